What follows belongs to an exercise in optimizing a design on an open flow for small area and a short achievable clock period; a production flow would make more cautious choices.
At most, simulation tests tie the RTL to the original design; equivalence was not proved.
Runs are listed by start time; runs that overlapped did not see each other's results, and the first one shown may already differ from the original design.
Not every run is shown, and edits may drop behaviour that the tests do not exercise.
The RTL of run 2 was laid out without a check of its function.
Power and IR drop assume default switching activity.

`design/flow/constraint.sdc`:
```
create_clock -name core_clock -period 20.0 [get_ports {clk}]
set_input_delay 4.0000 -clock core_clock [delete_from_list [all_inputs] [get_ports {clk}]]
set_output_delay 4.0000 -clock core_clock [all_outputs]
set_load 0.01 [all_outputs]
```
`design/flow/config.mk`:
```
export PLATFORM = sky130hd
export DESIGN_NAME = cledon_narrow
export DESIGN_NICKNAME = cledon_narrow
export VERILOG_FILES = /design/flow/design.v
export SDC_FILE = /design/flow/constraint.sdc
export NUM_CORES = 4
export LEC_CHECK = 0
export CAP_MARGIN = 20
export CORE_MARGIN = 2
export CORE_UTILIZATION = 40
export SLEW_MARGIN = 20
```
`design/flow/design.v`:
```
module cledon_narrow_lane (
    input  wire [31:0] x,         
    input  wire [3:0]  fmt,       
    input  wire [1:0]  rnd,       
    input  wire        strict,    
    input  wire [7:0]  scale_k,   
    input  wire [15:0] draw,      
    output reg  [15:0] code,      
    output reg         sat,
    output reg         nan_in,
    output reg         strict_nan,
    output wire        nonzero,
    output wire        flushed
);
    localparam [3:0] F_BF16 = 4'h0, F_FP16 = 4'h1, F_E4M3 = 4'h3,
                     F_E5M2 = 4'h4, F_INT8 = 4'hB;
    wire        s    = x[31];
    wire [7:0]  ex   = x[30:23];
    wire [22:0] man  = x[22:0];
    wire is_nan  = (ex == 8'hFF) && (man != 23'd0);
    wire is_inf  = (ex == 8'hFF) && (man == 23'd0);
    wire is_zero = (ex == 8'h00) && (man == 23'd0);
    wire is_sub  = (ex == 8'h00) && (man != 23'd0);
    reg [4:0] lead;
    integer i;
    always @(*) begin
        lead = 5'd0;
        for (i = 0; i < 23; i = i + 1)
            if (man[i]) lead = i[4:0];
    end
    wire [23:0] sig = is_sub ? ({1'b0, man} << (5'd23 - lead)) : {1'b1, man};
    wire signed [10:0] ev = is_sub ? ($signed({6'd0, lead}) - 11'sd149)
                                   : ($signed({3'd0, ex}) - 11'sd127);
    reg        is_int;
    reg        scaled;
    reg [3:0]  mbits;
    reg signed [10:0] emin;
    reg [14:0] maxcode;
    reg [15:0] nancode;
    reg [4:0]  width;
    always @(*) begin
        is_int = 1'b0; scaled = 1'b0;
        mbits = 4'd7; emin = -11'sd126; maxcode = 15'h7F7F; nancode = 16'h7FC0; width = 5'd16;
        case (fmt)
            F_BF16: begin mbits = 4'd7;  emin = -11'sd126; maxcode = 15'h7F7F; nancode = 16'h7FC0; width = 5'd16; end
            F_FP16: begin mbits = 4'd10; emin = -11'sd14;  maxcode = 15'h7BFF; nancode = 16'h7E00; width = 5'd16; end
            F_E4M3: begin mbits = 4'd3;  emin = -11'sd6;   maxcode = 15'h007E; nancode = 16'h007F; width = 5'd8; scaled = 1'b1; end
            F_E5M2: begin mbits = 4'd2;  emin = -11'sd14;  maxcode = 15'h007B; nancode = 16'h007E; width = 5'd8; scaled = 1'b1; end
            F_INT8: begin mbits = 4'd0;  emin = 11'sd0;    maxcode = 15'h007F; nancode = 16'h0000; width = 5'd8; scaled = 1'b1; is_int = 1'b1; end
            default: ;
        endcase
    end
    wire signed [10:0] evs  = ev + (scaled ? {{3{scale_k[7]}}, scale_k} : 11'sd0);
    wire signed [10:0] eeff = (evs > emin) ? evs : emin;
    wire signed [11:0] sh_f = $signed({eeff[10], eeff}) - $signed({8'd0, mbits})
                              - $signed({evs[10], evs}) + 12'sd23;
    wire signed [11:0] sh_i = 12'sd23 - $signed({evs[10], evs});
    wire signed [11:0] sh   = is_int ? sh_i : sh_f;
    wire int_big = is_int && (evs >= 11'sd7);    
    wire [6:0] shamt = (sh > 12'sd72) ? 7'd72 : (sh < 12'sd0 ? 7'd0 : sh[6:0]);
    wire [71:0] ext = {sig, 48'd0} >> shamt;
    wire [23:0] q   = ext[71:48];
    wire [47:0] fr  = ext[47:0];
    wire [16:0] sr_sum = {1'b0, fr[47:32]} + {1'b0, draw};
    reg up;
    always @(*) begin
        case (rnd)
            2'd0:    up = fr[47] & ((|fr[46:0]) | q[0]);
            2'd1:    up = sr_sum[16];
            default: up = 1'b0;
        endcase
    end
    wire [24:0] mag = {1'b0, q} + {24'd0, up};
    wire [10:0] eoff = eeff - emin;
    wire [31:0] code_raw = is_int ? {7'd0, mag} : (({21'd0, eoff} << mbits) + {7'd0, mag});
    wire overflow = int_big || (code_raw > {17'd0, maxcode});
    wire finite_nz = !is_nan && !is_inf && !is_zero;
    assign nonzero = finite_nz;
    assign flushed = finite_nz && !overflow && (code_raw == 32'd0);
    function [15:0] apply_sign;
        input        neg;
        input [14:0] m;
        input        integer_fmt;
        input [4:0]  w;
        begin
            if (integer_fmt)
                apply_sign = neg ? {8'd0, 8'd0 - m[7:0]} : {8'd0, m[7:0]};
            else if (w == 5'd8)
                apply_sign = {8'd0, neg, m[6:0]};
            else
                apply_sign = {neg, m};
        end
    endfunction
    always @(*) begin
        sat = 1'b0; nan_in = 1'b0; strict_nan = 1'b0;
        if (is_nan) begin
            code = nancode;
            nan_in = 1'b1;
            strict_nan = strict && !is_int;
        end else if (is_inf || overflow) begin
            if (strict && !is_int) begin
                code = nancode;
                strict_nan = 1'b1;
            end else begin
                code = apply_sign(s, maxcode, is_int, width);
                sat = 1'b1;
            end
        end else if (is_zero) begin
            code = apply_sign(s, 15'd0, is_int, width);
        end else begin
            code = apply_sign(s, code_raw[14:0], is_int, width);
        end
    end
endmodule
module cledon_narrow (
    input  wire         clk,
    input  wire         rst,           
    input  wire         cfg_load,      
    input  wire [31:0]  cfg_seed,
    input  wire         in_valid,
    input  wire [127:0] in_data,       
    input  wire [3:0]   in_fmt,
    input  wire [1:0]   in_rnd,
    input  wire         in_strict,
    input  wire [7:0]   in_scale,
    output reg          out_valid,
    output reg  [63:0]  out_code,      
    output reg  [3:0]   out_sat,
    output reg  [3:0]   out_nan_in,
    output reg  [3:0]   out_strict_nan,
    output reg  [3:0]   out_nonzero,
    output reg  [3:0]   out_flushed
);
    function [31:0] lfsr16;
        input [31:0] st;
        integer n;
        begin
            lfsr16 = st;
            for (n = 0; n < 16; n = n + 1)
                lfsr16 = lfsr16[0] ? ((lfsr16 >> 1) ^ 32'h8020_0003) : (lfsr16 >> 1);
        end
    endfunction
    reg  [31:0] state;
    wire [31:0] st0 = cfg_load ? cfg_seed : state;
    wire [31:0] st1 = lfsr16(st0);
    wire [31:0] st2 = lfsr16(st1);
    wire [31:0] st3 = lfsr16(st2);
    wire [31:0] st4 = lfsr16(st3);
    wire take_draws = in_valid && (in_rnd == 2'd1);
    always @(posedge clk) begin
        if (rst)
            state <= 32'h0000_0001;
        else if (take_draws)
            state <= st4;
        else
            state <= st0;
    end
    reg         s1_valid;
    reg [127:0] s1_data;
    reg [3:0]   s1_fmt;
    reg [1:0]   s1_rnd;
    reg         s1_strict;
    reg [7:0]   s1_scale;
    reg [63:0]  s1_draw;
    always @(posedge clk) begin
        if (rst)
            s1_valid <= 1'b0;
        else
            s1_valid <= in_valid;
        s1_data   <= in_data;
        s1_fmt    <= in_fmt;
        s1_rnd    <= in_rnd;
        s1_strict <= in_strict;
        s1_scale  <= in_scale;
        s1_draw   <= {st4[15:0], st3[15:0], st2[15:0], st1[15:0]};
    end
    wire [63:0] c_code;
    wire [3:0]  c_sat, c_nan_in, c_strict_nan, c_nonzero, c_flushed;
    genvar g;
    generate
        for (g = 0; g < 4; g = g + 1) begin : lane
            cledon_narrow_lane u_lane (
                .x          (s1_data[32*g +: 32]),
                .fmt        (s1_fmt),
                .rnd        (s1_rnd),
                .strict     (s1_strict),
                .scale_k    (s1_scale),
                .draw       (s1_draw[16*g +: 16]),
                .code       (c_code[16*g +: 16]),
                .sat        (c_sat[g]),
                .nan_in     (c_nan_in[g]),
                .strict_nan (c_strict_nan[g]),
                .nonzero    (c_nonzero[g]),
                .flushed    (c_flushed[g])
            );
        end
    endgenerate
    always @(posedge clk) begin
        if (rst)
            out_valid <= 1'b0;
        else
            out_valid <= s1_valid;
        out_code       <= c_code;
        out_sat        <= c_sat;
        out_nan_in     <= c_nan_in;
        out_strict_nan <= c_strict_nan;
        out_nonzero    <= c_nonzero;
        out_flushed    <= c_flushed;
    end
endmodule
```
`design/flow/run.sh`:
```
#!/bin/bash
# synth_recipe.tcl (not shown) runs the flow's synth.tcl, then flattens the netlist and writes it again
# the make line also repeats each setting of config.mk as NAME=value (left out here)
make -C /OpenROAD-flow-scripts/flow DESIGN_CONFIG=/design/flow/config.mk WORK_HOME=/design/flow/orfs CLKGATE_MAP_FILE= SYNTH_SCRIPT=/design/flow/synth_recipe.tcl finish
```
==> flow_summary_export.csv, run 1 <==
group,metric,value,unit
outcome,status,"complete, no violations",
synthesis,ys_types,133,
drt,vias_per_cell,6.47,
synthesis,syn_area,53500,um2
timing,fin_skew,0.0494,ns
floorplanning,die-width,370,um
synthesis,async_flop_share,0,%
synthesis,ys_top_cells_by_area,"dfxtp_1 (12%), ha_1 (11%), nor2_1 (5.5%), nand2_1 (4.8%), a21oi_1 (4.8%)",
timing,period_needed,19.20,ns
clock_tree,clockBufferDepth,3,
synthesis,ys_seq_elements,325,
floorplanning,start_util,40.2,%
clock_tree,clkTransAtPathRegs,0.06,ns
global_route,grt_pass1_wl,370000,um
drt,drc,0,
timing,setup_viol,0,
timing,layout_setup_ws,0.804,ns
drt,num_vias,61700,
global_route,grt_use_total,35.0,%
run,maxCapViolations,0,
drt,routed_wl,251000,um
worst_setup_path,worst_ep_arrival_time,19.78,ns
clock_tree,postCtsHoldBufs,0,
clock_tree,worstSkewPairLatency,0.67,ns
global_route,gr-total-overflow,0,
layout,syn_to_final_growth,14.7,%
worst_setup_path,criticalPathCategory,"flop to flop",
floorplanning,dieArea,137000,um2
global_route,antenna_found_initial,14,
worst_setup_path,worst_ep_required_time,20.58,ns
drt,drtIter0Drc,7570,
clock_tree,ctsRootBufferMaster,"clkbuf_16",
floorplanning,core-area,133000,um2
synthesis,yosysWarnings,2,
worst_setup_path,end_kind,"flop",
timing,hold_ws,0.434,ns
clock_tree,ctsHtreeMaxLevel,2,
timing,setup_tns,0,ns
timing,clock.fmax,52.1,MHz
drt,wl_per_cell,26.3,um
floorplanning,io_pins,264,
placed_design,port_buffers,263,
placed_design,placed_cell_area,59100,um2
synthesis,synth_flop_cell,"dfxtp_1",
floorplanning,row_count,134,
placed_design,gp_congestion,1.04,
worst_setup_path,cp_slowest_stage_delay,0.78,ns
synthesis,synth-edff-count,0,
synthesis,synth_top_cell_by_area,"dfxtp_1",
clock_tree,clock-sinks,325,
synthesis,postSynthCellCount,7489,
placed_design,dp_hpwl,200000,um
floorplanning,die_y,370,um
layout,drive_gt1_share,10.1,%
worst_setup_path,critPathSlowestCell,"a21oi_1",
timing,tightest_slew,1.25,ns
worst_setup_path,startpoint_type,"flop",
drt,drt_pre_antenna_iters,6,
layout,design_area,61300,um2
timing,period_share,96.0,%
worst_setup_path,critPathMostFrequentCell,"ha_1",
clock_tree,tritoncts,"built",
hold_path,hp-class,"flop to flop",
global_route,grt_pass1_vias,57300,
layout,fin_nets,8394,
worst_setup_path,path_max_fanout,21,
synthesis,synth.top_cell.area_share,12.2,%
synthesis,seq_area_frac_synth,12.2,%
drt,drtAntennaViolNets,0,
placed_design,dp_slack,0.141,ns
timing,finalMaxSlewViolations,0,
timing,hold_viol,0,
global_route,grt_max_degree,113,
synthesis,syn_area_per_cell,7.14,um2
timing,slew_headroom,16.0,%
clock_tree,numCtsBuffers,46,
critical path: cells and delay by family, from the launching register on:
kind                     cells  cell delay, ns
buffers and inverters        7            1.09
XOR/XNOR                     1            0.10
multiplexers                 3            0.98
AND/OR/NAND/NOR             15            3.78
adder cells (fa/ha/maj)     10            3.03
flip-flops                   1            0.58
AO/OA/AOI/OAI               42            9.50
timing repair:
| action | CTS | global route |
|---|---|---|
| setup endpoints to repair | 0 | 76 |
| gates resized for setup | 0 | 87 |
| setup buffers | 0 | 17 |
stage by stage:
step	instances	utilization (%)
after global placement	9435	44.4
after floorplan	7504	-
after detailed placement	9435	44.4
final	9536	46.1
after CTS	9516	45.7
after global routing	9534	46.1
placed cells by master (no fill, tap or decap), types with 29 or more instances in the layout:
master,n
a211o_1,36
a211oi_1,147
a21boi_0,45
a21o_1,105
a21oi_1,504
a221oi_1,32
a22oi_1,42
a31oi_1,79
and2_1,58
and3_1,56
buf_4,313
clkbuf_16,46
clkdlybuf4s50_1,262
dfxtp_1,318
ha_1,454
inv_1,334
mux2_2,76
mux2i_1,214
nand2_1,683
nand2b_1,80
nand3_1,248
nand4_1,83
nor2_1,776
nor2b_1,69
nor3_1,229
nor4_1,100
o2111ai_1,34
o211ai_1,130
o21a_1,111
o21ai_0,470
o21ai_1,46
o221ai_1,29
o22ai_1,98
o31a_1,30
o31ai_1,70
or2_2,48
or3_1,65
or4_1,44
xnor2_1,278
xor2_1,154
state kept, by name, summed over array words and instances, names as in the netlist, 8 cells and up:
name and flops:
out_code 64, s1_data 128, s1_draw 64, s1_scale 8, state 32
layer usage:
metal	vias to the layer above	GRT usage [%]	part of all wire (%)
met1	29500	49.9	45
met2	3253	52.4	42
met4	10	12.7	4.1
met3	455	5.64	9.1
met5	-	0	0.026
li1	28500	-	-
cells by family (layout without fill, tap and decap cells):
family	Yosys count	after routing	share of synthesized area (%)
multiplexers	302	302	5.97
adder cells (fa/ha/maj)	482	482	11.7
other	1	18	0.00702
XOR/XNOR	487	487	9.17
flip-flops	325	325	12.2
buffers and inverters	756	1017	5.72
AO/OA/AOI/OAI	2425	2426	30.6
AND/OR/NAND/NOR	2711	2711	24.6
worst paths after layout:
check,depth (start not counted),startpoint,endpoint,slack (ns)
hold / removal,1,s1_valid$_SDFF_PP0_,out_valid$_SDFF_PP0_,0.43
setup reg to reg,78,s1_data[19]$_DFF_P_,out_code[6]$_DFF_P_,0.80
hold reg to reg,1,s1_valid$_SDFF_PP0_,out_valid$_SDFF_PP0_,0.43
setup / recovery,78,s1_data[19]$_DFF_P_,out_code[6]$_DFF_P_,0.80
synth_stat cells (154+ instances only):
library cell	number
xor2_1	154
ha_1	454
dfxtp_1	325
o21ai_0	485
xnor2_1	278
nor3_1	238
inv_1	334
a21oi_1	512
nand3_1	248
nand2_1	684
nor2_1	782
mux2i_1	218
clkbuf_1	249
layout make-up:
class	count	area, um2
Antenna cell	2	5.00
Clock buffer	52	1200
Clock inverter	29	522
Fill cell	13800	71800
Inverter	351	1330
Multi-Input combinational cell	6424	44400
Sequential cell	325	6520
Tap cell	1768	2210
Timing Repair Buffer	585	5140
Power of run 1 is not shown: default switching activity piles up to over one toggle a cycle in this logic, so the estimate is an artifact.
==> run 2, diff against run 1 <==
==> design/flow/design.v (replaced) <==
module cledon_narrow_lane (
    input  wire        clk,
    input  wire [31:0] x,
    input  wire        f_i8,      
    input  wire [9:0]  c6,        
    input  wire [9:0]  dn1,       
    input  wire [5:0]  n17,       
    input  wire [5:0]  n16,       
    input  wire [3:0]  fsel,      
    input  wire        r_ne,
    input  wire        r_sr,
    input  wire [15:0] draw,
    input  wire        b_bf, b_fp16, b_e4, b_e5, b_i8,
    input  wire        b_strict,
    output reg  [15:0] code,
    output reg         sat,
    output reg         nan_in,
    output reg         strict_nan,
    output reg         nonzero,
    output reg         flushed
);
    wire        s   = x[31];
    wire [7:0]  E   = x[30:23];
    wire [22:0] M   = x[22:0];
    wire        h   = |E;
    wire        e_ff = &E;
    wire        m_nz = |M;
    wire        is_nan = e_ff & m_nz;
    wire        is_inf = e_ff & !m_nz;
    wire        nz     = !e_ff & (h | m_nz);
    wire [23:0] sig = {h, M};
    reg [4:0] lz;
    integer i;
    always @(*) begin
        lz = 5'd0;
        for (i = 0; i < 23; i = i + 1)
            if (M[i]) lz = 5'd22 - i[4:0];
    end
    reg [4:0] tz;
    always @(*) begin
        tz = 5'd0;
        for (i = 23; i >= 0; i = i - 1)
            if (sig[i]) tz = i[4:0];
    end
    wire [7:0] Ee = {E[7:1], E[0] | !h};
    wire signed [9:0] bexp = $signed(dn1) + (h ? $signed({2'b00, E}) : -$signed({5'd0, lz}));
    wire normal = !f_i8 && (h | m_nz) && (bexp > 10'sd0);
    wire signed [9:0] nsh6 = h ? $signed({4'd0, n17}) : ($signed({4'd0, n16}) - $signed({5'd0, lz}));
    wire signed [9:0] dsh6 = $signed(c6) - $signed({2'b00, Ee});
    wire signed [9:0] shc  = normal ? nsh6 : dsh6;
    wire        shz = shc[9] | (|shc[8:6]);        
    wire [33:0] wide = {sig, 10'd0};
    wire [33:0] win  = shz ? 34'd0 : (wide >> shc[5:0]);
    wire [10:0] q    = win[26:16];
    wire [15:0] fr   = win[15:0];
    wire sticky = ({1'b0, tz} < ({1'b0, shc[5:0]} + 7'd5)) | shz;
    wire up_sr  = fr > ~draw;
    wire up = r_ne ? (fr[15] & (sticky | q[0])) : (r_sr & up_sr);
    reg [14:0] cpre;
    always @(*) begin
        cpre = {4'd0, q};
        if (normal)
            case (1'b1)
                fsel[3]: cpre = {bexp[7:0], q[6:0]};
                fsel[2]: cpre = {bexp[4:0], q[9:0]};
                fsel[1]: cpre = {8'd0, bexp[3:0], q[2:0]};
                default: cpre = {8'd0, bexp[4:0], q[1:0]};
            endcase
    end
    wire ebig = normal && (fsel[1] ? (|bexp[8:4]) : fsel[3] ? bexp[8] : (|bexp[8:5]));
    wire int_big = f_i8 && (dsh6 < 10'sd11);
    wire big = is_inf | (nz & (ebig | int_big));
    reg        b_s, b_up, b_nan, b_big, b_nz;
    reg [14:0] b_cpre;
    always @(posedge clk) begin
        b_s    <= s;
        b_up   <= up;
        b_nan  <= is_nan;
        b_big  <= big;
        b_nz   <= nz;
        b_cpre <= cpre;
    end
    reg [14:0] maxc;
    always @(*) begin
        case (1'b1)
            b_fp16:  maxc = 15'h7BFF;
            b_e4:    maxc = 15'h007E;
            b_e5:    maxc = 15'h007B;
            b_i8:    maxc = 15'h007F;
            default: maxc = 15'h7F7F;
        endcase
    end
    wire ovf  = b_big | (b_cpre > maxc) | ((b_cpre == maxc) & b_up);
    wire neg_i = b_i8 & b_s;
    wire [14:0] sum  = (b_cpre ^ {15{neg_i}}) + {14'd0, b_up ^ neg_i};
    wire [15:0] nanc = b_fp16 ? 16'h7E00 : b_e4 ? 16'h007F : b_e5 ? 16'h007E : b_i8 ? 16'h0000 : 16'h7FC0;
    wire [15:0] satc = b_fp16 ? {b_s, 15'h7BFF} : b_e4 ? {8'd0, b_s, 7'h7E} : b_e5 ? {8'd0, b_s, 7'h7B}
                     : b_i8 ? (b_s ? 16'h0081 : 16'h007F) : {b_s, 15'h7F7F};
    wire [15:0] numc = b_i8 ? {8'd0, sum[7:0]} : (b_e4 | b_e5) ? {8'd0, b_s, sum[6:0]} : {b_s, sum};
    wire strict_f = b_strict & !b_i8;
    always @(*) begin
        sat = 1'b0; nan_in = 1'b0; strict_nan = 1'b0;
        nonzero = b_nz;
        flushed = b_nz & !ovf & (b_cpre == 15'd0) & !b_up;
        if (b_nan) begin
            code = nanc; nan_in = 1'b1; strict_nan = strict_f;
        end else if (ovf) begin
            if (strict_f) begin code = nanc; strict_nan = 1'b1; end
            else begin code = satc; sat = 1'b1; end
        end else
            code = numc;
    end
endmodule
module cledon_narrow (
    input  wire         clk,
    input  wire         rst,           
    input  wire         cfg_load,      
    input  wire [31:0]  cfg_seed,
    input  wire         in_valid,
    input  wire [127:0] in_data,       
    input  wire [3:0]   in_fmt,
    input  wire [1:0]   in_rnd,
    input  wire         in_strict,
    input  wire [7:0]   in_scale,
    output reg          out_valid,
    output reg  [63:0]  out_code,      
    output reg  [3:0]   out_sat,
    output reg  [3:0]   out_nan_in,
    output reg  [3:0]   out_strict_nan,
    output reg  [3:0]   out_nonzero,
    output reg  [3:0]   out_flushed
);
    function [31:0] lfsr16;
        input [31:0] st;
        integer n;
        begin
            lfsr16 = st;
            for (n = 0; n < 16; n = n + 1)
                lfsr16 = lfsr16[0] ? ((lfsr16 >> 1) ^ 32'h8020_0003) : (lfsr16 >> 1);
        end
    endfunction
    reg  [31:0] st_r;
    reg         took_r;
    wire [31:0] st1 = lfsr16(st_r);
    wire [31:0] st2 = lfsr16(st1);
    wire [31:0] st3 = lfsr16(st2);
    wire [31:0] st4 = lfsr16(st3);
    wire [31:0] held = took_r ? st4 : st_r;
    always @(posedge clk) begin
        if (rst) begin
            st_r   <= 32'h0000_0001;
            took_r <= 1'b0;
        end else begin
            st_r   <= cfg_load ? cfg_seed : held;
            took_r <= in_valid && (in_rnd == 2'd1);
        end
    end
    reg         a_valid;
    reg [127:0] a_data;
    reg         a_fp16, a_e4, a_e5, a_i8;
    reg         a_ne, a_sr, a_strict;
    reg [7:0]   a_k;
    always @(posedge clk) begin
        if (rst)
            a_valid <= 1'b0;
        else
            a_valid <= in_valid;
        a_data   <= in_data;
        a_fp16   <= (in_fmt == 4'h1);
        a_e4     <= (in_fmt == 4'h3);
        a_e5     <= (in_fmt == 4'h4);
        a_i8     <= (in_fmt == 4'hB);
        a_ne     <= (in_rnd == 2'd0);
        a_sr     <= (in_rnd == 2'd1);
        a_strict <= in_strict;
        a_k      <= in_scale;
    end
    wire       a_bf = !(a_fp16 | a_e4 | a_e5 | a_i8);
    wire [9:0] kx   = {{2{a_k[7]}}, a_k};
    reg  [9:0] c6, dn1;
    reg  [5:0] n17, n16;
    always @(*) begin
        case (1'b1)
            a_fp16:  begin c6 = 10'd120;       dn1 = -10'sd112;     n17 = 6'd7;  n16 = 6'd6;  end
            a_e4:    begin c6 = 10'd135 - kx;  dn1 = kx - 10'd120;  n17 = 6'd14; n16 = 6'd13; end
            a_e5:    begin c6 = 10'd128 - kx;  dn1 = kx - 10'd112;  n17 = 6'd15; n16 = 6'd14; end
            a_i8:    begin c6 = 10'd144 - kx;  dn1 = 10'd0;         n17 = 6'd0;  n16 = 6'd0;  end
            default: begin c6 = 10'd11;        dn1 = 10'd0;         n17 = 6'd10; n16 = 6'd9;  end
        endcase
    end
    reg b_valid, b_bf, b_fp16, b_e4, b_e5, b_i8, b_strict;
    always @(posedge clk) begin
        if (rst)
            b_valid <= 1'b0;
        else
            b_valid <= a_valid;
        b_bf     <= a_bf;
        b_fp16   <= a_fp16;
        b_e4     <= a_e4;
        b_e5     <= a_e5;
        b_i8     <= a_i8;
        b_strict <= a_strict;
    end
    wire [63:0] draws = {st4[15:0], st3[15:0], st2[15:0], st1[15:0]};
    wire [63:0] c_code;
    wire [3:0]  c_sat, c_nan_in, c_strict_nan, c_nonzero, c_flushed;
    genvar g;
    generate
        for (g = 0; g < 4; g = g + 1) begin : lane
            cledon_narrow_lane u_lane (
                .clk        (clk),
                .x          (a_data[32*g +: 32]),
                .f_i8       (a_i8),
                .c6         (c6),
                .dn1        (dn1),
                .n17        (n17),
                .n16        (n16),
                .fsel       ({a_bf, a_fp16, a_e4, a_e5}),
                .r_ne       (a_ne),
                .r_sr       (a_sr),
                .draw       (draws[16*g +: 16]),
                .b_bf       (b_bf),
                .b_fp16     (b_fp16),
                .b_e4       (b_e4),
                .b_e5       (b_e5),
                .b_i8       (b_i8),
                .b_strict   (b_strict),
                .code       (c_code[16*g +: 16]),
                .sat        (c_sat[g]),
                .nan_in     (c_nan_in[g]),
                .strict_nan (c_strict_nan[g]),
                .nonzero    (c_nonzero[g]),
                .flushed    (c_flushed[g])
            );
        end
    endgenerate
    always @(posedge clk) begin
        if (rst)
            out_valid <= 1'b0;
        else
            out_valid <= b_valid;
        out_code       <= c_code;
        out_sat        <= c_sat;
        out_nan_in     <= c_nan_in;
        out_strict_nan <= c_strict_nan;
        out_nonzero    <= c_nonzero;
        out_flushed    <= c_flushed;
    end
endmodule
==> run 2 against run 1 <==
Against the previous run: clock skew shrank 0.030 ns; clock-buffer cell count grew 1; register-to-register slack better by 8.9 ns; global-route usage is 7.7 points lower; synthesized cell count shrank 47%; critical path depth is 33 lower; first-iteration DRC count fell by 60%; final area fell by 40%; via count shrank 50%; critical path type unchanged.
==> flow_summary_export.csv, run 2 <==
group,metric,value,unit
clock_tree,numCtsBuffers,44,
clock_tree,ctsHtreeMaxLevel,2,
clock_tree,ctsRootBufferMaster,"clkbuf_16",
clock_tree,cts_resized,0,
worst_setup_path,timing.rr.end,"lane[2].u_lane.b_up$_DFF_P_",
synthesis,yosysWarnings,2,
synthesis,yosys.area_share.simple,17.8,%
worst_setup_path,r2r_cells,45,
synthesis,synth_flop_cell,"dfxtp_1",
global_route,grt_pass1_vias,28500,
synthesis,syn_area_per_cell,7.92,um2
global_route,antenna_found_initial,0,
hold_path,min_path_cells,0,
drt,vias_per_cell,5.91,
timing,clock.fmax,97.0,MHz
worst_setup_path,worst_ep_arrival_time,10.78,ns
global_route,grt_use_total,27.3,%
timing,hold_viol,0,
timing,slew_headroom,13.9,%
layout,layout_common_cells,"nor2_1 (353), dfxtp_1 (346), a21oi_1 (329), mux2i_1 (279), xnor2_1 (278)",
synthesis,ys_types,89,
worst_setup_path,startpoint_type,"flop",
layout,syn_to_final_growth,15.9,%
placed_design,dp_hpwl,89900,um
outcome,status,"complete, no violations",
timing,hold_ws,0.327,ns
synthesis,synth_xor_area_share,12.2,%
clock_tree,clock-sinks,348,
global_route,gr-total-overflow,0,
clock_tree,worstSkewPairLatency,0.59,ns
drt,drtAntennaViolNets,0,
layout,largest_reg_flops,128,
clock_tree,tritoncts,"built",
drt,drc,0,
synthesis,async_flop_share,0,%
worst_setup_path,path_buf_inv,2,
worst_setup_path,r2r_start,"a_data[64]$_DFF_P_",
timing,fin_skew,0.0196,ns
layout,regArea,6970,um2
timing,finalMaxSlewViolations,0,
clock_tree,postCtsHoldBufs,0,
run,maxCapViolations,0,
layout,largest-register,"a_data",
synthesis,synth.top_cell.area_share,22.0,%
timing,tightest_slew,1.29,ns
floorplanning,start_util,40.2,%
layout,fin_nets,4542,
worst_setup_path,end_kind,"flop",
drt,drtIter0Drc,3016,
floorplanning,die_y,285,um
synthesis,synth-edff-count,0,
clock_tree,clkTransAtPathRegs,0.06,ns
synthesis,postSynthCellCount,3994,
worst_setup_path,critPathLaunch,"a_data[64]$_DFF_P_",
floorplanning,dieArea,81400,um2
worst_setup_path,cp_slowest_stage_delay,0.72,ns
layout,fillers,7814,
synthesis,yosysMostFrequentCell,"nor2_1",
layout,final_common_cell,"nor2_1",
worst_setup_path,critPathMostFrequentCell,"nor3_1",
layout,drive_gt1_share,6.62,%
worst_setup_path,critPathSlowestCell,"clkinv_1",
placed_design,gp_congestion,0.980,
worst_setup_path,rrSetupSlack,9.69,ns
timing,layout_setup_ws,9.69,ns
hold_path,min_to,"b_strict$_DFF_P_",
clock_tree,clockBufferDepth,3,
floorplanning,core-area,78600,um2
synthesis,syn_area,31600,um2
timing,period_share,51.6,%
synthesis,yosys.area_share.adder,9.74,%
synthesis,yosys-top-cells-count,"nor2_1 (357), dfxtp_1 (348), a21oi_1 (329)",
global_route,grt_max_degree,50,
global_route,grt_pass1_wl,175000,um
drt,drt_pre_antenna_iters,7,
timing,setup_tns,0,ns
synthesis,synth_top_cell_by_area,"dfxtp_1",
placed_design,port_buffers,263,
layout,multi_input_area,23200,um2
drt,num_vias,30800,
floorplanning,row_count,103,
floorplanning,io_pins,264,
hold_path,holdCritStartpoint,"a_strict$_DFF_P_",
timing,setup_viol,0,
layout,largestRegisters,"a_data (128), out_code (64), lane.u_lane.b_cpre (60)",
drt,routed_wl,115000,um
synthesis,synth_comb_area_leader,"compound AO/OA/AOI/OAI gates",
synthesis,ys_seq_elements,348,
timing,rsz0062_at_grt,"false",
floorplanning,die-width,285,um
synthesis,synth_compound_area_share,21.5,%
worst_setup_path,critPathTopFamily,"compound AO/OA/AOI/OAI gates",
synthesis,yosys-mux-area-fraction,11.9,%
drt,wl_per_cell,22.2,um
clock_tree,post_cts_buffers,0,
worst_setup_path,worst_ep_required_time,20.47,ns
synthesis,ys_top_cells_by_area,"dfxtp_1 (22%), mux2i_1 (9.0%), ha_1 (9.0%), xnor2_1 (7.7%), a21oi_1 (5.2%)",
hold_path,hp-class,"flop to flop",
placed_design,dp_slack,9.85,ns
worst_setup_path,path_max_fanout,23,
synthesis,seq_area_frac_synth,22.0,%
layout,diodes,0,
timing,period_needed,10.31,ns
worst_setup_path,criticalPathCategory,"flop to flop",
run 2: cell types whose count changed in the layout (fill, tap and decap cells not counted), moves of 120 or more:
cell and change:
a21oi_1 -175, buf_4 -262, ha_1 -227, inv_1 -162
nand2_1 -410, nand3_1 -170, nor2_1 -423, o211ai_1 -120
o21ai_0 -260
run 2: final cells by class:
type                       count  area share, %
clock buffer                  53           3.20
clock inverter                25          0.795
inverter                     180           1.84
multi-input combinational   3236           63.3
sequential                   348           19.0
tap                         1050           3.58
timing repair buffer         314           8.23
run 2: cells by family (layout without fill, tap and decap cells):
kind of cell	count (synthesis)	in the layout
AND/OR/NAND/NOR	1181	1181
AO/OA/AOI/OAI	1058	1058
buffers and inverters	410	572
XOR/XNOR	400	400
multiplexers	358	358
flip-flops	348	348
adder cells (fa/ha/maj)	239	239
run 2: worst max-delay path by stage:
stage,end,depth (start not counted)
6_report,lane[2].u_lane.b_up$_DFF_P_,45
5_1_grt,lane[2].u_lane.b_up$_DFF_P_,45
4_1_cts,lane[2].u_lane.b_up$_DFF_P_,45
3_5_place_dp,lane[2].u_lane.b_up$_DFF_P_,45
3_3_place_gp,lane[2].u_lane.b_up$_DFF_P_,46
2_1_floorplan,lane[2].u_lane.b_up$_DFF_P_,45
run 2: layer usage:
layer  wire length (um)  track usage [%]
met5                  0                0
met2              50300             42.7
met1              52400             38.7
met3               8700             3.38
met4               4090             8.78
run 2: through the flow:
| step | std cells | cell area [um2] | utilization, % |
|---|---|---|---|
| 6_report | 5206 | 36700 | 46.6 |
| 5_1_grt | 5206 | 36700 | 46.6 |
| 4_1_cts | 5205 | 36700 | 46.6 |
| 3_5_place_dp | 5127 | 35200 | 44.8 |
| 3_3_place_gp | 5127 | 35200 | 44.8 |
| 2_1_floorplan | 3994 | 31600 | - |
Power of run 2 is left out for the same reason.
==> run 3, diff against run 2 <==
==> design/flow/design.v (replaced) <==
module cledon_narrow_lane (
    input  wire        clk,
    input  wire [31:0] x,
    input  wire        a_bf, a_fp16, a_e4, a_e5, a_i8,
    input  wire [7:0]  a_kk,      
    input  wire [4:0]  a_qs,      
    input  wire [5:0]  a_v6,      
    input  wire        a_v6z,     
    input  wire        r_ne,
    input  wire        r_sr,
    input  wire [15:0] draw,
    input  wire        b_fp16, b_e4, b_e5, b_i8,
    input  wire        b_strict,
    output reg  [15:0] code,
    output reg         sat,
    output reg         nan_in,
    output reg         strict_nan,
    output reg         nonzero,
    output reg         flushed
);
    wire        s    = x[31];
    wire [7:0]  E    = x[30:23];
    wire [22:0] M    = x[22:0];
    wire        h    = |E;
    wire        e_ff = &E;
    wire        m_nz = |M;
    wire        is_nan = e_ff & m_nz;
    wire        is_inf = e_ff & !m_nz;
    wire        nz     = !e_ff & (h | m_nz);
    wire [23:0] sig  = {h, M};
    reg [4:0] p;
    integer i;
    always @(*) begin
        p = 5'd0;
        for (i = 0; i < 23; i = i + 1)
            if (M[i]) p = i[4:0];
    end
    reg [4:0] tz;
    always @(*) begin
        tz = 5'd0;
        for (i = 23; i >= 0; i = i - 1)
            if (sig[i]) tz = i[4:0];
    end
    wire signed [9:0] S = $signed({2'b00, E}) + $signed({{2{a_kk[7]}}, a_kk});
    wire norm_h = a_bf | (a_fp16 & (S > 10'sd112)) | (a_e4 & (S > 10'sd120)) | (a_e5 & (S > 10'sd112));
    wire shz_h  = (a_fp16 & (S < 10'sd57)) | (a_e4 & (S < 10'sd72)) | (a_e5 & (S < 10'sd65)) | (a_i8 & (S < 10'sd81));
    wire [5:0] cm  = a_fp16 ? 6'd56 : a_e4 ? 6'd7 : a_e5 ? 6'd0 : 6'd16;
    wire [5:0] dlo = cm - S[5:0];
    wire [5:0] n17 = a_fp16 ? 6'd7 : a_e4 ? 6'd14 : a_e5 ? 6'd15 : 6'd10;
    wire ebig   = norm_h & ((a_e4 & (S > 10'sd135)) | ((a_fp16 | a_e5) & (S > 10'sd143)));
    wire int_big = a_i8 & (S > 10'sd133);
    wire [7:0] bexp_h = a_bf ? E : a_e4 ? {4'd0, ~S[3], S[2:0]} : {3'd0, ~S[4], S[3:0]};
    wire norm_s = p > a_qs;
    wire [4:0] bexp_s = p - a_qs;
    wire [5:0] nsh_s  = {1'b0, p} - (a_e4 ? 6'd9 : 6'd8);
    wire normal = h ? norm_h : norm_s;
    wire [5:0] shc = h ? (norm_h ? n17 : dlo) : (norm_s ? nsh_s : a_v6);
    wire shz = !normal & (h ? shz_h : a_v6z);
    wire [33:0] wide = {sig, 10'd0};
    wire [33:0] win  = wide >> shc;
    wire [9:0]  q    = shz ? 10'd0 : win[25:16];
    wire [15:0] fr   = shz ? 16'd0 : win[15:0];
    wire [5:0]  tzm5 = {1'b0, tz} - 6'd5;
    wire sticky = tzm5[5] | (tzm5 < shc) | shz;
    wire up_sr  = fr > ~draw;
    wire up = r_ne ? (fr[15] & (sticky | q[0])) : (r_sr & up_sr);
    wire [7:0] bexp = h ? bexp_h : {3'd0, bexp_s};
    reg [14:0] cpre;
    always @(*) begin
        cpre = {5'd0, q};
        if (normal)
            case (1'b1)
                a_bf:    cpre = {bexp, q[6:0]};
                a_fp16:  cpre = {bexp[4:0], q[9:0]};
                a_e4:    cpre = {8'd0, bexp[3:0], q[2:0]};
                default: cpre = {8'd0, bexp[4:0], q[1:0]};
            endcase
    end
    wire big = is_inf | (nz & (ebig | int_big));
    reg        b_s, b_up, b_nan, b_big, b_nz;
    reg [14:0] b_cpre;
    always @(posedge clk) begin
        b_s    <= s;
        b_up   <= up;
        b_nan  <= is_nan;
        b_big  <= big;
        b_nz   <= nz;
        b_cpre <= cpre;
    end
    reg [14:0] maxc;
    always @(*) begin
        case (1'b1)
            b_fp16:  maxc = 15'h7BFF;
            b_e4:    maxc = 15'h007E;
            b_e5:    maxc = 15'h007B;
            b_i8:    maxc = 15'h007F;
            default: maxc = 15'h7F7F;
        endcase
    end
    wire ovf   = b_big | (b_cpre > maxc) | ((b_cpre == maxc) & b_up);
    wire neg_i = b_i8 & b_s;
    wire [14:0] sum  = (b_cpre ^ {15{neg_i}}) + {14'd0, b_up ^ neg_i};
    wire [15:0] nanc = b_fp16 ? 16'h7E00 : b_e4 ? 16'h007F : b_e5 ? 16'h007E : b_i8 ? 16'h0000 : 16'h7FC0;
    wire [15:0] satc = b_fp16 ? {b_s, 15'h7BFF} : b_e4 ? {8'd0, b_s, 7'h7E} : b_e5 ? {8'd0, b_s, 7'h7B}
                     : b_i8 ? (b_s ? 16'h0081 : 16'h007F) : {b_s, 15'h7F7F};
    wire [15:0] numc = b_i8 ? {8'd0, sum[7:0]} : (b_e4 | b_e5) ? {8'd0, b_s, sum[6:0]} : {b_s, sum};
    wire strict_f = b_strict & !b_i8;
    always @(*) begin
        sat = 1'b0; nan_in = 1'b0; strict_nan = 1'b0;
        nonzero = b_nz;
        flushed = b_nz & !ovf & (b_cpre == 15'd0) & !b_up;
        if (b_nan) begin
            code = nanc; nan_in = 1'b1; strict_nan = strict_f;
        end else if (ovf) begin
            if (strict_f) begin code = nanc; strict_nan = 1'b1; end
            else begin code = satc; sat = 1'b1; end
        end else
            code = numc;
    end
endmodule
module cledon_narrow (
    input  wire         clk,
    input  wire         rst,           
    input  wire         cfg_load,      
    input  wire [31:0]  cfg_seed,
    input  wire         in_valid,
    input  wire [127:0] in_data,       
    input  wire [3:0]   in_fmt,
    input  wire [1:0]   in_rnd,
    input  wire         in_strict,
    input  wire [7:0]   in_scale,
    output reg          out_valid,
    output reg  [63:0]  out_code,      
    output reg  [3:0]   out_sat,
    output reg  [3:0]   out_nan_in,
    output reg  [3:0]   out_strict_nan,
    output reg  [3:0]   out_nonzero,
    output reg  [3:0]   out_flushed
);
    reg  [31:0] st_r;
    reg         took_r;
    wire [15:0] lf_s1, lf_s2, lf_s3;
    wire [31:0] lf_s4;
    wire lf_x0 = st_r[1] ^ st_r[12];
    wire lf_x1 = st_r[0] ^ st_r[11];
    wire lf_x2 = st_r[2] ^ st_r[5];
    wire lf_x3 = st_r[22] ^ st_r[28];
    wire lf_x4 = st_r[23] ^ st_r[29];
    wire lf_x5 = st_r[21] ^ st_r[27];
    wire lf_x6 = st_r[18] ^ st_r[24];
    wire lf_x7 = st_r[3] ^ st_r[6];
    wire lf_x8 = st_r[7] ^ st_r[13];
    wire lf_x9 = st_r[19] ^ st_r[25];
    wire lf_x10 = st_r[8] ^ st_r[14];
    wire lf_x11 = st_r[10] ^ st_r[16];
    wire lf_x12 = st_r[20] ^ st_r[26];
    wire lf_x13 = st_r[9] ^ st_r[15];
    wire lf_x14 = st_r[17] ^ lf_x1;
    wire lf_x15 = st_r[30] ^ lf_x6;
    wire lf_x16 = st_r[31] ^ lf_x9;
    wire lf_x17 = st_r[4] ^ lf_x0;
    wire lf_x18 = lf_x2 ^ lf_x10;
    wire lf_x19 = lf_x3 ^ lf_x5;
    wire lf_x20 = lf_x8 ^ lf_x11;
    wire lf_x21 = lf_x7 ^ lf_x13;
    wire lf_x22 = lf_x4 ^ lf_x12;
    wire lf_x23 = lf_x14 ^ lf_x22;
    wire lf_x24 = lf_x3 ^ lf_x16;
    wire lf_x25 = lf_x17 ^ lf_x20;
    wire lf_x26 = st_r[1] ^ st_r[4];
    wire lf_x27 = lf_x4 ^ lf_x15;
    wire lf_x28 = st_r[8] ^ lf_x2;
    wire lf_x29 = st_r[24] ^ st_r[30];
    wire lf_x30 = st_r[9] ^ lf_x7;
    wire lf_x31 = st_r[6] ^ lf_x19;
    wire lf_x32 = st_r[3] ^ lf_x18;
    wire lf_x33 = lf_x5 ^ lf_x15;
    wire lf_x34 = lf_x12 ^ lf_x16;
    wire lf_x35 = lf_x14 ^ lf_x18;
    wire lf_x36 = lf_x17 ^ lf_x21;
    wire lf_x37 = st_r[11] ^ st_r[17];
    wire lf_x38 = st_r[4] ^ st_r[12];
    wire lf_x39 = st_r[17] ^ st_r[21];
    wire lf_x40 = lf_x0 ^ lf_x10;
    wire lf_x41 = st_r[2] ^ lf_x8;
    wire lf_x42 = st_r[7] ^ st_r[16];
    wire lf_x43 = st_r[16] ^ st_r[20];
    wire lf_x44 = st_r[7] ^ st_r[10];
    wire lf_x45 = st_r[0] ^ lf_x39;
    wire lf_x46 = st_r[15] ^ lf_x28;
    wire lf_x47 = st_r[5] ^ lf_x23;
    wire lf_x48 = st_r[14] ^ lf_x36;
    wire lf_x49 = st_r[9] ^ st_r[13];
    wire lf_x50 = st_r[6] ^ st_r[17];
    wire lf_x51 = st_r[25] ^ st_r[31];
    wire lf_x52 = st_r[3] ^ st_r[15];
    wire lf_x53 = st_r[19] ^ st_r[22];
    wire lf_x54 = st_r[5] ^ st_r[17];
    wire lf_x55 = st_r[2] ^ st_r[3];
    wire lf_x56 = st_r[26] ^ lf_x5;
    wire lf_x57 = st_r[15] ^ lf_x7;
    wire lf_x58 = lf_x9 ^ lf_x12;
    wire lf_x59 = st_r[31] ^ lf_x6;
    wire lf_x60 = st_r[14] ^ lf_x2;
    wire lf_x61 = lf_x10 ^ lf_x13;
    wire lf_x62 = st_r[6] ^ lf_x8;
    wire lf_x63 = lf_x11 ^ lf_x29;
    wire lf_x64 = st_r[23] ^ lf_x15;
    wire lf_x65 = lf_x9 ^ lf_x20;
    wire lf_x66 = st_r[8] ^ lf_x19;
    wire lf_x67 = st_r[10] ^ lf_x41;
    wire lf_x68 = lf_x11 ^ lf_x14;
    wire lf_x69 = lf_x21 ^ lf_x38;
    wire lf_x70 = lf_x15 ^ lf_x16;
    wire lf_x71 = st_r[0] ^ lf_x21;
    wire lf_x72 = st_r[29] ^ lf_x33;
    wire lf_x73 = lf_x18 ^ lf_x23;
    wire lf_x74 = lf_x24 ^ lf_x37;
    wire lf_x75 = lf_x35 ^ lf_x43;
    wire lf_x76 = st_r[5] ^ lf_x25;
    wire lf_x77 = st_r[4] ^ lf_x32;
    wire lf_x78 = lf_x0 ^ lf_x24;
    wire lf_x79 = st_r[2] ^ st_r[14];
    wire lf_x80 = st_r[1] ^ st_r[24];
    wire lf_x81 = st_r[7] ^ st_r[18];
    wire lf_x82 = st_r[13] ^ st_r[16];
    wire lf_x83 = st_r[18] ^ st_r[21];
    wire lf_x84 = st_r[23] ^ st_r[30];
    wire lf_x85 = lf_x1 ^ lf_x53;
    wire lf_x86 = st_r[30] ^ lf_x26;
    wire lf_x87 = st_r[13] ^ lf_x1;
    wire lf_x88 = st_r[8] ^ lf_x13;
    wire lf_x89 = st_r[16] ^ lf_x8;
    wire lf_x90 = st_r[5] ^ lf_x4;
    wire lf_x91 = st_r[22] ^ lf_x6;
    wire lf_x92 = st_r[0] ^ lf_x7;
    wire lf_x93 = st_r[8] ^ lf_x1;
    wire lf_x94 = lf_x29 ^ lf_x51;
    wire lf_x95 = lf_x11 ^ lf_x13;
    wire lf_x96 = lf_x4 ^ lf_x79;
    wire lf_x97 = st_r[28] ^ lf_x22;
    wire lf_x98 = lf_x40 ^ lf_x41;
    wire lf_x99 = st_r[19] ^ lf_x30;
    wire lf_x100 = st_r[9] ^ lf_x17;
    wire lf_x101 = lf_x0 ^ lf_x30;
    wire lf_x102 = lf_x3 ^ lf_x45;
    wire lf_x103 = lf_x1 ^ lf_x19;
    wire lf_x104 = lf_x5 ^ lf_x57;
    wire lf_x105 = st_r[12] ^ lf_x22;
    wire lf_x106 = st_r[10] ^ lf_x32;
    wire lf_x107 = st_r[19] ^ lf_x25;
    wire lf_x108 = lf_x20 ^ lf_x34;
    wire lf_x109 = lf_x27 ^ lf_x68;
    wire lf_x110 = st_r[20] ^ lf_x67;
    wire lf_x111 = lf_x23 ^ lf_x40;
    wire lf_x112 = lf_x24 ^ lf_x27;
    wire lf_x113 = lf_x34 ^ lf_x44;
    wire lf_x114 = lf_x20 ^ lf_x46;
    wire lf_x115 = lf_x47 ^ lf_x69;
    wire lf_x116 = st_r[27] ^ lf_x74;
    wire lf_x117 = lf_x62 ^ lf_x78;
    wire lf_x118 = lf_x19 ^ lf_x73;
    wire lf_x119 = lf_x71 ^ lf_x25;
    wire lf_x120 = st_r[12] ^ lf_x21;
    wire lf_x121 = lf_x35 ^ lf_x120;
    wire lf_x122 = st_r[0] ^ st_r[22];
    wire lf_x123 = st_r[0] ^ st_r[1];
    wire lf_x124 = st_r[23] ^ lf_x123;
    wire lf_x125 = st_r[2] ^ lf_x80;
    wire lf_x126 = st_r[0] ^ st_r[25];
    wire lf_x127 = lf_x55 ^ lf_x126;
    wire lf_x128 = st_r[0] ^ st_r[3];
    wire lf_x129 = st_r[26] ^ lf_x128;
    wire lf_x130 = lf_x26 ^ lf_x129;
    wire lf_x131 = st_r[27] ^ lf_x2;
    wire lf_x132 = lf_x26 ^ lf_x131;
    wire lf_x133 = st_r[28] ^ lf_x2;
    wire lf_x134 = lf_x133 ^ lf_x92;
    wire lf_x135 = st_r[7] ^ st_r[29];
    wire lf_x136 = lf_x135 ^ lf_x26;
    wire lf_x137 = lf_x136 ^ lf_x92;
    wire lf_x138 = st_r[7] ^ lf_x86;
    wire lf_x139 = lf_x28 ^ lf_x138;
    wire lf_x140 = st_r[0] ^ st_r[31];
    wire lf_x141 = lf_x140 ^ lf_x28;
    wire lf_x142 = lf_x30 ^ lf_x141;
    wire lf_x143 = st_r[1] ^ st_r[14];
    wire lf_x144 = lf_x143 ^ lf_x89;
    wire lf_x145 = lf_x144 ^ lf_x24;
    wire lf_x146 = lf_x145 ^ lf_x47;
    wire lf_x147 = st_r[11] ^ st_r[12];
    wire lf_x148 = lf_x147 ^ lf_x89;
    wire lf_x149 = lf_x148 ^ lf_x31;
    wire lf_x150 = lf_x46 ^ lf_x70;
    wire lf_x151 = lf_x149 ^ lf_x150;
    wire lf_x152 = st_r[5] ^ lf_x93;
    wire lf_x153 = lf_x101 ^ lf_x152;
    wire lf_x154 = st_r[6] ^ lf_x67;
    wire lf_x155 = lf_x100 ^ lf_x154;
    wire lf_x156 = lf_x1 ^ lf_x8;
    wire lf_x157 = lf_x156 ^ lf_x106;
    wire lf_x158 = lf_x1 ^ lf_x10;
    wire lf_x159 = lf_x158 ^ lf_x36;
    wire lf_x160 = lf_x2 ^ lf_x13;
    wire lf_x161 = lf_x160 ^ lf_x25;
    wire lf_x162 = st_r[13] ^ lf_x7;
    wire lf_x163 = lf_x11 ^ lf_x162;
    wire lf_x164 = lf_x35 ^ lf_x163;
    wire lf_x165 = lf_x81 ^ lf_x14;
    wire lf_x166 = lf_x165 ^ lf_x48;
    wire lf_x167 = st_r[18] ^ lf_x46;
    wire lf_x168 = lf_x167 ^ lf_x107;
    wire lf_x169 = st_r[13] ^ lf_x99;
    wire lf_x170 = lf_x169 ^ lf_x75;
    wire lf_x171 = st_r[18] ^ st_r[20];
    wire lf_x172 = lf_x171 ^ lf_x44;
    wire lf_x173 = lf_x45 ^ lf_x172;
    wire lf_x174 = lf_x173 ^ lf_x48;
    wire lf_x175 = lf_x83 ^ lf_x26;
    wire lf_x176 = lf_x175 ^ lf_x85;
    wire lf_x177 = lf_x176 ^ lf_x114;
    wire lf_x178 = st_r[23] ^ lf_x53;
    wire lf_x179 = lf_x178 ^ lf_x101;
    wire lf_x180 = lf_x179 ^ lf_x75;
    wire lf_x181 = st_r[23] ^ lf_x39;
    wire lf_x182 = lf_x6 ^ lf_x181;
    wire lf_x183 = lf_x36 ^ lf_x182;
    wire lf_x184 = lf_x110 ^ lf_x183;
    wire lf_x185 = st_r[11] ^ st_r[21];
    wire lf_x186 = lf_x185 ^ lf_x91;
    wire lf_x187 = lf_x186 ^ lf_x65;
    wire lf_x188 = lf_x187 ^ lf_x77;
    wire lf_x189 = st_r[30] ^ lf_x5;
    wire lf_x190 = lf_x61 ^ lf_x189;
    wire lf_x191 = lf_x90 ^ lf_x190;
    wire lf_x192 = lf_x68 ^ lf_x191;
    wire lf_x193 = st_r[0] ^ lf_x40;
    wire lf_x194 = lf_x59 ^ lf_x90;
    wire lf_x195 = lf_x193 ^ lf_x194;
    wire lf_x196 = lf_x31 ^ lf_x195;
    wire lf_x197 = lf_x80 ^ lf_x31;
    wire lf_x198 = lf_x35 ^ lf_x65;
    wire lf_x199 = lf_x197 ^ lf_x198;
    wire lf_x200 = st_r[2] ^ st_r[25];
    wire lf_x201 = lf_x3 ^ lf_x200;
    wire lf_x202 = lf_x81 ^ lf_x21;
    wire lf_x203 = lf_x201 ^ lf_x202;
    wire lf_x204 = lf_x111 ^ lf_x203;
    wire lf_x205 = lf_x55 ^ lf_x56;
    wire lf_x206 = lf_x88 ^ lf_x27;
    wire lf_x207 = lf_x205 ^ lf_x107;
    wire lf_x208 = lf_x206 ^ lf_x207;
    wire lf_x209 = st_r[20] ^ lf_x49;
    wire lf_x210 = lf_x63 ^ lf_x209;
    wire lf_x211 = lf_x210 ^ lf_x77;
    wire lf_x212 = lf_x116 ^ lf_x211;
    wire lf_x213 = st_r[10] ^ st_r[14];
    wire lf_x214 = st_r[28] ^ lf_x51;
    wire lf_x215 = lf_x83 ^ lf_x213;
    wire lf_x216 = lf_x214 ^ lf_x215;
    wire lf_x217 = lf_x216 ^ lf_x115;
    wire lf_x218 = st_r[6] ^ st_r[15];
    wire lf_x219 = st_r[26] ^ lf_x218;
    wire lf_x220 = lf_x85 ^ lf_x219;
    wire lf_x221 = lf_x220 ^ lf_x72;
    wire lf_x222 = lf_x76 ^ lf_x221;
    wire lf_x223 = st_r[27] ^ lf_x84;
    wire lf_x224 = lf_x223 ^ lf_x75;
    wire lf_x225 = lf_x224 ^ lf_x117;
    wire lf_x226 = lf_x21 ^ lf_x45;
    wire lf_x227 = lf_x59 ^ lf_x98;
    wire lf_x228 = lf_x97 ^ lf_x226;
    wire lf_x229 = lf_x227 ^ lf_x228;
    wire lf_x230 = st_r[22] ^ lf_x26;
    wire lf_x231 = lf_x55 ^ lf_x230;
    wire lf_x232 = lf_x61 ^ lf_x231;
    wire lf_x233 = lf_x65 ^ lf_x232;
    wire lf_x234 = lf_x72 ^ lf_x233;
    wire lf_x235 = lf_x12 ^ lf_x84;
    wire lf_x236 = lf_x235 ^ lf_x95;
    wire lf_x237 = lf_x236 ^ lf_x74;
    wire lf_x238 = lf_x77 ^ lf_x237;
    wire lf_x239 = lf_x5 ^ lf_x11;
    wire lf_x240 = lf_x239 ^ lf_x59;
    wire lf_x241 = lf_x240 ^ lf_x115;
    wire lf_x242 = lf_x9 ^ lf_x14;
    wire lf_x243 = lf_x15 ^ lf_x242;
    wire lf_x244 = lf_x31 ^ lf_x243;
    wire lf_x245 = lf_x76 ^ lf_x244;
    wire lf_x246 = st_r[18] ^ lf_x73;
    wire lf_x247 = lf_x117 ^ lf_x246;
    wire lf_x248 = st_r[19] ^ lf_x22;
    wire lf_x249 = lf_x98 ^ lf_x248;
    wire lf_x250 = lf_x33 ^ lf_x71;
    wire lf_x251 = lf_x249 ^ lf_x250;
    wire lf_x252 = st_r[16] ^ lf_x49;
    wire lf_x253 = lf_x17 ^ lf_x56;
    wire lf_x254 = lf_x252 ^ lf_x94;
    wire lf_x255 = lf_x253 ^ lf_x254;
    wire lf_x256 = lf_x60 ^ lf_x63;
    wire lf_x257 = lf_x100 ^ lf_x102;
    wire lf_x258 = lf_x256 ^ lf_x257;
    wire lf_x259 = st_r[22] ^ lf_x2;
    wire lf_x260 = lf_x259 ^ lf_x56;
    wire lf_x261 = lf_x260 ^ lf_x69;
    wire lf_x262 = lf_x109 ^ lf_x261;
    wire lf_x263 = lf_x7 ^ lf_x64;
    wire lf_x264 = lf_x263 ^ lf_x76;
    wire lf_x265 = lf_x116 ^ lf_x264;
    wire lf_x266 = lf_x6 ^ lf_x37;
    wire lf_x267 = lf_x38 ^ lf_x266;
    wire lf_x268 = lf_x16 ^ lf_x18;
    wire lf_x269 = lf_x62 ^ lf_x97;
    wire lf_x270 = lf_x267 ^ lf_x268;
    wire lf_x271 = lf_x269 ^ lf_x270;
    wire lf_x272 = st_r[5] ^ st_r[12];
    wire lf_x273 = lf_x8 ^ lf_x10;
    wire lf_x274 = lf_x272 ^ lf_x273;
    wire lf_x275 = lf_x58 ^ lf_x274;
    wire lf_x276 = lf_x71 ^ lf_x275;
    wire lf_x277 = lf_x72 ^ lf_x276;
    wire lf_x278 = lf_x61 ^ lf_x86;
    wire lf_x279 = lf_x278 ^ lf_x31;
    wire lf_x280 = lf_x108 ^ lf_x279;
    wire lf_x281 = st_r[7] ^ st_r[31];
    wire lf_x282 = lf_x281 ^ lf_x95;
    wire lf_x283 = lf_x282 ^ lf_x118;
    wire lf_x284 = lf_x0 ^ lf_x21;
    wire lf_x285 = lf_x284 ^ lf_x66;
    wire lf_x286 = lf_x109 ^ lf_x285;
    wire lf_x287 = st_r[2] ^ st_r[9];
    wire lf_x288 = lf_x287 ^ lf_x14;
    wire lf_x289 = lf_x25 ^ lf_x288;
    wire lf_x290 = lf_x112 ^ lf_x289;
    wire lf_x291 = st_r[13] ^ lf_x0;
    wire lf_x292 = lf_x291 ^ lf_x23;
    wire lf_x293 = lf_x70 ^ lf_x106;
    wire lf_x294 = lf_x292 ^ lf_x293;
    wire lf_x295 = st_r[2] ^ lf_x87;
    wire lf_x296 = lf_x33 ^ lf_x34;
    wire lf_x297 = lf_x295 ^ lf_x296;
    wire lf_x298 = lf_x48 ^ lf_x297;
    wire lf_x299 = lf_x52 ^ lf_x19;
    wire lf_x300 = lf_x60 ^ lf_x25;
    wire lf_x301 = lf_x34 ^ lf_x299;
    wire lf_x302 = lf_x300 ^ lf_x301;
    wire lf_x303 = st_r[4] ^ lf_x82;
    wire lf_x304 = lf_x303 ^ lf_x57;
    wire lf_x305 = lf_x304 ^ lf_x118;
    wire lf_x306 = lf_x42 ^ lf_x54;
    wire lf_x307 = lf_x19 ^ lf_x306;
    wire lf_x308 = lf_x27 ^ lf_x307;
    wire lf_x309 = lf_x48 ^ lf_x308;
    wire lf_x310 = st_r[4] ^ lf_x50;
    wire lf_x311 = lf_x310 ^ lf_x114;
    wire lf_x312 = lf_x112 ^ lf_x311;
    wire lf_x313 = lf_x10 ^ lf_x42;
    wire lf_x314 = lf_x30 ^ lf_x313;
    wire lf_x315 = lf_x314 ^ lf_x70;
    wire lf_x316 = lf_x47 ^ lf_x315;
    wire lf_x317 = lf_x50 ^ lf_x17;
    wire lf_x318 = lf_x88 ^ lf_x33;
    wire lf_x319 = lf_x317 ^ lf_x113;
    wire lf_x320 = lf_x318 ^ lf_x319;
    wire lf_x321 = st_r[9] ^ st_r[18];
    wire lf_x322 = lf_x321 ^ lf_x28;
    wire lf_x323 = lf_x103 ^ lf_x322;
    wire lf_x324 = lf_x108 ^ lf_x323;
    wire lf_x325 = st_r[10] ^ lf_x19;
    wire lf_x326 = lf_x99 ^ lf_x325;
    wire lf_x327 = lf_x111 ^ lf_x326;
    wire lf_x328 = lf_x13 ^ lf_x17;
    wire lf_x329 = lf_x103 ^ lf_x27;
    wire lf_x330 = lf_x328 ^ lf_x110;
    wire lf_x331 = lf_x329 ^ lf_x330;
    wire lf_x332 = st_r[21] ^ lf_x4;
    wire lf_x333 = lf_x63 ^ lf_x332;
    wire lf_x334 = lf_x87 ^ lf_x32;
    wire lf_x335 = lf_x333 ^ lf_x78;
    wire lf_x336 = lf_x334 ^ lf_x335;
    wire lf_x337 = st_r[22] ^ lf_x37;
    wire lf_x338 = lf_x43 ^ lf_x96;
    wire lf_x339 = lf_x337 ^ lf_x104;
    wire lf_x340 = lf_x338 ^ lf_x339;
    wire lf_x341 = lf_x38 ^ lf_x42;
    wire lf_x342 = lf_x52 ^ lf_x341;
    wire lf_x343 = lf_x102 ^ lf_x64;
    wire lf_x344 = lf_x342 ^ lf_x343;
    wire lf_x345 = st_r[8] ^ lf_x54;
    wire lf_x346 = lf_x4 ^ lf_x82;
    wire lf_x347 = lf_x26 ^ lf_x346;
    wire lf_x348 = lf_x16 ^ lf_x345;
    wire lf_x349 = lf_x91 ^ lf_x347;
    wire lf_x350 = lf_x348 ^ lf_x349;
    wire lf_x351 = st_r[9] ^ lf_x50;
    wire lf_x352 = lf_x58 ^ lf_x60;
    wire lf_x353 = lf_x351 ^ lf_x64;
    wire lf_x354 = lf_x352 ^ lf_x353;
    wire lf_x355 = lf_x6 ^ lf_x104;
    wire lf_x356 = lf_x355 ^ lf_x113;
    wire lf_x357 = st_r[4] ^ st_r[11];
    wire lf_x358 = lf_x357 ^ lf_x42;
    wire lf_x359 = lf_x358 ^ lf_x58;
    wire lf_x360 = lf_x66 ^ lf_x359;
    wire lf_x361 = st_r[0] ^ st_r[9];
    wire lf_x362 = lf_x361 ^ lf_x54;
    wire lf_x363 = lf_x362 ^ lf_x105;
    wire lf_x364 = lf_x66 ^ lf_x363;
    wire lf_x365 = st_r[1] ^ st_r[10];
    wire lf_x366 = lf_x365 ^ lf_x49;
    wire lf_x367 = lf_x366 ^ lf_x27;
    wire lf_x368 = lf_x31 ^ lf_x367;
    wire lf_x369 = st_r[11] ^ lf_x44;
    wire lf_x370 = lf_x29 ^ lf_x96;
    wire lf_x371 = lf_x369 ^ lf_x370;
    wire lf_x372 = lf_x24 ^ lf_x371;
    wire lf_x373 = lf_x52 ^ lf_x93;
    wire lf_x374 = lf_x94 ^ lf_x105;
    wire lf_x375 = lf_x373 ^ lf_x374;
    assign lf_s1[0] = lf_x119;
    assign lf_s1[1] = lf_x121;
    assign lf_s1[2] = st_r[18];
    assign lf_s1[3] = st_r[19];
    assign lf_s1[4] = st_r[20];
    assign lf_s1[5] = st_r[21];
    assign lf_s1[6] = lf_x122;
    assign lf_s1[7] = lf_x124;
    assign lf_s1[8] = lf_x125;
    assign lf_s1[9] = lf_x127;
    assign lf_s1[10] = lf_x130;
    assign lf_s1[11] = lf_x132;
    assign lf_s1[12] = lf_x134;
    assign lf_s1[13] = lf_x137;
    assign lf_s1[14] = lf_x139;
    assign lf_s1[15] = lf_x142;
    assign lf_s2[0] = lf_x146;
    assign lf_s2[1] = lf_x151;
    assign lf_s2[2] = lf_x153;
    assign lf_s2[3] = lf_x155;
    assign lf_s2[4] = lf_x157;
    assign lf_s2[5] = lf_x159;
    assign lf_s2[6] = lf_x161;
    assign lf_s2[7] = lf_x164;
    assign lf_s2[8] = lf_x166;
    assign lf_s2[9] = lf_x168;
    assign lf_s2[10] = lf_x170;
    assign lf_s2[11] = lf_x174;
    assign lf_s2[12] = lf_x177;
    assign lf_s2[13] = lf_x180;
    assign lf_s2[14] = lf_x184;
    assign lf_s2[15] = lf_x188;
    assign lf_s3[0] = lf_x192;
    assign lf_s3[1] = lf_x196;
    assign lf_s3[2] = lf_x199;
    assign lf_s3[3] = lf_x204;
    assign lf_s3[4] = lf_x208;
    assign lf_s3[5] = lf_x212;
    assign lf_s3[6] = lf_x217;
    assign lf_s3[7] = lf_x222;
    assign lf_s3[8] = lf_x225;
    assign lf_s3[9] = lf_x229;
    assign lf_s3[10] = lf_x234;
    assign lf_s3[11] = lf_x238;
    assign lf_s3[12] = lf_x241;
    assign lf_s3[13] = lf_x245;
    assign lf_s3[14] = lf_x247;
    assign lf_s3[15] = lf_x251;
    assign lf_s4[0] = lf_x255;
    assign lf_s4[1] = lf_x258;
    assign lf_s4[2] = lf_x262;
    assign lf_s4[3] = lf_x265;
    assign lf_s4[4] = lf_x271;
    assign lf_s4[5] = lf_x277;
    assign lf_s4[6] = lf_x280;
    assign lf_s4[7] = lf_x283;
    assign lf_s4[8] = lf_x286;
    assign lf_s4[9] = lf_x290;
    assign lf_s4[10] = lf_x294;
    assign lf_s4[11] = lf_x298;
    assign lf_s4[12] = lf_x302;
    assign lf_s4[13] = lf_x305;
    assign lf_s4[14] = lf_x309;
    assign lf_s4[15] = lf_x312;
    assign lf_s4[16] = lf_x316;
    assign lf_s4[17] = lf_x320;
    assign lf_s4[18] = lf_x324;
    assign lf_s4[19] = lf_x327;
    assign lf_s4[20] = lf_x331;
    assign lf_s4[21] = lf_x336;
    assign lf_s4[22] = lf_x340;
    assign lf_s4[23] = lf_x344;
    assign lf_s4[24] = lf_x350;
    assign lf_s4[25] = lf_x354;
    assign lf_s4[26] = lf_x356;
    assign lf_s4[27] = lf_x360;
    assign lf_s4[28] = lf_x364;
    assign lf_s4[29] = lf_x368;
    assign lf_s4[30] = lf_x372;
    assign lf_s4[31] = lf_x375;
    wire [31:0] held = took_r ? lf_s4 : st_r;
    always @(posedge clk) begin
        if (rst) begin
            st_r   <= 32'h0000_0001;
            took_r <= 1'b0;
        end else begin
            st_r   <= cfg_load ? cfg_seed : held;
            took_r <= in_valid && (in_rnd == 2'd1);
        end
    end
    reg         a_valid;
    reg [127:0] a_data;
    reg         a_fp16, a_e4, a_e5, a_i8;
    reg         a_ne, a_sr, a_strict;
    reg [7:0]   a_kk;                        
    wire        in_scaled = (in_fmt == 4'h3) | (in_fmt == 4'h4) | (in_fmt == 4'hB);
    always @(posedge clk) begin
        if (rst)
            a_valid <= 1'b0;
        else
            a_valid <= in_valid;
        a_data   <= in_data;
        a_fp16   <= (in_fmt == 4'h1);
        a_e4     <= (in_fmt == 4'h3);
        a_e5     <= (in_fmt == 4'h4);
        a_i8     <= (in_fmt == 4'hB);
        a_ne     <= (in_rnd == 2'd0);
        a_sr     <= (in_rnd == 2'd1);
        a_strict <= in_strict;
        a_kk     <= in_scaled ? in_scale : 8'd0;
    end
    wire       a_bf = !(a_fp16 | a_e4 | a_e5 | a_i8);
    wire signed [9:0] kx = {{2{a_kk[7]}}, a_kk};
    wire signed [9:0] qv = (a_e4 ? 10'sd142 : 10'sd134) - kx;
    wire [4:0] a_qs = ((a_e4 | a_e5) && (qv < 10'sd23)) ? qv[4:0] : 5'd31;
    wire signed [9:0] v6 = (a_e4 ? 10'sd134 : a_e5 ? 10'sd127 : a_i8 ? 10'sd143 : a_fp16 ? 10'sd119 : 10'sd10)
                           - kx;
    wire       a_v6z = (v6 > 10'sd63);
    reg b_valid, b_fp16, b_e4, b_e5, b_i8, b_strict;
    always @(posedge clk) begin
        if (rst)
            b_valid <= 1'b0;
        else
            b_valid <= a_valid;
        b_fp16   <= a_fp16;
        b_e4     <= a_e4;
        b_e5     <= a_e5;
        b_i8     <= a_i8;
        b_strict <= a_strict;
    end
    wire [63:0] draws = {lf_s4[15:0], lf_s3, lf_s2, lf_s1};
    wire [63:0] c_code;
    wire [3:0]  c_sat, c_nan_in, c_strict_nan, c_nonzero, c_flushed;
    genvar g;
    generate
        for (g = 0; g < 4; g = g + 1) begin : lane
            cledon_narrow_lane u_lane (
                .clk        (clk),
                .x          (a_data[32*g +: 32]),
                .a_bf       (a_bf),
                .a_fp16     (a_fp16),
                .a_e4       (a_e4),
                .a_e5       (a_e5),
                .a_i8       (a_i8),
                .a_kk       (a_kk),
                .a_qs       (a_qs),
                .a_v6       (v6[5:0]),
                .a_v6z      (a_v6z),
                .r_ne       (a_ne),
                .r_sr       (a_sr),
                .draw       (draws[16*g +: 16]),
                .b_fp16     (b_fp16),
                .b_e4       (b_e4),
                .b_e5       (b_e5),
                .b_i8       (b_i8),
                .b_strict   (b_strict),
                .code       (c_code[16*g +: 16]),
                .sat        (c_sat[g]),
                .nan_in     (c_nan_in[g]),
                .strict_nan (c_strict_nan[g]),
                .nonzero    (c_nonzero[g]),
                .flushed    (c_flushed[g])
            );
        end
    endgenerate
    always @(posedge clk) begin
        if (rst)
            out_valid <= 1'b0;
        else
            out_valid <= b_valid;
        out_code       <= c_code;
        out_sat        <= c_sat;
        out_nan_in     <= c_nan_in;
        out_strict_nan <= c_strict_nan;
        out_nonzero    <= c_nonzero;
        out_flushed    <= c_flushed;
    end
endmodule
==> run 3 against run 2 <==
Against the previous run: still clean; global-route usage increased by 0.54 points; wire length increased by 6.7%; critical path type unchanged; non-clock buffer count increased by 2; area after synthesis increased by 4.7%; sequential share of layout area decreased by 0.74 points; highest routed layer unchanged.
==> flow_summary_export.csv, run 3 <==
group,metric,value,unit
synthesis,yosys-top-cells-count,"xnor2_1 (415), nor2_1 (356), dfxtp_1 (348)",
global_route,antenna_found_initial,3,
layout,largestRegisters,"a_data (128), out_code (64), lane.u_lane.b_cpre (60)",
worst_setup_path,path_buf_inv,5,
timing,setup_viol,0,
timing,period_needed,8.47,ns
layout,largest-register,"a_data",
clock_tree,tritoncts,"built",
worst_setup_path,path_max_fanout,45,
timing,slew_headroom,28.9,%
synthesis,yosys-mux-area-fraction,10.6,%
synthesis,async_flop_share,0,%
worst_setup_path,criticalPathCategory,"flop to flop",
clock_tree,ctsHtreeMaxLevel,2,
power_and_ir_drop,combPwrFrac,53.8,%
synthesis,ys_top_cells_by_area,"dfxtp_1 (21%), xnor2_1 (11%), mux2i_1 (9.0%), ha_1 (8.5%), a21oi_1 (4.7%)",
run,maxCapViolations,0,
timing,finalMaxSlewViolations,0,
drt,wl_per_cell,22.7,um
layout,largest_reg_flops,128,
synthesis,synth_flop_cell,"dfxtp_1",
floorplanning,dieArea,85100,um2
layout,syn_to_final_growth,15.1,%
worst_setup_path,critPathTopFamily,"compound AO/OA/AOI/OAI gates",
layout,final_common_cell,"xnor2_1",
timing,clock.fmax,118,MHz
worst_setup_path,worst_ep_arrival_time,8.94,ns
clock_tree,clkTransAtPathRegs,0.07,ns
synthesis,ys_types,100,
drt,drc,0,
floorplanning,start_util,40.4,%
synthesis,ys_seq_elements,348,
timing,hold_ws,0.327,ns
global_route,grt_max_degree,64,
global_route,gr-total-overflow,0,
clock_tree,cts_resized,0,
clock_tree,post_cts_buffers,0,
clock_tree,postCtsHoldBufs,0,
synthesis,synth-edff-count,0,
drt,vias_per_cell,6.00,
clock_tree,clockBufferDepth,3,
floorplanning,die_y,292,um
placed_design,dp_hpwl,97700,um
floorplanning,core-area,82000,um2
global_route,grt_use_total,27.8,%
drt,drtAntennaViolNets,0,
synthesis,synth.top_cell.area_share,21.0,%
drt,num_vias,32600,
power_and_ir_drop,p_int,2.15,mW
worst_setup_path,critPathMostFrequentCell,"o21a_1",
placed_design,gp_congestion,0.997,
power_and_ir_drop,power_frac_seq,24.5,%
layout,utilization,46.5,%
synthesis,synth_compound_area_share,23.8,%
worst_setup_path,startpoint_type,"flop",
synthesis,yosysWarnings,2,
drt,routed_wl,123000,um
floorplanning,io_pins,264,
timing,setup_tns,0,ns
power_and_ir_drop,power_frac_clock,21.7,%
worst_setup_path,cp_slowest_stage_delay,0.77,ns
timing,period_share,42.4,%
power_and_ir_drop,switching_share,42.8,%
worst_setup_path,worst_ep_required_time,20.47,ns
outcome,status,"complete, no violations",
synthesis,synth_top_cell_by_area,"dfxtp_1",
power_and_ir_drop,peakVddDrop,0.0726,mV
power_and_ir_drop,p_leak,15.3,nW
floorplanning,row_count,105,
global_route,grt_pass1_vias,30700,
synthesis,seq_area_frac_synth,21.0,%
global_route,grt_pass1_wl,186000,um
synthesis,synth_comb_area_leader,"compound AO/OA/AOI/OAI gates",
synthesis,yosys.area_share.simple,17.0,%
layout,layout_common_cells,"xnor2_1 (415), nor2_1 (354), dfxtp_1 (347), a21oi_1 (307), mux2i_1 (299)",
synthesis,yosys.area_share.adder,9.08,%
worst_setup_path,end_kind,"flop",
power_and_ir_drop,p_per_area,98.5,nW/um2
clock_tree,ctsRootBufferMaster,"clkbuf_16",
layout,drive_gt1_share,5.54,%
drt,drtIter0Drc,2855,
worst_setup_path,critPathSlowestCell,"xnor2_1",
timing,rsz0062_at_grt,"false",
clock_tree,numCtsBuffers,42,
synthesis,synth_xor_area_share,14.2,%
synthesis,syn_area_per_cell,7.95,um2
layout,fin_nets,4734,
hold_path,hp-class,"flop to flop",
timing,hold_viol,0,
clock_tree,clock-sinks,348,
floorplanning,die-width,292,um
synthesis,yosysMostFrequentCell,"xnor2_1",
power_and_ir_drop,p_sw,1.61,mW
synthesis,postSynthCellCount,4168,
clock_tree,worstSkewPairLatency,0.61,ns
placed_design,port_buffers,263,
timing,fin_skew,0.0342,ns
synthesis,syn_area,33100,um2
timing,tightest_slew,1.07,ns
drt,drt_pre_antenna_iters,7,
==> run 3: cell count changes after synthesis, moves of 17 or more <==
cell      previous run  this run
xor2_1              95       118
clkbuf_1           188       153
nand2b_1            59        38
a21oi_1            329       308
o211ai_1            10        39
mux2_2              65        34
xnor2_1            278       415
nand3_1             78        59
inv_1              172       135
nor3_1             147        90
buf_2                7        24
nand2_1            273       290
o21a_1              16        50
==> run 3: final cells by class <==
type | instances | area [um2]
diodes | 1 | 2.50
clock buffers | 53 | 1160
clock inverters | 22 | 300
fillers | 8264 | 43800
inverters | 147 | 562
multi-input cells | 3466 | 24800
flip-flops and latches | 348 | 6970
well taps | 1070 | 1340
repair buffers | 316 | 3030
==> run 3: metrics by stage <==
step	area, um2	std cells	power, mW	setup slack (ns)
floorplan	33100	4168	2.26	13.01
finish	38100	5423	3.76	11.53
global route	38100	5422	3.99	10.90
global placement	36700	5347	2.91	11.86
detailed placement	36700	5347	2.91	11.73
CTS	38100	5422	3.75	11.70
==> run 3: power by group through the flow <==
stage	Combinational (mW)	Clock [mW]	Sequential [mW]
2_1_floorplan	1.37	0	0.889
3_3_place_gp	1.98	0	0.931
3_5_place_dp	1.98	0	0.932
4_1_cts	1.99	0.842	0.917
5_1_grt	2.20	0.867	0.932
6_report	2.02	0.817	0.919
==> run 3: per-layer routing <==
| metal | vias up | track usage (%) | part of all wire [%] |
|---|---|---|---|
| met3 | 255 | 3.76 | 7.9 |
| met1 | 15300 | 37.9 | 44 |
| met4 | 0 | 10.5 | 4.1 |
| li1 | 15500 | - | - |
| met5 | - | 0 | 0 |
| met2 | 1497 | 44.5 | 44 |
==> run 3: logic make-up (layout without fill, tap and decap cells) <==
family,after synthesis,in the layout
AOI/OAI and AO/OA,1186,1186
adders and majority gates,235,235
DFF,348,348
muxes,340,340
xor gates and xnor gates,534,534
buffers and inverters,354,538
other,0,1
and+or+nand+nor,1171,1171
==> run 3: worst paths after layout <==
kind | startpoint | endpoint | slack (ns) | cells past startpoint
setup / recovery | a_fp16$_DFF_P_ | lane[2].u_lane.b_up$_DFF_P_ | 11.53 | 32
hold / removal | a_data[127]$_DFF_P_ | lane[3].u_lane.b_s$_DFF_P_ | 0.33 | 0
setup reg to reg | a_fp16$_DFF_P_ | lane[2].u_lane.b_up$_DFF_P_ | 11.53 | 32
hold reg to reg | a_data[127]$_DFF_P_ | lane[3].u_lane.b_s$_DFF_P_ | 0.33 | 0
==> run 4, diff against run 3 <==
==> design/flow/flow/run.sh (new file) <==
#!/bin/bash
# Own layout flow: the standard ORFS flow, with timing repair asked to reach a
# setup slack well above what the 20 ns clock needs, so that it sizes up and buffers
# the long paths. Constraints (SDC) and everything else are the standard ones.
set -euo pipefail
export SETUP_SLACK_MARGIN=14.5
bash standard.sh > standard_flow.log 2>&1
==> design/flow/standard.sh (new file) <==
#!/bin/bash
# synth_recipe.tcl (not shown) runs the flow's synth.tcl, then flattens the netlist and writes it again
# the make line also repeats each setting of config.mk as NAME=value (left out here)
make -C /OpenROAD-flow-scripts/flow DESIGN_CONFIG=/design/flow/config.mk WORK_HOME=/design/flow/orfs CLKGATE_MAP_FILE= SYNTH_SCRIPT=/design/flow/synth_recipe.tcl "${@:-finish}"
removed: design/flow/run.sh
==> run 4 against run 3 <==
Against the previous run: area after synthesis is the same; sequential power is essentially flat; non-clock buffer count grew 104; critical path depth grew 5; hold slack lost 0.0013 ns; fmax grew 17%; worst setup slack gained 1.2 ns; wire length grew 3.1%; sequential share of layout area shrank 1.0 points; clock-buffer cell count shrank 2; combinational power grew 5%; cell count grew 2.0%; critical endpoint is now lane[1].u_lane.b_up$_DFF_P_.
==> flow_summary_export.csv, run 4 <==
group,metric,value,unit
drt,drc,0,
clock_tree,numCtsBuffers,42,
clock_tree,worstSkewPairLatency,0.60,ns
synthesis,yosysMostFrequentCell,"xnor2_1",
layout,syn_to_final_growth,22.4,%
drt,routed_wl,127000,um
synthesis,synth-edff-count,0,
synthesis,yosysWarnings,2,
synthesis,ys_seq_elements,348,
worst_setup_path,critPathMostFrequentCell,"o21a_1",
synthesis,synth_top_cell_by_area,"dfxtp_1",
placed_design,placed_cell_area,36800,um2
power_and_ir_drop,peakVddDrop,0.0784,mV
drt,drt_pre_antenna_iters,6,
floorplanning,die-width,292,um
global_route,grt_pass1_wl,190000,um
placed_design,dp_hpwl,97300,um
global_route,busiest_layer,"met2",
timing,fin_skew,0.0274,ns
power_and_ir_drop,p_per_area,96.0,nW/um2
placed_design,port_buffers,263,
worst_setup_path,worst_ep_arrival_time,7.72,ns
clock_tree,clkTransAtPathRegs,0.07,ns
clock_tree,ctsRootBufferMaster,"clkbuf_16",
floorplanning,row_count,105,
drt,wl_per_cell,22.9,um
worst_setup_path,path_max_fanout,6,
layout,fin_nets,4842,
timing,setup_tns,0,ns
layout,largest-register,"a_data",
clock_tree,clockBufferDepth,3,
timing,period_needed,7.24,ns
synthesis,seq_area_frac_synth,21.0,%
timing,finalMaxSlewViolations,0,
worst_setup_path,critPathSlowestCell,"or3_1",
placed_design,gp_congestion,0.996,
drt,vias_per_cell,6.02,
synthesis,async_flop_share,0,%
global_route,antenna_found_initial,5,
layout,largestRegisters,"a_data (128), out_code (64), lane.u_lane.b_cpre (60)",
floorplanning,die_y,292,um
worst_setup_path,cp_slowest_stage_delay,0.39,ns
global_route,grt_max_degree,64,
power_and_ir_drop,p_total,3.89,mW
clock_tree,tritoncts,"built",
timing,clock.fmax,138,MHz
floorplanning,start_util,40.4,%
layout,design_area,40500,um2
layout,fillers,8012,
layout,drive_gt1_share,12.1,%
synthesis,syn_area_per_cell,7.95,um2
global_route,gr-total-overflow,0,
floorplanning,core-area,82000,um2
layout,largest_reg_flops,128,
placed_design,dp_slack,12.01,ns
global_route,use_met2,44.8,%
drt,drtIter0Drc,3403,
timing,hold_viol,0,
synthesis,yosys-top-cells-count,"xnor2_1 (415), nor2_1 (356), dfxtp_1 (348)",
global_route,grt_use_met3,4.58,%
worst_setup_path,criticalPathCategory,"flop to flop",
clock_tree,clock-sinks,348,
worst_setup_path,worst_ep_required_time,20.48,ns
drt,num_vias,33300,
synthesis,synth.top_cell.area_share,21.0,%
synthesis,postSynthCellCount,4168,
synthesis,ys_top_cells_by_area,"dfxtp_1 (21%), xnor2_1 (11%), mux2i_1 (9.0%), ha_1 (8.5%), a21oi_1 (4.7%)",
floorplanning,dieArea,85100,um2
hold_path,hp-class,"flop to flop",
layout,layout_common_cells,"xnor2_1 (411), nor2_1 (342), dfxtp_1 (332), a21oi_1 (292), nand2_1 (284)",
global_route,grt_pass1_vias,31000,
global_route,grt_util_met1,39.0,%
timing,layout_setup_ws,12.76,ns
timing,period_share,36.2,%
worst_setup_path,startpoint_type,"flop",
layout,final_common_cell,"xnor2_1",
synthesis,synth_flop_cell,"dfxtp_1",
synthesis,syn_area,33100,um2
timing,tightest_slew,1.16,ns
floorplanning,io_pins,264,
timing,rsz0062_at_grt,"true",
synthesis,ys_types,100,
drt,drtAntennaViolNets,0,
power_and_ir_drop,p_leak,16.2,nW
run,maxCapViolations,0,
timing,hold_ws,0.326,ns
timing,setup_viol,0,
outcome,status,"complete, no violations",
worst_setup_path,end_kind,"flop",
clock_tree,ctsHtreeMaxLevel,2,
timing,slew_headroom,22.1,%
global_route,grt_use_total,28.5,%
[run 4: cells by family after synthesis]
logic type | after synthesis | synth area share (%)
AOI/OAI and AO/OA | 1186 | 23.8
and+or+nand+nor | 1171 | 17.0
xor gates and xnor gates | 534 | 14.2
buffers and inverters | 354 | 4.30
DFF | 348 | 21.0
muxes | 340 | 10.6
adders and majority gates | 235 | 9.08
[run 4: per-layer routing]
layer / vias to the layer above / part of all wire, % / wire length (um)
li1: 15700 / - / -
met1: 15700 / 43 / 55200
met2: 1611 / 44 / 56100
met3: 278 / 8.0 / 10200
met4: 2 / 4.3 / 5430
met5: - / 0.011 / 14
[run 4: critical path: cells and delay by family (launching register included)]
family | cells | cell delay [ns]
adder cells (fa/ha/maj) | 3 | 0.79
AND/OR/NAND/NOR | 9 | 1.51
flip-flops | 1 | 0.35
multiplexers | 2 | 0.37
buffers and inverters | 3 | 0.51
AO/OA/AOI/OAI | 20 | 3.60
[run 4: final cells by class]
class                           count  area, um2  area share [%]
Timing Repair inverter              2       15.0          0.0370
Clock inverter                     27        373           0.920
Clock buffer                       51       1160            2.85
Tap cell                         1070       1340            3.30
Multi-Input combinational cell   3468      25900            64.0
Timing Repair Buffer              420       4080            10.1
Inverter                          147        628            1.55
Antenna cell                        1       2.50         0.00617
Sequential cell                   348       7000            17.3
[run 4: per-stage QoR]
stage	instances	util, %
final	5534	49.4
after global routing	5534	49.4
after CTS	5498	48.4
after detailed placement	5343	44.9
after global placement	5343	44.9
after floorplan	4168	-
[run 4: power breakdown]
group          leakage [nW]  internal, mW  switching, mW
combinational          12.5         0.945           1.18
sequential             2.91         0.793          0.128
clock                 0.728         0.507          0.337
total                  16.2          2.24           1.65
[run 4: what timing repair did]
action	in CTS	in global routing
pin swaps	37	49
gates cloned	9	2
hold buffers	0	0
setup buffers	68	33
hold endpoints to repair	0	0
setup endpoints to repair	44	30
resized for setup	159	133
[run 4: worst paths after layout]
kind                                         start                     endpoint  slack (ns)  cells past startpoint
worst max-delay path                  a_e4$_DFF_P_  lane[1].u_lane.b_up$_DFF_P_       12.76                     37
worst min-delay path            a_data[63]$_DFF_P_   lane[1].u_lane.b_s$_DFF_P_        0.33                      0
worst max register to register        a_e4$_DFF_P_  lane[1].u_lane.b_up$_DFF_P_       12.76                     37
worst min register to register  a_data[63]$_DFF_P_   lane[1].u_lane.b_s$_DFF_P_        0.33                      0
==> run 5, diff against run 4 <==
--- a/design/flow/design.v
+++ b/design/flow/design.v
@@ -3,11 +3,13 @@
     input  wire [31:0] x,
     input  wire        a_bf, a_fp16, a_e4, a_e5, a_i8,
     input  wire [7:0]  a_kk,      
+    input  wire [9:0]  a_tk,      
+    input  wire [5:0]  a_cmk,     
     input  wire [4:0]  a_qs,      
     input  wire [5:0]  a_v6,      
     input  wire        a_v6z,     
-    input  wire        r_ne,
-    input  wire        r_sr,
+    input  wire        b_ne,
+    input  wire        b_sr,
     input  wire [15:0] draw,
     input  wire        b_fp16, b_e4, b_e5, b_i8,
     input  wire        b_strict,
@@ -42,10 +44,9 @@
             if (sig[i]) tz = i[4:0];
     end
     wire signed [9:0] S = $signed({2'b00, E}) + $signed({{2{a_kk[7]}}, a_kk});
-    wire norm_h = a_bf | (a_fp16 & (S > 10'sd112)) | (a_e4 & (S > 10'sd120)) | (a_e5 & (S > 10'sd112));
+    wire norm_h = $signed({2'b00, E}) > $signed(a_tk);
     wire shz_h  = (a_fp16 & (S < 10'sd57)) | (a_e4 & (S < 10'sd72)) | (a_e5 & (S < 10'sd65)) | (a_i8 & (S < 10'sd81));
-    wire [5:0] cm  = a_fp16 ? 6'd56 : a_e4 ? 6'd7 : a_e5 ? 6'd0 : 6'd16;
-    wire [5:0] dlo = cm - S[5:0];
+    wire [5:0] dlo = a_cmk - E[5:0];
     wire [5:0] n17 = a_fp16 ? 6'd7 : a_e4 ? 6'd14 : a_e5 ? 6'd15 : 6'd10;
     wire ebig   = norm_h & ((a_e4 & (S > 10'sd135)) | ((a_fp16 | a_e5) & (S > 10'sd143)));
     wire int_big = a_i8 & (S > 10'sd133);
@@ -61,9 +62,7 @@
     wire [9:0]  q    = shz ? 10'd0 : win[25:16];
     wire [15:0] fr   = shz ? 16'd0 : win[15:0];
     wire [5:0]  tzm5 = {1'b0, tz} - 6'd5;
-    wire sticky = tzm5[5] | (tzm5 < shc) | shz;
-    wire up_sr  = fr > ~draw;
-    wire up = r_ne ? (fr[15] & (sticky | q[0])) : (r_sr & up_sr);
+    wire sticky = tzm5[5] | (tzm5 < shc) | shz;    
     wire [7:0] bexp = h ? bexp_h : {3'd0, bexp_s};
     reg [14:0] cpre;
     always @(*) begin
@@ -77,16 +76,19 @@
             endcase
     end
     wire big = is_inf | (nz & (ebig | int_big));
-    reg        b_s, b_up, b_nan, b_big, b_nz;
+    reg        b_s, b_sticky, b_nan, b_big, b_nz;
     reg [14:0] b_cpre;
+    reg [15:0] b_fr;
     always @(posedge clk) begin
-        b_s    <= s;
-        b_up   <= up;
-        b_nan  <= is_nan;
-        b_big  <= big;
-        b_nz   <= nz;
-        b_cpre <= cpre;
+        b_s      <= s;
+        b_sticky <= sticky;
+        b_nan    <= is_nan;
+        b_big    <= big;
+        b_nz     <= nz;
+        b_cpre   <= cpre;
+        b_fr     <= fr;
     end
+    wire b_up = b_ne ? (b_fr[15] & (b_sticky | b_cpre[0])) : (b_sr & (b_fr > ~draw));
     reg [14:0] maxc;
     always @(*) begin
         case (1'b1)
@@ -97,25 +99,37 @@
             default: maxc = 15'h7F7F;
         endcase
     end
-    wire ovf   = b_big | (b_cpre > maxc) | ((b_cpre == maxc) & b_up);
+    wire gt    = b_cpre > maxc;
+    wire eq    = b_cpre == maxc;
     wire neg_i = b_i8 & b_s;
-    wire [14:0] sum  = (b_cpre ^ {15{neg_i}}) + {14'd0, b_up ^ neg_i};
+    wire [14:0] cx   = b_cpre ^ {15{neg_i}};
+    wire [14:0] inc  = cx + 15'd1;
+    wire [14:0] sum0 = neg_i ? inc : cx;       
+    wire [14:0] sum1 = neg_i ? cx  : inc;      
     wire [15:0] nanc = b_fp16 ? 16'h7E00 : b_e4 ? 16'h007F : b_e5 ? 16'h007E : b_i8 ? 16'h0000 : 16'h7FC0;
     wire [15:0] satc = b_fp16 ? {b_s, 15'h7BFF} : b_e4 ? {8'd0, b_s, 7'h7E} : b_e5 ? {8'd0, b_s, 7'h7B}
                      : b_i8 ? (b_s ? 16'h0081 : 16'h007F) : {b_s, 15'h7F7F};
-    wire [15:0] numc = b_i8 ? {8'd0, sum[7:0]} : (b_e4 | b_e5) ? {8'd0, b_s, sum[6:0]} : {b_s, sum};
     wire strict_f = b_strict & !b_i8;
+    function [20:0] result;     
+        input        ovf;
+        input [14:0] sm;
+        input        zero;       
+        reg   [15:0] numc;
+        begin
+            numc = b_i8 ? {8'd0, sm[7:0]} : (b_e4 | b_e5) ? {8'd0, b_s, sm[6:0]} : {b_s, sm};
+            if (b_nan)
+                result = {nanc, 1'b0, 1'b1, strict_f, 1'b0};
+            else if (ovf)
+                result = strict_f ? {nanc, 1'b0, 1'b0, 1'b1, 1'b0} : {satc, 1'b1, 1'b0, 1'b0, 1'b0};
+            else
+                result = {numc, 1'b0, 1'b0, 1'b0, b_nz & zero};
+        end
+    endfunction
+    wire [20:0] res0 = result(b_big | gt,      sum0, b_cpre == 15'd0);
+    wire [20:0] res1 = result(b_big | gt | eq, sum1, 1'b0);
     always @(*) begin
-        sat = 1'b0; nan_in = 1'b0; strict_nan = 1'b0;
         nonzero = b_nz;
-        flushed = b_nz & !ovf & (b_cpre == 15'd0) & !b_up;
-        if (b_nan) begin
-            code = nanc; nan_in = 1'b1; strict_nan = strict_f;
-        end else if (ovf) begin
-            if (strict_f) begin code = nanc; strict_nan = 1'b1; end
-            else begin code = satc; sat = 1'b1; end
-        end else
-            code = numc;
+        {code, sat, nan_in, strict_nan, flushed} = b_up ? res1 : res0;
     end
 endmodule
 module cledon_narrow (
@@ -138,7 +152,8 @@
     output reg  [3:0]   out_flushed
 );
     reg  [31:0] st_r;
-    reg         took_r;
+    reg         a_load, a_took, b_took;
+    reg  [31:0] a_seed;
     wire [15:0] lf_s1, lf_s2, lf_s3;
     wire [31:0] lf_s4;
     wire lf_x0 = st_r[1] ^ st_r[12];
@@ -597,45 +612,63 @@
     assign lf_s4[29] = lf_x368;
     assign lf_s4[30] = lf_x372;
     assign lf_s4[31] = lf_x375;
-    wire [31:0] held = took_r ? lf_s4 : st_r;
+    wire [31:0] held = b_took ? lf_s4 : st_r;
+    wire [31:0] st0  = a_load ? a_seed : held;    
     always @(posedge clk) begin
-        if (rst) begin
-            st_r   <= 32'h0000_0001;
-            took_r <= 1'b0;
-        end else begin
-            st_r   <= cfg_load ? cfg_seed : held;
-            took_r <= in_valid && (in_rnd == 2'd1);
-        end
+        a_load <= rst | cfg_load;
+        a_seed <= rst ? 32'h0000_0001 : cfg_seed;
+        a_took <= !rst && in_valid && (in_rnd == 2'd1);
+        b_took <= a_took;
+        st_r   <= st0;
     end
     reg         a_valid;
     reg [127:0] a_data;
     reg         a_fp16, a_e4, a_e5, a_i8;
     reg         a_ne, a_sr, a_strict;
-    reg [7:0]   a_kk;                        
-    wire        in_scaled = (in_fmt == 4'h3) | (in_fmt == 4'h4) | (in_fmt == 4'hB);
+    reg [7:0]   a_kk;        
+    reg [9:0]   a_tk;        
+    reg [5:0]   a_cmk;       
+    reg [4:0]   a_qs;        
+    reg [5:0]   a_v6;        
+    reg         a_v6z;       
+    wire i_fp16 = (in_fmt == 4'h1);
+    wire i_e4   = (in_fmt == 4'h3);
+    wire i_e5   = (in_fmt == 4'h4);
+    wire i_i8   = (in_fmt == 4'hB);
+    wire signed [9:0] kx = {{2{in_scale[7]}}, in_scale};
+    wire signed [9:0] tk = i_fp16 ? 10'sd112 : i_e4 ? 10'sd120 - kx : i_e5 ? 10'sd112 - kx
+                         : i_i8 ? 10'sd511 : 10'sd0;
+    wire [5:0] cmk = i_fp16 ? 6'd56 : i_e4 ? 6'd7 - in_scale[5:0] : i_e5 ? 6'd0 - in_scale[5:0]
+                   : 6'd16 - in_scale[5:0];
+    wire [4:0] qs = (i_e4 && in_scale[7:3] == 5'b01111) ? 5'd14 - in_scale[4:0]
+                  : (i_e5 && in_scale[7:4] == 4'b0111)  ? 5'd6  - in_scale[4:0] : 5'd31;
+    wire [5:0] v6 = i_e4 ? 6'd6 - in_scale[5:0] : i_e5 ? ~in_scale[5:0] : i_i8 ? 6'd15 - in_scale[5:0] : 6'd10;
+    wire       s_pos = !in_scale[7];
+    wire       v6z = i_fp16 | (i_e4 & !(s_pos & (in_scale[6:0] >= 7'd71)))
+                   | (i_e5 & !(s_pos & in_scale[6]))
+                   | (i_i8 & !(s_pos & (in_scale[6:0] >= 7'd80)));
     always @(posedge clk) begin
         if (rst)
             a_valid <= 1'b0;
         else
             a_valid <= in_valid;
         a_data   <= in_data;
-        a_fp16   <= (in_fmt == 4'h1);
-        a_e4     <= (in_fmt == 4'h3);
-        a_e5     <= (in_fmt == 4'h4);
-        a_i8     <= (in_fmt == 4'hB);
+        a_fp16   <= i_fp16;
+        a_e4     <= i_e4;
+        a_e5     <= i_e5;
+        a_i8     <= i_i8;
         a_ne     <= (in_rnd == 2'd0);
         a_sr     <= (in_rnd == 2'd1);
         a_strict <= in_strict;
-        a_kk     <= in_scaled ? in_scale : 8'd0;
+        a_kk     <= (i_e4 | i_e5 | i_i8) ? in_scale : 8'd0;
+        a_tk     <= tk;
+        a_cmk    <= cmk;
+        a_qs     <= qs;
+        a_v6     <= v6;
+        a_v6z    <= v6z;
     end
-    wire       a_bf = !(a_fp16 | a_e4 | a_e5 | a_i8);
-    wire signed [9:0] kx = {{2{a_kk[7]}}, a_kk};
-    wire signed [9:0] qv = (a_e4 ? 10'sd142 : 10'sd134) - kx;
-    wire [4:0] a_qs = ((a_e4 | a_e5) && (qv < 10'sd23)) ? qv[4:0] : 5'd31;
-    wire signed [9:0] v6 = (a_e4 ? 10'sd134 : a_e5 ? 10'sd127 : a_i8 ? 10'sd143 : a_fp16 ? 10'sd119 : 10'sd10)
-                           - kx;
-    wire       a_v6z = (v6 > 10'sd63);
-    reg b_valid, b_fp16, b_e4, b_e5, b_i8, b_strict;
+    wire a_bf = !(a_fp16 | a_e4 | a_e5 | a_i8);
+    reg b_valid, b_fp16, b_e4, b_e5, b_i8, b_strict, b_ne, b_sr;
     always @(posedge clk) begin
         if (rst)
             b_valid <= 1'b0;
@@ -646,6 +679,8 @@
         b_e5     <= a_e5;
         b_i8     <= a_i8;
         b_strict <= a_strict;
+        b_ne     <= a_ne;
+        b_sr     <= a_sr;
     end
     wire [63:0] draws = {lf_s4[15:0], lf_s3, lf_s2, lf_s1};
     wire [63:0] c_code;
@@ -662,11 +697,13 @@
                 .a_e5       (a_e5),
                 .a_i8       (a_i8),
                 .a_kk       (a_kk),
+                .a_tk       (a_tk),
+                .a_cmk      (a_cmk),
                 .a_qs       (a_qs),
-                .a_v6       (v6[5:0]),
+                .a_v6       (a_v6),
                 .a_v6z      (a_v6z),
-                .r_ne       (a_ne),
-                .r_sr       (a_sr),
+                .b_ne       (b_ne),
+                .b_sr       (b_sr),
                 .draw       (draws[16*g +: 16]),
                 .b_fp16     (b_fp16),
                 .b_e4       (b_e4),
==> run 5 against run 4 <==
Against the previous run: via count grew 8.0%; sequential share of layout area grew 5.2 points; hold slack is essentially flat; final area grew 8.4%; global-route usage shrank 0.20 points; largest cell class unchanged; register-to-register slack gained 1.9 ns.
==> flow_summary_export.csv, run 5 <==
group,metric,value,unit
floorplanning,die-width,311,um
global_route,gr-total-overflow,0,
layout,largest_reg_flops,128,
floorplanning,io_pins,264,
layout,fin_nets,5148,
global_route,grt_max_degree,44,
synthesis,synth_compound_area_share,23.8,%
placed_design,dp_hpwl,111000,um
drt,drtAntennaViolNets,0,
placed_design,dp_slack,13.50,ns
synthesis,synth-edff-count,32,
worst_setup_path,r2r_start,"a_data[1]$_DFF_P_",
synthesis,syn_area_per_cell,8.38,um2
worst_setup_path,crit_chain,"dlygate4sd2_1, clkinv_2, ha_1, a21oi_1, nand3_1, xnor2_1, a21oi_1, a21oi_1",
synthesis,ys_seq_elements,476,
layout,syn_to_final_growth,16.2,%
worst_setup_path,worst_ep_arrival_time,5.90,ns
placed_design,port_buffers,263,
outcome,status,"complete, no violations",
timing,fin_skew,0.0150,ns
worst_setup_path,criticalPathCategory,"input port to flop",
timing,rsz0062_at_grt,"true",
global_route,grt_pass1_wl,212000,um
clock_tree,numCtsBuffers,54,
synthesis,yosys.area_share.simple,16.0,%
drt,num_vias,36000,
worst_setup_path,startpoint_type,"input port",
synthesis,yosys-mux-area-fraction,8.81,%
clock_tree,clock-sinks,476,
placed_design,gp_congestion,1.03,
synthesis,ys_types,119,
worst_setup_path,r2r_cells,21,
layout,layout_common_cells,"dfxtp_1 (444), a21oi_1 (342), xnor2_1 (340), nor2_1 (310), nand2_1 (310)",
clock_tree,ctsRootBufferMaster,"clkbuf_16",
global_route,antenna_found_initial,18,
worst_setup_path,end_kind,"flop",
clock_tree,clkTransAtPathRegs,0.06,ns
synthesis,syn_area,37800,um2
floorplanning,die_y,311,um
synthesis,postSynthCellCount,4512,
layout,drive_gt1_share,9.04,%
synthesis,synth_top_cell_by_area,"dfxtp_1",
hold_path,hp-class,"flop to flop",
worst_setup_path,cp_slowest_stage_delay,0.57,ns
synthesis,ys_top_cells_by_area,"dfxtp_1 (24%), ha_1 (8.5%), xnor2_1 (8.3%), mux2i_1 (6.5%), a21oi_1 (4.5%)",
timing,tightest_slew,1.06,ns
synthesis,yosys.area_share.adder,9.17,%
layout,largestRegisters,"a_data (128), lane.u_lane.b_fr (64), out_code (64)",
worst_setup_path,worst_ep_required_time,20.53,ns
drt,drtIter0Drc,3883,
run,maxCapViolations,0,
synthesis,async_flop_share,0,%
synthesis,yosysMostFrequentCell,"dfxtp_1",
layout,largest-register,"a_data",
global_route,grt_pass1_vias,33800,
layout,final_common_cell,"dfxtp_1",
floorplanning,row_count,112,
timing,clock.fmax,186,MHz
drt,vias_per_cell,5.99,
worst_setup_path,timing.rr.end,"lane[0].u_lane.b_fr[1]$_SDFF_PP0_",
timing,slew_headroom,29.2,%
synthesis,synth_flop_cell,"dfxtp_1",
layout,design_area,43900,um2
clock_tree,clockBufferDepth,3,
hold_path,min_path_cells,0,
synthesis,synth.top_cell.area_share,23.5,%
drt,drt_pre_antenna_iters,6,
timing,setup_tns,0,ns
synthesis,synth_xor_area_share,11.7,%
worst_setup_path,path_max_fanout,13,
timing,layout_setup_ws,14.62,ns
timing,period_share,26.9,%
floorplanning,dieArea,97000,um2
placed_design,placed_cell_area,41400,um2
timing,hold_viol,0,
drt,routed_wl,143000,um
drt,wl_per_cell,23.8,um
synthesis,seq_area_frac_synth,26.0,%
clock_tree,tritoncts,"built",
worst_setup_path,critPathSlowestCell,"dlygate4sd2_1",
synthesis,yosysWarnings,2,
timing,setup_viol,0,
clock_tree,ctsHtreeMaxLevel,2,
synthesis,synth_comb_area_leader,"compound AO/OA/AOI/OAI gates",
drt,drc,0,
worst_setup_path,rrSetupSlack,14.64,ns
synthesis,yosys-top-cells-count,"dfxtp_1 (444), xnor2_1 (357), a21oi_1 (342)",
worst_setup_path,endpoint,"a_tk[7]$_SDFF_PP0_",
global_route,grt_use_total,28.3,%
timing,period_needed,5.38,ns
worst_setup_path,critPathLaunch,"in_scale[3]",
worst_setup_path,critPathMostFrequentCell,"a21oi_1",
clock_tree,worstSkewPairLatency,0.65,ns
timing,finalMaxSlewViolations,0,
floorplanning,start_util,40.5,%
floorplanning,core-area,93500,um2
[run 5: cell types whose count changed after synthesis, moves of 27 or more]
cell	delta
ha_1	+33
buf_2	+41
nor2_1	-43
o22ai_1	+28
edfxtp_1	+32
nand3_1	+42
xnor2_1	-58
a21oi_1	+34
mux2_2	+27
dfxtp_1	+96
mux2i_1	-54
[run 5: worst min-delay path by stage]
stage	startpoint	slack [ns]	endpoint
2_1_floorplan	a_ne$_DFF_P_	0.31	b_ne$_DFF_P_
3_3_place_gp	a_data[63]$_DFF_P_	0.31	lane[1].u_lane.b_s$_DFF_P_
3_5_place_dp	a_data[63]$_DFF_P_	0.31	lane[1].u_lane.b_s$_DFF_P_
4_1_cts	a_sr$_DFF_P_	0.33	b_sr$_DFF_P_
5_1_grt	a_took$_DFF_P_	0.34	b_took$_DFF_P_
6_report	a_sr$_DFF_P_	0.33	b_sr$_DFF_P_
[run 5: layer usage]
layer	share of wire, %	track usage [%]
met1	43	38.2
met2	43	43.6
met3	9.0	5.46
met4	4.4	12.4
met5	0.061	0
[run 5: metrics by stage]
step / instances / hold WS (ns) / util (%)
finish: 6003 / 0.326 / 47.0
global route: 5997 / 0.339 / 47.0
CTS: 5956 / 0.326 / 46.3
detailed placement: 5851 / 0.312 / 44.2
global placement: 5851 / 0.313 / 44.2
floorplan: 4512 / 0.310 / -
[run 5: worst max-delay path: cells and delay by family]
family          cells  cell delay [ns]
buf+inv             2             0.90
compound gates      3             0.43
fa+ha+maj           1             0.28
xor+xnor            1             0.15
simple gates        1             0.13
[run 5: cells by family after synthesis]
logic type / after synthesis
compound gates: 1327
xor+xnor: 493
fa+ha+maj: 270
buf+inv: 399
flops: 476
mux: 316
simple gates: 1231
[run 5: cell type report]
type	count	area, um2
multi-input cells	3638	26800
clock buffers	71	1530
well taps	1254	1570
diodes	6	15.0
repair buffers	351	3210
fillers	9297	49500
clock inverters	29	303
inverters	177	691
flip-flops and latches	476	9850
repair inverters	1	7.51
[run 5: repair_timing]
item	CTS	global route
setup buffers	3	41
pin swaps	1	5
setup endpoints to repair	193	138
hold buffers	0	0
resized for setup	119	55
cloned	2	0
Power of run 5 is not shown: the default activity estimate is doubtful for this run.
==> run 6, diff against run 5 <==
--- a/design/flow/config.mk
+++ b/design/flow/config.mk
@@ -7,5 +7,5 @@
 export LEC_CHECK = 0
 export CAP_MARGIN = 20
 export CORE_MARGIN = 2
-export CORE_UTILIZATION = 40
+export CORE_UTILIZATION = 65
 export SLEW_MARGIN = 20
==> run 6 against run 5 <==
Against the previous run: hold slack improved by 0.00064 ns; global-route usage rose by 14 points; wire length shrank 6.8%.
==> flow_summary_export.csv, run 6 <==
group,metric,value,unit
worst_setup_path,path_max_fanout,1,
floorplanning,row_count,88,
timing,hold_viol,0,
synthesis,synth_top_cell_by_area,"dfxtp_1",
synthesis,syn_area,37800,um2
worst_setup_path,cp_slowest_stage_delay,0.53,ns
worst_setup_path,cp_num_cells,1,
floorplanning,io_pins,264,
drt,wl_per_cell,24.4,um
worst_setup_path,critPathSlowestCell,"clkdlybuf4s50_1",
layout,drive_gt1_share,8.12,%
timing,setup_tns,0,ns
floorplanning,die_y,245,um
timing,fin_skew,0.0253,ns
synthesis,synth-edff-count,32,
synthesis,postSynthCellCount,4512,
clock_tree,clkTransAtPathRegs,0.06,ns
timing,period_share,27.3,%
global_route,grt_pass1_vias,33800,
worst_setup_path,path_buf_inv,1,
clock_tree,worstSkewPairLatency,0.63,ns
synthesis,yosys-mux-area-fraction,8.81,%
clock_tree,ctsHtreeMaxLevel,2,
layout,layout_common_cells,"dfxtp_1 (444), a21oi_1 (341), xnor2_1 (341), nor2_1 (311), nand2_1 (310)",
clock_tree,ctsRootBufferMaster,"clkbuf_16",
worst_setup_path,end_kind,"primary output",
drt,drtAntennaViolNets,0,
synthesis,yosys.area_share.simple,16.0,%
worst_setup_path,startpoint_type,"flop",
synthesis,async_flop_share,0,%
layout,fin_nets,5116,
drt,drt_pre_antenna_iters,8,
timing,tightest_slew,1.16,ns
clock_tree,tritoncts,"built",
drt,num_vias,37400,
global_route,grt_max_degree,46,
synthesis,yosys.area_share.adder,9.17,%
synthesis,yosysMostFrequentCell,"dfxtp_1",
worst_setup_path,worst_ep_arrival_time,1.47,ns
floorplanning,core-area,57600,um2
global_route,grt_use_total,42.4,%
worst_setup_path,critPathTopFamily,"buffers and inverters",
hold_path,hp-class,"flop to flop",
global_route,gr-total-overflow,0,
timing,period_needed,5.47,ns
placed_design,gp_congestion,1.06,
floorplanning,dieArea,60100,um2
outcome,status,"complete, no violations",
layout,largest-register,"a_data",
hold_path,min_path_cells,0,
timing,rsz0062_at_grt,"true",
layout,largest_reg_flops,128,
floorplanning,die-width,245,um
clock_tree,numCtsBuffers,49,
run,maxCapViolations,0,
worst_setup_path,r2r_start,"st_r[14]$_DFFE_PP_",
synthesis,synth_comb_area_leader,"compound AO/OA/AOI/OAI gates",
synthesis,ys_top_cells_by_area,"dfxtp_1 (24%), ha_1 (8.5%), xnor2_1 (8.3%), mux2i_1 (6.5%), a21oi_1 (4.5%)",
synthesis,ys_types,119,
synthesis,ys_seq_elements,476,
timing,finalMaxSlewViolations,0,
drt,vias_per_cell,6.83,
drt,routed_wl,133000,um
worst_setup_path,timing.rr.end,"out_code[47]$_DFF_P_",
placed_design,dp_hpwl,99200,um
clock_tree,clockBufferDepth,3,
synthesis,yosysWarnings,2,
layout,fillers,4373,
synthesis,seq_area_frac_synth,26.0,%
hold_path,min_to,"b_sr$_DFF_P_",
worst_setup_path,worst_ep_required_time,16.00,ns
layout,syn_to_final_growth,13.9,%
placed_design,port_buffers,263,
drt,drc,0,
global_route,grt_pass1_wl,199000,um
synthesis,synth_flop_cell,"dfxtp_1",
layout,final_common_cell,"dfxtp_1",
worst_setup_path,r2r_cells,16,
synthesis,synth_compound_area_share,23.8,%
worst_setup_path,crit_chain,"clkdlybuf4s50_1",
synthesis,syn_area_per_cell,8.38,um2
timing,slew_headroom,22.1,%
global_route,antenna_found_initial,6,
timing,clock.fmax,183,MHz
hold_path,holdCritStartpoint,"a_sr$_DFF_P_",
timing,setup_viol,0,
worst_setup_path,rrSetupSlack,14.60,ns
layout,largestRegisters,"a_data (128), lane.u_lane.b_fr (64), out_code (64)",
synthesis,synth_xor_area_share,11.7,%
drt,drtIter0Drc,5369,
synthesis,synth.top_cell.area_share,23.5,%
floorplanning,start_util,65.7,%
worst_setup_path,criticalPathCategory,"flop to primary output",
clock_tree,clock-sinks,476,
synthesis,yosys-top-cells-count,"dfxtp_1 (444), xnor2_1 (357), a21oi_1 (342)",
run 6: cell counts after synthesis:
No cell type changed its count.
run 6: worst max path at each step:
stage / start / to / slack [ns]
floorplan: in_fmt[0] / a_qs[4]$_DFF_P_ / 14.46
global placement: in_fmt[3] / a_tk[5]$_SDFF_PP1_ / 13.50
detailed placement: in_fmt[0] / a_qs[4]$_DFF_P_ / 13.47
CTS: out_code[6]$_DFF_P_ / out_code[6] / 14.50
global route: st_r[2]$_DFFE_PP_ / out_code[47]$_DFF_P_ / 14.30
finish: out_flushed[0]$_SDFF_PP0_ / out_flushed[0] / 14.53
run 6: layer usage:
layer  global-route usage [%]  vias to the layer above  wire [um]
met4                     22.5                        6       8430
met5                        0                        -         43
met3                     9.65                      525      16700
met1                     57.4                    17400      52200
met2                     62.6                     2580      56000
li1                         -                    16900          -
run 6: worst register-to-register path: stages, from the launching register on:
cell and delay [ns]:
edfxtp_1 0.64, xnor2_1 0.69, xnor2_2 0.27, xnor2_2 0.35
xor2_1 0.51, xnor2_1 0.24, xnor2_1 0.31, ha_1 0.30
o21a_1 0.11, o21ai_0 0.14, a21oi_1 0.08, o22ai_2 0.48
nor4_1 0.12, buf_4 0.19, nor2_1 0.32, a21oi_1 0.13
a2111oi_0 0.42
run 6: timing repair:
action | in CTS | in global routing
cloned | 2 | 1
pin swaps | 1 | 7
gates resized for setup | 41 | 68
hold buffers | 0 | 0
setup buffers | 3 | 27
endpoints found under the setup margin | 145 | 141
run 6: cell type report:
type / count / area (um2) / share of cell area, %
antenna: 1 / 2.50 / 0.00581
clock buffer: 63 / 1330 / 3.08
clock inverter: 26 / 365 / 0.848
inverter: 177 / 687 / 1.59
multi-input combinational: 3638 / 26800 / 62.1
sequential: 476 / 9850 / 22.9
tap: 765 / 957 / 2.22
timing repair buffer: 323 / 3130 / 7.26
timing repair inverter: 2 / 12.5 / 0.0290
run 6: cell families after synthesis:
logic type               after synthesis
AO/OA/AOI/OAI                       1327
AND/OR/NAND/NOR                     1231
XOR/XNOR                             493
flip-flops                           476
buffers and inverters                399
multiplexers                         316
adder cells (fa/ha/maj)              270
run 6: through the flow:
| step | std cells | util (%) | cell area (um2) | setup WS, ns | hold WS (ns) |
|---|---|---|---|---|---|
| 2_1_floorplan | 4512 | - | 37800 | 14.46 | 0.310 |
| 3_3_place_gp | 5348 | 70.6 | 40600 | 13.50 | 0.311 |
| 3_5_place_dp | 5348 | 70.6 | 40600 | 13.47 | 0.314 |
| 4_1_cts | 5442 | 73.8 | 42500 | 14.50 | 0.329 |
| 5_1_grt | 5470 | 74.8 | 43100 | 14.30 | 0.337 |
| 6_report | 5471 | 74.8 | 43100 | 14.53 | 0.326 |
Power of run 6 is not shown: the default activity estimate is doubtful for this run.
==> run 7, diff against run 6 <==
--- a/design/flow/design.v
+++ b/design/flow/design.v
@@ -55,14 +55,14 @@
     wire [4:0] bexp_s = p - a_qs;
     wire [5:0] nsh_s  = {1'b0, p} - (a_e4 ? 6'd9 : 6'd8);
     wire normal = h ? norm_h : norm_s;
-    wire [5:0] shc = h ? (norm_h ? n17 : dlo) : (norm_s ? nsh_s : a_v6);
     wire shz = !normal & (h ? shz_h : a_v6z);
+    wire [5:0] shc = shz ? 6'd63 : h ? (norm_h ? n17 : dlo) : (norm_s ? nsh_s : a_v6);
     wire [33:0] wide = {sig, 10'd0};
     wire [33:0] win  = wide >> shc;
-    wire [9:0]  q    = shz ? 10'd0 : win[25:16];
-    wire [15:0] fr   = shz ? 16'd0 : win[15:0];
+    wire [9:0]  q    = win[25:16];
+    wire [15:0] fr   = win[15:0];
     wire [5:0]  tzm5 = {1'b0, tz} - 6'd5;
-    wire sticky = tzm5[5] | (tzm5 < shc) | shz;    
+    wire sticky = tzm5[5] | (tzm5 < shc);    
     wire [7:0] bexp = h ? bexp_h : {3'd0, bexp_s};
     reg [14:0] cpre;
     always @(*) begin
==> design/flow/flow/run.sh (replaced) <==
#!/bin/bash
# Own layout flow: the standard ORFS flow (standard.sh, unchanged synthesis and
# constraints) with two changes in how the layout is made:
#  - timing repair is asked for a setup slack well above what the 20 ns clock needs,
#    so that it sizes up and buffers the long paths;
#  - the port buffers are plain buf_2 cells instead of the default delay buffers.
set -euo pipefail
export SETUP_SLACK_MARGIN=14.5
export BUFFER_PORTS_ARGS="-buffer_cell sky130_fd_sc_hd__buf_2"
bash standard.sh > standard_flow.log 2>&1
--- a/design/flow/config.mk
+++ b/design/flow/config.mk
@@ -7,5 +7,5 @@
 export LEC_CHECK = 0
 export CAP_MARGIN = 20
 export CORE_MARGIN = 2
-export CORE_UTILIZATION = 65
+export CORE_UTILIZATION = 40
 export SLEW_MARGIN = 20
==> run 7 against run 6 <==
Against the previous run: largest cell class unchanged; sequential cell count unchanged; register-to-register slack better by 0.03 ns; global-route usage down 12 points; non-clock buffer count up 40; clock-buffer cell count up 2; hold slack better by 0.0032 ns; via count up 6.1%; utilization down 29 points; critical path depth up 16; clock skew up 0.040 ns; final area up 2.6%.
==> flow_summary_export.csv, run 7 <==
group,metric,value,unit
layout,fillers,9577,
global_route,antenna_found_initial,8,
drt,drtIter0Drc,4956,
layout,largest_reg_flops,128,
floorplanning,dieArea,99800,um2
worst_setup_path,worst_ep_arrival_time,6.01,ns
clock_tree,tritoncts,"built",
global_route,grt_pass1_vias,36500,
clock_tree,ctsHtreeMaxLevel,2,
clock_tree,worstSkewPairLatency,0.70,ns
floorplanning,core-area,96600,um2
layout,drive_gt1_share,14.5,%
floorplanning,row_count,114,
global_route,grt_pass1_wl,230000,um
timing,setup_viol,0,
floorplanning,io_pins,264,
timing,period_share,26.9,%
synthesis,yosysMostFrequentCell,"dfxtp_1",
worst_setup_path,path_max_fanout,13,
clock_tree,numCtsBuffers,54,
worst_setup_path,startpoint_type,"flop",
outcome,status,"complete, no violations",
synthesis,ys_top_cells_by_area,"dfxtp_1 (23%), xnor2_1 (8.4%), ha_1 (8.3%), a21oi_1 (4.9%), nor2_1 (3.7%)",
worst_setup_path,worst_ep_required_time,20.63,ns
drt,drc,0,
global_route,grt_use_total,30.0,%
drt,num_vias,39700,
clock_tree,ctsRootBufferMaster,"clkbuf_16",
clock_tree,clkTransAtPathRegs,0.07,ns
layout,final_common_cell,"dfxtp_1",
layout,largest-register,"a_data",
synthesis,synth_top_cell_by_area,"dfxtp_1",
floorplanning,start_util,40.3,%
synthesis,ys_seq_elements,476,
worst_setup_path,criticalPathCategory,"flop to flop",
drt,drtAntennaViolNets,0,
layout,fin_nets,5468,
layout,layout_common_cells,"dfxtp_1 (435), nor2_1 (375), a21oi_1 (372), xnor2_1 (358), nand2_1 (333)",
floorplanning,die-width,316,um
layout,syn_to_final_growth,13.6,%
timing,slew_headroom,21.0,%
synthesis,syn_area_per_cell,7.92,um2
synthesis,postSynthCellCount,4914,
drt,vias_per_cell,6.25,
timing,fin_skew,0.0654,ns
floorplanning,die_y,316,um
layout,utilization,45.8,%
synthesis,seq_area_frac_synth,25.3,%
timing,tightest_slew,1.18,ns
drt,drt_pre_antenna_iters,8,
synthesis,async_flop_share,0,%
synthesis,synth_flop_cell,"dfxtp_1",
clock_tree,clockBufferDepth,3,
placed_design,gp_congestion,1.04,
clock_tree,postCtsHoldBufs,0,
synthesis,yosys-top-cells-count,"dfxtp_1 (444), nor2_1 (384), a21oi_1 (377)",
run,maxCapViolations,0,
placed_design,dp_hpwl,120000,um
synthesis,synth-edff-count,32,
timing,clock.fmax,186,MHz
timing,setup_tns,0,ns
synthesis,synth.top_cell.area_share,22.8,%
drt,routed_wl,156000,um
synthesis,syn_area,38900,um2
timing,hold_viol,0,
global_route,gr-total-overflow,0,
synthesis,ys_types,102,
placed_design,port_buffers,263,
synthesis,yosysWarnings,2,
timing,finalMaxSlewViolations,0,
global_route,grt_max_degree,45,
layout,largestRegisters,"a_data (128), lane.u_lane.b_fr (64), out_code (64)",
worst_setup_path,end_kind,"flop",
timing,rsz0062_at_grt,"false",
drt,wl_per_cell,24.7,um
timing,period_needed,5.37,ns
hold_path,hp-class,"flop to flop",
clock_tree,clock-sinks,476,
-- run 7: cell types whose count changed after synthesis, sizes merged, moves of 28 or more --
cell | previous run | this run
a21oi | 344 | 378
buf | 93 | 63
clkbuf | 129 | 255
inv | 173 | 201
mux2i | 248 | 118
nand2 | 314 | 348
nor2 | 320 | 385
o211ai | 40 | 70
o21ai | 240 | 280
o22ai | 68 | 99
-- run 7: layout make-up --
cell class / instances / area (um2) / area share, %
flip-flops and latches: 476 / 9860 / 22.3
multi-input cells: 3919 / 28000 / 63.3
repair buffers: 363 / 2110 / 4.78
clock buffers: 65 / 1450 / 3.29
repair inverters: 2 / 10.0 / 0.0226
diodes: 5 / 12.5 / 0.0283
well taps: 1276 / 1600 / 3.61
inverters: 203 / 808 / 1.83
clock inverters: 33 / 364 / 0.824
-- run 7: final timing paths --
check | start | endpoint | slack (ns) | cells after the start
worst max-delay path | st_r[10]$_DFFE_PP_ | out_code[55]$_DFF_P_ | 14.63 | 17
worst min register to register | a_sr$_DFF_P_ | b_sr$_DFF_P_ | 0.33 | 0
worst max register to register | st_r[10]$_DFFE_PP_ | out_code[55]$_DFF_P_ | 14.63 | 17
worst min-delay path | a_sr$_DFF_P_ | b_sr$_DFF_P_ | 0.33 | 0
-- run 7: cells by family after synthesis --
kind of cell | count (synthesis) | synth area share (%)
AO/OA/AOI/OAI | 1593 | 27.6
AND/OR/NAND/NOR | 1390 | 17.3
XOR/XNOR | 496 | 11.2
multiplexers | 168 | 4.48
flip-flops | 476 | 25.3
adder cells (fa/ha/maj) | 270 | 8.92
buffers and inverters | 521 | 5.19
-- run 7: critical path, cell delays in order, from the launching register on --
cell and delay, ns:
edfxtp_1 0.75, xnor2_4 0.24, xnor2_1 0.65, xnor2_1 0.16, xnor2_1 0.17, xnor2_1 0.48
ha_1 0.35, nor2b_1 0.13, o21a_1 0.16, o21a_1 0.16, o21ai_0 0.14, a21oi_1 0.08
a2111oi_0 0.41, o21a_2 0.44, mux2i_2 0.39, nor2_1 0.10, a2111o_1 0.39, nand3_1 0.06
-- run 7: timing repair --
item | 4_1_cts | 5_1_grt
resized for setup | 76 | 108
setup buffers | 10 | 32
pin swaps | 5 | 6
cloned | 3 | 2
setup endpoints to repair | 175 | 142
-- run 7: routing by layer --
layer / routed length (um) / track usage (%) / vias up
met4: 7550 / 12.9 / 2
met3: 14100 / 4.52 / 376
met5: 13 / 0 / -
met1: 66400 / 41.1 / 18800
met2: 68400 / 46.8 / 2226
li1: - / - / 18300
-- run 7: per-stage QoR --
step                std cells  hold WS, ns  worst slack, ns  area (um2)
floorplan                4914        0.310            14.52       38900
finish                   6342        0.330            14.63       44200
CTS                      6303        0.330            14.51       43400
global placement         6191        0.312            13.56       41100
global route             6339        0.333            14.46       44200
detailed placement       6192        0.312            13.60       41100
Power of run 7 is not shown: the default activity estimate is doubtful for this run.
==> run 8, diff against run 7 <==
--- a/design/flow/flow/run.sh
+++ b/design/flow/flow/run.sh
@@ -5,6 +5,6 @@
 #    so that it sizes up and buffers the long paths;
 #  - the port buffers are plain buf_2 cells instead of the default delay buffers.
 set -euo pipefail
-export SETUP_SLACK_MARGIN=14.5
+export SETUP_SLACK_MARGIN=15.0
 export BUFFER_PORTS_ARGS="-buffer_cell sky130_fd_sc_hd__buf_2"
 bash standard.sh > standard_flow.log 2>&1
==> run 8 against run 7 <==
Against the previous run: worst setup slack gained 0.25 ns; die area is the same; utilization grew 3.9 points; wire length grew 4.7%; hold slack lost 0.010 ns; critical path depth shrank 16; global-route usage grew 0.92 points; still clean; via count grew 3.7%; cell count grew 2.9%; sequential share of layout area shrank 1.6 points; clock skew shrank 0.029 ns.
==> flow_summary_export.csv, run 8 <==
group,metric,value,unit
layout,fillers,9237,
clock_tree,worstSkewPairLatency,0.69,ns
global_route,grt_max_degree,45,
clock_tree,ctsRootBufferMaster,"clkbuf_16",
drt,routed_wl,164000,um
worst_setup_path,critPathSlowestCell,"dfxtp_2",
timing,clock.fmax,195,MHz
layout,largest-register,"a_data",
timing,tightest_slew,1.10,ns
timing,setup_viol,0,
timing,period_needed,5.12,ns
layout,final_common_cell,"dfxtp_1",
timing,finalMaxSlewViolations,0,
synthesis,yosysMostFrequentCell,"dfxtp_1",
synthesis,synth-edff-count,32,
drt,drtIter0Drc,5142,
synthesis,syn_area,38900,um2
clock_tree,clkTransAtPathRegs,0.06,ns
floorplanning,dieArea,99800,um2
layout,syn_to_final_growth,23.3,%
timing,slew_headroom,26.0,%
hold_path,hp-class,"flop to flop",
layout,design_area,48000,um2
floorplanning,io_pins,264,
worst_setup_path,worst_ep_arrival_time,1.12,ns
drt,drtAntennaViolNets,0,
layout,fin_nets,5648,
floorplanning,row_count,114,
drt,drc,0,
drt,vias_per_cell,6.30,
timing,hold_viol,0,
timing,period_share,25.6,%
clock_tree,numCtsBuffers,56,
global_route,grt_use_total,30.9,%
layout,regArea,9940,um2
layout,multi_input_area,29600,um2
drt,drt_pre_antenna_iters,7,
synthesis,yosysWarnings,2,
clock_tree,ctsHtreeMaxLevel,2,
drt,num_vias,41100,
outcome,status,"complete, no violations",
synthesis,seq_area_frac_synth,25.3,%
worst_setup_path,path_max_fanout,1,
placed_design,dp_slack,13.74,ns
clock_tree,clockBufferDepth,3,
synthesis,syn_area_per_cell,7.92,um2
layout,layout_common_cells,"dfxtp_1 (382), nor2_1 (362), a21oi_1 (361), xnor2_1 (351), nand2_1 (326)",
floorplanning,die-width,316,um
synthesis,ys_top_cells_by_area,"dfxtp_1 (23%), xnor2_1 (8.4%), ha_1 (8.3%), a21oi_1 (4.9%), nor2_1 (3.7%)",
global_route,grt_pass1_vias,37400,
worst_setup_path,path_buf_inv,1,
placed_design,gp_congestion,1.02,
worst_setup_path,end_kind,"primary output",
global_route,gr-total-overflow,0,
clock_tree,tritoncts,"built",
synthesis,ys_types,102,
layout,drive_gt1_share,22.1,%
placed_design,placed_cell_area,41200,um2
run,maxCapViolations,0,
clock_tree,clock-sinks,476,
timing,rsz0062_at_grt,"true",
synthesis,synth.top_cell.area_share,22.8,%
timing,setup_tns,0,ns
timing,fin_skew,0.0368,ns
timing,layout_setup_ws,14.88,ns
synthesis,async_flop_share,0,%
floorplanning,start_util,40.3,%
global_route,grt_pass1_wl,237000,um
worst_setup_path,worst_ep_required_time,16.00,ns
placed_design,dp_hpwl,121000,um
worst_setup_path,crit_chain,"buf_6",
worst_setup_path,critPathTopFamily,"flip-flops",
floorplanning,die_y,316,um
worst_setup_path,criticalPathCategory,"flop to primary output",
layout,largest_reg_flops,128,
global_route,antenna_found_initial,8,
synthesis,synth_flop_cell,"dfxtp_1",
worst_setup_path,startpoint_type,"flop",
synthesis,synth_top_cell_by_area,"dfxtp_1",
synthesis,yosys-top-cells-count,"dfxtp_1 (444), nor2_1 (384), a21oi_1 (377)",
synthesis,ys_seq_elements,476,
drt,wl_per_cell,25.1,um
worst_setup_path,cp_slowest_stage_delay,0.36,ns
floorplanning,core-area,96600,um2
layout,largestRegisters,"a_data (128), lane.u_lane.b_fr (64), out_code (64)",
synthesis,postSynthCellCount,4914,
placed_design,port_buffers,263,
-- run 8: routing by layer --
layer  share of wire (%)  vias to the layer above  track usage [%]
met1                  42                    19500             42.2
met5                   0                        -                0
li1                    -                    18700                -
met3                 9.9                      491             5.65
met4                 5.4                        0             13.6
met2                  43                     2492             47.7
-- run 8: final timing paths --
check	cells past startpoint	to	from	slack, ns
max	1	out_code[60]	out_code[60]$_DFF_P_	14.88
min reg2reg	0	lane[0].u_lane.b_s$_DFF_P_	a_data[31]$_DFF_P_	0.32
min	0	lane[0].u_lane.b_s$_DFF_P_	a_data[31]$_DFF_P_	0.32
max reg2reg	15	lane[1].u_lane.b_fr[9]$_SDFF_PN0_	a_kk[4]$_SDFF_PN0_	14.98
-- run 8: area by class of cell --
type / instances / share of cell area [%]
antenna: 3 / 0.0157
clock buffer: 64 / 3.13
clock inverter: 40 / 1.04
inverter: 203 / 1.71
multi-input combinational: 3927 / 61.7
sequential: 476 / 20.7
tap: 1276 / 3.33
timing repair buffer: 532 / 8.29
timing repair inverter: 3 / 0.0339
-- run 8: kinds of logic after synthesis --
logic type / synth area share, %
mux: 4.48
compound gates: 27.6
xor+xnor: 11.2
buf+inv: 5.19
simple gates: 17.3
fa+ha+maj: 8.92
flops: 25.3
-- run 8: metrics by stage --
step                      hold WS [ns]  util, %  std cells
after global placement           0.312     42.7       6199
after global routing             0.324     49.7       6522
after floorplan                  0.310        -       4914
after CTS                        0.321     47.0       6396
final                            0.319     49.7       6524
after detailed placement         0.313     42.7       6199
-- run 8: what timing repair did --
| item | CTS | global route |
|---|---|---|
| setup endpoints to repair | 271 | 248 |
| setup buffers | 84 | 114 |
| hold buffers | 0 | 0 |
| hold endpoints to repair | 0 | 0 |
| resized for setup | 290 | 323 |
| gates cloned | 9 | 11 |
| pin swaps | 27 | 91 |
Power of run 8 is not shown: the default activity estimate is doubtful for this run.
==> run 9, diff against run 8 <==
--- a/design/flow/design.v
+++ b/design/flow/design.v
@@ -125,11 +125,10 @@
                 result = {numc, 1'b0, 1'b0, 1'b0, b_nz & zero};
         end
     endfunction
-    wire [20:0] res0 = result(b_big | gt,      sum0, b_cpre == 15'd0);
-    wire [20:0] res1 = result(b_big | gt | eq, sum1, 1'b0);
     always @(*) begin
         nonzero = b_nz;
-        {code, sat, nan_in, strict_nan, flushed} = b_up ? res1 : res0;
+        {code, sat, nan_in, strict_nan, flushed} =
+            result(b_big | gt | (eq & b_up), b_up ? sum1 : sum0, (b_cpre == 15'd0) & !b_up);
     end
 endmodule
 module cledon_narrow (
--- a/design/flow/flow/run.sh
+++ b/design/flow/flow/run.sh
@@ -5,6 +5,6 @@
 #    so that it sizes up and buffers the long paths;
 #  - the port buffers are plain buf_2 cells instead of the default delay buffers.
 set -euo pipefail
-export SETUP_SLACK_MARGIN=15.0
+export SETUP_SLACK_MARGIN=14.5
 export BUFFER_PORTS_ARGS="-buffer_cell sky130_fd_sc_hd__buf_2"
 bash standard.sh > standard_flow.log 2>&1
--- a/design/flow/config.mk
+++ b/design/flow/config.mk
@@ -5,6 +5,7 @@
 export SDC_FILE = /design/flow/constraint.sdc
 export NUM_CORES = 4
 export LEC_CHECK = 0
+export ABC_AREA = 1
 export CAP_MARGIN = 20
 export CORE_MARGIN = 2
 export CORE_UTILIZATION = 40
==> run 9 against run 8 <==
Against the previous run: final area shrank 13%; sequential share of layout area increased by 2.9 points; register-to-register slack lost 0.16 ns; area after synthesis shrank 5.6%.
==> flow_summary_export.csv, run 9 <==
group,metric,value,unit
outcome,status,"complete, no violations",
global_route,antenna_found_initial,3,
synthesis,yosysWarnings,2,
worst_setup_path,path_max_fanout,1,
synthesis,ys_types,71,
floorplanning,io_pins,264,
layout,syn_to_final_growth,13.3,%
layout,layout_common_cells,"nand2_1 (1356), nand3_1 (646), inv_1 (604), dfxtp_1 (444), nor2_1 (409)",
worst_setup_path,cp_slowest_stage_delay,0.40,ns
floorplanning,core-area,91400,um2
synthesis,yosysMostFrequentCell,"nand2_1",
worst_setup_path,worst_ep_required_time,16.00,ns
floorplanning,dieArea,94300,um2
worst_setup_path,startpoint_type,"flop",
synthesis,seq_area_frac_synth,26.8,%
floorplanning,die_y,307,um
placed_design,dp_hpwl,108000,um
timing,slew_headroom,32.5,%
synthesis,syn_area,36700,um2
clock_tree,clock-sinks,476,
synthesis,synth-edff-count,32,
layout,largest_reg_flops,128,
worst_setup_path,critPathTopFamily,"flip-flops",
layout,diodes,0,
worst_setup_path,crit_chain,"buf_2",
synthesis,synth_flop_cell,"dfxtp_1",
global_route,gr-total-overflow,0,
drt,drtIter0Drc,3814,
timing,layout_setup_ws,14.77,ns
worst_setup_path,worst_ep_arrival_time,1.23,ns
timing,setup_viol,0,
layout,largest-register,"a_data",
worst_setup_path,end_kind,"primary output",
placed_design,port_buffers,263,
hold_path,holdCritStartpoint,"a_data[127]$_DFF_P_",
timing,setup_tns,0,ns
clock_tree,ctsHtreeMaxLevel,2,
synthesis,postSynthCellCount,5491,
drt,wl_per_cell,19.6,um
run,maxCapViolations,0,
placed_design,dp_slack,14.13,ns
layout,fin_nets,6159,
global_route,grt_pass1_wl,203000,um
clock_tree,numCtsBuffers,54,
worst_setup_path,criticalPathCategory,"flop to primary output",
clock_tree,ctsRootBufferMaster,"clkbuf_16",
synthesis,ys_seq_elements,476,
timing,finalMaxSlewViolations,0,
timing,period_share,26.1,%
floorplanning,row_count,111,
worst_setup_path,critPathSlowestCell,"dfxtp_1",
placed_design,gp_congestion,1.04,
timing,hold_viol,0,
global_route,grt_use_total,27.6,%
timing,clock.fmax,191,MHz
drt,num_vias,37900,
timing,period_needed,5.23,ns
global_route,grt_pass1_vias,34500,
timing,rsz0062_at_grt,"true",
drt,routed_wl,136000,um
synthesis,synth.top_cell.area_share,24.2,%
timing,tightest_slew,1.00,ns
timing,fin_skew,0.0439,ns
worst_setup_path,r2r_start,"st_r[5]$_DFFE_PP_",
clock_tree,clockBufferDepth,3,
layout,drive_gt1_share,10.1,%
worst_setup_path,path_buf_inv,1,
drt,drt_pre_antenna_iters,6,
clock_tree,tritoncts,"built",
clock_tree,worstSkewPairLatency,0.67,ns
global_route,grt_max_degree,51,
drt,drtAntennaViolNets,0,
drt,drc,0,
synthesis,ys_top_cells_by_area,"dfxtp_1 (24%), nand2_1 (14%), nand3_1 (8.8%), ha_1 (8.8%), xor2_1 (7.1%)",
layout,largestRegisters,"a_data (128), lane.u_lane.b_fr (64), out_code (64)",
floorplanning,start_util,40.2,%
layout,final_common_cell,"nand2_1",
synthesis,yosys-top-cells-count,"nand2_1 (1365), nand3_1 (646), inv_1 (611)",
floorplanning,die-width,307,um
clock_tree,clkTransAtPathRegs,0.07,ns
drt,vias_per_cell,5.46,
synthesis,syn_area_per_cell,6.69,um2
synthesis,synth_top_cell_by_area,"dfxtp_1",
worst_setup_path,critPathLaunch,"out_flushed[3]$_SDFF_PP0_",
hold_path,hp-class,"flop to flop",
synthesis,async_flop_share,0,%
==> run 9: logic make-up after synthesis <==
logic type               Yosys count  share of synthesized area [%]
buffers and inverters            797                           8.65
adder cells (fa/ha/maj)          272                           9.50
XOR/XNOR                         457                           11.0
flip-flops                       476                           26.8
AND/OR/NAND/NOR                 2644                           30.7
AO/OA/AOI/OAI                    845                           13.3
==> run 9: per-layer routing <==
| layer | vias to the layer above | routed length (um) | track usage [%] |
|---|---|---|---|
| met5 | - | 18 | 0 |
| met4 | 2 | 4650 | 8.39 |
| met3 | 247 | 10700 | 3.76 |
| met2 | 1602 | 58700 | 43.3 |
| met1 | 17500 | 62100 | 39.3 |
| li1 | 18600 | - | - |
==> run 9: cell type report <==
type | instances | area, um2
well taps | 1186 | 1480
repair inverters | 2 | 10.0
flip-flops and latches | 476 | 9850
inverters | 635 | 2420
multi-input cells | 4223 | 24200
clock inverters | 39 | 427
repair buffers | 318 | 1770
fillers | 9537 | 49800
clock buffers | 62 | 1470
==> run 9: through the flow <==
stage / utilization [%] / cell area, um2 / std cells / hold WS (ns)
floorplan: - / 36700 / 5491 / 0.310
global placement: 42.6 / 38900 / 6794 / 0.312
detailed placement: 42.6 / 38900 / 6794 / 0.315
CTS: 44.7 / 40800 / 6895 / 0.329
global route: 45.5 / 41600 / 6941 / 0.338
finish: 45.5 / 41600 / 6941 / 0.328
==> run 9: final timing paths <==
| check | slack [ns] | to | depth (start not counted) |
|---|---|---|---|
| hold / removal | 0.33 | lane[3].u_lane.b_s$_DFF_P_ | 0 |
| hold reg to reg | 0.33 | lane[3].u_lane.b_s$_DFF_P_ | 0 |
| setup / recovery | 14.77 | out_flushed[3] | 1 |
| setup reg to reg | 14.82 | out_code[17]$_DFF_P_ | 20 |
==> run 9: what timing repair did <==
item,4_1_cts,5_1_grt
endpoints found under the setup margin,28,172
pin swaps,0,11
gates cloned,0,7
setup buffers,0,39
hold buffers,0,0
resized for setup,6,89
Power of run 9 is not shown: the default activity estimate is doubtful for this run.
==> run 10, diff against run 9 <==
--- a/design/flow/flow/run.sh
+++ b/design/flow/flow/run.sh
@@ -5,6 +5,6 @@
 #    so that it sizes up and buffers the long paths;
 #  - the port buffers are plain buf_2 cells instead of the default delay buffers.
 set -euo pipefail
-export SETUP_SLACK_MARGIN=14.5
+export SETUP_SLACK_MARGIN=14.8
 export BUFFER_PORTS_ARGS="-buffer_cell sky130_fd_sc_hd__buf_2"
 bash standard.sh > standard_flow.log 2>&1
==> run 10 against run 9 <==
Against the previous run: highest routed layer unchanged; cell count increased by 0.48%; sequential share of layout area decreased by 0.32 points; largest cell class unchanged; wire length increased by 3.4%; die area unchanged; fmax increased by 0.51%; area after synthesis unchanged; clock skew increased by 0.031 ns; first-iteration DRC count decreased by 0.45%.
==> flow_summary_export.csv, run 10 <==
group,metric,value,unit
outcome,status,"complete, no violations",
timing,hold_viol,0,
worst_setup_path,startpoint_type,"flop",
floorplanning,die_y,307,um
layout,regArea,9890,um2
layout,fin_nets,6190,
layout,fillers,9476,
clock_tree,ctsHtreeMaxLevel,2,
layout,final_common_cell,"nand2_1",
synthesis,yosys-mux-area-fraction,0,%
clock_tree,worstSkewPairLatency,0.71,ns
layout,layout_common_cells,"nand2_1 (1349), nand3_1 (646), inv_1 (602), dfxtp_1 (421), nor2_1 (400)",
placed_design,dp_cells,6797,
clock_tree,clockBufferDepth,3,
drt,drtAntennaViolNets,0,
worst_setup_path,path_max_fanout,1,
worst_setup_path,endpoint,"out_flushed[3]",
synthesis,syn_area,36700,um2
floorplanning,dieArea,94300,um2
global_route,grt_max_degree,51,
layout,largest_reg_flops,128,
layout,syn_to_final_growth,15.3,%
synthesis,yosys-top-cells-count,"nand2_1 (1365), nand3_1 (646), inv_1 (611)",
synthesis,ys_types,71,
drt,wl_per_cell,20.2,um
synthesis,yosys.area_share.simple,30.7,%
global_route,antenna_found_initial,5,
synthesis,ys_seq_elements,476,
worst_setup_path,end_kind,"primary output",
global_route,grt_pass1_wl,207000,um
timing,period_needed,5.20,ns
worst_setup_path,critPathSlowestCell,"dfxtp_4",
placed_design,gp_congestion,1.06,
worst_setup_path,crit_chain,"buf_6",
global_route,gr-total-overflow,0,
floorplanning,io_pins,264,
layout,fin_cells,6974,
hold_path,hp-class,"flop to flop",
synthesis,ys_top_cells_by_area,"dfxtp_1 (24%), nand2_1 (14%), nand3_1 (8.8%), ha_1 (8.8%), xor2_1 (7.1%)",
drt,drtIter0Drc,3797,
synthesis,synth_xor_area_share,11.0,%
drt,num_vias,38100,
floorplanning,row_count,111,
floorplanning,core-area,91400,um2
synthesis,yosys.area_share.adder,9.50,%
layout,diodes,0,
floorplanning,start_util,40.2,%
timing,finalMaxSlewViolations,0,
synthesis,synth_compound_area_share,13.3,%
synthesis,synth_comb_area_leader,"simple AND/OR/NAND/NOR gates",
timing,setup_viol,0,
clock_tree,clock-sinks,476,
worst_setup_path,criticalPathCategory,"flop to primary output",
timing,period_share,26.0,%
worst_setup_path,critPathLaunch,"out_flushed[3]$_SDFF_PP0_",
synthesis,yosysWarnings,2,
synthesis,async_flop_share,0,%
timing,rsz0062_at_grt,"true",
worst_setup_path,rrSetupSlack,15.10,ns
drt,routed_wl,141000,um
placed_design,dp_hpwl,110000,um
worst_setup_path,path_buf_inv,1,
global_route,grt_use_total,28.3,%
global_route,grt_pass1_vias,34800,
layout,utilization,46.4,%
worst_setup_path,cp_num_cells,1,
timing,tightest_slew,1.18,ns
timing,clock.fmax,192,MHz
synthesis,yosysMostFrequentCell,"nand2_1",
clock_tree,numCtsBuffers,56,
layout,drive_gt1_share,11.6,%
floorplanning,die-width,307,um
timing,slew_headroom,20.2,%
drt,drt_pre_antenna_iters,6,
clock_tree,clkTransAtPathRegs,0.07,ns
clock_tree,tritoncts,"built",
worst_setup_path,r2r_start,"st_r[13]$_DFFE_PP_",
worst_setup_path,critPathTopFamily,"flip-flops",
layout,largestRegisters,"a_data (128), lane.u_lane.b_fr (64), out_code (64)",
clock_tree,postCtsHoldBufs,0,
layout,largest-register,"a_data",
drt,vias_per_cell,5.46,
synthesis,synth-edff-count,32,
synthesis,seq_area_frac_synth,26.8,%
clock_tree,ctsRootBufferMaster,"clkbuf_16",
run,maxCapViolations,0,
layout,multi_input_area,24500,um2
synthesis,synth.top_cell.area_share,24.2,%
drt,drc,0,
placed_design,port_buffers,263,
timing,fin_skew,0.0748,ns
worst_setup_path,worst_ep_required_time,16.00,ns
synthesis,postSynthCellCount,5491,
synthesis,synth_flop_cell,"dfxtp_1",
worst_setup_path,timing.rr.end,"out_code[54]$_DFF_P_",
worst_setup_path,worst_ep_arrival_time,1.20,ns
synthesis,syn_area_per_cell,6.69,um2
timing,setup_tns,0,ns
worst_setup_path,cp_slowest_stage_delay,0.37,ns
synthesis,synth_top_cell_by_area,"dfxtp_1",
worst_setup_path,r2r_cells,22,
-- run 10: cell count changes in the layout (fill, tap and decap cells not counted), moves of 9 or more --
cell / before / now
nor2_1: 409 / 400
dfxtp_2: 0 / 17
buf_4: 51 / 68
dfxtp_1: 444 / 421
buf_6: 1 / 14
o21ai_0: 328 / 317
buf_2: 263 / 254
-- run 10: metal layers --
metal,routed length (um),vias up,track usage [%]
met4,5160,2,9.54
met2,60900,1618,44.1
met3,11400,283,4.57
met5,7,-,0
li1,-,18600,-
met1,63300,17500,39.7
-- run 10: repair_timing --
action	4_1_cts	5_1_grt
cloned	1	14
setup buffers	1	56
endpoints found under the setup margin	147	188
pin swaps	1	24
gates resized for setup	70	149
-- run 10: how the worst min path moves through the flow --
stage	start	end	slack, ns	depth (start not counted)
6_report	a_took$_DFF_P_	b_took$_DFF_P_	0.32	0
5_1_grt	a_data[127]$_DFF_P_	lane[3].u_lane.b_s$_DFF_P_	0.33	0
3_3_place_gp	a_strict$_DFF_P_	b_strict$_DFF_P_	0.31	0
4_1_cts	a_took$_DFF_P_	b_took$_DFF_P_	0.33	0
3_5_place_dp	a_took$_DFF_P_	b_took$_DFF_P_	0.31	0
2_1_floorplan	a_ne$_DFF_P_	b_ne$_DFF_P_	0.31	0
-- run 10: layout make-up --
| class | count | area share [%] |
|---|---|---|
| clock buffers | 71 | 3.58 |
| clock inverters | 34 | 1.05 |
| inverters | 635 | 5.82 |
| multi-input cells | 4230 | 57.9 |
| flip-flops and latches | 476 | 23.4 |
| well taps | 1186 | 3.50 |
| repair buffers | 340 | 4.77 |
| repair inverters | 2 | 0.0236 |
-- run 10: logic make-up after synthesis --
| kind of cell | count (synthesis) |
|---|---|
| AND/OR/NAND/NOR | 2644 |
| flip-flops | 476 |
| AO/OA/AOI/OAI | 845 |
| adder cells (fa/ha/maj) | 272 |
| XOR/XNOR | 457 |
| buffers and inverters | 797 |
-- run 10: per-stage QoR --
step	hold WS, ns	instance area [um2]	setup WS (ns)
after floorplan	0.310	36800	14.61
after global placement	0.314	38900	13.98
after detailed placement	0.312	38900	13.98
after CTS	0.326	41200	14.76
after global routing	0.329	42400	14.78
final	0.325	42400	14.80
Power of run 10 is not shown: the default activity estimate is doubtful for this run.
==> run 11, diff against run 10 <==
==> design/flow/flow/run.sh (replaced) <==
#!/bin/bash
# Own layout flow: the standard ORFS flow (standard.sh, unchanged synthesis and
# constraints) with these changes in how the layout is made:
#  - timing repair is asked for a setup slack well above what the 20 ns clock needs,
#    so that it sizes up and buffers the long paths;
#  - the port buffers are plain buf_2 cells instead of the default delay buffers;
#  - the clock tree uses smaller buffers, clusters of 16 sinks and no dummy loads.
set -euo pipefail
export SETUP_SLACK_MARGIN=14.8
export BUFFER_PORTS_ARGS="-buffer_cell sky130_fd_sc_hd__buf_2"
export CTS_ARGS="-sink_clustering_enable -repair_clock_nets -dont_use_dummy_load -buf_list {sky130_fd_sc_hd__clkbuf_8} -sink_clustering_size 16 -sink_clustering_max_diameter 60"
bash standard.sh > standard_flow.log 2>&1
==> run 11 against run 10 <==
Against the previous run: largest cell class unchanged; still clean on timing, DRC and antenna; register-to-register slack got worse by 0.02 ns; die area unchanged; area after synthesis unchanged; critical endpoint is now out_flushed[1]; critical path type unchanged; critical path depth unchanged; final area decreased by 1.9%; highest routed layer unchanged; fmax decreased by 1.2%; cell count decreased by 0.46%; wire length decreased by 0.43%; sequential share of layout area increased by 0.53 points; via count decreased by 0.13%; clock skew increased by 0.062 ns; clock-buffer cell count decreased by 19.
==> flow_summary_export.csv, run 11 <==
group,metric,value,unit
outcome,status,"complete, no violations",
layout,fillers,9568,
synthesis,ys_seq_elements,476,
drt,wl_per_cell,20.2,um
global_route,grt_pass1_vias,34700,
synthesis,yosys.area_share.simple,30.7,%
worst_setup_path,end_kind,"primary output",
synthesis,yosysWarnings,2,
synthesis,ys_types,71,
layout,syn_to_final_growth,13.1,%
synthesis,yosysMostFrequentCell,"nand2_1",
placed_design,dp_cells,6797,
clock_tree,clkTransAtPathRegs,0.10,ns
clock_tree,worstSkewPairLatency,0.77,ns
drt,drt_pre_antenna_iters,7,
worst_setup_path,r2r_start,"st_r[10]$_DFFE_PP_",
worst_setup_path,rrSetupSlack,15.08,ns
run,maxCapViolations,0,
worst_setup_path,critPathSlowestCell,"dfxtp_4",
drt,routed_wl,140000,um
synthesis,synth-edff-count,32,
worst_setup_path,criticalPathCategory,"flop to primary output",
timing,rsz0062_at_grt,"true",
drt,vias_per_cell,5.48,
hold_path,min_to,"lane[3].u_lane.b_s$_DFF_P_",
layout,largest_reg_flops,128,
layout,drive_gt1_share,11.7,%
layout,fin_cells,6942,
floorplanning,core-area,91400,um2
timing,finalMaxSlewViolations,0,
floorplanning,row_count,111,
synthesis,syn_area,36700,um2
timing,layout_setup_ws,14.74,ns
global_route,gr-total-overflow,0,
synthesis,synth_top_cell_by_area,"dfxtp_1",
timing,setup_viol,0,
hold_path,min_path_cells,0,
placed_design,gp_congestion,1.06,
synthesis,yosys-mux-area-fraction,0,%
placed_design,dp_hpwl,110000,um
floorplanning,die_y,307,um
worst_setup_path,path_max_fanout,1,
layout,layout_common_cells,"nand2_1 (1350), nand3_1 (646), inv_1 (602), nor2_1 (401), dfxtp_1 (393)",
drt,drtAntennaViolNets,0,
clock_tree,ctsRootBufferMaster,"clkbuf_8",
worst_setup_path,startpoint_type,"flop",
layout,fin_nets,6206,
worst_setup_path,path_buf_inv,1,
drt,num_vias,38000,
worst_setup_path,cp_slowest_stage_delay,0.37,ns
clock_tree,tritoncts,"built",
timing,period_share,26.3,%
global_route,antenna_found_initial,4,
synthesis,seq_area_frac_synth,26.8,%
drt,drtIter0Drc,3935,
timing,fin_skew,0.136,ns
hold_path,holdCritStartpoint,"a_data[127]$_DFF_P_",
floorplanning,die-width,307,um
layout,largest-register,"a_data",
synthesis,synth.top_cell.area_share,24.2,%
hold_path,hp-class,"flop to flop",
clock_tree,numCtsBuffers,52,
floorplanning,dieArea,94300,um2
timing,period_needed,5.26,ns
synthesis,syn_area_per_cell,6.69,um2
worst_setup_path,worst_ep_required_time,16.00,ns
synthesis,yosys.area_share.adder,9.50,%
synthesis,synth_comb_area_leader,"simple AND/OR/NAND/NOR gates",
worst_setup_path,crit_chain,"buf_6",
worst_setup_path,worst_ep_arrival_time,1.26,ns
worst_setup_path,critPathLaunch,"out_flushed[1]$_SDFF_PP0_",
synthesis,synth_flop_cell,"dfxtp_1",
layout,final_common_cell,"nand2_1",
clock_tree,clockBufferDepth,3,
global_route,grt_pass1_wl,206000,um
placed_design,dp_slack,13.98,ns
synthesis,ys_top_cells_by_area,"dfxtp_1 (24%), nand2_1 (14%), nand3_1 (8.8%), ha_1 (8.8%), xor2_1 (7.1%)",
worst_setup_path,r2r_cells,20,
synthesis,yosys-top-cells-count,"nand2_1 (1365), nand3_1 (646), inv_1 (611)",
clock_tree,clock-sinks,476,
timing,tightest_slew,1.11,ns
timing,slew_headroom,25.0,%
layout,largestRegisters,"a_data (128), lane.u_lane.b_fr (64), out_code (64)",
drt,drc,0,
worst_setup_path,critPathTopFamily,"flip-flops",
floorplanning,io_pins,264,
timing,hold_viol,0,
global_route,grt_max_degree,51,
placed_design,port_buffers,263,
worst_setup_path,timing.rr.end,"out_code[19]$_DFF_P_",
timing,setup_tns,0,ns
synthesis,async_flop_share,0,%
synthesis,synth_compound_area_share,13.3,%
clock_tree,ctsHtreeMaxLevel,2,
timing,clock.fmax,190,MHz
global_route,grt_use_total,28.2,%
synthesis,synth_xor_area_share,11.0,%
floorplanning,start_util,40.2,%
synthesis,postSynthCellCount,5491,
[run 11: cell counts after synthesis]
No cell type changed its count.
[run 11: kinds of logic (layout without fill, tap and decap cells)]
| kind of cell | after synthesis | in the layout |
|---|---|---|
| flip-flops | 476 | 476 |
| adder cells (fa/ha/maj) | 272 | 272 |
| AO/OA/AOI/OAI | 845 | 846 |
| buffers and inverters | 797 | 1049 |
| other | 0 | 1 |
| AND/OR/NAND/NOR | 2644 | 2655 |
| XOR/XNOR | 457 | 457 |
[run 11: routing by layer]
metal,vias up,wire length (um),track usage [%]
met3,271,11100,4.09
met1,17500,63000,39.9
met4,4,5370,9.80
met2,1599,60600,43.8
met5,-,160,0
li1,18600,-,-
[run 11: layout make-up]
class	count	area [um2]	area share (%)
sequential	476	9930	23.9
tap	1186	1480	3.57
timing repair buffer	360	2410	5.80
clock buffer	52	716	1.72
timing repair inverter	2	10.0	0.0241
multi-input combinational	4230	24500	59.1
antenna	1	2.50	0.00602
inverter	635	2470	5.93
[run 11: worst max path at each step]
stage / to / slack, ns / cells after the start
final: out_flushed[1] / 14.74 / 1
after global placement: a_cmk[5]$_SDFF_PP1_ / 13.98 / 9
after detailed placement: a_cmk[5]$_SDFF_PP1_ / 13.98 / 9
after floorplan: a_cmk[5]$_SDFF_PP1_ / 14.61 / 7
after CTS: out_flushed[1] / 14.68 / 1
after global routing: out_flushed[1] / 14.69 / 1
[run 11: what timing repair did]
item	4_1_cts	5_1_grt
resized for setup	104	183
setup buffers	8	68
pin swaps	1	28
endpoints found under the hold margin	0	0
cloned	2	14
endpoints found under the setup margin	198	263
hold buffers	0	0
[run 11: per-stage QoR]
step / cell area (um2) / hold WS [ns] / utilization, %
6_report: 41600 / 0.331 / 45.5
5_1_grt: 41600 / 0.334 / 45.5
4_1_cts: 40100 / 0.332 / 43.9
3_5_place_dp: 38900 / 0.312 / 42.6
3_3_place_gp: 38900 / 0.314 / 42.6
2_1_floorplan: 36800 / 0.310 / -
Power of run 11 is not shown: the default activity estimate is doubtful for this run.
==> run 12, diff against run 11 <==
--- a/design/flow/flow/run.sh
+++ b/design/flow/flow/run.sh
@@ -6,7 +6,7 @@
 #  - the port buffers are plain buf_2 cells instead of the default delay buffers;
 #  - the clock tree uses smaller buffers, clusters of 16 sinks and no dummy loads.
 set -euo pipefail
-export SETUP_SLACK_MARGIN=14.8
+export SETUP_SLACK_MARGIN=15.0
 export BUFFER_PORTS_ARGS="-buffer_cell sky130_fd_sc_hd__buf_2"
 export CTS_ARGS="-sink_clustering_enable -repair_clock_nets -dont_use_dummy_load -buf_list {sky130_fd_sc_hd__clkbuf_8} -sink_clustering_size 16 -sink_clustering_max_diameter 60"
 bash standard.sh > standard_flow.log 2>&1
==> run 12 against run 11 <==
Against the previous run: still clean on timing, DRC and antenna; clock-buffer cell count unchanged; global-route usage up 1.0 points; via count up 0.85%; highest routed layer unchanged.
==> flow_summary_export.csv, run 12 <==
group,metric,value,unit
outcome,status,"complete, no violations",
hold_path,min_path_cells,0,
drt,vias_per_cell,5.50,
hold_path,holdCritStartpoint,"a_data[127]$_DFF_P_",
drt,drt_pre_antenna_iters,5,
synthesis,synth-edff-count,32,
floorplanning,core-area,91400,um2
synthesis,synth_top_cell_by_area,"dfxtp_1",
floorplanning,dieArea,94300,um2
synthesis,syn_area_per_cell,6.69,um2
timing,fin_skew,0.166,ns
drt,routed_wl,144000,um
worst_setup_path,startpoint_type,"flop",
hold_path,min_to,"lane[3].u_lane.b_s$_DFF_P_",
timing,hold_viol,0,
worst_setup_path,path_max_fanout,1,
worst_setup_path,r2r_cells,19,
worst_setup_path,critPathTopFamily,"flip-flops",
synthesis,yosysMostFrequentCell,"nand2_1",
timing,tightest_slew,1.06,ns
placed_design,dp_cells,6801,
global_route,grt_max_degree,51,
synthesis,async_flop_share,0,%
timing,period_share,26.4,%
hold_path,hp-class,"flop to flop",
layout,fin_nets,6239,
drt,drtAntennaViolNets,0,
layout,largest-register,"a_data",
worst_setup_path,cp_slowest_stage_delay,0.38,ns
synthesis,synth_flop_cell,"dfxtp_1",
layout,drive_gt1_share,13.1,%
run,maxCapViolations,0,
worst_setup_path,crit_chain,"buf_6",
clock_tree,worstSkewPairLatency,0.79,ns
drt,num_vias,38400,
clock_tree,clock-sinks,476,
worst_setup_path,r2r_start,"st_r[10]$_DFFE_PP_",
placed_design,gp_congestion,1.05,
synthesis,ys_top_cells_by_area,"dfxtp_1 (24%), nand2_1 (14%), nand3_1 (8.8%), ha_1 (8.8%), xor2_1 (7.1%)",
timing,setup_viol,0,
floorplanning,io_pins,264,
clock_tree,ctsHtreeMaxLevel,2,
worst_setup_path,worst_ep_arrival_time,1.29,ns
drt,drc,0,
timing,clock.fmax,189,MHz
layout,fin_cells,6978,
synthesis,postSynthCellCount,5491,
layout,syn_to_final_growth,15.1,%
placed_design,dp_hpwl,112000,um
timing,finalMaxSlewViolations,0,
synthesis,seq_area_frac_synth,26.8,%
floorplanning,die-width,307,um
placed_design,port_buffers,263,
drt,drtIter0Drc,3704,
floorplanning,row_count,111,
layout,design_area,42300,um2
layout,layout_common_cells,"nand2_1 (1340), nand3_1 (641), inv_1 (597), nor2_1 (397), dfxtp_1 (387)",
global_route,antenna_found_initial,11,
synthesis,yosysWarnings,2,
placed_design,placed_cell_area,39000,um2
clock_tree,tritoncts,"built",
synthesis,ys_seq_elements,476,
synthesis,yosys-top-cells-count,"nand2_1 (1365), nand3_1 (646), inv_1 (611)",
global_route,grt_pass1_vias,35300,
worst_setup_path,end_kind,"primary output",
layout,largest_reg_flops,128,
timing,slew_headroom,29.6,%
worst_setup_path,rrSetupSlack,15.03,ns
layout,final_common_cell,"nand2_1",
synthesis,ys_types,71,
clock_tree,ctsRootBufferMaster,"clkbuf_8",
worst_setup_path,criticalPathCategory,"flop to primary output",
floorplanning,die_y,307,um
worst_setup_path,worst_ep_required_time,16.00,ns
synthesis,syn_area,36700,um2
clock_tree,postCtsHoldBufs,0,
global_route,gr-total-overflow,0,
synthesis,synth.top_cell.area_share,24.2,%
worst_setup_path,path_buf_inv,1,
timing,setup_tns,0,ns
timing,period_needed,5.29,ns
worst_setup_path,timing.rr.end,"out_code[56]$_DFF_P_",
worst_setup_path,critPathSlowestCell,"dfxtp_2",
global_route,grt_pass1_wl,213000,um
clock_tree,clkTransAtPathRegs,0.10,ns
layout,largestRegisters,"a_data (128), lane.u_lane.b_fr (64), out_code (64)",
drt,wl_per_cell,20.6,um
global_route,grt_use_total,29.2,%
floorplanning,start_util,40.2,%
timing,rsz0062_at_grt,"true",
clock_tree,clockBufferDepth,3,
clock_tree,numCtsBuffers,52,
run 12: cell counts after synthesis:
Identical to the previous run, type by type.
run 12: kinds of logic after synthesis:
| group | share of synthesized area, % |
|---|---|
| buffers and inverters | 8.65 |
| XOR/XNOR | 11.0 |
| AND/OR/NAND/NOR | 30.7 |
| flip-flops | 26.8 |
| AO/OA/AOI/OAI | 13.3 |
| adder cells (fa/ha/maj) | 9.50 |
run 12: cell type report:
| class | instances | area (um2) |
|---|---|---|
| fillers | 9522 | 49100 |
| multi-input cells | 4231 | 24900 |
| flip-flops and latches | 476 | 9950 |
| repair buffers | 393 | 2750 |
| inverters | 635 | 2480 |
| well taps | 1186 | 1480 |
| clock buffers | 52 | 716 |
| diodes | 4 | 10.0 |
| repair inverters | 1 | 5.00 |
run 12: metrics by stage:
step                util, %  hold WS, ns  setup slack, ns
floorplan                 -        0.310            14.61
global placement       42.7        0.312            14.16
detailed placement     42.7        0.313            14.18
CTS                    44.4        0.333            14.67
global route           46.2        0.343            14.67
finish                 46.3        0.327            14.71
run 12: how the worst max path moves through the flow:
| stage | depth (start not counted) | startpoint | slack [ns] | endpoint |
|---|---|---|---|---|
| after floorplan | 7 | in_fmt[3] | 14.61 | a_cmk[5]$_SDFF_PP1_ |
| after global placement | 23 | st_r[19]$_DFFE_PP_ | 14.16 | out_code[56]$_DFF_P_ |
| after detailed placement | 23 | st_r[19]$_DFFE_PP_ | 14.18 | out_code[56]$_DFF_P_ |
| after CTS | 1 | out_flushed[1]$_SDFF_PP0_ | 14.67 | out_flushed[1] |
| after global routing | 1 | out_flushed[1]$_SDFF_PP0_ | 14.67 | out_flushed[1] |
| final | 1 | out_flushed[1]$_SDFF_PP0_ | 14.71 | out_flushed[1] |
run 12: metal layers:
layer	up-vias	GRT usage, %	part of all wire, %
met5	-	0	0.017
met3	307	3.86	8.0
met2	1650	45.5	43
met1	17700	41.1	45
met4	4	10.9	4.1
li1	18700	-	-
run 12: timing repair:
action	4_1_cts	5_1_grt
cloned	4	14
endpoints found under the setup margin	260	261
gates resized for setup	159	219
setup buffers	20	83
pin swaps	6	38
Power of run 12 is not shown: the default activity estimate is doubtful for this run.
==> run 13, diff against run 12 <==
==> design/flow/flow/run.sh (replaced) <==
#!/bin/bash
# Own layout flow: the standard ORFS flow (standard.sh, unchanged synthesis and
# constraints) with these changes in how the layout is made:
#  - timing repair is asked for a setup slack well above what the 20 ns clock needs,
#    so that it sizes up and buffers the long paths;
#  - the port buffers are plain buf_2 cells instead of the default delay buffers;
#  - the clock tree uses smaller buffers (a clkbuf_16 at the root), clusters of 16 sinks and no dummy loads.
set -euo pipefail
export SETUP_SLACK_MARGIN=14.9
export BUFFER_PORTS_ARGS="-buffer_cell sky130_fd_sc_hd__buf_2"
export CTS_ARGS="-sink_clustering_enable -repair_clock_nets -dont_use_dummy_load -buf_list {sky130_fd_sc_hd__clkbuf_8} -root_buf sky130_fd_sc_hd__clkbuf_16 -sink_clustering_size 16 -sink_clustering_max_diameter 60"
bash standard.sh > standard_flow.log 2>&1
==> run 13 against run 12 <==
Against the previous run: final area fell by 0.92%; critical path type unchanged; sequential share of layout area increased by 0.18 points; first-iteration DRC count grew 2.8%.
==> flow_summary_export.csv, run 13 <==
group,metric,value,unit
worst_setup_path,path_buf_inv,1,
synthesis,ys_seq_elements,476,
clock_tree,worstSkewPairLatency,0.63,ns
synthesis,seq_area_frac_synth,26.8,%
timing,setup_viol,0,
clock_tree,tritoncts,"built",
drt,drtIter0Drc,3809,
clock_tree,ctsHtreeMaxLevel,2,
worst_setup_path,critPathSlowestCell,"dfxtp_4",
layout,layout_common_cells,"nand2_1 (1346), nand3_1 (646), inv_1 (600), nor2_1 (399), dfxtp_1 (396)",
worst_setup_path,cp_num_cells,1,
worst_setup_path,r2r_cells,22,
synthesis,synth.top_cell.area_share,24.2,%
floorplanning,start_util,40.2,%
hold_path,hp-class,"flop to flop",
floorplanning,core-area,91400,um2
worst_setup_path,startpoint_type,"flop",
layout,fin_cells,6961,
timing,period_share,25.6,%
global_route,antenna_found_initial,11,
drt,drc,0,
outcome,status,"complete, no violations",
synthesis,syn_area_per_cell,6.69,um2
timing,fin_skew,0.0585,ns
layout,final_common_cell,"nand2_1",
drt,num_vias,38200,
clock_tree,postCtsHoldBufs,0,
worst_setup_path,critPathTopFamily,"flip-flops",
synthesis,async_flop_share,0,%
layout,fillers,9583,
layout,largest-register,"a_data",
run,maxCapViolations,0,
drt,routed_wl,139000,um
placed_design,dp_cells,6797,
clock_tree,clkTransAtPathRegs,0.09,ns
timing,slew_headroom,28.8,%
layout,largest_reg_flops,128,
timing,hold_viol,0,
floorplanning,row_count,111,
synthesis,yosys-top-cells-count,"nand2_1 (1365), nand3_1 (646), inv_1 (611)",
worst_setup_path,worst_ep_arrival_time,1.12,ns
layout,multi_input_area,24700,um2
timing,finalMaxSlewViolations,0,
floorplanning,die-width,307,um
synthesis,syn_area,36700,um2
timing,rsz0062_at_grt,"true",
layout,largestRegisters,"a_data (128), lane.u_lane.b_fr (64), out_code (64)",
floorplanning,io_pins,264,
global_route,gr-total-overflow,0,
layout,regArea,9930,um2
worst_setup_path,crit_chain,"buf_6",
synthesis,yosysWarnings,2,
worst_setup_path,timing.rr.end,"out_code[56]$_DFF_P_",
timing,setup_tns,0,ns
synthesis,synth_flop_cell,"dfxtp_1",
clock_tree,clockBufferDepth,3,
synthesis,synth_top_cell_by_area,"dfxtp_1",
worst_setup_path,r2r_start,"st_r[19]$_DFFE_PP_",
placed_design,port_buffers,263,
floorplanning,die_y,307,um
global_route,grt_use_total,28.1,%
clock_tree,numCtsBuffers,49,
worst_setup_path,path_max_fanout,1,
drt,drtAntennaViolNets,0,
timing,tightest_slew,1.06,ns
layout,fin_nets,6225,
synthesis,ys_types,71,
timing,clock.fmax,195,MHz
placed_design,dp_hpwl,110000,um
drt,drt_pre_antenna_iters,8,
worst_setup_path,cp_slowest_stage_delay,0.37,ns
worst_setup_path,criticalPathCategory,"flop to primary output",
synthesis,postSynthCellCount,5491,
layout,drive_gt1_share,12.2,%
clock_tree,clock-sinks,476,
synthesis,ys_top_cells_by_area,"dfxtp_1 (24%), nand2_1 (14%), nand3_1 (8.8%), ha_1 (8.8%), xor2_1 (7.1%)",
clock_tree,ctsRootBufferMaster,"clkbuf_16",
drt,vias_per_cell,5.49,
worst_setup_path,end_kind,"primary output",
layout,syn_to_final_growth,14.0,%
placed_design,gp_congestion,1.09,
worst_setup_path,worst_ep_required_time,16.00,ns
global_route,grt_pass1_wl,205000,um
worst_setup_path,rrSetupSlack,15.12,ns
worst_setup_path,endpoint,"out_nan_in[3]",
floorplanning,dieArea,94300,um2
global_route,grt_max_degree,51,
worst_setup_path,critPathLaunch,"out_nan_in[3]$_SDFF_PP1_",
synthesis,synth-edff-count,32,
drt,wl_per_cell,20.0,um
timing,period_needed,5.12,ns
synthesis,yosysMostFrequentCell,"nand2_1",
global_route,grt_pass1_vias,34400,
==> run 13: cell counts after synthesis <==
No cell type changed its count.
==> run 13: routing by layer <==
metal / wire (um) / up-vias / track usage, %
met4: 5500 / 2 / 10.0
met2: 60000 / 1698 / 43.4
met5: 18 / - / 0
met3: 12300 / 292 / 4.47
met1: 61700 / 17600 / 39.3
li1: - / 18700 / -
==> run 13: worst min-delay path by stage <==
| stage | start | depth (start not counted) | endpoint | slack (ns) |
|---|---|---|---|---|
| 2_1_floorplan | a_ne$_DFF_P_ | 0 | b_ne$_DFF_P_ | 0.31 |
| 3_3_place_gp | a_took$_DFF_P_ | 0 | b_took$_DFF_P_ | 0.31 |
| 3_5_place_dp | a_data[31]$_DFF_P_ | 0 | lane[0].u_lane.b_s$_DFF_P_ | 0.31 |
| 4_1_cts | a_data[95]$_DFF_P_ | 0 | lane[2].u_lane.b_s$_DFF_P_ | 0.31 |
| 5_1_grt | a_data[95]$_DFF_P_ | 0 | lane[2].u_lane.b_s$_DFF_P_ | 0.31 |
| 6_report | a_data[95]$_DFF_P_ | 0 | lane[2].u_lane.b_s$_DFF_P_ | 0.31 |
==> run 13: layout make-up <==
| class | count | area share [%] |
|---|---|---|
| repair buffers | 386 | 6.14 |
| clock buffers | 49 | 1.74 |
| flip-flops and latches | 476 | 23.7 |
| well taps | 1186 | 3.54 |
| diodes | 1 | 0.00598 |
| inverters | 635 | 5.89 |
| multi-input cells | 4227 | 59.0 |
| repair inverters | 1 | 0.0120 |
==> run 13: repair_timing <==
item / 4_1_cts / 5_1_grt
endpoints found under the setup margin: 202 / 210
pin swaps: 3 / 28
gates resized for setup: 113 / 195
gates cloned: 3 / 9
setup buffers: 9 / 93
==> run 13: metrics by stage <==
step	hold slack, ns	cell area [um2]	util (%)	setup slack [ns]
6_report	0.308	41900	45.8	14.88
3_3_place_gp	0.311	38900	42.6	14.17
3_5_place_dp	0.312	38900	42.6	14.14
5_1_grt	0.308	41900	45.8	14.85
4_1_cts	0.312	40200	44.0	14.77
2_1_floorplan	0.310	36800	-	14.61
==> run 13: logic make-up after synthesis <==
group	Yosys count	share of synthesized area, %
simple gates	2644	30.7
compound gates	845	13.3
buf+inv	797	8.65
flops	476	26.8
xor+xnor	457	11.0
fa+ha+maj	272	9.50
Power of run 13 is not shown: the default activity estimate is doubtful for this run.
==> run 14, diff against run 13 <==
--- a/design/flow/config.mk
+++ b/design/flow/config.mk
@@ -8,5 +8,5 @@
 export ABC_AREA = 1
 export CAP_MARGIN = 20
 export CORE_MARGIN = 2
-export CORE_UTILIZATION = 40
+export CORE_UTILIZATION = 55
 export SLEW_MARGIN = 20
==> run 14 against run 13 <==
Against the previous run: non-clock buffer count grew 22; cell count shrank 4.2%; global-route usage grew 9.7 points; wire length shrank 0.38%.
==> flow_summary_export.csv, run 14 <==
group,metric,value,unit
synthesis,ys_types,71,
floorplanning,die_y,262,um
timing,period_needed,5.09,ns
global_route,grt_max_degree,51,
placed_design,port_buffers,263,
timing,hold_viol,0,
synthesis,synth.top_cell.area_share,24.2,%
hold_path,hp-class,"flop to flop",
worst_setup_path,end_kind,"primary output",
synthesis,synth-edff-count,32,
floorplanning,io_pins,264,
placed_design,gp_congestion,1.07,
drt,num_vias,39400,
synthesis,yosys-top-cells-count,"nand2_1 (1365), nand3_1 (646), inv_1 (611)",
floorplanning,core-area,66000,um2
worst_setup_path,critPathSlowestCell,"dfxtp_2",
global_route,grt_pass1_vias,35000,
global_route,grt_use_total,37.8,%
layout,syn_to_final_growth,13.1,%
drt,drtIter0Drc,4685,
timing,finalMaxSlewViolations,0,
synthesis,synth_top_cell_by_area,"dfxtp_1",
global_route,gr-total-overflow,0,
drt,drt_pre_antenna_iters,6,
layout,final_common_cell,"nand2_1",
synthesis,async_flop_share,0,%
synthesis,postSynthCellCount,5491,
timing,clock.fmax,196,MHz
layout,largestRegisters,"a_data (128), lane.u_lane.b_fr (64), out_code (64)",
synthesis,seq_area_frac_synth,26.8,%
worst_setup_path,critPathTopFamily,"flip-flops",
run,maxCapViolations,0,
layout,fillers,6272,
timing,rsz0062_at_grt,"true",
placed_design,dp_hpwl,106000,um
drt,vias_per_cell,5.90,
timing,slew_headroom,33.5,%
drt,wl_per_cell,20.8,um
timing,tightest_slew,0.988,ns
synthesis,syn_area_per_cell,6.69,um2
global_route,grt_pass1_wl,204000,um
worst_setup_path,criticalPathCategory,"flop to primary output",
worst_setup_path,worst_ep_required_time,16.00,ns
synthesis,synth_flop_cell,"dfxtp_1",
clock_tree,clkTransAtPathRegs,0.10,ns
clock_tree,clockBufferDepth,3,
timing,setup_viol,0,
outcome,status,"complete, no violations",
worst_setup_path,startpoint_type,"flop",
clock_tree,ctsHtreeMaxLevel,2,
floorplanning,start_util,55.7,%
worst_setup_path,path_max_fanout,1,
synthesis,syn_area,36700,um2
clock_tree,numCtsBuffers,48,
layout,fin_nets,6250,
timing,period_share,25.4,%
global_route,antenna_found_initial,9,
drt,drtAntennaViolNets,0,
layout,drive_gt1_share,12.6,%
clock_tree,clock-sinks,476,
timing,fin_skew,0.0852,ns
layout,layout_common_cells,"nand2_1 (1343), nand3_1 (643), inv_1 (602), dfxtp_1 (414), nor2_1 (396)",
worst_setup_path,cp_slowest_stage_delay,0.37,ns
clock_tree,worstSkewPairLatency,0.61,ns
worst_setup_path,crit_chain,"buf_6",
synthesis,yosysMostFrequentCell,"nand2_1",
clock_tree,ctsRootBufferMaster,"clkbuf_16",
drt,routed_wl,139000,um
floorplanning,die-width,262,um
drt,drc,0,
worst_setup_path,path_buf_inv,1,
layout,largest-register,"a_data",
floorplanning,dieArea,68900,um2
worst_setup_path,worst_ep_arrival_time,1.09,ns
synthesis,ys_top_cells_by_area,"dfxtp_1 (24%), nand2_1 (14%), nand3_1 (8.8%), ha_1 (8.8%), xor2_1 (7.1%)",
timing,setup_tns,0,ns
clock_tree,tritoncts,"built",
layout,largest_reg_flops,128,
floorplanning,row_count,94,
synthesis,ys_seq_elements,476,
synthesis,yosysWarnings,2,
==> run 14: cell counts after synthesis <==
Identical to the previous run, type by type.
==> run 14: worst paths after layout <==
kind | start | endpoint | slack [ns] | cells after the start
worst min register to register | a_data[95]$_DFF_P_ | lane[2].u_lane.b_s$_DFF_P_ | 0.33 | 0
worst max register to register | a_data[97]$_DFF_P_ | lane[3].u_lane.b_cpre[2]$_DFF_P_ | 15.04 | 31
worst max-delay path | out_code[19]$_DFF_P_ | out_code[19] | 14.91 | 1
worst min-delay path | a_data[95]$_DFF_P_ | lane[2].u_lane.b_s$_DFF_P_ | 0.33 | 0
==> run 14: worst reg2reg max path: cells and delay by family (launching register included) <==
family                   cells  cell delay, ns
flip-flops                   1            0.42
adder cells (fa/ha/maj)      1            0.18
AO/OA/AOI/OAI               13            2.25
AND/OR/NAND/NOR             13            1.42
buffers and inverters        4            0.62
==> run 14: cell type report <==
cell class	count	area [um2]	share of cell area [%]
multi-input cells	4231	24700	59.6
inverters	635	2460	5.91
clock buffers	48	717	1.73
repair buffers	408	2640	6.35
diodes	4	10.0	0.0241
repair inverters	1	5.00	0.0120
flip-flops and latches	476	9890	23.8
well taps	864	1080	2.60
==> run 14: metrics by stage <==
| step | std cells | util (%) | area, um2 | setup WS (ns) | hold slack [ns] |
|---|---|---|---|---|---|
| 2_1_floorplan | 5491 | - | 36800 | 14.61 | 0.310 |
| 3_3_place_gp | 6475 | 58.4 | 38500 | 14.20 | 0.311 |
| 3_5_place_dp | 6475 | 58.4 | 38500 | 14.18 | 0.314 |
| 4_1_cts | 6535 | 60.1 | 39600 | 14.81 | 0.336 |
| 5_1_grt | 6663 | 62.9 | 41500 | 14.76 | 0.344 |
| 6_report | 6667 | 63.0 | 41500 | 14.91 | 0.335 |
==> run 14: cells by family (layout without fill, tap and decap cells) <==
family	Yosys count	in the layout	synth area share, %
fa+ha+maj	272	272	9.50
simple gates	2644	2656	30.7
xor+xnor	457	457	11.0
buf+inv	797	1092	8.65
compound gates	845	846	13.3
flops	476	476	26.8
other cells	0	4	0
==> run 14: routing by layer <==
metal / vias to the layer above / global-route usage [%] / share of wire (%)
met4: 2 / 14.8 / 4.7
met1: 18000 / 52.1 / 42
met3: 409 / 7.16 / 11
met2: 2244 / 58.3 / 43
met5: - / 0 / 0.0094
li1: 18700 / - / -
==> run 14: timing repair <==
item,CTS,global route
pin swaps,4,31
setup buffers,10,114
cloned,2,14
hold buffers,0,0
endpoints found under the hold margin,0,0
resized for setup,79,190
endpoints found under the setup margin,167,192
Power of run 14 is not shown: the default activity estimate is doubtful for this run.
==> run 15, diff against run 14 <==
--- a/design/flow/flow/run.sh
+++ b/design/flow/flow/run.sh
@@ -6,7 +6,7 @@
 #  - the port buffers are plain buf_2 cells instead of the default delay buffers;
 #  - the clock tree uses smaller buffers (a clkbuf_16 at the root), clusters of 16 sinks and no dummy loads.
 set -euo pipefail
-export SETUP_SLACK_MARGIN=14.9
+export SETUP_SLACK_MARGIN=15.0
 export BUFFER_PORTS_ARGS="-buffer_cell sky130_fd_sc_hd__buf_2"
 export CTS_ARGS="-sink_clustering_enable -repair_clock_nets -dont_use_dummy_load -buf_list {sky130_fd_sc_hd__clkbuf_8} -root_buf sky130_fd_sc_hd__clkbuf_16 -sink_clustering_size 16 -sink_clustering_max_diameter 60"
 bash standard.sh > standard_flow.log 2>&1
--- a/design/flow/config.mk
+++ b/design/flow/config.mk
@@ -8,5 +8,5 @@
 export ABC_AREA = 1
 export CAP_MARGIN = 20
 export CORE_MARGIN = 2
-export CORE_UTILIZATION = 55
+export CORE_UTILIZATION = 40
 export SLEW_MARGIN = 20
==> run 15 against run 14 <==
Against the previous run: clock skew increased by 0.032 ns; critical path type unchanged; non-clock buffer count decreased by 12; synthesized cell count unchanged; final area increased by 2.1%; sequential share of layout area decreased by 0.35 points; die area increased by 37%; clock-buffer cell count increased by 4; worst setup slack got worse by 0.053 ns; wire length increased by 3.5%; fmax decreased by 1.0%.
==> flow_summary_export.csv, run 15 <==
group,metric,value,unit
layout,fin_nets,6241,
synthesis,syn_area_per_cell,6.69,um2
worst_setup_path,r2r_start,"st_r[10]$_DFFE_PP_",
synthesis,synth-edff-count,32,
worst_setup_path,critPathTopFamily,"flip-flops",
floorplanning,die-width,307,um
clock_tree,clock-sinks,476,
drt,drt_pre_antenna_iters,6,
layout,syn_to_final_growth,15.4,%
synthesis,yosysWarnings,2,
layout,largest_reg_flops,128,
synthesis,syn_area,36700,um2
layout,design_area,42400,um2
synthesis,yosys-top-cells-count,"nand2_1 (1365), nand3_1 (646), inv_1 (611)",
timing,fin_skew,0.117,ns
worst_setup_path,worst_ep_arrival_time,1.14,ns
timing,hold_ws,0.326,ns
layout,final_common_cell,"nand2_1",
drt,dr.max_layer_used,"met4",
drt,num_vias,38300,
worst_setup_path,cp_slowest_stage_delay,0.38,ns
clock_tree,clockBufferDepth,3,
timing,rsz0062_at_grt,"true",
drt,vias_per_cell,5.49,
synthesis,postSynthCellCount,5491,
hold_path,holdCritStartpoint,"a_data[127]$_DFF_P_",
global_route,grt_pass1_vias,35300,
timing,period_needed,5.14,ns
run,maxCapViolations,0,
drt,drc,0,
timing,hold_viol,0,
floorplanning,row_count,111,
synthesis,synth.top_cell.area_share,24.2,%
layout,layout_common_cells,"nand2_1 (1337), nand3_1 (636), inv_1 (595), nor2_1 (397), dfxtp_1 (387)",
drt,wl_met2,62200,um
layout,utilization,46.4,%
synthesis,ys_top_cells_by_area,"dfxtp_1 (24%), nand2_1 (14%), nand3_1 (8.8%), ha_1 (8.8%), xor2_1 (7.1%)",
worst_setup_path,critPathLaunch,"out_flushed[1]$_SDFF_PP0_",
synthesis,async_flop_share,0,%
outcome,status,"complete, no violations",
worst_setup_path,startpoint_type,"flop",
drt,wl_met3,10900,um
global_route,grt_pass1_wl,213000,um
drt,drtAntennaViolNets,0,
drt,met1_length,64800,um
placed_design,gp_congestion,1.05,
drt,drtIter0Drc,3954,
layout,multi_input_area,25000,um2
clock_tree,clkTransAtPathRegs,0.10,ns
global_route,grt_use_total,29.3,%
worst_setup_path,path_max_fanout,1,
worst_setup_path,criticalPathCategory,"flop to primary output",
worst_setup_path,crit_chain,"buf_6",
layout,largest-register,"a_data",
placed_design,dp_hpwl,112000,um
global_route,gr-total-overflow,0,
worst_setup_path,end_kind,"primary output",
clock_tree,tritoncts,"built",
floorplanning,start_util,40.2,%
floorplanning,core-area,91400,um2
synthesis,ys_types,71,
floorplanning,io_pins,264,
global_route,grt_max_degree,51,
timing,period_share,25.7,%
synthesis,seq_area_frac_synth,26.8,%
layout,regArea,9950,um2
layout,fillers,9534,
timing,setup_tns,0,ns
worst_setup_path,critPathSlowestCell,"dfxtp_2",
placed_design,port_buffers,263,
clock_tree,numCtsBuffers,52,
clock_tree,ctsRootBufferMaster,"clkbuf_16",
global_route,antenna_found_initial,8,
synthesis,ys_seq_elements,476,
synthesis,yosysMostFrequentCell,"nand2_1",
drt,routed_wl,144000,um
layout,largestRegisters,"a_data (128), lane.u_lane.b_fr (64), out_code (64)",
worst_setup_path,path_buf_inv,1,
clock_tree,worstSkewPairLatency,0.64,ns
layout,drive_gt1_share,13.5,%
timing,setup_viol,0,
timing,finalMaxSlewViolations,0,
synthesis,synth_flop_cell,"dfxtp_1",
drt,wl_per_cell,20.6,um
worst_setup_path,worst_ep_required_time,16.00,ns
timing,clock.fmax,194,MHz
timing,tightest_slew,1.05,ns
floorplanning,die_y,307,um
placed_design,placed_cell_area,39000,um2
floorplanning,dieArea,94300,um2
synthesis,synth_top_cell_by_area,"dfxtp_1",
timing,slew_headroom,29.1,%
hold_path,hp-class,"flop to flop",
clock_tree,ctsHtreeMaxLevel,2,
[run 15: cell types whose count changed in the layout (fill, tap and decap cells not counted), moves of 8 or more]
cell	change
buf_6	+42
buf_2	-41
dfxtp_1	-27
dfxtp_2	+18
dfxtp_4	+9
buf_4	-8
[run 15: logic make-up (layout without fill, tap and decap cells)]
| logic type | count (synthesis) | after routing | synth area share, % |
|---|---|---|---|
| buf+inv | 797 | 1084 | 8.65 |
| other cells | 0 | 3 | 0 |
| simple gates | 2644 | 2656 | 30.7 |
| flops | 476 | 476 | 26.8 |
| fa+ha+maj | 272 | 272 | 9.50 |
| xor+xnor | 457 | 457 | 11.0 |
| compound gates | 845 | 845 | 13.3 |
[run 15: path summary, 6_finish.rpt]
kind / cells after the start / slack [ns] / endpoint
min: 0 / 0.33 / lane[3].u_lane.b_s$_DFF_P_
min reg2reg: 0 / 0.33 / lane[3].u_lane.b_s$_DFF_P_
max reg2reg: 19 / 15.28 / out_code[56]$_DFF_P_
max: 1 / 14.86 / out_flushed[1]
[run 15: per-layer routing]
metal | up-vias | global-route usage [%]
li1 | 18700 | -
met1 | 17700 | 41.4
met2 | 1616 | 45.5
met3 | 297 | 3.55
met4 | 0 | 11.1
met5 | - | 0
[run 15: what timing repair did]
item,4_1_cts,5_1_grt
pin swaps,7,41
hold buffers,0,0
endpoints found under the setup margin,264,271
gates resized for setup,161,241
setup buffers,29,78
cloned,4,12
[run 15: cell type report]
type,count,area share [%]
tap,1186,3.50
timing repair inverter,1,0.0177
multi-input combinational,4230,58.9
sequential,476,23.5
inverter,635,5.85
timing repair buffer,396,6.48
antenna,3,0.0177
clock buffer,52,1.82
[run 15: per-stage QoR]
step	instances	worst slack, ns
after global placement	6801	14.16
final	6979	14.86
after CTS	6886	14.84
after global routing	6976	14.82
after detailed placement	6801	14.18
after floorplan	5491	14.61
Power of run 15 is not shown: the default activity estimate is doubtful for this run.
==> run 16, diff against run 15 <==
--- a/design/flow/flow/run.sh
+++ b/design/flow/flow/run.sh
@@ -6,7 +6,7 @@
 #  - the port buffers are plain buf_2 cells instead of the default delay buffers;
 #  - the clock tree uses smaller buffers (a clkbuf_16 at the root), clusters of 16 sinks and no dummy loads.
 set -euo pipefail
-export SETUP_SLACK_MARGIN=15.0
+export SETUP_SLACK_MARGIN=15.1
 export BUFFER_PORTS_ARGS="-buffer_cell sky130_fd_sc_hd__buf_2"
 export CTS_ARGS="-sink_clustering_enable -repair_clock_nets -dont_use_dummy_load -buf_list {sky130_fd_sc_hd__clkbuf_8} -root_buf sky130_fd_sc_hd__clkbuf_16 -sink_clustering_size 16 -sink_clustering_max_diameter 60"
 bash standard.sh > standard_flow.log 2>&1
==> run 16 against run 15 <==
Against the previous run: first-iteration DRC count is 1.1% lower; fmax hardly changed; via count is 0.64% higher; cell count is 0.30% higher; register-to-register slack better by 0.04 ns; utilization is 0.38 points higher; final area is 0.81% higher.
==> flow_summary_export.csv, run 16 <==
group,metric,value,unit
floorplanning,dieArea,94300,um2
global_route,grt_use_total,29.4,%
drt,vias_per_cell,5.51,
floorplanning,row_count,111,
clock_tree,worstSkewPairLatency,0.65,ns
worst_setup_path,critPathTopFamily,"flip-flops",
drt,drc,0,
layout,largest_reg_flops,128,
global_route,grt_pass1_vias,35300,
hold_path,min_path_cells,0,
drt,wl_per_cell,20.7,um
timing,hold_ws,0.322,ns
synthesis,async_flop_share,0,%
layout,fillers,9563,
timing,setup_tns,0,ns
drt,drtAntennaViolNets,0,
clock_tree,ctsHtreeMaxLevel,2,
timing,finalMaxSlewViolations,0,
drt,drt_pre_antenna_iters,6,
clock_tree,clock-sinks,476,
floorplanning,start_util,40.2,%
synthesis,synth.top_cell.area_share,24.2,%
worst_setup_path,cp_slowest_stage_delay,0.39,ns
timing,period_share,25.7,%
timing,rsz0062_at_grt,"true",
layout,drive_gt1_share,14.2,%
timing,slew_headroom,31.5,%
layout,syn_to_final_growth,16.4,%
floorplanning,core-area,91400,um2
clock_tree,clkTransAtPathRegs,0.08,ns
layout,final_common_cell,"nand2_1",
timing,hold_viol,0,
drt,num_vias,38500,
worst_setup_path,critPathSlowestCell,"dfxtp_4",
hold_path,hp-class,"flop to flop",
worst_setup_path,path_buf_inv,1,
timing,clock.fmax,194,MHz
placed_design,dp_hpwl,113000,um
synthesis,synth_flop_cell,"dfxtp_1",
timing,period_needed,5.15,ns
synthesis,ys_types,71,
layout,fin_cells,7000,
outcome,status,"complete, no violations",
drt,drtIter0Drc,3912,
synthesis,ys_seq_elements,476,
clock_tree,numCtsBuffers,53,
worst_setup_path,crit_chain,"buf_6",
synthesis,yosysMostFrequentCell,"nand2_1",
global_route,gr-total-overflow,0,
worst_setup_path,path_max_fanout,1,
placed_design,gp_congestion,1.05,
placed_design,dp_cells,6799,
timing,setup_viol,0,
layout,largest-register,"a_data",
floorplanning,die_y,307,um
floorplanning,io_pins,264,
clock_tree,tritoncts,"built",
clock_tree,postCtsHoldBufs,0,
synthesis,yosys-top-cells-count,"nand2_1 (1365), nand3_1 (646), inv_1 (611)",
timing,fin_skew,0.115,ns
worst_setup_path,criticalPathCategory,"flop to primary output",
clock_tree,clockBufferDepth,3,
run,maxCapViolations,0,
worst_setup_path,end_kind,"primary output",
global_route,grt_pass1_wl,213000,um
synthesis,ys_top_cells_by_area,"dfxtp_1 (24%), nand2_1 (14%), nand3_1 (8.8%), ha_1 (8.8%), xor2_1 (7.1%)",
synthesis,yosysWarnings,2,
placed_design,port_buffers,263,
drt,routed_wl,145000,um
worst_setup_path,worst_ep_required_time,16.00,ns
worst_setup_path,worst_ep_arrival_time,1.15,ns
synthesis,postSynthCellCount,5491,
synthesis,synth_top_cell_by_area,"dfxtp_1",
floorplanning,die-width,307,um
clock_tree,ctsRootBufferMaster,"clkbuf_16",
global_route,grt_max_degree,51,
worst_setup_path,cp_num_cells,1,
layout,largestRegisters,"a_data (128), lane.u_lane.b_fr (64), out_code (64)",
synthesis,syn_area,36700,um2
synthesis,seq_area_frac_synth,26.8,%
layout,layout_common_cells,"nand2_1 (1334), nand3_1 (642), inv_1 (592), nor2_1 (390), dfxtp_1 (387)",
global_route,antenna_found_initial,8,
layout,fin_nets,6264,
worst_setup_path,rrSetupSlack,15.32,ns
timing,tightest_slew,1.02,ns
worst_setup_path,startpoint_type,"flop",
synthesis,synth-edff-count,32,
synthesis,syn_area_per_cell,6.69,um2
worst_setup_path,r2r_cells,33,
==> run 16: cell count changes in the layout (fill, tap and decap cells not counted), moves of 5 or more <==
| cell | delta |
|---|---|
| xor2_1 | -5 |
| buf_4 | +15 |
| o21ai_1 | -5 |
| xor2_2 | +6 |
| o21ai_2 | +6 |
| a21oi_2 | +6 |
| buf_12 | +6 |
| nor2_1 | -7 |
| nor2_2 | +7 |
| nand3_2 | -6 |
| nand3_1 | +6 |
==> run 16: layout make-up <==
cell class                      instances  area [um2]  share of cell area (%)
Multi-Input combinational cell       4233       25100                    58.7
Antenna cell                            1        2.50                 0.00585
Clock buffer                           53         786                    1.84
Sequential cell                       476        9950                    23.3
Inverter                              635        2490                    5.83
Timing Repair Buffer                  415        2940                    6.88
Timing Repair inverter                  1        5.00                  0.0117
Tap cell                             1186        1480                    3.47
==> run 16: kinds of logic (layout without fill, tap and decap cells) <==
family / Yosys count / in the layout / synth area share (%)
and+or+nand+nor: 2644 / 2658 / 30.7
AOI/OAI and AO/OA: 845 / 846 / 13.3
buffers and inverters: 797 / 1104 / 8.65
DFF: 476 / 476 / 26.8
xor gates and xnor gates: 457 / 457 / 11.0
adders and majority gates: 272 / 272 / 9.50
other: 0 / 1 / 0
==> run 16: path summary, 6_finish.rpt <==
| kind | from | endpoint |
|---|---|---|
| max | out_flushed[3]$_SDFF_PP0_ | out_flushed[3] |
| max reg2reg | a_data[97]$_DFF_P_ | lane[3].u_lane.b_cpre[7]$_DFF_P_ |
| min reg2reg | a_data[127]$_DFF_P_ | lane[3].u_lane.b_s$_DFF_P_ |
| min | a_data[127]$_DFF_P_ | lane[3].u_lane.b_s$_DFF_P_ |
==> run 16: timing repair <==
item                                    4_1_cts  5_1_grt
hold endpoints to repair                      0        0
resized for setup                           189      233
setup buffers                                46       83
pin swaps                                    12       53
endpoints found under the setup margin      273      277
gates cloned                                  6       12
==> run 16: metrics by stage <==
step                area (um2)  utilization (%)  setup WS (ns)
CTS                      41000             44.9          14.83
finish                   42700             46.8          14.85
floorplan                36800                -          14.61
global route             42700             46.8          14.84
global placement         39000             42.7          14.20
detailed placement       39000             42.7          14.18
==> run 16: metal layers <==
metal / part of all wire, % / track usage (%) / routed length, um / up-vias
met1: 44 / 40.7 / 64300 / 17900
met2: 43 / 45.7 / 62900 / 1644
li1: - / - / - / 18700
met5: 0.0090 / 0 / 13 / -
met4: 4.3 / 11.4 / 6300 / 2
met3: 7.9 / 4.53 / 11500 / 288
Power of run 16 is not shown: the default activity estimate is doubtful for this run.

[static timing again, ports no longer ideal]
The results above use ideal ports. As a check the final layouts listed here were re-extracted and re-timed, cells and wires unchanged. Step 1 assumes that a clkbuf_16 drives the clock port and a buf_2 every other input. Step 2, shift: input delay + t, output delay - t, t = (earliest + latest rising clock arrival at the registers) / 2. This alone moves slack from input paths to output paths. a / b / c = ideal ports / drivers / drivers and shift; a / b = the first two.
run	shift t [ns]	setup WS [ns]	worst hold slack (ns)	worst register clock-pin slew, ns
run 1	0.724	0.804 / 0.804 / 0.804	0.434 / 0.434 / 0.434	0.08 / 0.08
run 2	0.652	9.689 / 9.689 / 9.689	0.327 / 0.327 / 0.327	0.07 / 0.07
run 3	0.655	11.529 / 11.529 / 11.529	0.327 / 0.327 / 0.327	0.07 / 0.07
run 4	0.657	12.764 / 12.764 / 12.764	0.326 / 0.326 / 0.326	0.08 / 0.08
run 5	0.714	14.625 / 14.638 / 13.954	0.326 / 0.326 / 0.326	0.07 / 0.07
run 6	0.678	14.531 / 14.467 / 14.018	0.326 / 0.326 / 0.326	0.07 / 0.07
run 7	0.735	14.629 / 14.629 / 14.058	0.330 / 0.330 / 0.330	0.07 / 0.07
run 8	0.741	14.876 / 14.807 / 14.387	0.319 / 0.319 / 0.319	0.07 / 0.07
run 9	0.717	14.774 / 14.705 / 14.113	0.328 / 0.328 / 0.328	0.07 / 0.07
run 10	0.744	14.800 / 14.728 / 14.230	0.325 / 0.325 / 0.325	0.07 / 0.07
run 11	0.768	14.737 / 14.672 / 14.251	0.331 / 0.331 / 0.331	0.10 / 0.10
run 12	0.777	14.711 / 14.642 / 14.399	0.327 / 0.327 / 0.327	0.10 / 0.10
run 13	0.665	14.882 / 14.811 / 14.444	0.308 / 0.308 / 0.308	0.10 / 0.10
run 14	0.635	14.910 / 14.841 / 14.421	0.335 / 0.335 / 0.335	0.10 / 0.10
run 15	0.665	14.857 / 14.780 / 14.487	0.326 / 0.326 / 0.326	0.10 / 0.10
run 16	0.660	14.854 / 14.783 / 14.591	0.322 / 0.322 / 0.322	0.10 / 0.10
After both steps setup and hold are still met in every run listed. The setup slack of run 5, which loses most, moves by +0.013 ns with the drivers and by -0.671 ns with both steps.
